What follows belongs to an exercise in optimizing a design on an open flow for small area, a short achievable clock period and few clock cycles; a production flow would make more cautious choices.
Where RTL was checked, it was by simulation tests only, not by an equivalence proof against the original.
Runs are listed by start time; runs that overlapped did not see each other's results, and the first one shown may already differ from the original design.
Not every run is shown, and edits may drop behaviour that the tests do not exercise.
No functional check of the RTL was part of run 2.

**flow/design.v**
```verilog
module fp_round (
    input  wire               sign,
    input  wire signed [11:0] exp,
    input  wire        [25:0] sig,
    output reg         [31:0] result
);
    reg        [25:0] m;
    reg         [7:0] ef;
    reg        [11:0] sh;
    reg        [30:0] packed_v;
    reg               inc;
    integer           k;
    always @* begin
        m  = sig;
        ef = 8'd0;
        sh = 12'd0;
        if (exp >= 12'sd1) begin
            m  = sig;
            ef = exp[7:0];
        end else begin
            sh = 12'd1 - exp;
            if (sh > 12'd26) begin
                m = {25'd0, |sig};
            end else begin
                m = sig >> sh;
                for (k = 0; k < 26; k = k + 1)
                    if (k < sh && sig[k]) m[0] = 1'b1;
            end
            ef = 8'd0;
        end
        inc      = m[1] & (m[0] | m[2]);
        packed_v = {ef, m[24:2]} + {30'd0, inc};
        if (exp >= 12'sd255 || packed_v[30:23] == 8'hFF)
            result = {sign, 8'hFF, 23'd0};
        else
            result = {sign, packed_v};
    end
endmodule
module fp_add (
    input  wire [31:0] a,
    input  wire [31:0] b_in,
    input  wire        sub,
    output reg  [31:0] result
);
    wire [31:0] b = {b_in[31] ^ sub, b_in[30:0]};
    wire a_nan = (a[30:23] == 8'hFF) && (a[22:0] != 0);
    wire b_nan = (b[30:23] == 8'hFF) && (b[22:0] != 0);
    wire a_inf = (a[30:23] == 8'hFF) && (a[22:0] == 0);
    wire b_inf = (b[30:23] == 8'hFF) && (b[22:0] == 0);
    wire        swap = b[30:0] > a[30:0];
    wire [31:0] x    = swap ? b : a;
    wire [31:0] y    = swap ? a : b;
    wire  [7:0] ex   = (x[30:23] == 0) ? 8'd1 : x[30:23];
    wire  [7:0] ey   = (y[30:23] == 0) ? 8'd1 : y[30:23];
    wire [23:0] mx   = {x[30:23] != 0, x[22:0]};
    wire [23:0] my   = {y[30:23] != 0, y[22:0]};
    wire  [7:0] diff = ex - ey;
    wire        eff_sub = x[31] ^ y[31];
    reg  [26:0] ax, ay;
    reg  [27:0] s, sn;
    reg   [4:0] lz;
    reg         found;
    reg  signed [11:0] e_n;
    reg  [25:0] sig;
    integer     k;
    wire [31:0] rounded;
    fp_round u_round (.sign(x[31]), .exp(e_n), .sig(sig), .result(rounded));
    always @* begin
        ax = {mx, 3'b000};
        ay = {my, 3'b000};
        if (diff >= 8'd27) begin
            ay = {26'd0, |my};
        end else begin
            ay = {my, 3'b000} >> diff;
            for (k = 0; k < 24; k = k + 1)
                if (k + 3 < diff && my[k]) ay[0] = 1'b1;
        end
        if (eff_sub) s = {1'b0, ax} - {1'b0, ay};
        else         s = {1'b0, ax} + {1'b0, ay};
        lz    = 5'd0;
        found = 1'b0;
        for (k = 27; k >= 0; k = k - 1)
            if (!found) begin
                if (s[k]) found = 1'b1;
                else      lz = lz + 5'd1;
            end
        sn  = s << lz;
        e_n = $signed({4'd0, ex}) + 12'sd1 - $signed({7'd0, lz});
        sig = {sn[27:3], |sn[2:0]};
        if (a_nan || b_nan || (a_inf && b_inf && (a[31] != b[31])))
            result = 32'h7FC00000;
        else if (a_inf)
            result = a;
        else if (b_inf)
            result = b;
        else if (s == 28'd0)
            result = {x[31] & y[31], 31'd0};
        else
            result = rounded;
    end
endmodule
module fp_mul (
    input  wire [31:0] a,
    input  wire [31:0] b,
    output reg  [31:0] result
);
    wire sign  = a[31] ^ b[31];
    wire a_nan = (a[30:23] == 8'hFF) && (a[22:0] != 0);
    wire b_nan = (b[30:23] == 8'hFF) && (b[22:0] != 0);
    wire a_inf = (a[30:23] == 8'hFF) && (a[22:0] == 0);
    wire b_inf = (b[30:23] == 8'hFF) && (b[22:0] == 0);
    wire a_zero = (a[30:0] == 0);
    wire b_zero = (b[30:0] == 0);
    wire  [7:0] ea = (a[30:23] == 0) ? 8'd1 : a[30:23];
    wire  [7:0] eb = (b[30:23] == 0) ? 8'd1 : b[30:23];
    wire [23:0] ma = {a[30:23] != 0, a[22:0]};
    wire [23:0] mb = {b[30:23] != 0, b[22:0]};
    reg  [47:0] p, pn;
    reg   [5:0] lz;
    reg         found;
    reg  signed [11:0] e_n;
    reg  [25:0] sig;
    integer     k;
    wire [31:0] rounded;
    fp_round u_round (.sign(sign), .exp(e_n), .sig(sig), .result(rounded));
    always @* begin
        p     = ma * mb;
        lz    = 6'd0;
        found = 1'b0;
        for (k = 47; k >= 0; k = k - 1)
            if (!found) begin
                if (p[k]) found = 1'b1;
                else      lz = lz + 6'd1;
            end
        pn  = p << lz;
        e_n = $signed({4'd0, ea}) + $signed({4'd0, eb}) - 12'sd126 - $signed({6'd0, lz});
        sig = {pn[47:23], |pn[22:0]};
        if (a_nan || b_nan || (a_inf && b_zero) || (b_inf && a_zero))
            result = 32'h7FC00000;
        else if (a_inf || b_inf)
            result = {sign, 8'hFF, 23'd0};
        else if (a_zero || b_zero)
            result = {sign, 31'd0};
        else
            result = rounded;
    end
endmodule
module fp_div (
    input  wire        clk,
    input  wire        rst,
    input  wire        start,
    input  wire [31:0] a,
    input  wire [31:0] b,
    output reg         done,
    output reg  [31:0] result
);
    localparam IDLE = 2'd0, RUN = 2'd1, PACK = 2'd2;
    wire a_nan  = (a[30:23] == 8'hFF) && (a[22:0] != 0);
    wire b_nan  = (b[30:23] == 8'hFF) && (b[22:0] != 0);
    wire a_inf  = (a[30:23] == 8'hFF) && (a[22:0] == 0);
    wire b_inf  = (b[30:23] == 8'hFF) && (b[22:0] == 0);
    wire a_zero = (a[30:0] == 0);
    wire b_zero = (b[30:0] == 0);
    wire sign   = a[31] ^ b[31];
    wire  [7:0] ea = (a[30:23] == 0) ? 8'd1 : a[30:23];
    wire  [7:0] eb = (b[30:23] == 0) ? 8'd1 : b[30:23];
    wire [23:0] ma = {a[30:23] != 0, a[22:0]};
    wire [23:0] mb = {b[30:23] != 0, b[22:0]};
    reg   [4:0] lza, lzb;
    reg         fa, fb;
    reg  [23:0] na, nb;
    integer     k;
    always @* begin
        lza = 5'd0; fa = 1'b0;
        lzb = 5'd0; fb = 1'b0;
        for (k = 23; k >= 0; k = k - 1) begin
            if (!fa) begin
                if (ma[k]) fa = 1'b1;
                else       lza = lza + 5'd1;
            end
            if (!fb) begin
                if (mb[k]) fb = 1'b1;
                else       lzb = lzb + 5'd1;
            end
        end
        na = ma << lza;
        nb = mb << lzb;
    end
    wire               a_lt_b = na < nb;
    wire signed [11:0] e_q    = $signed({4'd0, ea}) - $signed({7'd0, lza})
                              - $signed({4'd0, eb}) + $signed({7'd0, lzb})
                              + 12'sd127 - (a_lt_b ? 12'sd1 : 12'sd0);
    reg   [1:0] state;
    reg   [4:0] count;
    reg  [25:0] rem;
    reg  [23:0] divisor;
    reg  [24:0] quot;
    reg  signed [11:0] exp_r;
    reg         sign_r;
    wire [25:0] trial = rem - {2'b00, divisor};
    wire        fits  = !trial[25];
    wire [31:0] rounded;
    fp_round u_round (.sign(sign_r), .exp(exp_r), .sig({quot, rem != 26'd0}),
                      .result(rounded));
    always @(posedge clk) begin
        if (rst) begin
            state <= IDLE;
            done  <= 1'b0;
        end else begin
            done <= 1'b0;
            case (state)
                IDLE: if (start) begin
                    if (a_nan || b_nan || (a_inf && b_inf) || (a_zero && b_zero)) begin
                        result <= 32'h7FC00000;
                        done   <= 1'b1;
                    end else if (a_inf || b_zero) begin
                        result <= {sign, 8'hFF, 23'd0};
                        done   <= 1'b1;
                    end else if (a_zero || b_inf) begin
                        result <= {sign, 31'd0};
                        done   <= 1'b1;
                    end else begin
                        rem     <= a_lt_b ? {1'b0, na, 1'b0} : {2'b00, na};
                        divisor <= nb;
                        exp_r   <= e_q;
                        sign_r  <= sign;
                        quot    <= 25'd0;
                        count   <= 5'd0;
                        state   <= RUN;
                    end
                end
                RUN: begin
                    quot <= {quot[23:0], fits};
                    rem  <= fits ? {trial[24:0], 1'b0} : {rem[24:0], 1'b0};
                    count <= count + 5'd1;
                    if (count == 5'd24) state <= PACK;
                end
                PACK: begin
                    result <= rounded;
                    done   <= 1'b1;
                    state  <= IDLE;
                end
                default: state <= IDLE;
            endcase
        end
    end
endmodule
module loop_law (
    input  wire        clk,
    input  wire        rst,
    input  wire        start,
    input  wire  [1:0] mode,
    input  wire        d_on_meas,
    input  wire        d_zero,
    input  wire        sat_ext,
    input  wire        plant_lost,
    input  wire [31:0] sp,
    input  wire [31:0] pv,
    input  wire [31:0] ff,
    input  wire [31:0] man_out,
    input  wire [31:0] kp,
    input  wire [31:0] ki,
    input  wire [31:0] kd,
    input  wire [31:0] tf,
    input  wire [31:0] h,
    input  wire [31:0] out_hi,
    input  wire [31:0] out_lo,
    input  wire [31:0] out_prev,
    input  wire [31:0] i_prev,
    input  wire [31:0] d_prev,
    input  wire [31:0] y_prev,
    output reg         done,
    output reg  [31:0] out,
    output reg  [31:0] i_out,
    output reg  [31:0] d_out,
    output reg  [31:0] y_out,
    output reg         numeric,
    output reg         i_inhibit,
    output reg         sat_hi,
    output reg         sat_lo
);
    localparam M_AUTO = 2'd0, M_MANUAL = 2'd1, M_FIRST = 2'd2, M_TRANSFER = 2'd3;
    localparam S_IDLE = 5'd0,  S_E    = 5'd1,  S_P    = 5'd2,  S_TFD  = 5'd3,
               S_DY   = 5'd4,  S_KD   = 5'd5,  S_NUM  = 5'd6,  S_DEN  = 5'd7,
               S_DIVS = 5'd8,  S_DIVW = 5'd9,  S_BR   = 5'd10, S_KIH  = 5'd11,
               S_DI   = 5'd12, S_IPD  = 5'd13, S_V1   = 5'd14, S_V2   = 5'd15,
               S_V3   = 5'd16, S_INH  = 5'd17, S_W1   = 5'd18, S_W2   = 5'd19,
               S_W3   = 5'd20, S_T1   = 5'd21, S_T2   = 5'd22, S_T3   = 5'd23,
               S_FIN  = 5'd24;
    function is_nan(input [31:0] x);
        is_nan = (x[30:23] == 8'hFF) && (x[22:0] != 0);
    endfunction
    function is_fin(input [31:0] x);
        is_fin = (x[30:23] != 8'hFF);
    endfunction
    function f_lt(input [31:0] x, input [31:0] y);
        begin
            if (is_nan(x) || is_nan(y))
                f_lt = 1'b0;
            else if (x[30:0] == 0 && y[30:0] == 0)
                f_lt = 1'b0;
            else if (x[31] != y[31])
                f_lt = x[31];
            else if (!x[31])
                f_lt = x[30:0] < y[30:0];
            else
                f_lt = x[30:0] > y[30:0];
        end
    endfunction
    function f_eq(input [31:0] x, input [31:0] y);
        f_eq = !is_nan(x) && !is_nan(y) &&
               ((x == y) || (x[30:0] == 0 && y[30:0] == 0));
    endfunction
    reg  [1:0] r_mode;
    reg        r_dom, r_dz, r_sat, r_plant;
    reg [31:0] r_sp, r_pv, r_ff, r_man, r_kp, r_ki, r_kd, r_tf, r_h;
    reg [31:0] r_hi, r_lo, r_outp, r_ip, r_dp, r_yp;
    reg  [4:0] state;
    reg [31:0] e, p, y, d, di, ipd, v, i, w, t1, t2, t3;
    reg        inh;
    reg  [31:0] add_a, add_b, mul_a, mul_b;
    reg         add_sub;
    wire [31:0] add_r, mul_r;
    wire        div_done;
    wire [31:0] div_r;
    fp_add u_add (.a(add_a), .b_in(add_b), .sub(add_sub), .result(add_r));
    fp_mul u_mul (.a(mul_a), .b(mul_b), .result(mul_r));
    fp_div u_div (.clk(clk), .rst(rst), .start(state == S_DIVS), .a(t1), .b(t3),
                  .done(div_done), .result(div_r));
    always @* begin
        add_a   = 32'd0;
        add_b   = 32'd0;
        add_sub = 1'b0;
        mul_a   = 32'd0;
        mul_b   = 32'd0;
        case (state)
            S_E:   begin add_a = r_sp;   add_b = r_pv; add_sub = 1'b1; end
            S_P:   begin mul_a = r_kp;   mul_b = e;    end
            S_TFD: begin mul_a = r_tf;   mul_b = r_dp; end
            S_DY:  begin add_a = y;      add_b = r_yp; add_sub = 1'b1; end
            S_KD:  begin mul_a = r_kd;   mul_b = t2;   end
            S_NUM: begin add_a = t1;     add_b = t2;   end
            S_DEN: begin add_a = r_tf;   add_b = r_h;  end
            S_KIH: begin mul_a = r_ki;   mul_b = r_h;  end
            S_DI:  begin mul_a = t1;     mul_b = e;    end
            S_IPD: begin add_a = r_ip;   add_b = di;   end
            S_V1:  begin add_a = p;      add_b = ipd;  end
            S_V2:  begin add_a = t1;     add_b = d;    end
            S_V3:  begin add_a = t1;     add_b = r_ff; end
            S_W1:  begin add_a = p;      add_b = i;    end
            S_W2:  begin add_a = w;      add_b = d;    end
            S_W3:  begin add_a = w;      add_b = r_ff; end
            S_T1:  begin add_a = r_outp; add_b = p;    add_sub = 1'b1; end
            S_T2:  begin add_a = t1;     add_b = d;    add_sub = 1'b1; end
            S_T3:  begin add_a = t1;     add_b = r_ff; add_sub = 1'b1; end
            default: ;
        endcase
    end
    wire        ext_hi = r_sat && f_lt(32'd0, r_outp);
    wire        ext_lo = r_sat && f_lt(r_outp, 32'd0);
    wire [31:0] u_src  = (r_mode == M_MANUAL) ? r_man : w;
    wire [31:0] u_max  = f_lt(r_lo, u_src) ? u_src : r_lo;
    wire [31:0] u_cl   = f_lt(u_max, r_hi) ? u_max : r_hi;
    wire [31:0] u      = (r_mode == M_TRANSFER) ? r_outp : u_cl;
    reg bad;
    always @* begin
        case (r_mode)
            M_AUTO:     bad = !(is_fin(e) && is_fin(p) && is_fin(y) && is_fin(d) &&
                                is_fin(di) && is_fin(v) && is_fin(i) && is_fin(w));
            M_MANUAL:   bad = !(is_fin(e) && is_fin(y) && is_fin(d) && is_fin(r_man));
            M_FIRST:    bad = !(is_fin(e) && is_fin(p) && is_fin(y) && is_fin(w));
            default:    bad = !(is_fin(e) && is_fin(p) && is_fin(y) && is_fin(d) &&
                                is_fin(i));
        endcase
    end
    always @(posedge clk) begin
        if (rst) begin
            state <= S_IDLE;
            done  <= 1'b0;
        end else begin
            done <= 1'b0;
            case (state)
                S_IDLE: if (start) begin
                    r_mode  <= mode;
                    r_dom   <= d_on_meas;
                    r_dz    <= d_zero || (mode == M_FIRST);
                    r_sat   <= sat_ext;
                    r_plant <= plant_lost;
                    r_sp    <= sp;
                    r_pv    <= pv;
                    r_ff    <= ff;
                    r_man   <= man_out;
                    r_kp    <= kp;
                    r_ki    <= ki;
                    r_kd    <= kd;
                    r_tf    <= tf;
                    r_h     <= h;
                    r_hi    <= out_hi;
                    r_lo    <= out_lo;
                    r_outp  <= out_prev;
                    r_ip    <= i_prev;
                    r_dp    <= d_prev;
                    r_yp    <= y_prev;
                    state   <= S_E;
                end
                S_E: begin
                    e     <= add_r;
                    state <= S_P;
                end
                S_P: begin
                    p     <= mul_r;
                    y     <= r_dom ? {~r_pv[31], r_pv[30:0]} : e;
                    state <= r_dz ? S_BR : S_TFD;
                    d     <= 32'd0;
                end
                S_TFD: begin t1 <= mul_r; state <= S_DY;   end
                S_DY:  begin t2 <= add_r; state <= S_KD;   end
                S_KD:  begin t2 <= mul_r; state <= S_NUM;  end
                S_NUM: begin t1 <= add_r; state <= S_DEN;  end
                S_DEN: begin t3 <= add_r; state <= S_DIVS; end
                S_DIVS: state <= S_DIVW;
                S_DIVW: if (div_done) begin
                    d     <= div_r;
                    state <= S_BR;
                end
                S_BR: begin
                    i   <= r_ip;
                    inh <= 1'b0;
                    di  <= 32'd0;
                    v   <= 32'd0;
                    w   <= 32'd0;
                    case (r_mode)
                        M_AUTO:     state <= S_KIH;
                        M_FIRST:    state <= S_W1;
                        M_TRANSFER: state <= S_T1;
                        default:    state <= S_FIN;
                    endcase
                end
                S_KIH: begin t1  <= mul_r; state <= S_DI;  end
                S_DI:  begin di  <= mul_r; state <= S_IPD; end
                S_IPD: begin ipd <= add_r; state <= S_V1;  end
                S_V1:  begin t1  <= add_r; state <= S_V2;  end
                S_V2:  begin t1  <= add_r; state <= S_V3;  end
                S_V3:  begin v   <= add_r; state <= S_INH; end
                S_INH: begin
                    if (r_plant ||
                        ((f_lt(r_hi, v) || ext_hi) && f_lt(32'd0, di)) ||
                        ((f_lt(v, r_lo) || ext_lo) && f_lt(di, 32'd0))) begin
                        inh <= 1'b1;
                        i   <= r_ip;
                    end else begin
                        inh <= 1'b0;
                        i   <= ipd;
                    end
                    state <= S_W1;
                end
                S_W1: begin w  <= add_r; state <= S_W2;  end
                S_W2: begin w  <= add_r; state <= S_W3;  end
                S_W3: begin w  <= add_r; state <= S_FIN; end
                S_T1: begin t1 <= add_r; state <= S_T2;  end
                S_T2: begin t1 <= add_r; state <= S_T3;  end
                S_T3: begin i  <= add_r; state <= S_FIN; end
                S_FIN: begin
                    if (bad) begin
                        out       <= r_outp;
                        i_out     <= r_ip;
                        d_out     <= r_dp;
                        y_out     <= r_yp;
                        numeric   <= 1'b1;
                        i_inhibit <= 1'b0;
                        sat_hi    <= 1'b0;
                        sat_lo    <= 1'b0;
                    end else begin
                        out       <= u;
                        i_out     <= i;
                        d_out     <= d;
                        y_out     <= y;
                        numeric   <= 1'b0;
                        i_inhibit <= inh;
                        sat_hi    <= f_eq(u, r_hi) || ext_hi;
                        sat_lo    <= f_eq(u, r_lo) || ext_lo;
                    end
                    done  <= 1'b1;
                    state <= S_IDLE;
                end
                default: state <= S_IDLE;
            endcase
        end
    end
endmodule
```
**flow/config.mk**
```make
export PLATFORM = sky130hd
export DESIGN_NAME = loop_law
export DESIGN_NICKNAME = loop_law
export VERILOG_FILES = /design/flow/design.v
export SDC_FILE = /design/flow/constraint.sdc
export NUM_CORES = 8
export LEC_CHECK = 0
export CAP_MARGIN = 20
export CORE_MARGIN = 2
export CORE_UTILIZATION = 25
export SLEW_MARGIN = 20
```
**flow/constraint.sdc**
```tcl
create_clock -name core_clock -period 50.0 [get_ports {clk}]
set_input_delay 10.0000 -clock core_clock [delete_from_list [all_inputs] [get_ports {clk}]]
set_output_delay 10.0000 -clock core_clock [all_outputs]
set_load 0.01 [all_outputs]
```
**flow/run.sh**
```bash
#!/bin/bash
# synth_recipe.tcl (not shown) runs the flow's synth.tcl, then flattens the netlist and writes it again
# the make line also repeats each setting of config.mk as NAME=value (left out here)
make -C /OpenROAD-flow-scripts/flow DESIGN_CONFIG=/design/flow/config.mk WORK_HOME=/design/flow/orfs CLKGATE_MAP_FILE= SYNTH_SCRIPT=/design/flow/synth_recipe.tcl finish
```
==> summary.txt, run 1 <==
- CTS Hold Bufs: 0
- Die ar.: 462000 um^2
- Finished Layout Cells: 19600
- FP Rows: 248
- Dpl cells: 19300
- Initial DRC Count: 16000
- Fraction of registers with async set/reset: 0%
- Initial antenna violation count: 81
- Reg2Reg Capture Point: t1[3]$_DFFE_PP_
- Rel. slew slack: 17.8%
- Routability cong.: 1.09
- Flop-to-flop setup slack: 6.78 ns
- Setup Viol. Count Final: 0
- Hold Path Depth: 1
- Netlist cell types: 138
- Post-synth EDFFs: 1128
- I/O pin cnt: 622
- Top Metal Used: met5
- Dominant cell type by area after synthesis: edfxtp_1
- Global route overflow: 0
- Setup Fix Bufs, Post-CTS: 0
- Slew Limit Fails: 0
- CTS root buffer: clkbuf_16
- Synth warn: 5
- Final WS setup: 6.78 ns
- Hold path endpoint: d[14]$_SDFFCE_PN0P_
- CP Class: flip-flop to flip-flop
- Skew-Pair Late Insertion Delay: 0.91 ns
- Die span in x: 680 um
- Final hold violations: 0
- Tmin final: 43.22 ns
- Setup WS pre-CTS: 8.01 ns
- Post-Synthesis Cell Area: 114000 um^2
- Met3 WL: 61000 um
- Post-Syn Instances: 13100
- CTS tree: built
- Top-area cell type share of the netlist area: 29.7%
- Gates resized, CTS repair: 0
- Synth-to-layout area growth: 16.2%
- Vias in the first global route: 104000
- ANT nets after route: 0
- Max Cap Violations: 0
- Share of cells above drive strength 1: 7.75%
- HP Start: u_div.result[14]$_SDFFCE_PP0P_
- Design area: 133000 um^2
- Final worst-path cycle share: 86.4%
- Max Clk Rate: 0.0231 GHz
- Drt total wl: 614000 um
- Crit path launch: state[2]$_SDFFE_PP0P_
- Critical Path Fanout Max: 84
- Clock slew at reported path FFs: 0.08 ns
- Hold WC Path Type: flip-flop to flip-flop
- I/O Buffers: 621
- Largest net degree at the start of global routing: 179
- Area contributors post-synth: edfxtp_1 (30%), fa_1 (8.7%), ha_1 (6.7%), nand2_1 (6.0%), nor2_1 (4.1%)
- Routed wire per std cell: 31.3 um
- Setup crit start kind: flip-flop
- Critical path arrival: 43.76 ns
- DR vias: 111000
- Slowest-stage cell, CP: buf_4
- GRT Util Overall: 25.6%
- Primary FF master, synth: edfxtp_1
- H-tree level count: 3
- Die H: 680 um
- CP max stage delay: 0.78 ns
- Met2 Routed Length: 266000 um
- Post-synthesis sequential area ratio: 29.8%
- Critical R2R Launch: state[2]$_SDFFE_PP0P_
- TritonRoute pass-1 iters: 10
- Most common cell after layout, fill and taps aside: nand2_1
- Critical path's most frequent cell: ha_1
- TritonCTS Buffers: 121
- Vias/cell: 5.66
- Core Area: 456000 um^2
- RSZ-0062 raised after global routing: no
- First-pass GRT wire length: 840000 um
- Status: finished clean
- Synthesized area per cell: 8.71 um^2
- Skew final: 0.151 ns
- Measured slew at the worst slew-check pin: 1.23 ns
- Crit end category: flip-flop
- Commonest non-fill, non-tap cells in the layout: nand2_1 (1816), nor2_1 (1220), edfxtp_1 (1128)
- Sink Count: 1137
- Total negative setup slack: 0 ns
- Worst Path Required: 50.53 ns
- Fill cell count: 48400
- Nets@finish: 15000
- Syn_nets: 14700
- Hpwl dp: 485000 um
- Initial core utilization: 25.1%
- Worst Reg-to-Reg Cells: 177
- Post-DP Area: 128000 um^2
- Clock Tree Buf Depth: 3
- DRC Markers: 0
- Met1 wire length: 223000 um
- Post-synthesis register bit count: 1137
-- how the worst max path moves through the flow --
stage | end | depth (start not counted)
4_1_cts | t1[3]$_DFFE_PP_ | 177
3_5_place_dp | t1[3]$_DFFE_PP_ | 177
2_1_floorplan | t1[17]$_DFFE_PP_ | 190
3_3_place_gp | t1[7]$_DFFE_PP_ | 179
5_1_grt | t1[3]$_DFFE_PP_ | 186
6_report | t1[3]$_DFFE_PP_ | 177
-- per-layer routing --
| metal | vias to the layer above | global-route usage [%] |
|---|---|---|
| met2 | 7001 | 38.7 |
| met1 | 54600 | 30.2 |
| met3 | 1563 | 6.61 |
| met4 | 18 | 22.0 |
| li1 | 47800 | - |
| met5 | - | 0.0417 |
-- area by class of cell --
class	count	area, um^2	share of cell area, %
Antenna cell	57	143	0.108
Sequential cell	1137	34100	25.7
Clock buffer	127	3050	2.30
Timing Repair Buffer	949	8870	6.68
Tap cell	6000	7510	5.66
Multi-Input combinational cell	10200	73900	55.7
Inverter	1041	3910	2.95
Clock inverter	100	1230	0.926
-- logic make-up (layout without fill, tap and decap cells) --
logic type	count (synthesis)	count (layout)	synth area share, %
flip-flops	1137	1137	29.8
multiplexers	633	633	6.03
AO/OA/AOI/OAI	2812	2812	16.6
AND/OR/NAND/NOR	5050	5050	20.8
other	0	57	0
buffers and inverters	1771	2217	6.11
XOR/XNOR	586	586	5.11
adder cells (fa/ha/maj)	1121	1121	15.5
-- Yosys cell counts, types with 232 or more instances --
library cell and number:
clkbuf_1 513, fa_1 496, nor2_1 1232, xnor2_1 359, o21ai_0 548, ha_1 612, and3_1 232, edfxtp_1 1128
nand3_1 302, nor3_1 290, mux2i_1 438, a21oi_1 674, inv_1 1025, nand2_1 1818
-- stage by stage --
| stage | utilization [%] | hold slack, ns |
|---|---|---|
| after detailed placement | 28.1 | 0.527 |
| after global routing | 29.1 | 0.563 |
| after floorplan | - | 0.490 |
| after CTS | 29.0 | 0.540 |
| final | 29.1 | 0.539 |
| after global placement | 28.1 | 0.519 |
-- critical path: cells and delay by family, from the launching register on --
kind / cells / cell delay [ns]
xor+xnor: 10 / 2.60
buf+inv: 15 / 4.71
fa+ha+maj: 31 / 10.99
simple gates: 57 / 10.74
flops: 1 / 0.32
mux: 4 / 0.65
compound gates: 60 / 12.60
Testbench counts, summed over its fixed seeds: cycles 304,370.
Power of run 1 is not shown: default switching activity piles up to over one toggle a cycle in this logic, so the estimate is an artifact.
==> inputs of run 2 (changes only) <==
==> flow/design.v (replaced) <==
module fp_round (
    input  wire               sign,
    input  wire signed [9:0]  exp,
    input  wire        [25:0] sig,
    output wire        [31:0] result
);
    wire        sub = exp < 10'sd1;
    wire  [9:0] rs  = 10'sd1 - exp;                  
    wire        big = rs > 10'd26;
    wire [51:0] w   = {sig, 26'd0} >> rs[4:0];
    wire [25:0] m   = ~sub ? sig : big ? {25'd0, |sig} : {w[51:27], w[26] | (|w[25:0])};
    wire  [7:0] ef  = sub ? 8'd0 : exp[7:0];
    wire        inc = m[1] & (m[0] | m[2]);
    wire [30:0] pk  = {ef, m[24:2]} + {30'd0, inc};
    wire        ovf = ~sub & (exp > 10'sd254);
    assign result = ovf ? {sign, 8'hFF, 23'd0} : {sign, pk};
endmodule
module fp_add (
    input  wire [31:0] a,
    input  wire [31:0] b,
    output wire [31:0] r
);
    wire a_nan = (&a[30:23]) & (|a[22:0]);
    wire b_nan = (&b[30:23]) & (|b[22:0]);
    wire a_inf = (&a[30:23]) & ~(|a[22:0]);
    wire b_inf = (&b[30:23]) & ~(|b[22:0]);
    wire swap = b[30:0] > a[30:0];
    wire [31:0] x = swap ? b : a;
    wire [31:0] y = swap ? a : b;
    wire xn = |x[30:23];
    wire yn = |y[30:23];
    wire [7:0] ex = {x[30:24], x[23] | ~xn};
    wire [7:0] ey = {y[30:24], y[23] | ~yn};
    wire [7:0] d = ex - ey;
    wire sub = x[31] ^ y[31];
    wire [23:0] mx = {xn, x[22:0]};
    wire [23:0] my = {yn, y[22:0]};
    wire big = |d[7:5];
    wire [4:0] ds = d[4:0];
    wire [49:0] yw = {my, 26'd0} >> ds;
    wire [25:0] ya = big ? 26'd0 : yw[49:24];
    wire st = big ? |my : |yw[23:0];
    wire [27:0] ay = {1'b0, ya, st};
    wire [27:0] ax = {1'b0, mx, 3'b000};
    wire [27:0] s = sub ? ax - ay : ax + ay;
    reg [4:0] lz;
    integer k;
    always @* begin
        lz = 5'd27;
        for (k = 0; k < 27; k = k + 1)
            if (s[k]) lz = 5'd26 - k[4:0];
    end
    wire [7:0] exm1 = ex - 8'd1;
    wire lim = {3'b0, lz} > exm1;
    wire [4:0] sh = lim ? exm1[4:0] : lz;    
    wire [26:0] sn = s[26:0] << sh;
    wire [7:0] en = sn[26] ? ex - {3'b0, sh} : 8'd0;
    wire co = s[27];
    wire [22:0] mant = co ? s[26:4] : sn[25:3];
    wire g  = co ? s[3] : sn[2];
    wire stk = co ? |s[2:0] : |sn[1:0];
    wire [7:0] ef = co ? ex + 8'd1 : en;
    wire inc = g & (stk | mant[0]);
    wire [30:0] rr = {ef, mant} + {30'd0, inc};
    wire ovf = co & (&ex[7:1]) & ~ex[0] ;  
    wire zero = ~|s;
    assign r = (a_nan | b_nan | (a_inf & b_inf & (a[31] ^ b[31]))) ? 32'h7FC00000 :
               a_inf ? a : b_inf ? b :
               zero ? {x[31] & y[31], 31'd0} :
               ovf ? {x[31], 8'hFF, 23'd0} :
               {x[31], rr};
endmodule
module fp_mul (
    input  wire [31:0] a,
    input  wire [31:0] b,
    output wire [31:0] r
);
    wire an = |a[30:23], bn = |b[30:23];
    wire a_nan = (&a[30:23]) & (|a[22:0]);
    wire b_nan = (&b[30:23]) & (|b[22:0]);
    wire a_inf = (&a[30:23]) & ~(|a[22:0]);
    wire b_inf = (&b[30:23]) & ~(|b[22:0]);
    wire a_z = ~|a[30:0], b_z = ~|b[30:0];
    wire sg = a[31] ^ b[31];
    wire [23:0] ma = {an, a[22:0]};
    wire [23:0] mb = {bn, b[22:0]};
    wire [47:0] p = ma * mb;
    wire signed [9:0] e1 = $signed({2'b0, a[30:24], a[23] | ~an}) + $signed({2'b0, b[30:24], b[23] | ~bn}) - 10'sd126;
    reg [5:0] lz;
    integer k;
    always @* begin
        lz = 6'd48;
        for (k = 0; k < 48; k = k + 1)
            if (p[k]) lz = 6'd47 - k[5:0];
    end
    wire signed [9:0] em1 = e1 - 10'sd1;
    wire rgt = em1 < 0;                          
    wire lim = ~rgt && ($signed({4'b0, lz}) > em1);
    wire [5:0] ls = rgt ? 6'd0 : lim ? em1[5:0] : lz;
    wire [47:0] pl = p << ls;
    wire [26:0] pc = {p[47:22], |p[21:0]};
    wire [9:0] rs = -em1;
    wire rbig = rs > 10'd26;
    wire [53:0] pw = {pc, 27'd0} >> rs[4:0];
    wire [26:0] pr = rbig ? 27'd0 : pw[53:27];
    wire rst_ = rbig ? |pc : |pw[26:0];
    wire [22:0] mant = rgt ? pr[25:3] : pl[46:24];
    wire g = rgt ? pr[2] : pl[23];
    wire st = rgt ? (|pr[1:0] | rst_) : |pl[22:0];
    wire [9:0] ef = (rgt | ~pl[47]) ? 10'd0 : e1 - {4'd0, ls};
    wire ovf = ~rgt & ($signed(ef) > 10'sd254);
    wire inc = g & (st | mant[0]);
    wire [30:0] rr = {ef[7:0], mant} + {30'd0, inc};
    assign r = (a_nan | b_nan | (a_inf & b_z) | (b_inf & a_z)) ? 32'h7FC00000 :
               (a_inf | b_inf | ovf) ? {sg, 8'hFF, 23'd0} :
               (a_z | b_z) ? {sg, 31'd0} : {sg, rr};
endmodule
module fp_div (
    input  wire        clk,
    input  wire        start,
    input  wire [31:0] a,
    input  wire [31:0] b,
    output reg  [31:0] result
);
    localparam B = 5, NCYC = 5;    
    wire a_nan  = (&a[30:23]) & (|a[22:0]);
    wire b_nan  = (&b[30:23]) & (|b[22:0]);
    wire a_inf  = (&a[30:23]) & ~(|a[22:0]);
    wire b_inf  = (&b[30:23]) & ~(|b[22:0]);
    wire a_zero = ~|a[30:0];
    wire b_zero = ~|b[30:0];
    wire sign   = a[31] ^ b[31];
    wire an = |a[30:23], bn = |b[30:23];
    wire [23:0] ma = {an, a[22:0]};
    wire [23:0] mb = {bn, b[22:0]};
    reg  [4:0] lza, lzb;
    integer k;
    always @* begin
        lza = 5'd0; lzb = 5'd0;
        for (k = 0; k < 24; k = k + 1) begin
            if (ma[k]) lza = 5'd23 - k[4:0];
            if (mb[k]) lzb = 5'd23 - k[4:0];
        end
    end
    wire [23:0] na = ma << lza;
    wire [23:0] nb = mb << lzb;
    wire a_lt_b = na < nb;
    wire signed [9:0] e_q = $signed({2'd0, a[30:24], a[23] | ~an}) - $signed({5'd0, lza})
                          - $signed({2'd0, b[30:24], b[23] | ~bn}) + $signed({5'd0, lzb})
                          + 10'sd127 - (a_lt_b ? 10'sd1 : 10'sd0);
    wire        spec   = a_nan | b_nan | a_inf | b_inf | a_zero | b_zero;
    wire [31:0] spec_v = (a_nan | b_nan | (a_inf & b_inf) | (a_zero & b_zero)) ? 32'h7FC00000 :
                         (a_inf | b_zero) ? {sign, 8'hFF, 23'd0} : {sign, 31'd0};
    reg  [25:0] rem;
    reg  [23:0] dv;
    reg  [24:0] quot;
    reg  signed [9:0] ex;
    reg         sg, sp_r;
    reg  [31:0] sp_v;
    reg  [2:0]  cnt;
    wire [25:0] r0  = start ? (a_lt_b ? {1'b0, na, 1'b0} : {2'b00, na}) : rem;
    wire [23:0] d0  = start ? nb : dv;
    reg  [25:0] r;
    reg  [24:0] q;
    reg  [25:0] t;
    integer i;
    always @* begin
        r = r0;
        q = start ? 25'd0 : quot;
        for (i = 0; i < B; i = i + 1) begin
            t = r - {2'b00, d0};
            q = {q[23:0], ~t[25]};
            r = t[25] ? {r[24:0], 1'b0} : {t[24:0], 1'b0};
        end
    end
    wire [31:0] rounded;
    fp_round u_round (.sign(sg), .exp(ex), .sig({q, r != 26'd0}), .result(rounded));
    always @(posedge clk) begin
        rem  <= r;
        quot <= q;
        if (start) begin
            dv   <= nb;
            ex   <= e_q;
            sg   <= sign;
            sp_r <= spec;
            sp_v <= spec_v;
            cnt  <= 3'd1;
        end else if (cnt != 3'd0) begin
            cnt <= (cnt == NCYC - 1) ? 3'd0 : cnt + 3'd1;
            if (cnt == NCYC - 1) result <= sp_r ? sp_v : rounded;
        end
    end
endmodule
module loop_law (
    input  wire        clk,
    input  wire        rst,
    input  wire        start,
    input  wire  [1:0] mode,
    input  wire        d_on_meas,
    input  wire        d_zero,
    input  wire        sat_ext,
    input  wire        plant_lost,
    input  wire [31:0] sp,
    input  wire [31:0] pv,
    input  wire [31:0] ff,
    input  wire [31:0] man_out,
    input  wire [31:0] kp,
    input  wire [31:0] ki,
    input  wire [31:0] kd,
    input  wire [31:0] tf,
    input  wire [31:0] h,
    input  wire [31:0] out_hi,
    input  wire [31:0] out_lo,
    input  wire [31:0] out_prev,
    input  wire [31:0] i_prev,
    input  wire [31:0] d_prev,
    input  wire [31:0] y_prev,
    output reg         done,
    output reg  [31:0] out,
    output reg  [31:0] i_out,
    output reg  [31:0] d_out,
    output reg  [31:0] y_out,
    output reg         numeric,
    output reg         i_inhibit,
    output reg         sat_hi,
    output reg         sat_lo
);
    localparam M_AUTO = 2'd0, M_MANUAL = 2'd1, M_FIRST = 2'd2, M_TRANSFER = 2'd3;
    localparam [4:0]
        S_IDLE = 5'd0,
        S_A0 = 5'd1, S_A1 = 5'd2, S_A2 = 5'd3, S_A3 = 5'd4, S_A4 = 5'd5,
        S_A5 = 5'd6, S_A6 = 5'd7, S_A7 = 5'd8, S_A8 = 5'd9,
        S_Q0 = 5'd10, S_Q1 = 5'd11, S_Q2 = 5'd12, S_Q3 = 5'd13, S_Q4 = 5'd14,
        S_Q5 = 5'd15, S_Q6 = 5'd16, S_Q7 = 5'd17,
        S_V2 = 5'd18, S_V3 = 5'd19, S_FIN = 5'd20,
        S_R1 = 5'd21, S_R2 = 5'd22, S_R3 = 5'd23,
        S_T2 = 5'd24, S_T3 = 5'd25,
        S_B0 = 5'd26, S_B1 = 5'd27, S_B2 = 5'd28, S_B3 = 5'd29, S_B4 = 5'd30;
    function is_nan(input [31:0] x);
        is_nan = (&x[30:23]) & (|x[22:0]);
    endfunction
    function is_fin(input [31:0] x);
        is_fin = ~&x[30:23];
    endfunction
    function f_lt(input [31:0] x, input [31:0] y);
        begin
            if (is_nan(x) || is_nan(y))
                f_lt = 1'b0;
            else if (x[30:0] == 0 && y[30:0] == 0)
                f_lt = 1'b0;
            else if (x[31] != y[31])
                f_lt = x[31];
            else if (!x[31])
                f_lt = x[30:0] < y[30:0];
            else
                f_lt = x[30:0] > y[30:0];
        end
    endfunction
    function f_eq(input [31:0] x, input [31:0] y);
        f_eq = !is_nan(x) && !is_nan(y) &&
               ((x == y) || (x[30:0] == 0 && y[30:0] == 0));
    endfunction
    function [31:0] addz(input [31:0] x);
        addz = (x == 32'h80000000) ? 32'd0 : x;
    endfunction
    reg  [1:0] r_mode;
    reg        r_dom, r_dz, r_sat, r_plant;
    reg [31:0] r_sp, r_pv, r_ff, r_man, r_kp, r_ki, r_kd, r_tf, r_h;
    reg [31:0] r_hi, r_lo, r_outp, r_ip, r_dp, r_yp;
    reg  [4:0] state;
    reg [31:0] e, y, p, t1, t2, den, kih, di, ipd, v1, vv, w, ti;
    reg        rec;             
    reg  [31:0] add_a, add_b, mul_a, mul_b;
    reg         add_sub, div_go;
    wire [31:0] add_r, mul_r, div_r;
    fp_add u_add (.a(add_a), .b({add_b[31] ^ add_sub, add_b[30:0]}), .r(add_r));
    fp_mul u_mul (.a(mul_a), .b(mul_b), .r(mul_r));
    fp_div u_div (.clk(clk), .start(div_go), .a(t1), .b(den), .result(div_r));
    wire [31:0] d = r_dz ? 32'd0 : div_r;
    always @* begin
        add_a = r_sp; add_b = r_pv; add_sub = 1'b1;
        mul_a = r_tf; mul_b = r_dp;
        div_go = 1'b0;
        case (state)
            S_A0: begin add_a = r_sp; add_b = r_pv; add_sub = 1'b1; mul_a = r_tf; mul_b = r_dp; end
            S_A1: begin add_a = y;    add_b = r_yp; add_sub = 1'b1; mul_a = r_kp; mul_b = e;    end
            S_A2: begin add_a = r_tf; add_b = r_h;  add_sub = 1'b0; mul_a = r_kd; mul_b = t2;   end
            S_A3: begin add_a = t1;   add_b = t2;   add_sub = 1'b0; mul_a = r_ki; mul_b = r_h;  end
            S_A4: begin div_go = 1'b1;                              mul_a = kih;  mul_b = e;    end
            S_A5: begin add_a = r_ip; add_b = di;   add_sub = 1'b0; end
            S_A6: begin add_a = p;    add_b = ipd;  add_sub = 1'b0; end
            S_A7: begin add_a = r_outp; add_b = p;  add_sub = 1'b1; end
            S_Q0: begin add_a = {~r_pv[31], r_pv[30:0]}; add_b = r_yp; add_sub = 1'b1;
                        mul_a = r_tf; mul_b = r_dp; end
            S_Q1: begin add_a = r_tf; add_b = r_h;  add_sub = 1'b0; mul_a = r_kd; mul_b = t2;   end
            S_Q2: begin add_a = t1;   add_b = t2;   add_sub = 1'b0; mul_a = r_ki; mul_b = r_h;  end
            S_Q3: begin div_go = 1'b1; add_a = r_sp; add_b = r_pv; add_sub = 1'b1; end
            S_Q4: begin mul_a = r_kp; mul_b = e; end
            S_Q5: begin mul_a = kih;  mul_b = e; end
            S_Q6: begin add_a = r_ip; add_b = di;   add_sub = 1'b0;
                        if (r_mode == M_TRANSFER) begin add_a = r_outp; add_b = p; add_sub = 1'b1; end
                  end
            S_Q7: begin add_a = p;    add_b = ipd;  add_sub = 1'b0; end
            S_V2: begin add_a = v1;   add_b = d;    add_sub = 1'b0; end
            S_V3: begin add_a = vv;   add_b = r_ff; add_sub = 1'b0; end
            S_R1: begin add_a = p;    add_b = r_ip; add_sub = 1'b0; end
            S_R2: begin add_a = w;    add_b = d;    add_sub = 1'b0; end
            S_R3: begin add_a = w;    add_b = r_ff; add_sub = 1'b0; end
            S_T2: begin add_a = ti;   add_b = d;    add_sub = 1'b1; end
            S_T3: begin add_a = ti;   add_b = r_ff; add_sub = 1'b1; end
            S_B0: begin add_a = r_sp; add_b = r_pv; add_sub = 1'b1; mul_a = r_ki; mul_b = r_h; end
            S_B1: begin mul_a = kih;  mul_b = e; end
            S_B2: begin mul_a = r_kp; mul_b = e;
                        add_a = r_ip; add_b = di; add_sub = 1'b0; end
            S_B3: begin add_a = p;
                        add_b = (r_mode == M_AUTO) ? ipd : r_ip;
                        add_sub = 1'b0;
                        if (r_mode == M_TRANSFER) begin add_a = r_outp; add_b = p; add_sub = 1'b1; end
                  end
            S_B4: begin add_a = (r_mode == M_TRANSFER) ? ti : v1; add_b = r_ff;
                        add_sub = (r_mode == M_TRANSFER); end
            default: ;
        endcase
    end
    wire        ext_hi = r_sat && f_lt(32'd0, r_outp);
    wire        ext_lo = r_sat && f_lt(r_outp, 32'd0);
    wire        hiS = f_lt(r_hi, vv) || ext_hi;
    wire        loS = f_lt(vv, r_lo) || ext_lo;
    wire        inh_a = r_plant || (hiS && f_lt(32'd0, di)) || (loS && f_lt(di, 32'd0));
    wire        inh = (r_mode == M_AUTO) && inh_a;
    wire [31:0] w_f = (r_mode == M_AUTO && !rec) ? vv : w;
    wire [31:0] i_f = (r_mode == M_AUTO) ? (inh ? r_ip : ipd) :
                      (r_mode == M_TRANSFER) ? ti : r_ip;
    wire [31:0] u_src = (r_mode == M_MANUAL) ? r_man : w_f;
    wire [31:0] u_max = f_lt(r_lo, u_src) ? u_src : r_lo;
    wire [31:0] u_cl  = f_lt(u_max, r_hi) ? u_max : r_hi;
    wire [31:0] u     = (r_mode == M_TRANSFER) ? r_outp : u_cl;
    reg bad;
    always @* begin
        case (r_mode)
            M_AUTO:   bad = !(is_fin(e) && is_fin(p) && is_fin(y) && is_fin(d) &&
                              is_fin(di) && is_fin(vv) && is_fin(i_f) && is_fin(w_f));
            M_MANUAL: bad = !(is_fin(e) && is_fin(y) && is_fin(d) && is_fin(r_man));
            M_FIRST:  bad = !(is_fin(e) && is_fin(p) && is_fin(y) && is_fin(w_f));
            default:  bad = !(is_fin(e) && is_fin(p) && is_fin(y) && is_fin(d) && is_fin(i_f));
        endcase
    end
    always @(posedge clk) begin
        if (rst) begin
            state <= S_IDLE;
            done  <= 1'b0;
        end else begin
            done <= 1'b0;
            case (state)
                S_IDLE: if (start) begin
                    r_mode  <= mode;
                    r_dom   <= d_on_meas;
                    r_dz    <= d_zero || (mode == M_FIRST);
                    r_sat   <= sat_ext;
                    r_plant <= plant_lost;
                    r_sp    <= sp;
                    r_pv    <= pv;
                    r_ff    <= ff;
                    r_man   <= man_out;
                    r_kp    <= kp;
                    r_ki    <= ki;
                    r_kd    <= kd;
                    r_tf    <= tf;
                    r_h     <= h;
                    r_hi    <= out_hi;
                    r_lo    <= out_lo;
                    r_outp  <= out_prev;
                    r_ip    <= i_prev;
                    r_dp    <= d_prev;
                    r_yp    <= y_prev;
                    rec     <= 1'b0;
                    if (d_zero || mode == M_FIRST) state <= S_B0;
                    else if (d_on_meas)            state <= S_Q0;
                    else                           state <= S_A0;
                end
                S_A0: begin e <= add_r; y <= add_r; t1 <= mul_r; state <= S_A1; end
                S_A1: begin t2 <= add_r; p <= mul_r; state <= S_A2; end
                S_A2: begin den <= add_r; t2 <= mul_r; state <= S_A3; end
                S_A3: begin t1 <= add_r; kih <= mul_r; state <= S_A4; end
                S_A4: begin di <= mul_r; state <= S_A5; end                  
                S_A5: begin ipd <= add_r; state <= S_A6; end
                S_A6: begin v1 <= add_r; state <= S_A7; end
                S_A7: begin ti <= add_r; state <= S_A8; end
                S_A8: state <= (r_mode == M_MANUAL) ? S_FIN :
                               (r_mode == M_TRANSFER) ? S_T2 : S_V2;
                S_Q0: begin y <= {~r_pv[31], r_pv[30:0]}; t2 <= add_r; t1 <= mul_r; state <= S_Q1; end
                S_Q1: begin den <= add_r; t2 <= mul_r; state <= S_Q2; end
                S_Q2: begin t1 <= add_r; kih <= mul_r; state <= S_Q3; end
                S_Q3: begin e <= add_r; state <= S_Q4; end                   
                S_Q4: begin p <= mul_r; state <= S_Q5; end
                S_Q5: begin di <= mul_r; state <= S_Q6; end
                S_Q6: begin ipd <= add_r; ti <= add_r; state <= S_Q7; end
                S_Q7: begin v1 <= add_r;
                    state <= (r_mode == M_MANUAL) ? S_FIN :
                             (r_mode == M_TRANSFER) ? S_T2 : S_V2;
                end
                S_V2: begin vv <= add_r; state <= S_V3; end
                S_V3: begin vv <= add_r; state <= S_FIN; end
                S_R1: begin w <= add_r; state <= S_R2; end
                S_R2: begin w <= r_dz ? addz(w) : add_r; state <= S_R3; end
                S_R3: begin w <= add_r; rec <= 1'b1; state <= S_FIN; end
                S_T2: begin ti <= add_r; state <= S_T3; end
                S_T3: begin ti <= add_r; state <= S_FIN; end
                S_B0: begin
                    e <= add_r;
                    y <= r_dom ? {~r_pv[31], r_pv[30:0]} : add_r;
                    kih <= mul_r;
                    state <= (r_mode == M_MANUAL) ? S_FIN :
                             (r_mode == M_AUTO) ? S_B1 : S_B2;
                end
                S_B1: begin di <= mul_r; state <= S_B2; end
                S_B2: begin ipd <= add_r; p <= mul_r; state <= S_B3; end
                S_B3: begin
                    if (r_mode == M_TRANSFER) ti <= add_r;
                    else begin v1 <= addz(add_r); w <= addz(add_r); end
                    state <= S_B4;
                end
                S_B4: begin
                    if (r_mode == M_TRANSFER) ti <= add_r;
                    else begin vv <= add_r; w <= add_r; end
                    rec <= (r_mode == M_FIRST);
                    state <= S_FIN;
                end
                S_FIN: begin
                    if (inh && !rec) begin
                        state <= S_R1;
                    end else begin
                        if (bad) begin
                            out       <= r_outp;
                            i_out     <= r_ip;
                            d_out     <= r_dp;
                            y_out     <= r_yp;
                            numeric   <= 1'b1;
                            i_inhibit <= 1'b0;
                            sat_hi    <= 1'b0;
                            sat_lo    <= 1'b0;
                        end else begin
                            out       <= u;
                            i_out     <= i_f;
                            d_out     <= d;
                            y_out     <= y;
                            numeric   <= 1'b0;
                            i_inhibit <= inh;
                            sat_hi    <= f_eq(u, r_hi) || ext_hi;
                            sat_lo    <= f_eq(u, r_lo) || ext_lo;
                        end
                        done  <= 1'b1;
                        state <= S_IDLE;
                    end
                end
                default: state <= S_IDLE;
            endcase
        end
    end
endmodule
--- a/flow/config.mk
+++ b/flow/config.mk
@@ -5,7 +5,8 @@
 export SDC_FILE = /design/flow/constraint.sdc
 export NUM_CORES = 8
 export LEC_CHECK = 0
+export ABC_CLOCK_PERIOD_IN_PS = 10000
 export CAP_MARGIN = 20
 export CORE_MARGIN = 2
-export CORE_UTILIZATION = 25
+export CORE_UTILIZATION = 50
 export SLEW_MARGIN = 20
==> summary.txt, run 2 <==
- Routability cong.: 1.11 (+1.7%)
- Critical R2R Launch: t1[0]$_DFFE_PP_
- CP bufs+invs: 15 (unchanged)
- Syn_nets: 13100 (-11%)
- ANT nets after route: 0 (unchanged)
- Die span in x: 463 um (-32%)
- GRT Util Overall: 49.8% (+24 points)
- Slowest-stage cell, CP: or4b_2
- Crit end category: flip-flop
- Initial core utilization: 50.3% (+25 points)
- Dominant cell type by area after synthesis: edfxtp_1
- Commonest non-fill, non-tap cells in the layout: nor2_1 (1167), edfxtp_1 (1082), nand2_1 (1017)
- Measured slew at the worst slew-check pin: 1.35 ns (+0.119 ns)
- FP Rows: 168 (-32%)
- Critical path's most frequent cell: a21oi_1
- Fraction of registers with async set/reset: 0% (unchanged)
- Final hold violations: 0 (unchanged)
- Critical path arrival: 30.63 ns (-13.13 ns)
- HP Start: u_div.dv[22]$_DFF_P_
- Multi-input logic area: 65600 um^2 (-11%)
- Worst Path Required: 50.71 ns (+0.18 ns)
- Setup crit start kind: flip-flop
- Largest net degree at the start of global routing: 178 (-0.56%)
- Netlist cell types: 125 (-9.4%)
- Hold_ws: 0.481 ns (-0.0582 ns)
- Fill cell count: 17900 (-63%)
- CTS tree: built
- Skew-Pair Late Insertion Delay: 0.90 ns (about the same)
- Hpwl dp: 423000 um (-13%)
- Die ar.: 214000 um^2 (-54%)
- Setup Fix Bufs, Post-CTS: 0 (unchanged)
- Initial DRC Count: 19000 (+19%)
- Area contributors post-synth: edfxtp_1 (31%), fa_1 (9.4%), ha_1 (7.0%), mux2i_1 (4.6%), nor2_1 (4.2%)
- DRC Markers: 0 (unchanged)
- CP max stage delay: 0.70 ns (-0.08 ns)
- Initial antenna violation count: 73 (-9.9%)
- CTS Hold Bufs: 0 (unchanged)
- Clock Tree Buf Depth: 3 (unchanged)
- Setup Viol. Count Final: 0 (unchanged)
- H-tree level count: 4 (+1)
- I/O pin cnt: 622 (unchanged)
- TritonRoute pass-1 iters: 10 (unchanged)
- CP Class: flip-flop to flip-flop
- Hold WC Path Type: flip-flop to flip-flop
- Max Cap Violations: 0 (unchanged)
- Primary FF master, synth: edfxtp_1
- Vias in the first global route: 99200 (-4.5%)
- Met1 Track Usage GR: 60.2% (+30 points)
- Critical Path Fanout Max: 45 (-46%)
- Synth warn: 4 (-1)
- Vias/cell: 7.16 (+27%)
- Nets@finish: 13500 (-10%)
- First-pass GRT wire length: 761000 um (-9.4%)
- Crit path launch: t1[0]$_DFFE_PP_
- Share of cells above drive strength 1: 8.42% (+0.67 points)
- CTS root buffer: clkbuf_16
- Most common cell after layout, fill and taps aside: nor2_1
- Synth-to-layout area growth: 14.2%
- Gates resized, CTS repair: 0 (unchanged)
- RSZ-0062 raised after global routing: no
- DR vias: 107000 (-4.0%)
- Register Area: 34100 um^2 (about the same)
- Post-synth EDFFs: 1082 (-4.1%)
- Met2 Use GR: 68.4% (+30 points)
- Most common cell in the synthesized netlist: nor2_1
- Clock slew at reported path FFs: 0.06 ns (-0.02 ns)
- Drt total wl: 553000 um (-9.8%)
- Routed wire per std cell: 37.2 um (+19%)
- Die H: 463 um (-32%)
- Post-Synthesis Cell Area: 105000 um^2 (-7.8%)
- GRT busiest layer: met2
- Skew final: 0.113 ns (-0.0379 ns)
- Status: finished clean
- Slew Limit Fails: 0 (unchanged)
- TritonCTS Buffers: 137 (+13%)
- Met3 Use GR: 24.9% (+18 points)
- Top-area cell type share of the netlist area: 30.9% (+1.2 points)
- Final worst-path cycle share: 59.8% (-27 points)
- Post-synthesis sequential area ratio: 32.4% (+2.5 points)
- Tmin final: 29.92 ns (-13.30 ns)
- Core Area: 209000 um^2 (-54%)
- Sink Count: 1160 (+2.0%)
- Rel. slew slack: 9.24% (-8.6 points)
- Post-synthesis register bit count: 1160 (+2.0%)
- Largest delay contributor family on the critical path: compound AO/OA/AOI/OAI gates
- Total negative setup slack: 0 ns (unchanged)
- Global route overflow: 0 (unchanged)
- Synthesized area per cell: 9.14 um^2 (+5.0%)
- Post-Syn Instances: 11500 (-12%)
- I/O Buffers: 621 (unchanged)
- Max Clk Rate: 0.0334 GHz (+44%)
- Top cells by count, synth: nor2_1 (1180), edfxtp_1 (1082), nand2_1 (1022)
## run 2: final timing paths
| check | endpoint | slack, ns | cells past startpoint |
|---|---|---|---|
| setup / recovery | u_div.result[30]$_DFFE_PP_ | 20.08 | 129 |
| hold / removal | u_div.dv[22]$_DFF_P_ | 0.48 | 2 |
| setup reg to reg | u_div.result[30]$_DFFE_PP_ | 20.08 | 129 |
| hold reg to reg | u_div.dv[22]$_DFF_P_ | 0.48 | 2 |
## run 2: layout make-up
cell class,instances,share of cell area [%]
multi-input combinational,8676,54.5
clock buffer,157,2.91
clock inverter,96,0.991
timing repair buffer,898,6.96
sequential,1160,28.3
inverter,1038,3.25
tap,2805,2.92
antenna,57,0.119
## run 2: kinds of logic (layout without fill, tap and decap cells)
kind of cell             after synthesis  in the layout  share of synthesized area (%)
XOR/XNOR                             339            339                           2.83
buffers and inverters               1680           2189                           6.15
multiplexers                         700            700                           7.13
other                                  0             57                              0
AND/OR/NAND/NOR                     3767           3767                           17.0
AO/OA/AOI/OAI                       2787           2787                           18.1
adder cells (fa/ha/maj)             1083           1083                           16.4
flip-flops                          1160           1160                           32.4
## run 2: tightest hold or removal path: cells and delay by family, from the launching register on
kind	cells	cell delay, ns
AOI/OAI and AO/OA	1	0.10
DFF	1	0.30
and+or+nand+nor	1	0.04
## run 2: per-layer routing
metal  vias to the layer above  part of all wire, %
met3                      2478                   17
met4                        54                  9.3
met1                     51500                   35
met2                      9757                   39
met5                         -                 0.17
li1                      42800                    -
## run 2: metrics by stage
step / cell area (um^2) / setup WS [ns] / utilization, % / instances
6_report: 120000 / 20.08 / 57.4 / 14900
5_1_grt: 120000 / 17.75 / 57.4 / 14800
4_1_cts: 120000 / 20.50 / 57.3 / 14800
3_5_place_dp: 115000 / 20.53 / 55.0 / 14600
3_3_place_gp: 115000 / 20.99 / 55.0 / 14600
2_1_floorplan: 105000 / 2.66 / - / 11500
Power of run 2 is left out for the same reason.
==> inputs of run 3 (changes only) <==
==> flow/design.v (replaced) <==
module fp_round (
    input  wire               sign,
    input  wire signed [9:0]  exp,
    input  wire        [25:0] sig,
    output wire        [31:0] result
);
    wire        sub = exp < 10'sd1;
    wire  [9:0] rs  = 10'sd1 - exp;                  
    wire        big = rs > 10'd26;
    wire [51:0] w   = {sig, 26'd0} >> rs[4:0];
    wire [25:0] m   = ~sub ? sig : big ? {25'd0, |sig} : {w[51:27], w[26] | (|w[25:0])};
    wire  [7:0] ef  = sub ? 8'd0 : exp[7:0];
    wire        inc = m[1] & (m[0] | m[2]);
    wire [30:0] pk  = {ef, m[24:2]} + {30'd0, inc};
    wire        ovf = ~sub & (exp > 10'sd254);
    assign result = ovf ? {sign, 8'hFF, 23'd0} : {sign, pk};
endmodule
module fp_add (
    input  wire [31:0] a,
    input  wire [31:0] b,
    output wire [31:0] r
);
    wire a_nan = (&a[30:23]) & (|a[22:0]);
    wire b_nan = (&b[30:23]) & (|b[22:0]);
    wire a_inf = (&a[30:23]) & ~(|a[22:0]);
    wire b_inf = (&b[30:23]) & ~(|b[22:0]);
    wire an = |a[30:23], bn = |b[30:23];
    wire [7:0] ea = {a[30:24], a[23] | ~an};
    wire [7:0] eb = {b[30:24], b[23] | ~bn};
    wire [23:0] ma = {an, a[22:0]};
    wire [23:0] mb = {b[30:23] != 0, b[22:0]};
    wire sub = a[31] ^ b[31];
    wire [8:0] dab = {1'b0, ea} - {1'b0, eb};
    wire [8:0] dba = {1'b0, eb} - {1'b0, ea};
    wire bgt = dab[8];                       
    wire [7:0] d = bgt ? dba[7:0] : dab[7:0];
    wire [7:0]  ex  = bgt ? eb : ea;
    wire [23:0] mx  = bgt ? mb : ma;
    wire [23:0] my  = bgt ? ma : mb;
    wire        sx  = bgt ? b[31] : a[31];
    wire        big = |d[7:5];
    wire [49:0] yw  = {my, 26'd0} >> d[4:0];
    wire [25:0] ya  = big ? 26'd0 : yw[49:24];
    wire        yst = big ? |my : |yw[23:0];
    wire [27:0] ay  = {1'b0, ya, yst};
    wire [27:0] ax  = {1'b0, mx, 3'b000};
    wire [27:0] s   = sub ? ax - ay : ax + ay;
    wire        co  = s[27];
    wire        l1  = ~s[27] & ~s[26] & sub;    
    wire [22:0] fm  = co ? s[26:4] : l1 ? s[24:2] : s[25:3];
    wire        fg  = co ? s[3]    : l1 ? s[1]    : s[2];
    wire        fs  = co ? |s[2:0] : l1 ? s[0]    : |s[1:0];
    wire [7:0]  fe  = co ? ex + 8'd1 : l1 ? ex - 8'd1 : (s[26] ? ex : 8'd0);
    wire        finc = fg & (fs | fm[0]);
    wire [30:0] fr  = {fe, fm} + {30'd0, finc};
    wire        fovf = co & (ex == 8'd254);
    wire        d1  = dab[0];               
    wire [24:0] na  = {ma, 1'b0};
    wire [24:0] nb  = {mb, 1'b0};
    wire [24:0] nx  = (d1 & bgt) ? nb : na;
    wire [24:0] ny  = d1 ? ((bgt) ? {1'b0, ma} : {1'b0, mb}) : nb;
    wire [25:0] n1  = {1'b0, nx} - {1'b0, ny};
    wire [25:0] n2  = {1'b0, ny} - {1'b0, nx};
    wire        neg = n1[25];                
    wire [24:0] nd  = neg ? n2[24:0] : n1[24:0];
    wire        ns  = d1 ? (bgt ? b[31] : a[31]) : (neg ? b[31] : a[31]);
    wire [7:0]  nex = d1 ? ex : ea;
    reg  [4:0]  lz;
    integer k;
    always @* begin
        lz = 5'd25;
        for (k = 0; k < 25; k = k + 1)
            if (nd[k]) lz = 5'd24 - k[4:0];
    end
    wire [7:0]  nem = nex - 8'd1;
    wire        lim = {3'd0, lz} > nem;
    wire [4:0]  sh  = lim ? nem[4:0] : lz;
    wire [24:0] nn  = nd << sh;
    wire        ninc = (sh == 5'd0) & nn[0] & nn[1];
    wire [7:0]  ne  = nn[24] ? nex - {3'd0, sh} : 8'd0;
    wire [30:0] nr  = {ne, nn[23:1]} + {30'd0, ninc};
    wire        nz  = ~|nd;
    wire        near = sub & ~|d[7:1];
    assign r = (a_nan | b_nan | (a_inf & b_inf & sub)) ? 32'h7FC00000 :
               a_inf ? a : b_inf ? b :
               near ? (nz ? {a[31] & b[31], 31'd0} : {ns, nr}) :
               fovf ? {sx, 8'hFF, 23'd0} : {sx, fr};
endmodule
module fp_mul (
    input  wire [31:0] a,
    input  wire [31:0] b,
    output wire [31:0] r
);
    wire an = |a[30:23], bn = |b[30:23];
    wire a_nan = (&a[30:23]) & (|a[22:0]);
    wire b_nan = (&b[30:23]) & (|b[22:0]);
    wire a_inf = (&a[30:23]) & ~(|a[22:0]);
    wire b_inf = (&b[30:23]) & ~(|b[22:0]);
    wire a_z = ~|a[30:0], b_z = ~|b[30:0];
    wire sg = a[31] ^ b[31];
    wire [23:0] ma = {an, a[22:0]};
    wire [23:0] mb = {bn, b[22:0]};
    wire [47:0] p;
    mul24 u_m (.a(ma), .b(mb), .p(p));
    wire signed [9:0] e1 = $signed({2'b0, a[30:24], a[23] | ~an}) + $signed({2'b0, b[30:24], b[23] | ~bn}) - 10'sd126;
    wire signed [9:0] em1 = e1 - 10'sd1;
    reg [4:0] lz;
    reg [5:0] lz6;
    integer k;
    always @* begin
        lz6 = 6'd24;
        for (k = 23; k < 48; k = k + 1)
            if (p[k]) lz6 = 6'd47 - k[5:0];
        lz = lz6[4:0];
    end
    wire rgt = em1[9];                           
    wire lim = ~rgt && ($signed({5'b0, lz}) > em1);
    wire [4:0] ls = rgt ? 5'd0 : lim ? em1[4:0] : lz;
    wire [47:0] pl = p << ls;
    reg [22:0] pre;
    always @* begin
        pre[0] = p[0];
        for (k = 1; k < 23; k = k + 1) pre[k] = pre[k-1] | p[k];
    end
    wire lst = (ls > 5'd22) ? 1'b0 : pre[5'd22 - ls];
    wire [26:0] pc = {p[47:22], |p[21:0]};
    wire [9:0] rs = -em1;
    wire rbig = rs > 10'd26;
    wire [53:0] pw = {pc, 27'd0} >> rs[4:0];
    wire [26:0] pr = rbig ? 27'd0 : pw[53:27];
    wire rst_ = rbig ? |pc : |pw[26:0];
    wire [22:0] mant = rgt ? pr[25:3] : pl[46:24];
    wire g = rgt ? pr[2] : pl[23];
    wire st = rgt ? (|pr[1:0] | rst_) : lst;
    wire [9:0] ef = (rgt | ~pl[47]) ? 10'd0 : e1 - {5'd0, ls};
    wire ovf = ~rgt & ($signed(ef) > 10'sd254);
    wire inc = g & (st | mant[0]);
    wire [30:0] rr = {ef[7:0], mant} + {30'd0, inc};
    assign r = (a_nan | b_nan | (a_inf & b_z) | (b_inf & a_z)) ? 32'h7FC00000 :
               (a_inf | b_inf | ovf) ? {sg, 8'hFF, 23'd0} :
               (a_z | b_z) ? {sg, 31'd0} : {sg, rr};
endmodule
module mul24 (input wire [23:0] a, input wire [23:0] b, output wire [47:0] p);
wire n1 = b[0] ^ 1'b0;
wire n2 = (b[1] & ~b[0] & ~1'b0) | (~b[1] & b[0] & 1'b0);
wire n3 = b[1];
wire n4 = ((n1 & a[0]) | (n2 & 1'b0)) ^ n3;
wire n5 = ((n1 & a[1]) | (n2 & a[0])) ^ n3;
wire n6 = ((n1 & a[2]) | (n2 & a[1])) ^ n3;
wire n7 = ((n1 & a[3]) | (n2 & a[2])) ^ n3;
wire n8 = ((n1 & a[4]) | (n2 & a[3])) ^ n3;
wire n9 = ((n1 & a[5]) | (n2 & a[4])) ^ n3;
wire n10 = ((n1 & a[6]) | (n2 & a[5])) ^ n3;
wire n11 = ((n1 & a[7]) | (n2 & a[6])) ^ n3;
wire n12 = ((n1 & a[8]) | (n2 & a[7])) ^ n3;
wire n13 = ((n1 & a[9]) | (n2 & a[8])) ^ n3;
wire n14 = ((n1 & a[10]) | (n2 & a[9])) ^ n3;
wire n15 = ((n1 & a[11]) | (n2 & a[10])) ^ n3;
wire n16 = ((n1 & a[12]) | (n2 & a[11])) ^ n3;
wire n17 = ((n1 & a[13]) | (n2 & a[12])) ^ n3;
wire n18 = ((n1 & a[14]) | (n2 & a[13])) ^ n3;
wire n19 = ((n1 & a[15]) | (n2 & a[14])) ^ n3;
wire n20 = ((n1 & a[16]) | (n2 & a[15])) ^ n3;
wire n21 = ((n1 & a[17]) | (n2 & a[16])) ^ n3;
wire n22 = ((n1 & a[18]) | (n2 & a[17])) ^ n3;
wire n23 = ((n1 & a[19]) | (n2 & a[18])) ^ n3;
wire n24 = ((n1 & a[20]) | (n2 & a[19])) ^ n3;
wire n25 = ((n1 & a[21]) | (n2 & a[20])) ^ n3;
wire n26 = ((n1 & a[22]) | (n2 & a[21])) ^ n3;
wire n27 = ((n1 & a[23]) | (n2 & a[22])) ^ n3;
wire n28 = ((n1 & 1'b0) | (n2 & a[23])) ^ n3;
wire n29 = ~n3;
wire n30 = b[2] ^ b[1];
wire n31 = (b[3] & ~b[2] & ~b[1]) | (~b[3] & b[2] & b[1]);
wire n32 = b[3];
wire n33 = ((n30 & a[0]) | (n31 & 1'b0)) ^ n32;
wire n34 = ((n30 & a[1]) | (n31 & a[0])) ^ n32;
wire n35 = ((n30 & a[2]) | (n31 & a[1])) ^ n32;
wire n36 = ((n30 & a[3]) | (n31 & a[2])) ^ n32;
wire n37 = ((n30 & a[4]) | (n31 & a[3])) ^ n32;
wire n38 = ((n30 & a[5]) | (n31 & a[4])) ^ n32;
wire n39 = ((n30 & a[6]) | (n31 & a[5])) ^ n32;
wire n40 = ((n30 & a[7]) | (n31 & a[6])) ^ n32;
wire n41 = ((n30 & a[8]) | (n31 & a[7])) ^ n32;
wire n42 = ((n30 & a[9]) | (n31 & a[8])) ^ n32;
wire n43 = ((n30 & a[10]) | (n31 & a[9])) ^ n32;
wire n44 = ((n30 & a[11]) | (n31 & a[10])) ^ n32;
wire n45 = ((n30 & a[12]) | (n31 & a[11])) ^ n32;
wire n46 = ((n30 & a[13]) | (n31 & a[12])) ^ n32;
wire n47 = ((n30 & a[14]) | (n31 & a[13])) ^ n32;
wire n48 = ((n30 & a[15]) | (n31 & a[14])) ^ n32;
wire n49 = ((n30 & a[16]) | (n31 & a[15])) ^ n32;
wire n50 = ((n30 & a[17]) | (n31 & a[16])) ^ n32;
wire n51 = ((n30 & a[18]) | (n31 & a[17])) ^ n32;
wire n52 = ((n30 & a[19]) | (n31 & a[18])) ^ n32;
wire n53 = ((n30 & a[20]) | (n31 & a[19])) ^ n32;
wire n54 = ((n30 & a[21]) | (n31 & a[20])) ^ n32;
wire n55 = ((n30 & a[22]) | (n31 & a[21])) ^ n32;
wire n56 = ((n30 & a[23]) | (n31 & a[22])) ^ n32;
wire n57 = ((n30 & 1'b0) | (n31 & a[23])) ^ n32;
wire n58 = ~n32;
wire n59 = b[4] ^ b[3];
wire n60 = (b[5] & ~b[4] & ~b[3]) | (~b[5] & b[4] & b[3]);
wire n61 = b[5];
wire n62 = ((n59 & a[0]) | (n60 & 1'b0)) ^ n61;
wire n63 = ((n59 & a[1]) | (n60 & a[0])) ^ n61;
wire n64 = ((n59 & a[2]) | (n60 & a[1])) ^ n61;
wire n65 = ((n59 & a[3]) | (n60 & a[2])) ^ n61;
wire n66 = ((n59 & a[4]) | (n60 & a[3])) ^ n61;
wire n67 = ((n59 & a[5]) | (n60 & a[4])) ^ n61;
wire n68 = ((n59 & a[6]) | (n60 & a[5])) ^ n61;
wire n69 = ((n59 & a[7]) | (n60 & a[6])) ^ n61;
wire n70 = ((n59 & a[8]) | (n60 & a[7])) ^ n61;
wire n71 = ((n59 & a[9]) | (n60 & a[8])) ^ n61;
wire n72 = ((n59 & a[10]) | (n60 & a[9])) ^ n61;
wire n73 = ((n59 & a[11]) | (n60 & a[10])) ^ n61;
wire n74 = ((n59 & a[12]) | (n60 & a[11])) ^ n61;
wire n75 = ((n59 & a[13]) | (n60 & a[12])) ^ n61;
wire n76 = ((n59 & a[14]) | (n60 & a[13])) ^ n61;
wire n77 = ((n59 & a[15]) | (n60 & a[14])) ^ n61;
wire n78 = ((n59 & a[16]) | (n60 & a[15])) ^ n61;
wire n79 = ((n59 & a[17]) | (n60 & a[16])) ^ n61;
wire n80 = ((n59 & a[18]) | (n60 & a[17])) ^ n61;
wire n81 = ((n59 & a[19]) | (n60 & a[18])) ^ n61;
wire n82 = ((n59 & a[20]) | (n60 & a[19])) ^ n61;
wire n83 = ((n59 & a[21]) | (n60 & a[20])) ^ n61;
wire n84 = ((n59 & a[22]) | (n60 & a[21])) ^ n61;
wire n85 = ((n59 & a[23]) | (n60 & a[22])) ^ n61;
wire n86 = ((n59 & 1'b0) | (n60 & a[23])) ^ n61;
wire n87 = ~n61;
wire n88 = b[6] ^ b[5];
wire n89 = (b[7] & ~b[6] & ~b[5]) | (~b[7] & b[6] & b[5]);
wire n90 = b[7];
wire n91 = ((n88 & a[0]) | (n89 & 1'b0)) ^ n90;
wire n92 = ((n88 & a[1]) | (n89 & a[0])) ^ n90;
wire n93 = ((n88 & a[2]) | (n89 & a[1])) ^ n90;
wire n94 = ((n88 & a[3]) | (n89 & a[2])) ^ n90;
wire n95 = ((n88 & a[4]) | (n89 & a[3])) ^ n90;
wire n96 = ((n88 & a[5]) | (n89 & a[4])) ^ n90;
wire n97 = ((n88 & a[6]) | (n89 & a[5])) ^ n90;
wire n98 = ((n88 & a[7]) | (n89 & a[6])) ^ n90;
wire n99 = ((n88 & a[8]) | (n89 & a[7])) ^ n90;
wire n100 = ((n88 & a[9]) | (n89 & a[8])) ^ n90;
wire n101 = ((n88 & a[10]) | (n89 & a[9])) ^ n90;
wire n102 = ((n88 & a[11]) | (n89 & a[10])) ^ n90;
wire n103 = ((n88 & a[12]) | (n89 & a[11])) ^ n90;
wire n104 = ((n88 & a[13]) | (n89 & a[12])) ^ n90;
wire n105 = ((n88 & a[14]) | (n89 & a[13])) ^ n90;
wire n106 = ((n88 & a[15]) | (n89 & a[14])) ^ n90;
wire n107 = ((n88 & a[16]) | (n89 & a[15])) ^ n90;
wire n108 = ((n88 & a[17]) | (n89 & a[16])) ^ n90;
wire n109 = ((n88 & a[18]) | (n89 & a[17])) ^ n90;
wire n110 = ((n88 & a[19]) | (n89 & a[18])) ^ n90;
wire n111 = ((n88 & a[20]) | (n89 & a[19])) ^ n90;
wire n112 = ((n88 & a[21]) | (n89 & a[20])) ^ n90;
wire n113 = ((n88 & a[22]) | (n89 & a[21])) ^ n90;
wire n114 = ((n88 & a[23]) | (n89 & a[22])) ^ n90;
wire n115 = ((n88 & 1'b0) | (n89 & a[23])) ^ n90;
wire n116 = ~n90;
wire n117 = b[8] ^ b[7];
wire n118 = (b[9] & ~b[8] & ~b[7]) | (~b[9] & b[8] & b[7]);
wire n119 = b[9];
wire n120 = ((n117 & a[0]) | (n118 & 1'b0)) ^ n119;
wire n121 = ((n117 & a[1]) | (n118 & a[0])) ^ n119;
wire n122 = ((n117 & a[2]) | (n118 & a[1])) ^ n119;
wire n123 = ((n117 & a[3]) | (n118 & a[2])) ^ n119;
wire n124 = ((n117 & a[4]) | (n118 & a[3])) ^ n119;
wire n125 = ((n117 & a[5]) | (n118 & a[4])) ^ n119;
wire n126 = ((n117 & a[6]) | (n118 & a[5])) ^ n119;
wire n127 = ((n117 & a[7]) | (n118 & a[6])) ^ n119;
wire n128 = ((n117 & a[8]) | (n118 & a[7])) ^ n119;
wire n129 = ((n117 & a[9]) | (n118 & a[8])) ^ n119;
wire n130 = ((n117 & a[10]) | (n118 & a[9])) ^ n119;
wire n131 = ((n117 & a[11]) | (n118 & a[10])) ^ n119;
wire n132 = ((n117 & a[12]) | (n118 & a[11])) ^ n119;
wire n133 = ((n117 & a[13]) | (n118 & a[12])) ^ n119;
wire n134 = ((n117 & a[14]) | (n118 & a[13])) ^ n119;
wire n135 = ((n117 & a[15]) | (n118 & a[14])) ^ n119;
wire n136 = ((n117 & a[16]) | (n118 & a[15])) ^ n119;
wire n137 = ((n117 & a[17]) | (n118 & a[16])) ^ n119;
wire n138 = ((n117 & a[18]) | (n118 & a[17])) ^ n119;
wire n139 = ((n117 & a[19]) | (n118 & a[18])) ^ n119;
wire n140 = ((n117 & a[20]) | (n118 & a[19])) ^ n119;
wire n141 = ((n117 & a[21]) | (n118 & a[20])) ^ n119;
wire n142 = ((n117 & a[22]) | (n118 & a[21])) ^ n119;
wire n143 = ((n117 & a[23]) | (n118 & a[22])) ^ n119;
wire n144 = ((n117 & 1'b0) | (n118 & a[23])) ^ n119;
wire n145 = ~n119;
wire n146 = b[10] ^ b[9];
wire n147 = (b[11] & ~b[10] & ~b[9]) | (~b[11] & b[10] & b[9]);
wire n148 = b[11];
wire n149 = ((n146 & a[0]) | (n147 & 1'b0)) ^ n148;
wire n150 = ((n146 & a[1]) | (n147 & a[0])) ^ n148;
wire n151 = ((n146 & a[2]) | (n147 & a[1])) ^ n148;
wire n152 = ((n146 & a[3]) | (n147 & a[2])) ^ n148;
wire n153 = ((n146 & a[4]) | (n147 & a[3])) ^ n148;
wire n154 = ((n146 & a[5]) | (n147 & a[4])) ^ n148;
wire n155 = ((n146 & a[6]) | (n147 & a[5])) ^ n148;
wire n156 = ((n146 & a[7]) | (n147 & a[6])) ^ n148;
wire n157 = ((n146 & a[8]) | (n147 & a[7])) ^ n148;
wire n158 = ((n146 & a[9]) | (n147 & a[8])) ^ n148;
wire n159 = ((n146 & a[10]) | (n147 & a[9])) ^ n148;
wire n160 = ((n146 & a[11]) | (n147 & a[10])) ^ n148;
wire n161 = ((n146 & a[12]) | (n147 & a[11])) ^ n148;
wire n162 = ((n146 & a[13]) | (n147 & a[12])) ^ n148;
wire n163 = ((n146 & a[14]) | (n147 & a[13])) ^ n148;
wire n164 = ((n146 & a[15]) | (n147 & a[14])) ^ n148;
wire n165 = ((n146 & a[16]) | (n147 & a[15])) ^ n148;
wire n166 = ((n146 & a[17]) | (n147 & a[16])) ^ n148;
wire n167 = ((n146 & a[18]) | (n147 & a[17])) ^ n148;
wire n168 = ((n146 & a[19]) | (n147 & a[18])) ^ n148;
wire n169 = ((n146 & a[20]) | (n147 & a[19])) ^ n148;
wire n170 = ((n146 & a[21]) | (n147 & a[20])) ^ n148;
wire n171 = ((n146 & a[22]) | (n147 & a[21])) ^ n148;
wire n172 = ((n146 & a[23]) | (n147 & a[22])) ^ n148;
wire n173 = ((n146 & 1'b0) | (n147 & a[23])) ^ n148;
wire n174 = ~n148;
wire n175 = b[12] ^ b[11];
wire n176 = (b[13] & ~b[12] & ~b[11]) | (~b[13] & b[12] & b[11]);
wire n177 = b[13];
wire n178 = ((n175 & a[0]) | (n176 & 1'b0)) ^ n177;
wire n179 = ((n175 & a[1]) | (n176 & a[0])) ^ n177;
wire n180 = ((n175 & a[2]) | (n176 & a[1])) ^ n177;
wire n181 = ((n175 & a[3]) | (n176 & a[2])) ^ n177;
wire n182 = ((n175 & a[4]) | (n176 & a[3])) ^ n177;
wire n183 = ((n175 & a[5]) | (n176 & a[4])) ^ n177;
wire n184 = ((n175 & a[6]) | (n176 & a[5])) ^ n177;
wire n185 = ((n175 & a[7]) | (n176 & a[6])) ^ n177;
wire n186 = ((n175 & a[8]) | (n176 & a[7])) ^ n177;
wire n187 = ((n175 & a[9]) | (n176 & a[8])) ^ n177;
wire n188 = ((n175 & a[10]) | (n176 & a[9])) ^ n177;
wire n189 = ((n175 & a[11]) | (n176 & a[10])) ^ n177;
wire n190 = ((n175 & a[12]) | (n176 & a[11])) ^ n177;
wire n191 = ((n175 & a[13]) | (n176 & a[12])) ^ n177;
wire n192 = ((n175 & a[14]) | (n176 & a[13])) ^ n177;
wire n193 = ((n175 & a[15]) | (n176 & a[14])) ^ n177;
wire n194 = ((n175 & a[16]) | (n176 & a[15])) ^ n177;
wire n195 = ((n175 & a[17]) | (n176 & a[16])) ^ n177;
wire n196 = ((n175 & a[18]) | (n176 & a[17])) ^ n177;
wire n197 = ((n175 & a[19]) | (n176 & a[18])) ^ n177;
wire n198 = ((n175 & a[20]) | (n176 & a[19])) ^ n177;
wire n199 = ((n175 & a[21]) | (n176 & a[20])) ^ n177;
wire n200 = ((n175 & a[22]) | (n176 & a[21])) ^ n177;
wire n201 = ((n175 & a[23]) | (n176 & a[22])) ^ n177;
wire n202 = ((n175 & 1'b0) | (n176 & a[23])) ^ n177;
wire n203 = ~n177;
wire n204 = b[14] ^ b[13];
wire n205 = (b[15] & ~b[14] & ~b[13]) | (~b[15] & b[14] & b[13]);
wire n206 = b[15];
wire n207 = ((n204 & a[0]) | (n205 & 1'b0)) ^ n206;
wire n208 = ((n204 & a[1]) | (n205 & a[0])) ^ n206;
wire n209 = ((n204 & a[2]) | (n205 & a[1])) ^ n206;
wire n210 = ((n204 & a[3]) | (n205 & a[2])) ^ n206;
wire n211 = ((n204 & a[4]) | (n205 & a[3])) ^ n206;
wire n212 = ((n204 & a[5]) | (n205 & a[4])) ^ n206;
wire n213 = ((n204 & a[6]) | (n205 & a[5])) ^ n206;
wire n214 = ((n204 & a[7]) | (n205 & a[6])) ^ n206;
wire n215 = ((n204 & a[8]) | (n205 & a[7])) ^ n206;
wire n216 = ((n204 & a[9]) | (n205 & a[8])) ^ n206;
wire n217 = ((n204 & a[10]) | (n205 & a[9])) ^ n206;
wire n218 = ((n204 & a[11]) | (n205 & a[10])) ^ n206;
wire n219 = ((n204 & a[12]) | (n205 & a[11])) ^ n206;
wire n220 = ((n204 & a[13]) | (n205 & a[12])) ^ n206;
wire n221 = ((n204 & a[14]) | (n205 & a[13])) ^ n206;
wire n222 = ((n204 & a[15]) | (n205 & a[14])) ^ n206;
wire n223 = ((n204 & a[16]) | (n205 & a[15])) ^ n206;
wire n224 = ((n204 & a[17]) | (n205 & a[16])) ^ n206;
wire n225 = ((n204 & a[18]) | (n205 & a[17])) ^ n206;
wire n226 = ((n204 & a[19]) | (n205 & a[18])) ^ n206;
wire n227 = ((n204 & a[20]) | (n205 & a[19])) ^ n206;
wire n228 = ((n204 & a[21]) | (n205 & a[20])) ^ n206;
wire n229 = ((n204 & a[22]) | (n205 & a[21])) ^ n206;
wire n230 = ((n204 & a[23]) | (n205 & a[22])) ^ n206;
wire n231 = ((n204 & 1'b0) | (n205 & a[23])) ^ n206;
wire n232 = ~n206;
wire n233 = b[16] ^ b[15];
wire n234 = (b[17] & ~b[16] & ~b[15]) | (~b[17] & b[16] & b[15]);
wire n235 = b[17];
wire n236 = ((n233 & a[0]) | (n234 & 1'b0)) ^ n235;
wire n237 = ((n233 & a[1]) | (n234 & a[0])) ^ n235;
wire n238 = ((n233 & a[2]) | (n234 & a[1])) ^ n235;
wire n239 = ((n233 & a[3]) | (n234 & a[2])) ^ n235;
wire n240 = ((n233 & a[4]) | (n234 & a[3])) ^ n235;
wire n241 = ((n233 & a[5]) | (n234 & a[4])) ^ n235;
wire n242 = ((n233 & a[6]) | (n234 & a[5])) ^ n235;
wire n243 = ((n233 & a[7]) | (n234 & a[6])) ^ n235;
wire n244 = ((n233 & a[8]) | (n234 & a[7])) ^ n235;
wire n245 = ((n233 & a[9]) | (n234 & a[8])) ^ n235;
wire n246 = ((n233 & a[10]) | (n234 & a[9])) ^ n235;
wire n247 = ((n233 & a[11]) | (n234 & a[10])) ^ n235;
wire n248 = ((n233 & a[12]) | (n234 & a[11])) ^ n235;
wire n249 = ((n233 & a[13]) | (n234 & a[12])) ^ n235;
wire n250 = ((n233 & a[14]) | (n234 & a[13])) ^ n235;
wire n251 = ((n233 & a[15]) | (n234 & a[14])) ^ n235;
wire n252 = ((n233 & a[16]) | (n234 & a[15])) ^ n235;
wire n253 = ((n233 & a[17]) | (n234 & a[16])) ^ n235;
wire n254 = ((n233 & a[18]) | (n234 & a[17])) ^ n235;
wire n255 = ((n233 & a[19]) | (n234 & a[18])) ^ n235;
wire n256 = ((n233 & a[20]) | (n234 & a[19])) ^ n235;
wire n257 = ((n233 & a[21]) | (n234 & a[20])) ^ n235;
wire n258 = ((n233 & a[22]) | (n234 & a[21])) ^ n235;
wire n259 = ((n233 & a[23]) | (n234 & a[22])) ^ n235;
wire n260 = ((n233 & 1'b0) | (n234 & a[23])) ^ n235;
wire n261 = ~n235;
wire n262 = b[18] ^ b[17];
wire n263 = (b[19] & ~b[18] & ~b[17]) | (~b[19] & b[18] & b[17]);
wire n264 = b[19];
wire n265 = ((n262 & a[0]) | (n263 & 1'b0)) ^ n264;
wire n266 = ((n262 & a[1]) | (n263 & a[0])) ^ n264;
wire n267 = ((n262 & a[2]) | (n263 & a[1])) ^ n264;
wire n268 = ((n262 & a[3]) | (n263 & a[2])) ^ n264;
wire n269 = ((n262 & a[4]) | (n263 & a[3])) ^ n264;
wire n270 = ((n262 & a[5]) | (n263 & a[4])) ^ n264;
wire n271 = ((n262 & a[6]) | (n263 & a[5])) ^ n264;
wire n272 = ((n262 & a[7]) | (n263 & a[6])) ^ n264;
wire n273 = ((n262 & a[8]) | (n263 & a[7])) ^ n264;
wire n274 = ((n262 & a[9]) | (n263 & a[8])) ^ n264;
wire n275 = ((n262 & a[10]) | (n263 & a[9])) ^ n264;
wire n276 = ((n262 & a[11]) | (n263 & a[10])) ^ n264;
wire n277 = ((n262 & a[12]) | (n263 & a[11])) ^ n264;
wire n278 = ((n262 & a[13]) | (n263 & a[12])) ^ n264;
wire n279 = ((n262 & a[14]) | (n263 & a[13])) ^ n264;
wire n280 = ((n262 & a[15]) | (n263 & a[14])) ^ n264;
wire n281 = ((n262 & a[16]) | (n263 & a[15])) ^ n264;
wire n282 = ((n262 & a[17]) | (n263 & a[16])) ^ n264;
wire n283 = ((n262 & a[18]) | (n263 & a[17])) ^ n264;
wire n284 = ((n262 & a[19]) | (n263 & a[18])) ^ n264;
wire n285 = ((n262 & a[20]) | (n263 & a[19])) ^ n264;
wire n286 = ((n262 & a[21]) | (n263 & a[20])) ^ n264;
wire n287 = ((n262 & a[22]) | (n263 & a[21])) ^ n264;
wire n288 = ((n262 & a[23]) | (n263 & a[22])) ^ n264;
wire n289 = ((n262 & 1'b0) | (n263 & a[23])) ^ n264;
wire n290 = ~n264;
wire n291 = b[20] ^ b[19];
wire n292 = (b[21] & ~b[20] & ~b[19]) | (~b[21] & b[20] & b[19]);
wire n293 = b[21];
wire n294 = ((n291 & a[0]) | (n292 & 1'b0)) ^ n293;
wire n295 = ((n291 & a[1]) | (n292 & a[0])) ^ n293;
wire n296 = ((n291 & a[2]) | (n292 & a[1])) ^ n293;
wire n297 = ((n291 & a[3]) | (n292 & a[2])) ^ n293;
wire n298 = ((n291 & a[4]) | (n292 & a[3])) ^ n293;
wire n299 = ((n291 & a[5]) | (n292 & a[4])) ^ n293;
wire n300 = ((n291 & a[6]) | (n292 & a[5])) ^ n293;
wire n301 = ((n291 & a[7]) | (n292 & a[6])) ^ n293;
wire n302 = ((n291 & a[8]) | (n292 & a[7])) ^ n293;
wire n303 = ((n291 & a[9]) | (n292 & a[8])) ^ n293;
wire n304 = ((n291 & a[10]) | (n292 & a[9])) ^ n293;
wire n305 = ((n291 & a[11]) | (n292 & a[10])) ^ n293;
wire n306 = ((n291 & a[12]) | (n292 & a[11])) ^ n293;
wire n307 = ((n291 & a[13]) | (n292 & a[12])) ^ n293;
wire n308 = ((n291 & a[14]) | (n292 & a[13])) ^ n293;
wire n309 = ((n291 & a[15]) | (n292 & a[14])) ^ n293;
wire n310 = ((n291 & a[16]) | (n292 & a[15])) ^ n293;
wire n311 = ((n291 & a[17]) | (n292 & a[16])) ^ n293;
wire n312 = ((n291 & a[18]) | (n292 & a[17])) ^ n293;
wire n313 = ((n291 & a[19]) | (n292 & a[18])) ^ n293;
wire n314 = ((n291 & a[20]) | (n292 & a[19])) ^ n293;
wire n315 = ((n291 & a[21]) | (n292 & a[20])) ^ n293;
wire n316 = ((n291 & a[22]) | (n292 & a[21])) ^ n293;
wire n317 = ((n291 & a[23]) | (n292 & a[22])) ^ n293;
wire n318 = ((n291 & 1'b0) | (n292 & a[23])) ^ n293;
wire n319 = ~n293;
wire n320 = b[22] ^ b[21];
wire n321 = (b[23] & ~b[22] & ~b[21]) | (~b[23] & b[22] & b[21]);
wire n322 = b[23];
wire n323 = ((n320 & a[0]) | (n321 & 1'b0)) ^ n322;
wire n324 = ((n320 & a[1]) | (n321 & a[0])) ^ n322;
wire n325 = ((n320 & a[2]) | (n321 & a[1])) ^ n322;
wire n326 = ((n320 & a[3]) | (n321 & a[2])) ^ n322;
wire n327 = ((n320 & a[4]) | (n321 & a[3])) ^ n322;
wire n328 = ((n320 & a[5]) | (n321 & a[4])) ^ n322;
wire n329 = ((n320 & a[6]) | (n321 & a[5])) ^ n322;
wire n330 = ((n320 & a[7]) | (n321 & a[6])) ^ n322;
wire n331 = ((n320 & a[8]) | (n321 & a[7])) ^ n322;
wire n332 = ((n320 & a[9]) | (n321 & a[8])) ^ n322;
wire n333 = ((n320 & a[10]) | (n321 & a[9])) ^ n322;
wire n334 = ((n320 & a[11]) | (n321 & a[10])) ^ n322;
wire n335 = ((n320 & a[12]) | (n321 & a[11])) ^ n322;
wire n336 = ((n320 & a[13]) | (n321 & a[12])) ^ n322;
wire n337 = ((n320 & a[14]) | (n321 & a[13])) ^ n322;
wire n338 = ((n320 & a[15]) | (n321 & a[14])) ^ n322;
wire n339 = ((n320 & a[16]) | (n321 & a[15])) ^ n322;
wire n340 = ((n320 & a[17]) | (n321 & a[16])) ^ n322;
wire n341 = ((n320 & a[18]) | (n321 & a[17])) ^ n322;
wire n342 = ((n320 & a[19]) | (n321 & a[18])) ^ n322;
wire n343 = ((n320 & a[20]) | (n321 & a[19])) ^ n322;
wire n344 = ((n320 & a[21]) | (n321 & a[20])) ^ n322;
wire n345 = ((n320 & a[22]) | (n321 & a[21])) ^ n322;
wire n346 = ((n320 & a[23]) | (n321 & a[22])) ^ n322;
wire n347 = ((n320 & 1'b0) | (n321 & a[23])) ^ n322;
wire n348 = ~n322;
wire n349 = 1'b0 ^ b[23];
wire n350 = (1'b0 & ~1'b0 & ~b[23]) | (~1'b0 & 1'b0 & b[23]);
wire n351 = 1'b0;
wire n352 = ((n349 & a[0]) | (n350 & 1'b0)) ^ n351;
wire n353 = ((n349 & a[1]) | (n350 & a[0])) ^ n351;
wire n354 = ((n349 & a[2]) | (n350 & a[1])) ^ n351;
wire n355 = ((n349 & a[3]) | (n350 & a[2])) ^ n351;
wire n356 = ((n349 & a[4]) | (n350 & a[3])) ^ n351;
wire n357 = ((n349 & a[5]) | (n350 & a[4])) ^ n351;
wire n358 = ((n349 & a[6]) | (n350 & a[5])) ^ n351;
wire n359 = ((n349 & a[7]) | (n350 & a[6])) ^ n351;
wire n360 = ((n349 & a[8]) | (n350 & a[7])) ^ n351;
wire n361 = ((n349 & a[9]) | (n350 & a[8])) ^ n351;
wire n362 = ((n349 & a[10]) | (n350 & a[9])) ^ n351;
wire n363 = ((n349 & a[11]) | (n350 & a[10])) ^ n351;
wire n364 = ((n349 & a[12]) | (n350 & a[11])) ^ n351;
wire n365 = ((n349 & a[13]) | (n350 & a[12])) ^ n351;
wire n366 = ((n349 & a[14]) | (n350 & a[13])) ^ n351;
wire n367 = ((n349 & a[15]) | (n350 & a[14])) ^ n351;
wire n368 = ((n349 & a[16]) | (n350 & a[15])) ^ n351;
wire n369 = ((n349 & a[17]) | (n350 & a[16])) ^ n351;
wire n370 = ((n349 & a[18]) | (n350 & a[17])) ^ n351;
wire n371 = ((n349 & a[19]) | (n350 & a[18])) ^ n351;
wire n372 = ((n349 & a[20]) | (n350 & a[19])) ^ n351;
wire n373 = ((n349 & a[21]) | (n350 & a[20])) ^ n351;
wire n374 = ((n349 & a[22]) | (n350 & a[21])) ^ n351;
wire n375 = ((n349 & a[23]) | (n350 & a[22])) ^ n351;
wire n376 = ((n349 & 1'b0) | (n350 & a[23])) ^ n351;
wire n377 = ~n351;
wire n379, n378; assign {n379, n378} = n28 + n55;
wire n381, n380; assign {n381, n380} = n3 + n56;
wire n383, n382; assign {n383, n382} = n3 + n57;
wire n385, n384; assign {n385, n384} = n29 + n58;
wire n387, n386; assign {n387, n386} = n20 + n47;
wire n389, n388; assign {n389, n388} = n21 + n48;
wire n391, n390; assign {n391, n390} = n22 + n49 + n76;
wire n393, n392; assign {n393, n392} = n103 + n130;
wire n395, n394; assign {n395, n394} = n23 + n50 + n77;
wire n397, n396; assign {n397, n396} = n104 + n131;
wire n399, n398; assign {n399, n398} = n24 + n51 + n78;
wire n401, n400; assign {n401, n400} = n105 + n132 + n159;
wire n403, n402; assign {n403, n402} = n186 + n213;
wire n405, n404; assign {n405, n404} = n25 + n52 + n79;
wire n407, n406; assign {n407, n406} = n106 + n133 + n160;
wire n409, n408; assign {n409, n408} = n187 + n214;
wire n411, n410; assign {n411, n410} = n26 + n53 + n80;
wire n413, n412; assign {n413, n412} = n107 + n134 + n161;
wire n415, n414; assign {n415, n414} = n188 + n215 + n242;
wire n417, n416; assign {n417, n416} = n269 + n296;
wire n419, n418; assign {n419, n418} = n27 + n54 + n81;
wire n421, n420; assign {n421, n420} = n108 + n135 + n162;
wire n423, n422; assign {n423, n422} = n189 + n216 + n243;
wire n425, n424; assign {n425, n424} = n270 + n297;
wire n427, n426; assign {n427, n426} = n82 + n109 + n136;
wire n429, n428; assign {n429, n428} = n163 + n190 + n217;
wire n431, n430; assign {n431, n430} = n244 + n271 + n298;
wire n433, n432; assign {n433, n432} = n325 + n352 + n351;
wire n435, n434; assign {n435, n434} = n83 + n110 + n137;
wire n437, n436; assign {n437, n436} = n164 + n191 + n218;
wire n439, n438; assign {n439, n438} = n245 + n272 + n299;
wire n441, n440; assign {n441, n440} = n326 + n353 + n379;
wire n443, n442; assign {n443, n442} = n84 + n111 + n138;
wire n445, n444; assign {n445, n444} = n165 + n192 + n219;
wire n447, n446; assign {n447, n446} = n246 + n273 + n300;
wire n449, n448; assign {n449, n448} = n327 + n354 + n381;
wire n451, n450; assign {n451, n450} = n85 + n112 + n139;
wire n453, n452; assign {n453, n452} = n166 + n193 + n220;
wire n455, n454; assign {n455, n454} = n247 + n274 + n301;
wire n457, n456; assign {n457, n456} = n328 + n355 + n383;
wire n459, n458; assign {n459, n458} = n86 + n113 + n140;
wire n461, n460; assign {n461, n460} = n167 + n194 + n221;
wire n463, n462; assign {n463, n462} = n248 + n275 + n302;
wire n465, n464; assign {n465, n464} = n329 + n356 + 1'b1;
wire n467, n466; assign {n467, n466} = n87 + n114 + n141;
wire n469, n468; assign {n469, n468} = n168 + n195 + n222;
wire n471, n470; assign {n471, n470} = n249 + n276 + n303;
wire n473, n472; assign {n473, n472} = n115 + n142 + n169;
wire n475, n474; assign {n475, n474} = n196 + n223 + n250;
wire n477, n476; assign {n477, n476} = n277 + n304;
wire n479, n478; assign {n479, n478} = n116 + n143 + n170;
wire n481, n480; assign {n481, n480} = n197 + n224 + n251;
wire n483, n482; assign {n483, n482} = n144 + n171 + n198;
wire n485, n484; assign {n485, n484} = n225 + n252;
wire n487, n486; assign {n487, n486} = n145 + n172 + n199;
wire n489, n488; assign {n489, n488} = n173 + n200;
wire n491, n490; assign {n491, n490} = n14 + n41;
wire n493, n492; assign {n493, n492} = n15 + n42;
wire n495, n494; assign {n495, n494} = n16 + n43 + n70;
wire n497, n496; assign {n497, n496} = n97 + n124;
wire n499, n498; assign {n499, n498} = n17 + n44 + n71;
wire n501, n500; assign {n501, n500} = n98 + n125;
wire n503, n502; assign {n503, n502} = n18 + n45 + n72;
wire n505, n504; assign {n505, n504} = n99 + n126 + n153;
wire n507, n506; assign {n507, n506} = n180 + n207;
wire n509, n508; assign {n509, n508} = n19 + n46 + n73;
wire n511, n510; assign {n511, n510} = n100 + n127 + n154;
wire n513, n512; assign {n513, n512} = n181 + n208;
wire n515, n514; assign {n515, n514} = n74 + n101 + n128;
wire n517, n516; assign {n517, n516} = n155 + n182 + n209;
wire n519, n518; assign {n519, n518} = n236 + n235 + n386;
wire n521, n520; assign {n521, n520} = n75 + n102 + n129;
wire n523, n522; assign {n523, n522} = n156 + n183 + n210;
wire n525, n524; assign {n525, n524} = n237 + n387 + n388;
wire n527, n526; assign {n527, n526} = n157 + n184 + n211;
wire n529, n528; assign {n529, n528} = n238 + n265 + n264;
wire n531, n530; assign {n531, n530} = n389 + n390 + n392;
wire n533, n532; assign {n533, n532} = n158 + n185 + n212;
wire n535, n534; assign {n535, n534} = n239 + n266 + n391;
wire n537, n536; assign {n537, n536} = n393 + n394 + n396;
wire n539, n538; assign {n539, n538} = n240 + n267 + n294;
wire n541, n540; assign {n541, n540} = n293 + n395 + n397;
wire n543, n542; assign {n543, n542} = n398 + n400 + n402;
wire n545, n544; assign {n545, n544} = n241 + n268 + n295;
wire n547, n546; assign {n547, n546} = n399 + n401 + n403;
wire n549, n548; assign {n549, n548} = n404 + n406 + n408;
wire n551, n550; assign {n551, n550} = n323 + n322 + n405;
wire n553, n552; assign {n553, n552} = n407 + n409 + n410;
wire n555, n554; assign {n555, n554} = n412 + n414 + n416;
wire n557, n556; assign {n557, n556} = n324 + n411 + n413;
wire n559, n558; assign {n559, n558} = n415 + n417 + n418;
wire n561, n560; assign {n561, n560} = n420 + n422 + n424;
wire n563, n562; assign {n563, n562} = n378 + n419 + n421;
wire n565, n564; assign {n565, n564} = n423 + n425 + n426;
wire n567, n566; assign {n567, n566} = n428 + n430 + n432;
wire n569, n568; assign {n569, n568} = n380 + n427 + n429;
wire n571, n570; assign {n571, n570} = n431 + n433 + n434;
wire n573, n572; assign {n573, n572} = n436 + n438 + n440;
wire n575, n574; assign {n575, n574} = n382 + n435 + n437;
wire n577, n576; assign {n577, n576} = n439 + n441 + n442;
wire n579, n578; assign {n579, n578} = n444 + n446 + n448;
wire n581, n580; assign {n581, n580} = n384 + n443 + n445;
wire n583, n582; assign {n583, n582} = n447 + n449 + n450;
wire n585, n584; assign {n585, n584} = n452 + n454 + n456;
wire n587, n586; assign {n587, n586} = n385 + n451 + n453;
wire n589, n588; assign {n589, n588} = n455 + n457 + n458;
wire n591, n590; assign {n591, n590} = n460 + n462 + n464;
wire n593, n592; assign {n593, n592} = n330 + n357 + n459;
wire n595, n594; assign {n595, n594} = n461 + n463 + n465;
wire n597, n596; assign {n597, n596} = n466 + n468 + n470;
wire n599, n598; assign {n599, n598} = n331 + n358 + 1'b1;
wire n601, n600; assign {n601, n600} = n467 + n469 + n471;
wire n603, n602; assign {n603, n602} = n472 + n474 + n476;
wire n605, n604; assign {n605, n604} = n278 + n305 + n332;
wire n607, n606; assign {n607, n606} = n359 + n473 + n475;
wire n609, n608; assign {n609, n608} = n477 + n478 + n480;
wire n611, n610; assign {n611, n610} = n279 + n306 + n333;
wire n613, n612; assign {n613, n612} = n360 + 1'b1 + n479;
wire n615, n614; assign {n615, n614} = n481 + n482 + n484;
wire n617, n616; assign {n617, n616} = n226 + n253 + n280;
wire n619, n618; assign {n619, n618} = n307 + n334 + n361;
wire n621, n620; assign {n621, n620} = n483 + n485 + n486;
wire n623, n622; assign {n623, n622} = n227 + n254 + n281;
wire n625, n624; assign {n625, n624} = n308 + n335 + n362;
wire n627, n626; assign {n627, n626} = 1'b1 + n487 + n488;
wire n629, n628; assign {n629, n628} = n174 + n201 + n228;
wire n631, n630; assign {n631, n630} = n255 + n282 + n309;
wire n633, n632; assign {n633, n632} = n336 + n363 + n489;
wire n635, n634; assign {n635, n634} = n202 + n229 + n256;
wire n637, n636; assign {n637, n636} = n283 + n310 + n337;
wire n639, n638; assign {n639, n638} = n364 + 1'b1;
wire n641, n640; assign {n641, n640} = n203 + n230 + n257;
wire n643, n642; assign {n643, n642} = n284 + n311 + n338;
wire n645, n644; assign {n645, n644} = n231 + n258 + n285;
wire n647, n646; assign {n647, n646} = n312 + n339;
wire n649, n648; assign {n649, n648} = n232 + n259 + n286;
wire n651, n650; assign {n651, n650} = n260 + n287;
wire n653, n652; assign {n653, n652} = n10 + n37;
wire n655, n654; assign {n655, n654} = n11 + n38;
wire n657, n656; assign {n657, n656} = n12 + n39 + n66;
wire n659, n658; assign {n659, n658} = n93 + n120;
wire n661, n660; assign {n661, n660} = n13 + n40 + n67;
wire n663, n662; assign {n663, n662} = n94 + n121;
wire n665, n664; assign {n665, n664} = n68 + n95 + n122;
wire n667, n666; assign {n667, n666} = n149 + n148 + n490;
wire n669, n668; assign {n669, n668} = n69 + n96 + n123;
wire n671, n670; assign {n671, n670} = n150 + n491 + n492;
wire n673, n672; assign {n673, n672} = n151 + n178 + n177;
wire n675, n674; assign {n675, n674} = n493 + n494 + n496;
wire n677, n676; assign {n677, n676} = n152 + n179 + n495;
wire n679, n678; assign {n679, n678} = n497 + n498 + n500;
wire n681, n680; assign {n681, n680} = n206 + n499 + n501;
wire n683, n682; assign {n683, n682} = n502 + n504 + n506;
wire n685, n684; assign {n685, n684} = n503 + n505 + n507;
wire n687, n686; assign {n687, n686} = n508 + n510 + n512;
wire n689, n688; assign {n689, n688} = n509 + n511 + n513;
wire n691, n690; assign {n691, n690} = n514 + n516 + n518;
wire n693, n692; assign {n693, n692} = n515 + n517 + n519;
wire n695, n694; assign {n695, n694} = n520 + n522 + n524;
wire n697, n696; assign {n697, n696} = n521 + n523 + n525;
wire n699, n698; assign {n699, n698} = n526 + n528 + n530;
wire n701, n700; assign {n701, n700} = n527 + n529 + n531;
wire n703, n702; assign {n703, n702} = n532 + n534 + n536;
wire n705, n704; assign {n705, n704} = n533 + n535 + n537;
wire n707, n706; assign {n707, n706} = n538 + n540 + n542;
wire n709, n708; assign {n709, n708} = n539 + n541 + n543;
wire n711, n710; assign {n711, n710} = n544 + n546 + n548;
wire n713, n712; assign {n713, n712} = n545 + n547 + n549;
wire n715, n714; assign {n715, n714} = n550 + n552 + n554;
wire n717, n716; assign {n717, n716} = n551 + n553 + n555;
wire n719, n718; assign {n719, n718} = n556 + n558 + n560;
wire n721, n720; assign {n721, n720} = n557 + n559 + n561;
wire n723, n722; assign {n723, n722} = n562 + n564 + n566;
wire n725, n724; assign {n725, n724} = n563 + n565 + n567;
wire n727, n726; assign {n727, n726} = n568 + n570 + n572;
wire n729, n728; assign {n729, n728} = n569 + n571 + n573;
wire n731, n730; assign {n731, n730} = n574 + n576 + n578;
wire n733, n732; assign {n733, n732} = n575 + n577 + n579;
wire n735, n734; assign {n735, n734} = n580 + n582 + n584;
wire n737, n736; assign {n737, n736} = n581 + n583 + n585;
wire n739, n738; assign {n739, n738} = n586 + n588 + n590;
wire n741, n740; assign {n741, n740} = n587 + n589 + n591;
wire n743, n742; assign {n743, n742} = n592 + n594 + n596;
wire n745, n744; assign {n745, n744} = n593 + n595 + n597;
wire n747, n746; assign {n747, n746} = n598 + n600 + n602;
wire n749, n748; assign {n749, n748} = n599 + n601 + n603;
wire n751, n750; assign {n751, n750} = n604 + n606 + n608;
wire n753, n752; assign {n753, n752} = n605 + n607 + n609;
wire n755, n754; assign {n755, n754} = n610 + n612 + n614;
wire n757, n756; assign {n757, n756} = n611 + n613 + n615;
wire n759, n758; assign {n759, n758} = n616 + n618 + n620;
wire n761, n760; assign {n761, n760} = n617 + n619 + n621;
wire n763, n762; assign {n763, n762} = n622 + n624 + n626;
wire n765, n764; assign {n765, n764} = n623 + n625 + n627;
wire n767, n766; assign {n767, n766} = n628 + n630 + n632;
wire n769, n768; assign {n769, n768} = n629 + n631 + n633;
wire n771, n770; assign {n771, n770} = n634 + n636 + n638;
wire n773, n772; assign {n773, n772} = n365 + n635 + n637;
wire n775, n774; assign {n775, n774} = n639 + n640 + n642;
wire n777, n776; assign {n777, n776} = n366 + 1'b1 + n641;
wire n779, n778; assign {n779, n778} = n643 + n644 + n646;
wire n781, n780; assign {n781, n780} = n313 + n340 + n367;
wire n783, n782; assign {n783, n782} = n645 + n647 + n648;
wire n785, n784; assign {n785, n784} = n314 + n341 + n368;
wire n787, n786; assign {n787, n786} = 1'b1 + n649 + n650;
wire n789, n788; assign {n789, n788} = n261 + n288 + n315;
wire n791, n790; assign {n791, n790} = n342 + n369 + n651;
wire n793, n792; assign {n793, n792} = n289 + n316 + n343;
wire n795, n794; assign {n795, n794} = n370 + 1'b1;
wire n797, n796; assign {n797, n796} = n290 + n317 + n344;
wire n799, n798; assign {n799, n798} = n318 + n345;
wire n801, n800; assign {n801, n800} = n8 + n35;
wire n803, n802; assign {n803, n802} = n9 + n36;
wire n805, n804; assign {n805, n804} = n64 + n91 + n90;
wire n807, n806; assign {n807, n806} = n65 + n92 + n653;
wire n809, n808; assign {n809, n808} = n119 + n655 + n656;
wire n811, n810; assign {n811, n810} = n657 + n659 + n660;
wire n813, n812; assign {n813, n812} = n661 + n663 + n664;
wire n815, n814; assign {n815, n814} = n665 + n667 + n668;
wire n817, n816; assign {n817, n816} = n669 + n671 + n672;
wire n819, n818; assign {n819, n818} = n673 + n675 + n676;
wire n821, n820; assign {n821, n820} = n677 + n679 + n680;
wire n823, n822; assign {n823, n822} = n681 + n683 + n684;
wire n825, n824; assign {n825, n824} = n685 + n687 + n688;
wire n827, n826; assign {n827, n826} = n689 + n691 + n692;
wire n829, n828; assign {n829, n828} = n693 + n695 + n696;
wire n831, n830; assign {n831, n830} = n697 + n699 + n700;
wire n833, n832; assign {n833, n832} = n701 + n703 + n704;
wire n835, n834; assign {n835, n834} = n705 + n707 + n708;
wire n837, n836; assign {n837, n836} = n709 + n711 + n712;
wire n839, n838; assign {n839, n838} = n713 + n715 + n716;
wire n841, n840; assign {n841, n840} = n717 + n719 + n720;
wire n843, n842; assign {n843, n842} = n721 + n723 + n724;
wire n845, n844; assign {n845, n844} = n725 + n727 + n728;
wire n847, n846; assign {n847, n846} = n729 + n731 + n732;
wire n849, n848; assign {n849, n848} = n733 + n735 + n736;
wire n851, n850; assign {n851, n850} = n737 + n739 + n740;
wire n853, n852; assign {n853, n852} = n741 + n743 + n744;
wire n855, n854; assign {n855, n854} = n745 + n747 + n748;
wire n857, n856; assign {n857, n856} = n749 + n751 + n752;
wire n859, n858; assign {n859, n858} = n753 + n755 + n756;
wire n861, n860; assign {n861, n860} = n757 + n759 + n760;
wire n863, n862; assign {n863, n862} = n761 + n763 + n764;
wire n865, n864; assign {n865, n864} = n765 + n767 + n768;
wire n867, n866; assign {n867, n866} = n769 + n771 + n772;
wire n869, n868; assign {n869, n868} = n773 + n775 + n776;
wire n871, n870; assign {n871, n870} = n777 + n779 + n780;
wire n873, n872; assign {n873, n872} = n781 + n783 + n784;
wire n875, n874; assign {n875, n874} = n785 + n787 + n788;
wire n877, n876; assign {n877, n876} = n789 + n791 + n792;
wire n879, n878; assign {n879, n878} = n371 + n793 + n795;
wire n881, n880; assign {n881, n880} = n372 + 1'b1 + n797;
wire n883, n882; assign {n883, n882} = n319 + n346 + n373;
wire n885, n884; assign {n885, n884} = n347 + n374;
wire n887, n886; assign {n887, n886} = n6 + n33;
wire n889, n888; assign {n889, n888} = n7 + n34;
wire n891, n890; assign {n891, n890} = n62 + n61 + n800;
wire n893, n892; assign {n893, n892} = n63 + n801 + n802;
wire n895, n894; assign {n895, n894} = n652 + n803 + n804;
wire n897, n896; assign {n897, n896} = n654 + n805 + n806;
wire n899, n898; assign {n899, n898} = n658 + n807 + n808;
wire n901, n900; assign {n901, n900} = n662 + n809 + n810;
wire n903, n902; assign {n903, n902} = n666 + n811 + n812;
wire n905, n904; assign {n905, n904} = n670 + n813 + n814;
wire n907, n906; assign {n907, n906} = n674 + n815 + n816;
wire n909, n908; assign {n909, n908} = n678 + n817 + n818;
wire n911, n910; assign {n911, n910} = n682 + n819 + n820;
wire n913, n912; assign {n913, n912} = n686 + n821 + n822;
wire n915, n914; assign {n915, n914} = n690 + n823 + n824;
wire n917, n916; assign {n917, n916} = n694 + n825 + n826;
wire n919, n918; assign {n919, n918} = n698 + n827 + n828;
wire n921, n920; assign {n921, n920} = n702 + n829 + n830;
wire n923, n922; assign {n923, n922} = n706 + n831 + n832;
wire n925, n924; assign {n925, n924} = n710 + n833 + n834;
wire n927, n926; assign {n927, n926} = n714 + n835 + n836;
wire n929, n928; assign {n929, n928} = n718 + n837 + n838;
wire n931, n930; assign {n931, n930} = n722 + n839 + n840;
wire n933, n932; assign {n933, n932} = n726 + n841 + n842;
wire n935, n934; assign {n935, n934} = n730 + n843 + n844;
wire n937, n936; assign {n937, n936} = n734 + n845 + n846;
wire n939, n938; assign {n939, n938} = n738 + n847 + n848;
wire n941, n940; assign {n941, n940} = n742 + n849 + n850;
wire n943, n942; assign {n943, n942} = n746 + n851 + n852;
wire n945, n944; assign {n945, n944} = n750 + n853 + n854;
wire n947, n946; assign {n947, n946} = n754 + n855 + n856;
wire n949, n948; assign {n949, n948} = n758 + n857 + n858;
wire n951, n950; assign {n951, n950} = n762 + n859 + n860;
wire n953, n952; assign {n953, n952} = n766 + n861 + n862;
wire n955, n954; assign {n955, n954} = n770 + n863 + n864;
wire n957, n956; assign {n957, n956} = n774 + n865 + n866;
wire n959, n958; assign {n959, n958} = n778 + n867 + n868;
wire n961, n960; assign {n961, n960} = n782 + n869 + n870;
wire n963, n962; assign {n963, n962} = n786 + n871 + n872;
wire n965, n964; assign {n965, n964} = n790 + n873 + n874;
wire n967, n966; assign {n967, n966} = n794 + n875 + n876;
wire n969, n968; assign {n969, n968} = n796 + n877 + n878;
wire n971, n970; assign {n971, n970} = n798 + n879 + n880;
wire n973, n972; assign {n973, n972} = n799 + n881 + n882;
wire n975, n974; assign {n975, n974} = 1'b1 + n883 + n884;
wire n977, n976; assign {n977, n976} = n348 + n375 + n885;
wire [47:0] ra = {n975, n973, n971, n969, n967, n965, n963, n961, n959, n957, n955, n953, n951, n949, n947, n945, n943, n941, n939, n937, n935, n933, n931, n929, n927, n925, n923, n921, n919, n917, n915, n913, n911, n909, n907, n905, n903, n901, n899, n897, n895, n893, n891, n889, n887, n32, n5, n4};
wire [47:0] rb = {n976, n974, n972, n970, n968, n966, n964, n962, n960, n958, n956, n954, n952, n950, n948, n946, n944, n942, n940, n938, n936, n934, n932, n930, n928, n926, n924, n922, n920, n918, n916, n914, n912, n910, n908, n906, n904, n902, n900, n898, n896, n894, n892, n890, n888, n886, 1'b0, n3};
assign p = ra + rb;
endmodule
module fp_div #(parameter B = 7, NC = 4) (
    input  wire        clk,
    input  wire        start,
    input  wire [31:0] a,
    input  wire [31:0] b,
    output reg         rdy,
    output reg  [31:0] result
);
    localparam K = B * NC;                  
    wire a_nan  = (&a[30:23]) & (|a[22:0]);
    wire b_nan  = (&b[30:23]) & (|b[22:0]);
    wire a_inf  = (&a[30:23]) & ~(|a[22:0]);
    wire b_inf  = (&b[30:23]) & ~(|b[22:0]);
    wire a_zero = ~|a[30:0];
    wire b_zero = ~|b[30:0];
    wire an = |a[30:23], bn = |b[30:23];
    wire spec   = a_nan | b_nan | a_inf | b_inf | a_zero | b_zero;
    wire [31:0] spec_v = (a_nan | b_nan | (a_inf & b_inf) | (a_zero & b_zero)) ? 32'h7FC00000 :
                         (a_inf | b_zero) ? {a[31] ^ b[31], 8'hFF, 23'd0} : {a[31] ^ b[31], 31'd0};
    wire signed [9:0] e_q0 = $signed({2'd0, a[30:24], a[23] | ~an})
                           - $signed({2'd0, b[30:24], b[23] | ~bn}) + 10'sd127;
    wire [23:0] ma = {an, a[22:0]};
    wire [23:0] mb = {bn, b[22:0]};
    reg  [4:0] lza, lzb;
    integer k;
    always @* begin
        lza = 5'd0; lzb = 5'd0;
        for (k = 0; k < 24; k = k + 1) begin
            if (ma[k]) lza = 5'd23 - k[4:0];
            if (mb[k]) lzb = 5'd23 - k[4:0];
        end
    end
    reg         busy, norm;
    reg  [2:0]  cnt;
    reg  [24:0] rem;       
    reg  [23:0] dv;
    reg  [K-1:0] quot;
    reg  signed [9:0] ex;
    reg         sg;
    wire        first = start & an & bn;
    wire [24:0] r_in  = first ? {1'b0, 1'b1, a[22:0]} : rem;
    wire [23:0] d_in  = first ? {1'b1, b[22:0]} : dv;
    reg  [24:0] r;
    reg  [25:0] t;
    reg  [K-1:0] q;
    integer i;
    always @* begin
        r = r_in;
        q = first ? {K{1'b0}} : quot;
        for (i = 0; i < B; i = i + 1) begin
            t = {1'b0, r} - {2'b00, d_in};
            q = {q[K-2:0], ~t[25]};
            r = t[25] ? {r[23:0], 1'b0} : {t[23:0], 1'b0};
        end
    end
    wire        hi1  = q[K-1];
    wire [24:0] qs   = hi1 ? q[K-1:K-25] : q[K-2:K-26];
    wire        stk  = (hi1 ? |q[K-26:0] : ((K > 26) ? |q[K-27:0] : 1'b0)) | (|r);
    wire [31:0] rounded;
    fp_round u_round (.sign(sg), .exp(hi1 ? ex : ex - 10'sd1), .sig({qs, stk}), .result(rounded));
    always @(posedge clk) begin
        if (start) begin
            sg   <= a[31] ^ b[31];
            rdy  <= spec;
            busy <= ~spec;
            norm <= ~spec & ~(an & bn);
            result <= spec_v;
            ex   <= e_q0;
            cnt  <= 3'd1;
            rem  <= r;
            quot <= q;
            dv   <= {1'b1, b[22:0]};
            if (~an | ~bn) begin
                rem  <= {1'b0, ma << lza};
                dv   <= mb << lzb;
                quot <= {K{1'b0}};
                cnt  <= 3'd0;
                ex   <= e_q0 - $signed({5'd0, lza}) + $signed({5'd0, lzb});
            end
        end else if (busy) begin
            rem  <= r;
            quot <= q;
            cnt  <= cnt + 3'd1;
            if (cnt == NC - 1) begin
                busy   <= 1'b0;
                rdy    <= 1'b1;
                result <= rounded;
            end
        end
    end
endmodule
module loop_law (
    input  wire        clk,
    input  wire        rst,
    input  wire        start,
    input  wire  [1:0] mode,
    input  wire        d_on_meas,
    input  wire        d_zero,
    input  wire        sat_ext,
    input  wire        plant_lost,
    input  wire [31:0] sp,
    input  wire [31:0] pv,
    input  wire [31:0] ff,
    input  wire [31:0] man_out,
    input  wire [31:0] kp,
    input  wire [31:0] ki,
    input  wire [31:0] kd,
    input  wire [31:0] tf,
    input  wire [31:0] h,
    input  wire [31:0] out_hi,
    input  wire [31:0] out_lo,
    input  wire [31:0] out_prev,
    input  wire [31:0] i_prev,
    input  wire [31:0] d_prev,
    input  wire [31:0] y_prev,
    output wire        done,
    output wire [31:0] out,
    output wire [31:0] i_out,
    output wire [31:0] d_out,
    output wire [31:0] y_out,
    output wire        numeric,
    output wire        i_inhibit,
    output wire        sat_hi,
    output wire        sat_lo
);
    localparam M_AUTO = 2'd0, M_MANUAL = 2'd1, M_FIRST = 2'd2, M_TRANSFER = 2'd3;
    localparam [4:0]
        S_IDLE = 5'd0,
        S_A0 = 5'd1, S_A1 = 5'd2, S_A2 = 5'd3, S_A3 = 5'd4, S_A4 = 5'd5,
        S_A5 = 5'd6, S_A6 = 5'd7,
        S_Q0 = 5'd8, S_Q1 = 5'd9, S_Q2 = 5'd10, S_Q3 = 5'd11, S_Q4 = 5'd12,
        S_Q5 = 5'd13, S_Q6 = 5'd14, S_Q7 = 5'd15,
        S_V2 = 5'd17, S_V3 = 5'd18, S_FIN = 5'd19,
        S_R1 = 5'd20, S_R2 = 5'd21, S_R3 = 5'd22,
        S_B0 = 5'd23, S_B1 = 5'd24, S_B2 = 5'd25, S_B3 = 5'd26, S_B4 = 5'd27;
    function is_nan(input [31:0] x);
        is_nan = (&x[30:23]) & (|x[22:0]);
    endfunction
    function is_fin(input [31:0] x);
        is_fin = ~&x[30:23];
    endfunction
    function f_lt(input [31:0] x, input [31:0] y);
        begin
            if (is_nan(x) || is_nan(y))
                f_lt = 1'b0;
            else if (x[30:0] == 0 && y[30:0] == 0)
                f_lt = 1'b0;
            else if (x[31] != y[31])
                f_lt = x[31];
            else if (!x[31])
                f_lt = x[30:0] < y[30:0];
            else
                f_lt = x[30:0] > y[30:0];
        end
    endfunction
    function f_eq(input [31:0] x, input [31:0] y);
        f_eq = !is_nan(x) && !is_nan(y) &&
               ((x == y) || (x[30:0] == 0 && y[30:0] == 0));
    endfunction
    reg  [1:0] r_mode;
    reg        r_dom, r_dz, r_sat, r_plant;
    reg [31:0] r_sp, r_pv, r_ff, r_man, r_kp, r_ki, r_kd, r_tf, r_h;
    reg [31:0] r_hi, r_lo, r_outp, r_ip, r_dp, r_yp;
    reg [31:0] t, u;
    reg  [4:0] state;
    reg        rec, v_fin;
    localparam NA = 6, NB = 9;
    reg [NA-1:0] c_a;   reg c_an;
    reg [NB-1:0] c_b;   reg c_bn;
    reg [3:0]    c_ma, c_mb;
    reg c_wsp, c_wtf, c_wki, c_wkd, c_wkp, c_wu, c_wt_add, c_wt_mul, c_fixz, c_go;
    localparam A_SP = 0, A_PV = 1, A_TF = 2, A_T = 3, A_KP = 4, A_KI = 5;
    localparam B_PV = 0, B_YP = 1, B_H = 2, B_KD = 3, B_OUTP = 4, B_U = 5, B_D = 6, B_FF = 7, B_IP = 8;
    localparam MA_TF = 0, MA_KI = 1, MA_KD = 2, MA_KP = 3;
    localparam MB_DP = 0, MB_H = 1, MB_U = 2, MB_SP = 3;
    wire [31:0] d;
    reg  [31:0] add_a, add_b, mul_a, mul_b;
    wire [31:0] add_r, mul_r, div_r;
    wire        div_rdy;
    integer j;
    always @* begin
        add_a = 32'd0;
        add_b = 32'd0;
        for (j = 0; j < 32; j = j + 1) begin
            add_a[j] = (c_a[A_SP] & r_sp[j]) | (c_a[A_PV] & r_pv[j]) | (c_a[A_TF] & r_tf[j]) |
                       (c_a[A_T]  & t[j])    | (c_a[A_KP] & r_kp[j]) | (c_a[A_KI] & r_ki[j]);
            add_b[j] = (c_b[B_PV] & r_pv[j]) | (c_b[B_YP] & r_yp[j]) | (c_b[B_H]  & r_h[j]) |
                       (c_b[B_KD] & r_kd[j]) | (c_b[B_OUTP] & r_outp[j]) | (c_b[B_U] & u[j]) |
                       (c_b[B_D]  & d[j])    | (c_b[B_FF] & r_ff[j]) | (c_b[B_IP] & r_ip[j]);
            mul_a[j] = (c_ma[MA_TF] & r_tf[j]) | (c_ma[MA_KI] & r_ki[j]) |
                       (c_ma[MA_KD] & r_kd[j]) | (c_ma[MA_KP] & r_kp[j]);
            mul_b[j] = (c_mb[MB_DP] & r_dp[j]) | (c_mb[MB_H] & r_h[j]) |
                       (c_mb[MB_U]  & u[j])    | (c_mb[MB_SP] & r_sp[j]);
        end
    end
    fp_add u_add (.a({add_a[31] ^ c_an, add_a[30:0]}), .b({add_b[31] ^ c_bn, add_b[30:0]}),
                  .r(add_r));
    fp_mul u_mul (.a(mul_a), .b(mul_b), .r(mul_r));
    fp_div u_div (.clk(clk), .start(c_go), .a(t), .b(r_tf), .rdy(div_rdy), .result(div_r));
    assign d = r_dz ? 32'd0 : div_r;
    wire [31:0] npv   = {~r_pv[31], r_pv[30:0]};
    wire        trn   = (r_mode == M_TRANSFER);
    wire        dwait = !r_dz && !div_rdy;      
    wire        stall = dwait && (state == S_V2 || state == S_FIN);
    wire [31:0] add_z = {add_r[31] & (|add_r[30:0]), add_r[30:0]};
    wire        ext_hi = r_sat && f_lt(32'd0, r_outp);
    wire        ext_lo = r_sat && f_lt(r_outp, 32'd0);
    wire        hiS = f_lt(r_hi, t) || ext_hi;
    wire        loS = f_lt(t, r_lo) || ext_lo;
    wire        inh_a = r_plant || (hiS && f_lt(32'd0, r_ki)) || (loS && f_lt(r_ki, 32'd0));
    wire        inh = (r_mode == M_AUTO) && (rec || inh_a);
    wire [31:0] y   = r_dom ? npv : r_sp;
    wire [31:0] i_f = (r_mode == M_AUTO) ? (inh ? r_ip : u) : trn ? t : r_ip;
    wire [31:0] x   = trn ? r_outp : (r_mode == M_MANUAL) ? r_man : t;
    wire        c1  = f_lt(r_lo, x);
    wire        c2  = f_lt(x, r_hi);
    wire        c3  = f_lt(r_lo, r_hi);
    wire        exh = f_eq(x, r_hi), exl = f_eq(x, r_lo), ehl = f_eq(r_hi, r_lo);
    wire [31:0] uo  = (trn || (c1 && c2)) ? x : (!c1 && c3) ? r_lo : r_hi;
    wire        eqh = (trn || (c1 && c2)) ? exh : (!c1 && c3) ? ehl : 1'b1;
    wire        eql = (trn || (c1 && c2)) ? exl : (!c1 && c3) ? 1'b1 : ehl;
    reg bad;
    always @* begin
        case (r_mode)
            M_AUTO:   bad = !(is_fin(r_sp) && is_fin(r_kp) && is_fin(y) && is_fin(d) &&
                              is_fin(r_ki) && (rec ? v_fin : is_fin(t)) && is_fin(i_f) &&
                              is_fin(t));
            M_MANUAL: bad = !(is_fin(r_sp) && is_fin(y) && is_fin(d) && is_fin(r_man));
            M_FIRST:  bad = !(is_fin(r_sp) && is_fin(r_kp) && is_fin(y) && is_fin(t));
            default:  bad = !(is_fin(r_sp) && is_fin(r_kp) && is_fin(y) && is_fin(d) &&
                              is_fin(t));
        endcase
    end
    wire go_rec = (r_mode == M_AUTO) && inh_a && !rec;
    wire fin    = (state == S_FIN) && !dwait && !go_rec;
    assign done      = fin;
    assign out       = bad ? r_outp : uo;
    assign i_out     = bad ? r_ip : i_f;
    assign d_out     = bad ? r_dp : d;
    assign y_out     = bad ? r_yp : y;
    assign numeric   = bad;
    assign i_inhibit = !bad && inh;
    assign sat_hi    = !bad && (eqh || ext_hi);
    assign sat_lo    = !bad && (eql || ext_lo);
    wire [4:0] first_st = (d_zero || mode == M_FIRST) ? S_B0 : d_on_meas ? S_Q0 : S_A0;
    reg [4:0] nst;
    always @* begin
        nst = state;
        case (state)
            S_IDLE: if (start) nst = first_st;
            S_A0: nst = S_A1;
            S_A1: nst = S_A2;
            S_A2: nst = S_A3;
            S_A3: nst = S_A4;
            S_A4: nst = S_A5;
            S_A5: nst = S_A6;
            S_A6: nst = (r_mode == M_MANUAL) ? S_FIN : S_V2;
            S_Q0: nst = S_Q1;
            S_Q1: nst = S_Q2;
            S_Q2: nst = S_Q3;
            S_Q3: nst = S_Q4;
            S_Q4: nst = S_Q5;
            S_Q5: nst = S_Q6;
            S_Q6: nst = S_Q7;
            S_Q7: nst = (r_mode == M_MANUAL) ? S_FIN : S_V2;
            S_V2: if (!dwait) nst = S_V3;
            S_V3: nst = S_FIN;
            S_R1: nst = S_R2;
            S_R2: nst = S_R3;
            S_R3: nst = S_FIN;
            S_B0: nst = (r_mode == M_MANUAL) ? S_FIN : (r_mode == M_AUTO) ? S_B1 : S_B2;
            S_B1: nst = S_B2;
            S_B2: nst = S_B3;
            S_B3: nst = S_B4;
            S_B4: nst = S_FIN;
            S_FIN: if (!dwait) nst = go_rec ? S_R1 : start ? first_st : S_IDLE;
            default: nst = S_IDLE;
        endcase
        if (rst) nst = S_IDLE;
    end
    wire [1:0] n_mode = (state == S_IDLE || state == S_FIN) ? mode : r_mode;
    wire       n_trn  = (n_mode == M_TRANSFER);
    wire       n_auto = (n_mode == M_AUTO);
    always @(posedge clk) begin
        c_a <= 0; c_an <= 1'b0; c_b <= 0; c_bn <= 1'b0; c_ma <= 0; c_mb <= 0;
        c_wsp <= 1'b0; c_wtf <= 1'b0; c_wki <= 1'b0; c_wkd <= 1'b0; c_wkp <= 1'b0;
        c_wu <= 1'b0; c_wt_add <= 1'b0; c_wt_mul <= 1'b0; c_fixz <= 1'b0; c_go <= 1'b0;
        case (nst)
            S_A0: begin c_a[A_SP] <= 1'b1; c_b[B_PV] <= 1'b1; c_bn <= 1'b1; c_wsp <= 1'b1;
                        c_ma[MA_TF] <= 1'b1; c_mb[MB_DP] <= 1'b1; c_wt_mul <= 1'b1; end
            S_A1: begin c_a[A_SP] <= 1'b1; c_b[B_YP] <= 1'b1; c_bn <= 1'b1; c_wu <= 1'b1;
                        c_ma[MA_KI] <= 1'b1; c_mb[MB_H] <= 1'b1; c_wki <= 1'b1; end
            S_A2, S_Q1:
                  begin c_a[A_TF] <= 1'b1; c_b[B_H] <= 1'b1; c_wtf <= 1'b1;
                        c_ma[MA_KD] <= 1'b1; c_mb[MB_U] <= 1'b1; c_wkd <= 1'b1; end
            S_A3: begin c_a[A_T] <= 1'b1; c_b[B_KD] <= 1'b1; c_wt_add <= 1'b1;
                        c_ma[MA_KP] <= 1'b1; c_mb[MB_SP] <= 1'b1; c_wkp <= 1'b1; end
            S_A4: begin c_go <= 1'b1;
                        c_ma[MA_KI] <= 1'b1; c_mb[MB_SP] <= 1'b1; c_wki <= 1'b1; end
            S_A5, S_Q6:
                  if (n_trn) begin c_a[A_KP] <= 1'b1; c_an <= 1'b1; c_b[B_OUTP] <= 1'b1; c_wt_add <= 1'b1; end
                  else       begin c_a[A_KI] <= 1'b1; c_b[B_IP] <= 1'b1; c_wu <= 1'b1; end
            S_A6, S_Q7:
                  if (!n_trn) begin c_a[A_KP] <= 1'b1; c_b[B_U] <= 1'b1; c_wt_add <= 1'b1; end
            S_Q0: begin c_a[A_PV] <= 1'b1; c_an <= 1'b1; c_b[B_YP] <= 1'b1; c_bn <= 1'b1; c_wu <= 1'b1;
                        c_ma[MA_TF] <= 1'b1; c_mb[MB_DP] <= 1'b1; c_wt_mul <= 1'b1; end
            S_Q2: begin c_a[A_T] <= 1'b1; c_b[B_KD] <= 1'b1; c_wt_add <= 1'b1;
                        c_ma[MA_KI] <= 1'b1; c_mb[MB_H] <= 1'b1; c_wki <= 1'b1; end
            S_Q3: begin c_go <= 1'b1;
                        c_a[A_SP] <= 1'b1; c_b[B_PV] <= 1'b1; c_bn <= 1'b1; c_wsp <= 1'b1; end
            S_Q4: begin c_ma[MA_KP] <= 1'b1; c_mb[MB_SP] <= 1'b1; c_wkp <= 1'b1; end
            S_Q5: begin c_ma[MA_KI] <= 1'b1; c_mb[MB_SP] <= 1'b1; c_wki <= 1'b1; end
            S_V2: begin c_a[A_T] <= 1'b1; c_b[B_D] <= 1'b1; c_bn <= n_trn; c_wt_add <= 1'b1; end
            S_V3, S_R3, S_B4:
                  begin c_a[A_T] <= 1'b1; c_b[B_FF] <= 1'b1; c_bn <= n_trn; c_wt_add <= 1'b1; end
            S_R1: begin c_a[A_KP] <= 1'b1; c_b[B_IP] <= 1'b1; c_wt_add <= 1'b1; end
            S_R2: begin c_a[A_T] <= 1'b1; c_b[B_D] <= 1'b1; c_wt_add <= 1'b1; end
            S_B0: begin c_a[A_SP] <= 1'b1; c_b[B_PV] <= 1'b1; c_bn <= 1'b1; c_wsp <= 1'b1;
                        c_ma[MA_KI] <= 1'b1; c_mb[MB_H] <= 1'b1; c_wki <= 1'b1; end
            S_B1: begin c_ma[MA_KI] <= 1'b1; c_mb[MB_SP] <= 1'b1; c_wki <= 1'b1; end
            S_B2: begin c_a[A_KI] <= 1'b1; c_b[B_IP] <= 1'b1; c_wu <= 1'b1;
                        c_ma[MA_KP] <= 1'b1; c_mb[MB_SP] <= 1'b1; c_wkp <= 1'b1; end
            S_B3: begin
                c_a[A_KP] <= 1'b1; c_wt_add <= 1'b1;
                if (n_trn)       begin c_an <= 1'b1; c_b[B_OUTP] <= 1'b1; end
                else if (n_auto) begin c_b[B_U] <= 1'b1; c_fixz <= 1'b1; end
                else             begin c_b[B_IP] <= 1'b1; c_fixz <= 1'b1; end
            end
            default: ;
        endcase
    end
    wire take = (state == S_IDLE || fin) && start && !rst;
    always @(posedge clk) begin
        state <= nst;
        if (take) begin
            r_mode  <= mode;
            r_dom   <= d_on_meas;
            r_dz    <= d_zero || (mode == M_FIRST);
            r_sat   <= sat_ext;
            r_plant <= plant_lost;
            r_pv    <= pv;
            r_ff    <= ff;
            r_man   <= man_out;
            r_h     <= h;
            r_hi    <= out_hi;
            r_lo    <= out_lo;
            rec     <= 1'b0;
        end
        if (take)       r_sp <= sp;       else if (c_wsp) r_sp <= add_r;
        if (take)       r_tf <= tf;       else if (c_wtf) r_tf <= add_r;
        if (take)       r_ki <= ki;       else if (c_wki) r_ki <= mul_r;
        if (take)       r_kd <= kd;       else if (c_wkd) r_kd <= mul_r;
        if (take)       r_kp <= kp;       else if (c_wkp) r_kp <= mul_r;
        if (c_wu)       u <= add_r;
        if (c_wt_mul)   t <= mul_r;
        else if (c_wt_add && !stall) t <= c_fixz ? add_z : add_r;
        if (state == S_FIN && !dwait && go_rec) begin
            rec   <= 1'b1;
            v_fin <= is_fin(t);
        end
        if (take) begin
            r_outp <= out_prev;
            r_ip   <= i_prev;
            r_dp   <= d_prev;
            r_yp   <= y_prev;
        end
    end
endmodule
--- a/flow/config.mk
+++ b/flow/config.mk
@@ -5,8 +5,8 @@
 export SDC_FILE = /design/flow/constraint.sdc
 export NUM_CORES = 8
 export LEC_CHECK = 0
-export ABC_CLOCK_PERIOD_IN_PS = 10000
+export ABC_AREA = 1
 export CAP_MARGIN = 20
 export CORE_MARGIN = 2
-export CORE_UTILIZATION = 50
+export CORE_UTILIZATION = 35
 export SLEW_MARGIN = 20
==> summary.txt, run 3 <==
- Critical R2R Launch: r_tf[27]$_DFFE_PP_
- Slew Limit Fails: 0 (unchanged)
- Reg2Reg Capture Point: u_div.result[0]$_SDFFCE_PP0P_
- Simple-gate share of the synthesized area: 26.2% (+9.2 points)
- Tmin final: 20.50 ns (-9.42 ns)
- TritonRoute pass-1 iters: 9 (-1)
- Synth warn: 4 (unchanged)
- DR vias: 99400 (-6.7%)
- Area fraction in compound gates after synthesis: 19.9% (+1.7 points)
- Synth-to-layout area growth: 14.6%
- Primary FF master, synth: edfxtp_1
- Total negative setup slack: 0 ns (unchanged)
- GRT Util Overall: 36.2% (-14 points)
- Clock Tree Buf Depth: 3 (unchanged)
- Initial core utilization: 35.2% (-15 points)
- Skew-Pair Late Insertion Delay: 0.81 ns (-0.09 ns)
- Largest family of logic cells by synthesized area: simple AND/OR/NAND/NOR gates
- Adder-Cell Fraction of Synth Area: 14.0% (-2.4 points)
- Routability cong.: 1.10 (-1.1%)
- Dpl cells: 16800 (+16%)
- Hold_ws: 0.501 ns (+0.0196 ns)
- Hold WC Path Type: flip-flop to flip-flop
- Vias in the first global route: 92000 (-7.2%)
- Largest delay contributor family on the critical path: simple AND/OR/NAND/NOR gates
- Rel. slew slack: 9.11% (-0.13 points)
- Final hold violations: 0 (unchanged)
- Post-Syn Instances: 13200 (+14%)
- Die span in x: 509 um (+10%)
- Post-synthesis sequential area ratio: 23.1% (-9.2 points)
- Syn_nets: 14500 (+11%)
- Setup WS pre-CTS: 29.93 ns (+9.41 ns)
- Nets@finish: 14900 (+10%)
- I/O Buffers: 621 (unchanged)
- Setup Viol. Count Final: 0 (unchanged)
- Post-synth EDFFs: 668 (-38%)
- Dominant cell type by area after synthesis: edfxtp_1
- DRC Markers: 0 (unchanged)
- Vias/cell: 5.84 (-18%)
- CTS tree: built
- CTS Hold Bufs: 0 (unchanged)
- Hpwl dp: 395000 um (-6.6%)
- Slowest-stage cell, CP: buf_4
- Critical path arrival: 21.06 ns (-9.57 ns)
- Measured slew at the worst slew-check pin: 1.36 ns (+0.0117 ns)
- Drt total wl: 489000 um (-12%)
- Most common cell after layout, fill and taps aside: nand2_1
- Global route overflow: 0 (unchanged)
- Top cells by count, synth: nand2_1 (3266), inv_1 (1741), o21ai_0 (1297)
- ANT nets after route: 0 (unchanged)
- H-tree level count: 3 (-1)
- Initial DRC Count: 13900 (-27%)
- Critical Path Fanout Max: 87 (+93%)
- Setup crit start kind: flip-flop
- Max Cap Violations: 0 (unchanged)
- CP bufs+invs: 21 (+6)
- Skew final: 0.0770 ns (-0.0361 ns)
- Routed wire per std cell: 28.7 um (-23%)
- HP Start: u_div.busy$_DFF_P_
- Fraction of registers with async set/reset: 0% (unchanged)
- First-pass GRT wire length: 676000 um (-11%)
- CTS root buffer: clkbuf_16
- Commonest non-fill, non-tap cells in the layout: nand2_1 (3258), inv_1 (1737), o21ai_0 (1293)
- Post-synthesis register bit count: 700 (-40%)
- Setup Fix Bufs, Post-CTS: 0 (unchanged)
- Hold path endpoint: u_div.busy$_DFF_P_
- Status: finished clean
- RSZ-0062 raised after global routing: no
- Flop-to-flop setup slack: 29.50 ns (+9.42 ns)
- Finished Layout Cells: 17000 (+14%)
- Share of cells above drive strength 1: 5.30% (-3.1 points)
- Die ar.: 260000 um^2 (+21%)
- Initial antenna violation count: 28 (-62%)
- Worst Reg-to-Reg Cells: 103 (-20%)
- Top-area cell type share of the netlist area: 22.4% (-8.4 points)
- Die H: 509 um (+10%)
- Clock slew at reported path FFs: 0.07 ns (about the same)
- Core Area: 254000 um^2 (+21%)
- Worst Path Required: 50.56 ns (-0.15 ns)
- Crit end category: flip-flop
- Multiplexer area fraction after synthesis: 0.425% (-6.7 points)
- TritonCTS Buffers: 87 (-36%)
- CP max stage delay: 0.67 ns (-0.03 ns)
- Gates resized, CTS repair: 0 (unchanged)
- Critical path's most frequent cell: nand2_1
- Area contributors post-synth: edfxtp_1 (22%), nand2_1 (14%), ha_1 (8.1%), inv_1 (7.3%), o21ai_0 (7.3%)
- Final worst-path cycle share: 41.0% (-19 points)
- I/O pin cnt: 622 (unchanged)
- Netlist cell types: 86 (-31%)
- Sink Count: 700 (-40%)
- Hold Path Depth: 2 (unchanged)
- CP Class: flip-flop to flip-flop
- Post-synthesis xor/xnor area fraction: 5.95% (+3.1 points)
- Post-Synthesis Cell Area: 89400 um^2 (-15%)
- Most common cell in the synthesized netlist: nand2_1
- Synthesized area per cell: 6.79 um^2 (-26%)
- Max Clk Rate: 0.0488 GHz (+46%)
- Largest net degree at the start of global routing: 95 (-47%)
- Final WS setup: 29.50 ns (+9.42 ns)
- FP Rows: 185 (+10%)
## run 3: changes by cell type in the layout (fill, tap and decap cells not counted), moves of 414 or more
cell,change
o21ai_0,+729
inv_1,+722
mux2i_1,-445
edfxtp_1,-414
nand2_1,+2241
nand3_1,+424
## run 3: worst max-delay path by stage
stage,startpoint,end,slack [ns],cells past startpoint
after global routing,t[24]$_DFFE_PP_,u_div.result[0]$_SDFFCE_PP0P_,27.74,105
after global placement,t[24]$_DFFE_PP_,u_div.result[0]$_SDFFCE_PP0P_,30.28,105
final,r_tf[27]$_DFFE_PP_,u_div.result[0]$_SDFFCE_PP0P_,29.50,103
after CTS,r_tf[27]$_DFFE_PP_,u_div.result[0]$_SDFFCE_PP0P_,29.90,103
after detailed placement,t[24]$_DFFE_PP_,u_div.result[0]$_SDFFCE_PP0P_,29.93,103
after floorplan,rst,r_dom$_DFFE_PP_,29.86,4
## run 3: worst register-to-register path: cells and delay by family (launching register included)
family / cells / cell delay [ns]
compound gates: 25 / 5.85
xor+xnor: 1 / 0.17
fa+ha+maj: 8 / 2.93
buf+inv: 21 / 4.45
flops: 1 / 0.38
simple gates: 48 / 6.45
## run 3: metrics by stage
stage / area [um^2] / util [%]
4_1_cts: 102000 / 40.3
6_report: 102000 / 40.3
3_5_place_dp: 99500 / 39.1
5_1_grt: 102000 / 40.3
2_1_floorplan: 89400 / -
3_3_place_gp: 99500 / 39.1
## run 3: cell type report
type | count | area (um^2)
Inverter | 1810 | 6810
Clock buffer | 99 | 2280
Tap cell | 3366 | 4210
Fill cell | 27300 | 152000
Multi-Input combinational cell | 10100 | 59600
Sequential cell | 700 | 20700
Clock inverter | 62 | 641
Timing Repair Buffer | 872 | 8120
Antenna cell | 15 | 37.5
## run 3: metal layers
layer,global-route usage [%],vias up,part of all wire (%)
met5,0,-,0.018
met1,46.3,46800,39
met3,8.86,1331,11
met2,52.6,6140,41
met4,27.5,14,9.2
li1,-,45200,-
## run 3: cells by family after synthesis
family	count (synthesis)
muxes	38
AOI/OAI and AO/OA	3057
DFF	700
adders and majority gates	845
and+or+nand+nor	5538
xor gates and xnor gates	607
buffers and inverters	2379
Testbench counts for the RTL of run 3, summed over its fixed seeds: cycles 95,595.
Power of run 3 is left out for the same reason.
==> inputs of run 4 (changes only) <==
==> flow/flow/run.sh (new file) <==
#!/bin/bash
# Layout flow: the standard layout (standard.sh) unchanged, except that
# repair_timing aims at a setup slack margin, so it shortens the critical
# paths well below the 50 ns clock instead of stopping once they fit in it.
set -euo pipefail
bash standard.sh SETUP_SLACK_MARGIN=32 finish > standard.log 2>&1
==> flow/standard.sh (new file) <==
#!/bin/bash
# synth_recipe.tcl (not shown) runs the flow's synth.tcl, then flattens the netlist and writes it again
# the make line also repeats each setting of config.mk as NAME=value (left out here)
make -C /OpenROAD-flow-scripts/flow DESIGN_CONFIG=/design/flow/config.mk WORK_HOME=/design/flow/orfs CLKGATE_MAP_FILE= SYNTH_SCRIPT=/design/flow/synth_recipe.tcl "${@:-finish}"
removed: flow/run.sh
==> summary.txt, run 4 <==
- Die span in x: 509 um (unchanged)
- Setup WS pre-CTS: 30.67 ns (+0.739 ns)
- Die ar.: 260000 um^2 (unchanged)
- Routed wire per std cell: 29.0 um (+1.0%)
- Status: finished clean
- Total negative setup slack: 0 ns (unchanged)
- Slowest-stage cell, CP: edfxtp_1
- TritonRoute pass-1 iters: 7 (-2)
- Setup Viol. Count Final: 0 (unchanged)
- Post-Synthesis Cell Area: 89400 um^2 (unchanged)
- Synth warn: 4 (unchanged)
- Post-synth EDFFs: 668 (unchanged)
- RSZ-0062 raised after global routing: yes
- DR vias: 100000 (+0.69%)
- Final hold violations: 0 (unchanged)
- Die H: 509 um (unchanged)
- CP max stage delay: 0.76 ns (+0.09 ns)
- Clock slew at reported path FFs: 0.07 ns (about the same)
- Setup crit start kind: flip-flop
- Initial antenna violation count: 26 (-7.1%)
- Drt total wl: 496000 um (+1.4%)
- TritonCTS Buffers: 88 (+1.1%)
- Post-synthesis register bit count: 700 (unchanged)
- Dominant cell type by area after synthesis: edfxtp_1
- Critical path arrival: 7.93 ns (-13.13 ns)
- Primary FF master, synth: edfxtp_1
- First-pass GRT wire length: 687000 um (+1.5%)
- DRC Markers: 0 (unchanged)
- Initial DRC Count: 14100 (+1.4%)
- Most common cell after layout, fill and taps aside: nand2_1
- Initial core utilization: 35.2% (unchanged)
- Nets@finish: 15000 (+0.41%)
- CP bufs+invs: 4 (-81%)
- Max Cap Violations: 0 (unchanged)
- Vias/cell: 5.86 (+0.33%)
- Synth-to-layout area growth: 15.6%
- Rel. slew slack: 7.85% (-1.3 points)
- Share of cells above drive strength 1: 6.07% (+0.77 points)
- H-tree level count: 3 (unchanged)
- Slew Limit Fails: 0 (unchanged)
- Crit end category: primary output
- Post-synthesis sequential area ratio: 23.1% (unchanged)
- Vias in the first global route: 92700 (+0.72%)
- Hpwl dp: 401000 um (+1.5%)
- Sink Count: 700 (unchanged)
- Synthesized area per cell: 6.79 um^2 (unchanged)
- Skew final: 0.0789 ns (+0.00192 ns)
- Tmin final: 17.93 ns (-2.57 ns)
- CTS root buffer: clkbuf_16
- Top-area cell type share of the netlist area: 22.4% (unchanged)
- Top cells by count, synth: nand2_1 (3266), inv_1 (1741), o21ai_0 (1297)
- I/O pin cnt: 622 (unchanged)
- Fill cell count: 27400 (+0.22%)
- Fraction of registers with async set/reset: 0% (unchanged)
- Global route overflow: 0 (unchanged)
- Crit-path cells: inv_1 > ha_1 > nand2_1 > or4_1 > nor4_2 > nand2_1 > a21oi_1 > a211oi_1 > nor2_1 > o31ai_4 > o21ai_2 > a31oi_1 > or2_2 > nor4_1 > o31ai_1 > nand3_2 > inv_16 > buf_12 > o21ai_0 > clkdlybuf4s50_1
- Final WS setup: 32.07 ns (+2.57 ns)
- Syn_nets: 14500 (unchanged)
- Clock Tree Buf Depth: 3 (unchanged)
- Critical Path Fanout Max: 98 (+13%)
- Worst Path Required: 40.00 ns (-10.56 ns)
- Most common cell in the synthesized netlist: nand2_1
- Skew-Pair Late Insertion Delay: 0.80 ns (about the same)
- Max Clk Rate: 0.0558 GHz (+14%)
- CP Class: flip-flop to primary output
- Critical path's most frequent cell: nand2_1
- Area contributors post-synth: edfxtp_1 (22%), nand2_1 (14%), ha_1 (8.1%), inv_1 (7.3%), o21ai_0 (7.3%)
- Final worst-path cycle share: 35.9% (-5.1 points)
- GRT Util Overall: 36.7% (+0.52 points)
- Largest delay contributor family on the critical path: simple AND/OR/NAND/NOR gates
- Commonest non-fill, non-tap cells in the layout: nand2_1 (3257), inv_1 (1731), o21ai_0 (1250)
- Netlist cell types: 86 (unchanged)
- Hold WC Path Type: flip-flop to flip-flop
- I/O Buffers: 621 (unchanged)
- Core Area: 254000 um^2 (unchanged)
- FP Rows: 185 (unchanged)
- Core Util, Final: 40.7% (+0.38 points)
- Routability cong.: 1.08 (-1.8%)
- ANT nets after route: 0 (unchanged)
- Post-Syn Instances: 13200 (unchanged)
- CTS Hold Bufs: 0 (unchanged)
- Measured slew at the worst slew-check pin: 1.38 ns (+0.0189 ns)
- Largest net degree at the start of global routing: 122 (+28%)
- CTS tree: built
==> run 4: changes by cell type in the layout (fill, tap and decap cells not counted), sizes merged, moves of 2 or more <==
cell	change
buf	+53
nand2	+2
clkinvlp	+7
clkinv	-3
inv	-8
bufinv	+4
clkbuf	+6
diode	-2
==> run 4: cells by family (layout without fill, tap and decap cells) <==
logic type                 after synthesis  in the layout  synth area share (%)
and+or+nand+nor                       5538           5541                  26.2
AOI/OAI and AO/OA                     3057           3058                  19.9
buffers and inverters                 2379           2902                  10.4
adders and majority gates              845            845                  14.0
DFF                                    700            700                  23.1
xor gates and xnor gates               607            607                  5.95
muxes                                   38             38                 0.425
other                                    0             13                     0
==> run 4: what timing repair did <==
| action | CTS | global route |
|---|---|---|
| resized for setup | 30 | 127 |
| gates cloned | 0 | 6 |
| setup buffers | 3 | 29 |
| pin swaps | 0 | 12 |
| setup endpoints to repair | 57 | 222 |
==> run 4: area by class of cell <==
class	count	area [um^2]	area share, %
multi-input cells	10100	59900	58.0
flip-flops and latches	700	20700	20.0
repair buffers	926	8610	8.33
inverters	1810	6900	6.67
well taps	3366	4210	4.07
clock buffers	104	2270	2.20
clock inverters	60	719	0.696
diodes	13	32.5	0.0315
repair inverters	2	12.5	0.0121
==> run 4: worst paths after layout <==
kind | startpoint | slack (ns) | depth (start not counted) | to
max reg2reg | c_mb[0]$_DFF_P_ | 32.97 | 70 | t[26]$_DFFE_PP_
max | t[9]$_DFFE_PP_ | 32.07 | 20 | d_out[9]
min | u_div.busy$_DFF_P_ | 0.50 | 2 | u_div.busy$_DFF_P_
min reg2reg | u_div.busy$_DFF_P_ | 0.50 | 2 | u_div.busy$_DFF_P_
==> run 4: metal layers <==
| layer | global-route usage (%) | part of all wire (%) | routed length, um |
|---|---|---|---|
| met1 | 48.2 | 40 | 198000 |
| met5 | 0 | 0.025 | 126 |
| met2 | 54.6 | 42 | 206000 |
| met4 | 25.3 | 8.4 | 41700 |
| met3 | 6.81 | 9.9 | 49200 |
==> run 4: worst reg2reg max path: cells and delay by family (launching register included) <==
| family | cells | cell delay, ns |
|---|---|---|
| AO/OA/AOI/OAI | 14 | 2.77 |
| AND/OR/NAND/NOR | 32 | 5.77 |
| XOR/XNOR | 2 | 0.85 |
| flip-flops | 1 | 0.51 |
| adder cells (fa/ha/maj) | 7 | 3.06 |
| buffers and inverters | 15 | 3.67 |
==> run 4: through the flow <==
step	cells	instance area, um^2	hold slack, ns
CTS	17000	103000	0.493
global placement	16800	99600	0.482
detailed placement	16900	99600	0.481
finish	17100	103000	0.499
global route	17100	103000	0.527
floorplan	13200	89400	0.444
Power of run 4 is left out for the same reason.
==> inputs of run 5 (changes only) <==
--- a/flow/design.v
+++ b/flow/design.v
@@ -24,67 +24,51 @@
     wire b_nan = (&b[30:23]) & (|b[22:0]);
     wire a_inf = (&a[30:23]) & ~(|a[22:0]);
     wire b_inf = (&b[30:23]) & ~(|b[22:0]);
-    wire an = |a[30:23], bn = |b[30:23];
-    wire [7:0] ea = {a[30:24], a[23] | ~an};
-    wire [7:0] eb = {b[30:24], b[23] | ~bn};
-    wire [23:0] ma = {an, a[22:0]};
-    wire [23:0] mb = {b[30:23] != 0, b[22:0]};
-    wire sub = a[31] ^ b[31];
-    wire [8:0] dab = {1'b0, ea} - {1'b0, eb};
-    wire [8:0] dba = {1'b0, eb} - {1'b0, ea};
-    wire bgt = dab[8];                       
-    wire [7:0] d = bgt ? dba[7:0] : dab[7:0];
-    wire [7:0]  ex  = bgt ? eb : ea;
-    wire [23:0] mx  = bgt ? mb : ma;
-    wire [23:0] my  = bgt ? ma : mb;
-    wire        sx  = bgt ? b[31] : a[31];
-    wire        big = |d[7:5];
-    wire [49:0] yw  = {my, 26'd0} >> d[4:0];
-    wire [25:0] ya  = big ? 26'd0 : yw[49:24];
-    wire        yst = big ? |my : |yw[23:0];
-    wire [27:0] ay  = {1'b0, ya, yst};
-    wire [27:0] ax  = {1'b0, mx, 3'b000};
-    wire [27:0] s   = sub ? ax - ay : ax + ay;
-    wire        co  = s[27];
-    wire        l1  = ~s[27] & ~s[26] & sub;    
-    wire [22:0] fm  = co ? s[26:4] : l1 ? s[24:2] : s[25:3];
-    wire        fg  = co ? s[3]    : l1 ? s[1]    : s[2];
-    wire        fs  = co ? |s[2:0] : l1 ? s[0]    : |s[1:0];
-    wire [7:0]  fe  = co ? ex + 8'd1 : l1 ? ex - 8'd1 : (s[26] ? ex : 8'd0);
-    wire        finc = fg & (fs | fm[0]);
-    wire [30:0] fr  = {fe, fm} + {30'd0, finc};
-    wire        fovf = co & (ex == 8'd254);
-    wire        d1  = dab[0];               
-    wire [24:0] na  = {ma, 1'b0};
-    wire [24:0] nb  = {mb, 1'b0};
-    wire [24:0] nx  = (d1 & bgt) ? nb : na;
-    wire [24:0] ny  = d1 ? ((bgt) ? {1'b0, ma} : {1'b0, mb}) : nb;
-    wire [25:0] n1  = {1'b0, nx} - {1'b0, ny};
-    wire [25:0] n2  = {1'b0, ny} - {1'b0, nx};
-    wire        neg = n1[25];                
-    wire [24:0] nd  = neg ? n2[24:0] : n1[24:0];
-    wire        ns  = d1 ? (bgt ? b[31] : a[31]) : (neg ? b[31] : a[31]);
-    wire [7:0]  nex = d1 ? ex : ea;
-    reg  [4:0]  lz;
+    wire swap = b[30:0] > a[30:0];
+    wire [31:0] x = swap ? b : a;
+    wire [31:0] y = swap ? a : b;
+    wire xn = |x[30:23];
+    wire yn = |y[30:23];
+    wire [7:0] ex = {x[30:24], x[23] | ~xn};
+    wire [7:0] ey = {y[30:24], y[23] | ~yn};
+    wire [7:0] d = ex - ey;
+    wire sub = x[31] ^ y[31];
+    wire [23:0] mx = {xn, x[22:0]};
+    wire [23:0] my = {yn, y[22:0]};
+    wire big = |d[7:5];
+    wire [4:0] ds = d[4:0];
+    wire [49:0] yw = {my, 26'd0} >> ds;
+    wire [25:0] ya = big ? 26'd0 : yw[49:24];
+    wire st = big ? |my : |yw[23:0];
+    wire [27:0] ay = {1'b0, ya, st};
+    wire [27:0] ax = {1'b0, mx, 3'b000};
+    wire [27:0] s = sub ? ax - ay : ax + ay;
+    reg [4:0] lz;
     integer k;
     always @* begin
-        lz = 5'd25;
-        for (k = 0; k < 25; k = k + 1)
-            if (nd[k]) lz = 5'd24 - k[4:0];
+        lz = 5'd27;
+        for (k = 0; k < 27; k = k + 1)
+            if (s[k]) lz = 5'd26 - k[4:0];
     end
-    wire [7:0]  nem = nex - 8'd1;
-    wire        lim = {3'd0, lz} > nem;
-    wire [4:0]  sh  = lim ? nem[4:0] : lz;
-    wire [24:0] nn  = nd << sh;
-    wire        ninc = (sh == 5'd0) & nn[0] & nn[1];
-    wire [7:0]  ne  = nn[24] ? nex - {3'd0, sh} : 8'd0;
-    wire [30:0] nr  = {ne, nn[23:1]} + {30'd0, ninc};
-    wire        nz  = ~|nd;
-    wire        near = sub & ~|d[7:1];
-    assign r = (a_nan | b_nan | (a_inf & b_inf & sub)) ? 32'h7FC00000 :
+    wire [7:0] exm1 = ex - 8'd1;
+    wire lim = {3'b0, lz} > exm1;
+    wire [4:0] sh = lim ? exm1[4:0] : lz;    
+    wire [26:0] sn = s[26:0] << sh;
+    wire [7:0] en = sn[26] ? ex - {3'b0, sh} : 8'd0;
+    wire co = s[27];
+    wire [22:0] mant = co ? s[26:4] : sn[25:3];
+    wire g  = co ? s[3] : sn[2];
+    wire stk = co ? |s[2:0] : |sn[1:0];
+    wire [7:0] ef = co ? ex + 8'd1 : en;
+    wire inc = g & (stk | mant[0]);
+    wire [30:0] rr = {ef, mant} + {30'd0, inc};
+    wire ovf = co & (&ex[7:1]) & ~ex[0] ;  
+    wire zero = ~|s;
+    assign r = (a_nan | b_nan | (a_inf & b_inf & (a[31] ^ b[31]))) ? 32'h7FC00000 :
                a_inf ? a : b_inf ? b :
-               near ? (nz ? {a[31] & b[31], 31'd0} : {ns, nr}) :
-               fovf ? {sx, 8'hFF, 23'd0} : {sx, fr};
+               zero ? {x[31] & y[31], 31'd0} :
+               ovf ? {x[31], 8'hFF, 23'd0} :
+               {x[31], rr};
 endmodule
 module fp_mul (
     input  wire [31:0] a,
@@ -828,7 +812,9 @@
     input  wire [31:0] a,
     input  wire [31:0] b,
     output reg         rdy,
-    output reg  [31:0] result
+    output reg  [31:0] result,
+    output wire        q_neg,       
+    output wire        q_small      
 );
     localparam K = B * NC;                  
     wire a_nan  = (&a[30:23]) & (|a[22:0]);
@@ -861,6 +847,8 @@
     reg  [K-1:0] quot;
     reg  signed [9:0] ex;
     reg         sg;
+    assign q_neg   = sg;
+    assign q_small = ex < 10'sd252;
     wire        first = start & an & bn;
     wire [24:0] r_in  = first ? {1'b0, 1'b1, a[22:0]} : rem;
     wire [23:0] d_in  = first ? {1'b1, b[22:0]} : dv;
@@ -952,10 +940,8 @@
         S_IDLE = 5'd0,
         S_A0 = 5'd1, S_A1 = 5'd2, S_A2 = 5'd3, S_A3 = 5'd4, S_A4 = 5'd5,
         S_A5 = 5'd6, S_A6 = 5'd7,
-        S_Q0 = 5'd8, S_Q1 = 5'd9, S_Q2 = 5'd10, S_Q3 = 5'd11, S_Q4 = 5'd12,
-        S_Q5 = 5'd13, S_Q6 = 5'd14, S_Q7 = 5'd15,
         S_V2 = 5'd17, S_V3 = 5'd18, S_FIN = 5'd19,
-        S_R1 = 5'd20, S_R2 = 5'd21, S_R3 = 5'd22,
+        S_R1 = 5'd20, S_R2 = 5'd21, S_R3 = 5'd22, S_R4 = 5'd16,
         S_B0 = 5'd23, S_B1 = 5'd24, S_B2 = 5'd25, S_B3 = 5'd26, S_B4 = 5'd27;
     function is_nan(input [31:0] x);
         is_nan = (&x[30:23]) & (|x[22:0]);
@@ -1020,12 +1006,14 @@
     fp_add u_add (.a({add_a[31] ^ c_an, add_a[30:0]}), .b({add_b[31] ^ c_bn, add_b[30:0]}),
                   .r(add_r));
     fp_mul u_mul (.a(mul_a), .b(mul_b), .r(mul_r));
-    fp_div u_div (.clk(clk), .start(c_go), .a(t), .b(r_tf), .rdy(div_rdy), .result(div_r));
+    wire        q_neg, q_small;
+    fp_div u_div (.clk(clk), .start(c_go), .a(t), .b(r_tf), .rdy(div_rdy), .result(div_r),
+                  .q_neg(q_neg), .q_small(q_small));
     assign d = r_dz ? 32'd0 : div_r;
     wire [31:0] npv   = {~r_pv[31], r_pv[30:0]};
     wire        trn   = (r_mode == M_TRANSFER);
     wire        dwait = !r_dz && !div_rdy;      
-    wire        stall = dwait && (state == S_V2 || state == S_FIN);
+    wire        stall = dwait && (state == S_V2 || state == S_R2 || state == S_FIN);
     wire [31:0] add_z = {add_r[31] & (|add_r[30:0]), add_r[30:0]};
     wire        ext_hi = r_sat && f_lt(32'd0, r_outp);
     wire        ext_lo = r_sat && f_lt(r_outp, 32'd0);
@@ -1056,6 +1044,12 @@
         endcase
     end
     wire go_rec = (r_mode == M_AUTO) && inh_a && !rec;
+    wire di_pos  = f_lt(32'd0, r_ki), di_neg = f_lt(r_ki, 32'd0);
+    wire ff_z    = ~|r_ff[30:0];
+    wire v_small = (t[30:23] < 8'd252) && q_small && (r_ff[30:23] < 8'd252);
+    wire sure_hi = (ext_hi || (f_lt(r_hi, t) && !q_neg && (!r_ff[31] || ff_z))) && di_pos;
+    wire sure_lo = (ext_lo || (f_lt(t, r_lo) && q_neg && (r_ff[31] || ff_z))) && di_neg;
+    wire skip_v  = (r_mode == M_AUTO) && v_small && (r_plant || sure_hi || sure_lo);
     wire fin    = (state == S_FIN) && !dwait && !go_rec;
     assign done      = fin;
     assign out       = bad ? r_outp : uo;
@@ -1066,7 +1060,7 @@
     assign i_inhibit = !bad && inh;
     assign sat_hi    = !bad && (eqh || ext_hi);
     assign sat_lo    = !bad && (eql || ext_lo);
-    wire [4:0] first_st = (d_zero || mode == M_FIRST) ? S_B0 : d_on_meas ? S_Q0 : S_A0;
+    wire [4:0] first_st = (d_zero || mode == M_FIRST) ? S_B0 : S_A0;
     reg [4:0] nst;
     always @* begin
         nst = state;
@@ -1079,25 +1073,18 @@
             S_A4: nst = S_A5;
             S_A5: nst = S_A6;
             S_A6: nst = (r_mode == M_MANUAL) ? S_FIN : S_V2;
-            S_Q0: nst = S_Q1;
-            S_Q1: nst = S_Q2;
-            S_Q2: nst = S_Q3;
-            S_Q3: nst = S_Q4;
-            S_Q4: nst = S_Q5;
-            S_Q5: nst = S_Q6;
-            S_Q6: nst = S_Q7;
-            S_Q7: nst = (r_mode == M_MANUAL) ? S_FIN : S_V2;
-            S_V2: if (!dwait) nst = S_V3;
+            S_V2: if (!dwait) nst = S_V3; else if (skip_v) nst = S_R2;
             S_V3: nst = S_FIN;
             S_R1: nst = S_R2;
-            S_R2: nst = S_R3;
+            S_R2: if (!dwait) nst = S_R3;
             S_R3: nst = S_FIN;
+            S_R4: nst = S_FIN;
             S_B0: nst = (r_mode == M_MANUAL) ? S_FIN : (r_mode == M_AUTO) ? S_B1 : S_B2;
             S_B1: nst = S_B2;
             S_B2: nst = S_B3;
             S_B3: nst = S_B4;
             S_B4: nst = S_FIN;
-            S_FIN: if (!dwait) nst = go_rec ? S_R1 : start ? first_st : S_IDLE;
+            S_FIN: if (!dwait) nst = go_rec ? (r_dz ? S_R1 : S_R4) : start ? first_st : S_IDLE;
             default: nst = S_IDLE;
         endcase
         if (rst) nst = S_IDLE;
@@ -1105,6 +1092,7 @@
     wire [1:0] n_mode = (state == S_IDLE || state == S_FIN) ? mode : r_mode;
     wire       n_trn  = (n_mode == M_TRANSFER);
     wire       n_auto = (n_mode == M_AUTO);
+    wire       n_dom  = r_dom;
     always @(posedge clk) begin
         c_a <= 0; c_an <= 1'b0; c_b <= 0; c_bn <= 1'b0; c_ma <= 0; c_mb <= 0;
         c_wsp <= 1'b0; c_wtf <= 1'b0; c_wki <= 1'b0; c_wkd <= 1'b0; c_wkp <= 1'b0;
@@ -1112,33 +1100,30 @@
         case (nst)
             S_A0: begin c_a[A_SP] <= 1'b1; c_b[B_PV] <= 1'b1; c_bn <= 1'b1; c_wsp <= 1'b1;
                         c_ma[MA_TF] <= 1'b1; c_mb[MB_DP] <= 1'b1; c_wt_mul <= 1'b1; end
-            S_A1: begin c_a[A_SP] <= 1'b1; c_b[B_YP] <= 1'b1; c_bn <= 1'b1; c_wu <= 1'b1;
+            S_A1: begin c_b[B_YP] <= 1'b1; c_bn <= 1'b1; c_wu <= 1'b1;
+                        if (n_dom) begin c_a[A_PV] <= 1'b1; c_an <= 1'b1; end
+                        else       c_a[A_SP] <= 1'b1;
                         c_ma[MA_KI] <= 1'b1; c_mb[MB_H] <= 1'b1; c_wki <= 1'b1; end
-            S_A2, S_Q1:
+            S_A2:
                   begin c_a[A_TF] <= 1'b1; c_b[B_H] <= 1'b1; c_wtf <= 1'b1;
                         c_ma[MA_KD] <= 1'b1; c_mb[MB_U] <= 1'b1; c_wkd <= 1'b1; end
             S_A3: begin c_a[A_T] <= 1'b1; c_b[B_KD] <= 1'b1; c_wt_add <= 1'b1;
                         c_ma[MA_KP] <= 1'b1; c_mb[MB_SP] <= 1'b1; c_wkp <= 1'b1; end
             S_A4: begin c_go <= 1'b1;
+                        c_a[A_KP] <= 1'b1; c_b[B_IP] <= 1'b1; c_wtf <= 1'b1;    
                         c_ma[MA_KI] <= 1'b1; c_mb[MB_SP] <= 1'b1; c_wki <= 1'b1; end
-            S_A5, S_Q6:
+            S_A5:
                   if (n_trn) begin c_a[A_KP] <= 1'b1; c_an <= 1'b1; c_b[B_OUTP] <= 1'b1; c_wt_add <= 1'b1; end
                   else       begin c_a[A_KI] <= 1'b1; c_b[B_IP] <= 1'b1; c_wu <= 1'b1; end
-            S_A6, S_Q7:
+            S_A6:
                   if (!n_trn) begin c_a[A_KP] <= 1'b1; c_b[B_U] <= 1'b1; c_wt_add <= 1'b1; end
-            S_Q0: begin c_a[A_PV] <= 1'b1; c_an <= 1'b1; c_b[B_YP] <= 1'b1; c_bn <= 1'b1; c_wu <= 1'b1;
-                        c_ma[MA_TF] <= 1'b1; c_mb[MB_DP] <= 1'b1; c_wt_mul <= 1'b1; end
-            S_Q2: begin c_a[A_T] <= 1'b1; c_b[B_KD] <= 1'b1; c_wt_add <= 1'b1;
-                        c_ma[MA_KI] <= 1'b1; c_mb[MB_H] <= 1'b1; c_wki <= 1'b1; end
-            S_Q3: begin c_go <= 1'b1;
-                        c_a[A_SP] <= 1'b1; c_b[B_PV] <= 1'b1; c_bn <= 1'b1; c_wsp <= 1'b1; end
-            S_Q4: begin c_ma[MA_KP] <= 1'b1; c_mb[MB_SP] <= 1'b1; c_wkp <= 1'b1; end
-            S_Q5: begin c_ma[MA_KI] <= 1'b1; c_mb[MB_SP] <= 1'b1; c_wki <= 1'b1; end
             S_V2: begin c_a[A_T] <= 1'b1; c_b[B_D] <= 1'b1; c_bn <= n_trn; c_wt_add <= 1'b1; end
+            S_FIN: begin c_a[A_TF] <= 1'b1; c_b[B_D] <= 1'b1; c_wtf <= 1'b1; end
+            S_R4: begin c_a[A_TF] <= 1'b1; c_b[B_FF] <= 1'b1; c_wt_add <= 1'b1; end
             S_V3, S_R3, S_B4:
                   begin c_a[A_T] <= 1'b1; c_b[B_FF] <= 1'b1; c_bn <= n_trn; c_wt_add <= 1'b1; end
-            S_R1: begin c_a[A_KP] <= 1'b1; c_b[B_IP] <= 1'b1; c_wt_add <= 1'b1; end
-            S_R2: begin c_a[A_T] <= 1'b1; c_b[B_D] <= 1'b1; c_wt_add <= 1'b1; end
+            S_R1: begin c_a[A_KP] <= 1'b1; c_b[B_IP] <= 1'b1; c_wtf <= 1'b1; end
+            S_R2: begin c_a[A_TF] <= 1'b1; c_b[B_D] <= 1'b1; c_wt_add <= 1'b1; end
             S_B0: begin c_a[A_SP] <= 1'b1; c_b[B_PV] <= 1'b1; c_bn <= 1'b1; c_wsp <= 1'b1;
                         c_ma[MA_KI] <= 1'b1; c_mb[MB_H] <= 1'b1; c_wki <= 1'b1; end
             S_B1: begin c_ma[MA_KI] <= 1'b1; c_mb[MB_SP] <= 1'b1; c_wki <= 1'b1; end
@@ -1153,7 +1138,7 @@
             default: ;
         endcase
     end
-    wire take = (state == S_IDLE || fin) && start && !rst;
+    wire take = (state == S_IDLE) || fin;
     always @(posedge clk) begin
         state <= nst;
         if (take) begin
@@ -1182,6 +1167,10 @@
             rec   <= 1'b1;
             v_fin <= is_fin(t);
         end
+        if (state == S_V2 && dwait && skip_v) begin
+            rec   <= 1'b1;
+            v_fin <= 1'b1;
+        end
         if (take) begin
             r_outp <= out_prev;
             r_ip   <= i_prev;
==> flow/flow/run.sh (replaced) <==
#!/bin/bash
# Layout flow: the standard layout (standard.sh) unchanged, except that
# repair_timing aims at a setup slack margin, so it shortens the critical
# paths well below the 50 ns clock instead of stopping once they fit in it.
set -euo pipefail
bash standard.sh SETUP_SLACK_MARGIN=35 finish > standard.log 2>&1
==> summary.txt, run 5 <==
- Global route overflow: 0 (unchanged)
- Post-Synthesis Cell Area: 86000 um^2 (-3.8%)
- Top cells by count, synth: nand2_1 (3421), inv_1 (1544), o21ai_0 (1104)
- Max Cap Violations: 0 (unchanged)
- I/O pin cnt: 622 (unchanged)
- ANT nets after route: 0 (unchanged)
- Most common cell after layout, fill and taps aside: nand2_1
- Post-synth EDFFs: 667 (-0.15%)
- Die ar.: 250000 um^2 (-3.7%)
- Clock slew at reported path FFs: 0.07 ns (about the same)
- Worst Reg-to-Reg Cells: 107 (+53%)
- Setup WS pre-CTS: 29.98 ns (-0.692 ns)
- Drt total wl: 520000 um (+5.0%)
- Tmin final: 16.19 ns (-1.74 ns)
- Core Area: 245000 um^2 (-3.5%)
- Syn_nets: 14000 (-3.7%)
- Synth-to-layout area growth: 30.2%
- Hold path endpoint: u_div.busy$_DFF_P_
- CP Class: flip-flop to primary output
- Initial core utilization: 35.1% (-0.099 points)
- Setup Viol. Count Final: 0 (unchanged)
- Critical R2R Launch: t[25]$_DFFE_PP_
- Final hold violations: 0 (unchanged)
- Vias in the first global route: 92300 (-0.43%)
- Synthesized area per cell: 6.80 um^2 (about the same)
- Fraction of registers with async set/reset: 0% (unchanged)
- GRT Util Overall: 39.1% (+2.4 points)
- Status: finished clean
- Crit end category: primary output
- Die span in x: 500 um (-1.9%)
- Critical Path Fanout Max: 6 (-94%)
- Worst Path Required: 40.00 ns (about the same)
- Area contributors post-synth: edfxtp_1 (23%), nand2_1 (15%), ha_1 (8.1%), inv_1 (6.7%), o21ai_0 (6.4%)
- Rel. slew slack: 14.0% (+6.1 points)
- DRC Markers: 0 (unchanged)
- TritonRoute pass-1 iters: 7 (unchanged)
- Setup crit start kind: flip-flop
- Post-synthesis sequential area ratio: 24.1% (+0.94 points)
- HP Start: u_div.busy$_DFF_P_
- Most common cell in the synthesized netlist: nand2_1
- CTS root buffer: clkbuf_16
- Initial DRC Count: 14600 (+3.5%)
- Post-synthesis register bit count: 702 (+0.29%)
- Routability cong.: 1.13 (+4.6%)
- Sink Count: 702 (+0.29%)
- Routed wire per std cell: 30.8 um (+6.0%)
- Skew-Pair Late Insertion Delay: 0.81 ns (about the same)
- Largest net degree at the start of global routing: 156 (+28%)
- Hpwl dp: 392000 um (-2.1%)
- Skew final: 0.0889 ns (+0.00999 ns)
- Measured slew at the worst slew-check pin: 1.29 ns (-0.0917 ns)
- Dominant cell type by area after synthesis: edfxtp_1
- I/O Buffers: 621 (unchanged)
- Netlist cell types: 88 (+2.3%)
- First-pass GRT wire length: 701000 um (+2.0%)
- CTS tree: built
- Critical path arrival: 6.19 ns (-1.74 ns)
- Final WS setup: 33.81 ns (+1.74 ns)
- Hold Path Depth: 2 (unchanged)
- Synth warn: 4 (unchanged)
- Initial antenna violation count: 25 (-3.8%)
- TritonCTS Buffers: 89 (+1.1%)
- Share of cells above drive strength 1: 16.6% (+10 points)
- Total negative setup slack: 0 ns (unchanged)
- H-tree level count: 3 (unchanged)
- Clock Tree Buf Depth: 3 (unchanged)
- Post-Syn Instances: 12700 (-3.9%)
- Slew Limit Fails: 0 (unchanged)
- Reg2Reg Capture Point: u_div.result[0]$_SDFFCE_PP0P_
- DR vias: 102000 (+1.6%)
- Flop-to-flop setup slack: 34.43 ns (+1.46 ns)
- Commonest non-fill, non-tap cells in the layout: nand2_1 (3248), inv_1 (1484), o21ai_0 (800)
- CTS Hold Bufs: 0 (unchanged)
- Final worst-path cycle share: 32.4% (-3.5 points)
- Max Clk Rate: 0.0618 GHz (+11%)
- Vias/cell: 6.01 (+2.5%)
- Die H: 500 um (-1.9%)
- FP Rows: 182 (-1.6%)
- Primary FF master, synth: edfxtp_1
- Nets@finish: 14900 (-0.22%)
- Hold WC Path Type: flip-flop to flip-flop
- Top-area cell type share of the netlist area: 23.3% (+0.85 points)
- RSZ-0062 raised after global routing: yes
[run 5: cell count changes after synthesis, moves of 15 or more]
cell,before,now
ha_1,582,554
nand3_1,676,706
o21ai_0,1297,1104
xor2_1,493,446
inv_1,1741,1544
nand2_1,3266,3421
nor2_1,937,898
o211ai_1,162,93
a211oi_1,39,22
buf_4,40,21
clkbuf_1,383,398
or2_2,74,58
nand4_1,183,205
[run 5: critical path, stage by stage, from the launching register on]
cell	delay [ns]
edfxtp_1	0.43
inv_1	0.34
nand4_1	0.38
nor4_4	0.55
nand3_1	0.28
nor3_1	0.42
nand2_1	0.09
nand3_1	0.10
a221oi_2	0.05
o21ai_1	0.19
nand3b_1	0.11
buf_6	0.16
o21ai_4	0.28
o211ai_1	0.18
nand4_1	0.16
nor2_2	0.07
o41ai_2	0.23
nand3_2	0.17
buf_12	0.19
buf_12	0.14
inv_16	0.08
buf_12	0.11
buf_4	0.14
nor2_1	0.07
a31oi_4	0.30
buf_6	0.15
[run 5: cells by family (layout without fill, tap and decap cells)]
group	Yosys count	count (layout)	synth area share, %
buf+inv	2166	3176	9.75
xor+xnor	552	552	5.63
fa+ha+maj	813	813	14.1
flops	702	702	24.1
simple gates	5681	5701	27.8
mux	28	28	0.326
other cells	0	8	0
compound gates	2714	2716	18.3
[run 5: layout make-up]
cell class	count	area, um^2
Clock buffer	101	2290
Inverter	1611	6350
Fill cell	25000	133000
Timing Repair Buffer	1374	14200
Timing Repair inverter	28	514
Antenna cell	8	20.0
Tap cell	3220	4030
Sequential cell	702	20800
Clock inverter	62	828
Multi-Input combinational cell	9810	63000
[run 5: how the worst max path moves through the flow]
| stage | endpoint | slack (ns) | cells after the start | from |
|---|---|---|---|---|
| floorplan | u_div.result[0]$_SDFFCE_PP0P_ | 35.01 | 113 | t[24]$_DFFE_PP_ |
| global placement | t[12]$_DFFE_PP_ | 29.93 | 87 | c_b[1]$_DFF_P_ |
| detailed placement | t[12]$_DFFE_PP_ | 29.98 | 87 | c_b[1]$_DFF_P_ |
| CTS | i_out[14] | 33.92 | 30 | r_hi[2]$_DFFE_PP_ |
| global route | u_div.result[0]$_SDFFCE_PP0P_ | 33.56 | 108 | t[25]$_DFFE_PP_ |
| finish | y_out[20] | 33.81 | 25 | r_hi[15]$_DFFE_PP_ |
[run 5: stage by stage]
step,hold slack (ns),utilization (%),cell area [um^2],std cells
after global routing,0.531,45.7,112000,16900
final,0.509,45.7,112000,16900
after CTS,0.501,42.7,105000,16600
after floorplan,0.444,-,86300,12700
after global placement,0.486,39.1,96000,16200
after detailed placement,0.489,39.1,96000,16200
[run 5: repair_timing]
| item | 4_1_cts | 5_1_grt |
|---|---|---|
| gates resized for setup | 1370 | 1142 |
| endpoints found under the setup margin | 411 | 395 |
| pin swaps | 83 | 243 |
| hold endpoints to repair | 0 | 0 |
| cloned | 55 | 40 |
| setup buffers | 221 | 273 |
[run 5: metal layers]
metal | vias to the layer above | track usage, % | share of wire (%)
met5 | - | 0 | 0.014
met4 | 12 | 29.8 | 9.9
met3 | 1765 | 9.63 | 12
met2 | 7114 | 56.9 | 41
met1 | 48100 | 49.8 | 38
li1 | 44700 | - | -
Testbench counts for the RTL of run 5, summed over its fixed seeds: cycles 88,179.
Power of run 5 is left out for the same reason.
==> inputs of run 6 (changes only) <==
--- a/flow/design.v
+++ b/flow/design.v
@@ -1020,7 +1020,7 @@
     wire        hiS = f_lt(r_hi, t) || ext_hi;
     wire        loS = f_lt(t, r_lo) || ext_lo;
     wire        inh_a = r_plant || (hiS && f_lt(32'd0, r_ki)) || (loS && f_lt(r_ki, 32'd0));
-    wire        inh = (r_mode == M_AUTO) && (rec || inh_a);
+    wire        inh = (r_mode == M_AUTO) && rec;
     wire [31:0] y   = r_dom ? npv : r_sp;
     wire [31:0] i_f = (r_mode == M_AUTO) ? (inh ? r_ip : u) : trn ? t : r_ip;
     wire [31:0] x   = trn ? r_outp : (r_mode == M_MANUAL) ? r_man : t;
@@ -1028,7 +1028,8 @@
     wire        c2  = f_lt(x, r_hi);
     wire        c3  = f_lt(r_lo, r_hi);
     wire        exh = f_eq(x, r_hi), exl = f_eq(x, r_lo), ehl = f_eq(r_hi, r_lo);
-    wire [31:0] uo  = (trn || (c1 && c2)) ? x : (!c1 && c3) ? r_lo : r_hi;
+    wire        s_x  = trn || (c1 && c2);
+    wire        s_lo = !s_x && !c1 && c3;
     wire        eqh = (trn || (c1 && c2)) ? exh : (!c1 && c3) ? ehl : 1'b1;
     wire        eql = (trn || (c1 && c2)) ? exl : (!c1 && c3) ? 1'b1 : ehl;
     reg bad;
@@ -1052,7 +1053,9 @@
     wire skip_v  = (r_mode == M_AUTO) && v_small && (r_plant || sure_hi || sure_lo);
     wire fin    = (state == S_FIN) && !dwait && !go_rec;
     assign done      = fin;
-    assign out       = bad ? r_outp : uo;
+    wire        o_x  = !bad && s_x, o_lo = !bad && s_lo, o_hi = !bad && !s_x && !s_lo;
+    assign out       = ({32{bad}} & r_outp) | ({32{o_x}} & x) | ({32{o_lo}} & r_lo) |
+                       ({32{o_hi}} & r_hi);
     assign i_out     = bad ? r_ip : i_f;
     assign d_out     = bad ? r_dp : d;
     assign y_out     = bad ? r_yp : y;
==> summary.txt, run 6 <==
- Status: finished clean
- ANT nets after route: 0 (unchanged)
- Vias/cell: 5.99 (-0.26%)
- I/O Buffers: 621 (unchanged)
- Post-synthesis xor/xnor area fraction: 5.54% (-0.089 points)
- Total negative setup slack: 0 ns (unchanged)
- Post-synthesis register bit count: 702 (unchanged)
- Final hold violations: 0 (unchanged)
- Initial core utilization: 35.2% (+0.079 points)
- Adder-Cell Fraction of Synth Area: 14.0% (-0.044 points)
- Dpl cells: 16300 (+1.2%)
- Largest family of logic cells by synthesized area: simple AND/OR/NAND/NOR gates
- First-pass GRT wire length: 680000 um (-2.9%)
- Hold Path Depth: 2 (unchanged)
- Crit end category: primary output
- Core Area: 245000 um^2 (about the same)
- Hold_ws: 0.475 ns (-0.0343 ns)
- Post-synth EDFFs: 667 (unchanged)
- Post-Syn Instances: 12800 (+1.3%)
- TritonCTS Buffers: 86 (-3.4%)
- Rel. slew slack: 22.6% (+8.6 points)
- Max Clk Rate: 0.0650 GHz (+5.3%)
- Top-area cell type share of the netlist area: 23.2% (-0.074 points)
- Top cells by count, synth: nand2_1 (3627), inv_1 (1566), nor2_1 (915)
- Routed wire per std cell: 29.6 um (-3.7%)
- FP Rows: 182 (unchanged)
- Final worst-path cycle share: 30.7% (-1.6 points)
- CTS Hold Bufs: 0 (unchanged)
- Finished Layout Cells: 17100 (+1.0%)
- Met2 Routed Length: 206000 um (-2.3%)
- Measured slew at the worst slew-check pin: 1.16 ns (-0.134 ns)
- Final WS setup: 34.63 ns (+0.811 ns)
- HP Start: v_fin$_SDFFE_PP1P_
- Critical R2R Launch: t[27]$_DFFE_PP_
- Setup crit start kind: flip-flop
- Initial antenna violation count: 31 (+24%)
- CTS root buffer: clkbuf_16
- Synth-to-layout area growth: 28.8%
- Die span in x: 501 um (+0.16%)
- Critical Path Fanout Max: 11 (+5)
- Slew Limit Fails: 0 (unchanged)
- Flop-to-flop setup slack: 34.90 ns (+0.47 ns)
- Vias in the first global route: 92300 (-0.012%)
- Critical path arrival: 5.37 ns (-0.82 ns)
- Worst Reg-to-Reg Cells: 98 (-8.4%)
- I/O pin cnt: 622 (unchanged)
- Sink Count: 702 (unchanged)
- Skew-Pair Late Insertion Delay: 0.84 ns (+0.03 ns)
- CP Class: flip-flop to primary output
- Commonest non-fill, non-tap cells in the layout: nand2_1 (3500), inv_1 (1486), nand3_1 (879)
- Routability cong.: 1.07 (-5.1%)
- Post-synthesis sequential area ratio: 24.0% (-0.076 points)
- Share of cells above drive strength 1: 15.6% (-0.97 points)
- Dominant cell type by area after synthesis: edfxtp_1
- Skew final: 0.130 ns (+0.0410 ns)
- Top Metal Used: met5
- Hold path endpoint: v_fin$_SDFFE_PP1P_
- DR vias: 102000 (+0.76%)
- Most common cell after layout, fill and taps aside: nand2_1
- Tmin final: 15.37 ns (-0.811 ns)
- Primary FF master, synth: edfxtp_1
- Multiplexer area fraction after synthesis: 0.245% (-0.081 points)
- Setup WS pre-CTS: 28.31 ns (-1.67 ns)
- Netlist cell types: 87 (-1.1%)
- Die H: 501 um (+0.16%)
- Die ar.: 251000 um^2 (+0.31%)
- Area fraction in compound gates after synthesis: 16.2% (-2.1 points)
- Synth warn: 4 (unchanged)
- Max Cap Violations: 0 (unchanged)
- Syn_nets: 14100 (+1.2%)
- Initial DRC Count: 15200 (+4.5%)
- Drt total wl: 506000 um (-2.7%)
- Clock slew at reported path FFs: 0.08 ns (about the same)
- Clock Tree Buf Depth: 3 (unchanged)
- Most common cell in the synthesized netlist: nand2_1
- Reg2Reg Capture Point: u_div.result[0]$_SDFFCE_PP0P_
- Synthesized area per cell: 6.73 um^2 (-0.94%)
- Met1 wire length: 185000 um (-5.5%)
- Global route overflow: 0 (unchanged)
- H-tree level count: 3 (unchanged)
- TritonRoute pass-1 iters: 7 (unchanged)
- GRT Util Overall: 37.5% (-1.6 points)
- Worst Path Required: 40.00 ns (about the same)
- Simple-gate share of the synthesized area: 30.2% (+2.3 points)
- Nets@finish: 15100 (+1.1%)
- Fraction of registers with async set/reset: 0% (unchanged)
- DRC Markers: 0 (unchanged)
- CTS tree: built
- Hold WC Path Type: flip-flop to flip-flop
- Hpwl dp: 379000 um (-3.3%)
- Area contributors post-synth: edfxtp_1 (23%), nand2_1 (16%), ha_1 (8.0%), inv_1 (6.8%), fa_1 (6.0%)
- Largest net degree at the start of global routing: 201 (+29%)
- RSZ-0062 raised after global routing: yes
- Met3 WL: 64000 um (+2.7%)
- Setup Viol. Count Final: 0 (unchanged)
- Post-Synthesis Cell Area: 86300 um^2 (+0.32%)
run 6: changes by cell type after synthesis, sizes merged, moves of 23 or more:
| cell | delta |
|---|---|
| clkbuf | -33 |
| a21oi | -30 |
| nand2 | +198 |
| nor2 | +26 |
| o22ai | +26 |
| inv | +29 |
| o211ai | -26 |
| nand3 | +209 |
| nand4 | +23 |
| o21ai | -229 |
run 6: per-stage QoR:
stage / area (um^2) / util, %
after global routing: 111000 / 45.3
after CTS: 104000 / 42.2
after global placement: 96100 / 39.2
after detailed placement: 96200 / 39.2
after floorplan: 86400 / -
final: 111000 / 45.3
run 6: cells by family after synthesis:
kind of cell,count (synthesis)
adder cells (fa/ha/maj),813
AND/OR/NAND/NOR,6155
multiplexers,21
buffers and inverters,2183
flip-flops,702
XOR/XNOR,545
AO/OA/AOI/OAI,2398
run 6: worst max-delay path by stage:
stage                              startpoint                            end  slack, ns  depth (start not counted)
after floorplan               t[24]$_DFFE_PP_  u_div.result[0]$_SDFFCE_PP0P_      35.00                        118
after global placement         c_b[0]$_DFF_P_                t[31]$_DFFE_PP_      27.97                         97
after detailed placement       c_b[0]$_DFF_P_                t[31]$_DFFE_PP_      28.31                         98
after CTS                 r_mode[0]$_DFFE_PP_                         out[0]      34.71                         23
after global routing          t[27]$_DFFE_PP_  u_div.result[0]$_SDFFCE_PP0P_      34.33                        102
final                     r_mode[0]$_DFFE_PP_                         out[3]      34.63                         26
run 6: per-layer routing:
| layer | GRT usage [%] | up-vias |
|---|---|---|
| met5 | 0 | - |
| met2 | 54.2 | 7324 |
| li1 | - | 45000 |
| met3 | 10.6 | 1904 |
| met4 | 29.4 | 16 |
| met1 | 46.9 | 48200 |
run 6: final cells by class:
type                       instances  area [um^2]
antenna                           16         40.0
clock buffer                     101         2210
clock inverter                    56          693
fill                           25200       134000
inverter                        1642         6480
multi-input combinational       9952        63300
sequential                       702        20800
tap                             3220         4030
timing repair buffer            1387        13500
timing repair inverter            13          114
run 6: what timing repair did:
item	in CTS	in global routing
endpoints found under the setup margin	411	352
gates cloned	28	37
resized for setup	734	1032
pin swaps	125	343
setup buffers	187	324
run 6: critical path, stage by stage (launching register included):
cell and delay [ns]:
edfxtp_1 0.43, buf_12 0.17, nand2_8 0.06, clkinvlp_4 0.10, buf_12 0.16, buf_4 0.15, a22o_1 0.24, a21oi_2 0.18
inv_2 0.09, ha_1 0.27, nand2_1 0.10, inv_1 0.07, nand4_1 0.10, o211ai_1 0.19, a221oi_4 0.41, nor2_4 0.08
nor2_2 0.12, o21ai_2 0.10, a2111o_1 0.41, nand2_2 0.10, inv_4 0.07, nand2_8 0.08, nor2_4 0.05, buf_12 0.15
nand2_1 0.06, nand4_1 0.29, buf_4 0.28
Testbench counts for the RTL of run 6, summed over its fixed seeds: cycles 88,179.
Power of run 6 is left out for the same reason.
==> inputs of run 7 (changes only) <==
--- a/flow/design.v
+++ b/flow/design.v
@@ -814,7 +814,8 @@
     output reg         rdy,
     output reg  [31:0] result,
     output wire        q_neg,       
-    output wire        q_small      
+    output wire        q_small,     
+    output wire signed [9:0] q_exp  
 );
     localparam K = B * NC;                  
     wire a_nan  = (&a[30:23]) & (|a[22:0]);
@@ -831,16 +832,15 @@
                            - $signed({2'd0, b[30:24], b[23] | ~bn}) + 10'sd127;
     wire [23:0] ma = {an, a[22:0]};
     wire [23:0] mb = {bn, b[22:0]};
-    reg  [4:0] lza, lzb;
+    reg  [4:0] lza;
     integer k;
     always @* begin
-        lza = 5'd0; lzb = 5'd0;
+        lza = 5'd0;
         for (k = 0; k < 24; k = k + 1) begin
             if (ma[k]) lza = 5'd23 - k[4:0];
-            if (mb[k]) lzb = 5'd23 - k[4:0];
         end
     end
-    reg         busy, norm;
+    reg         busy;
     reg  [2:0]  cnt;
     reg  [24:0] rem;       
     reg  [23:0] dv;
@@ -849,6 +849,7 @@
     reg         sg;
     assign q_neg   = sg;
     assign q_small = ex < 10'sd252;
+    assign q_exp   = ex;
     wire        first = start & an & bn;
     wire [24:0] r_in  = first ? {1'b0, 1'b1, a[22:0]} : rem;
     wire [23:0] d_in  = first ? {1'b1, b[22:0]} : dv;
@@ -875,7 +876,6 @@
             sg   <= a[31] ^ b[31];
             rdy  <= spec;
             busy <= ~spec;
-            norm <= ~spec & ~(an & bn);
             result <= spec_v;
             ex   <= e_q0;
             cnt  <= 3'd1;
@@ -884,11 +884,14 @@
             dv   <= {1'b1, b[22:0]};
             if (~an | ~bn) begin
                 rem  <= {1'b0, ma << lza};
-                dv   <= mb << lzb;
+                dv   <= mb;
                 quot <= {K{1'b0}};
                 cnt  <= 3'd0;
-                ex   <= e_q0 - $signed({5'd0, lza}) + $signed({5'd0, lzb});
+                ex   <= e_q0 - $signed({5'd0, lza});
             end
+        end else if (busy && !dv[23]) begin
+            dv   <= {dv[22:0], 1'b0};
+            ex   <= ex + 10'sd1;
         end else if (busy) begin
             rem  <= r;
             quot <= q;
--- a/flow/config.mk
+++ b/flow/config.mk
@@ -8,5 +8,5 @@
 export ABC_AREA = 1
 export CAP_MARGIN = 20
 export CORE_MARGIN = 2
-export CORE_UTILIZATION = 35
+export CORE_UTILIZATION = 45
 export SLEW_MARGIN = 20
==> summary.txt, run 7 <==
- Hpwl dp: 370000 um (-2.3%)
- Setup Viol. Count Final: 0 (unchanged)
- Nets@finish: 14500 (-4.1%)
- Adder-Cell Fraction of Synth Area: 14.2% (+0.16 points)
- Clock slew at reported path FFs: 0.07 ns (about the same)
- CTS Hold Bufs: 0 (unchanged)
- Initial antenna violation count: 27 (-13%)
- ANT nets after route: 0 (unchanged)
- I/O pin cnt: 622 (unchanged)
- CP Class: flip-flop to primary output
- Sink Count: 702 (unchanged)
- Netlist cell types: 87 (unchanged)
- Reg2Reg Capture Point: u_div.result[0]$_SDFFCE_PP0P_
- Worst Reg-to-Reg Cells: 103 (+5.1%)
- Crit end category: primary output
- Status: finished clean
- Largest delay contributor family on the critical path: simple AND/OR/NAND/NOR gates
- GRT Util Overall: 48.1% (+11 points)
- Hold WC Path Type: flip-flop to flip-flop
- Share of cells above drive strength 1: 16.6% (+0.97 points)
- I/O Buffers: 621 (unchanged)
- Slew Limit Fails: 0 (unchanged)
- Max Cap Violations: 0 (unchanged)
- Vias in the first global route: 93600 (+1.5%)
- Crit-path cells: inv_1 > o221ai_1 > inv_1 > ha_1 > nand2_1 > nor4_1 > nand4_1 > nor4_1 > nand2b_1 > a21oi_1 > nand3_1 > a211oi_2 > nand3_1 > nand2_2 > buf_4 > nor2_4 > buf_12 > nand2_1 > o2111ai_2 > clkdlybuf4s15_2
- Measured slew at the worst slew-check pin: 1.26 ns (+0.105 ns)
- Post-Syn Instances: 12300 (-4.2%)
- DR vias: 102000 (-0.55%)
- Hold Path Depth: 2 (unchanged)
- Die span in x: 437 um (-13%)
- Fraction of registers with async set/reset: 0% (unchanged)
- Synth warn: 4 (unchanged)
- Total negative setup slack: 0 ns (unchanged)
- Simple-gate share of the synthesized area: 27.6% (-2.6 points)
- TritonRoute pass-1 iters: 10 (+3)
- Max Clk Rate: 0.0626 GHz (-3.7%)
- Post-synthesis sequential area ratio: 24.6% (+0.55 points)
- CTS tree: built
- Routed wire per std cell: 31.3 um (+5.6%)
- CTS root buffer: clkbuf_16
- Setup crit start kind: flip-flop
- Commonest non-fill, non-tap cells in the layout: nand2_1 (3197), inv_1 (1390), nor2_1 (723)
- Largest family of logic cells by synthesized area: simple AND/OR/NAND/NOR gates
- CP max stage delay: 0.84 ns (+0.41 ns)
- Die H: 437 um (-13%)
- First-pass GRT wire length: 670000 um (-1.5%)
- Critical path arrival: 5.97 ns (+0.60 ns)
- Post-synth EDFFs: 668 (+0.15%)
- Die ar.: 191000 um^2 (-24%)
- Final hold violations: 0 (unchanged)
- Vias/cell: 6.48 (+8.0%)
- Hold path endpoint: v_fin$_SDFFE_PP1P_
- Multiplexer area fraction after synthesis: 0.344% (+0.099 points)
- Skew-Pair Late Insertion Delay: 0.76 ns (-0.08 ns)
- Syn_nets: 13600 (-3.9%)
- Final worst-path cycle share: 31.9% (+1.2 points)
- Slowest-stage cell, CP: edfxtp_1
- RSZ-0062 raised after global routing: yes
- Global route overflow: 0 (unchanged)
- Clock Tree Buf Depth: 3 (unchanged)
- Routability cong.: 1.11 (+3.4%)
- Post-synthesis register bit count: 702 (unchanged)
- Tmin final: 15.97 ns (+0.598 ns)
- Core Area: 186000 um^2 (-24%)
- Flop-to-flop setup slack: 34.60 ns (-0.30 ns)
- Worst Path Required: 40.00 ns (about the same)
- Critical R2R Launch: t[24]$_DFFE_PP_
- Design area: 108000 um^2 (-2.7%)
- CP bufs+invs: 5 (-4)
- Post-DP Area: 93300 um^2 (-3.0%)
- HP Start: v_fin$_SDFFE_PP1P_
- Synthesized area per cell: 6.88 um^2 (+2.1%)
- DRC Markers: 0 (unchanged)
- Area fraction in compound gates after synthesis: 17.8% (+1.6 points)
- Top cells by count, synth: nand2_1 (3357), inv_1 (1463), o21ai_0 (945)
- Initial core utilization: 45.4% (+10 points)
- Top-area cell type share of the netlist area: 23.8% (+0.55 points)
- Post-Synthesis Cell Area: 84400 um^2 (-2.2%)
- Most common cell after layout, fill and taps aside: nand2_1
- Initial DRC Count: 15900 (+4.4%)
- Dominant cell type by area after synthesis: edfxtp_1
- Skew final: 0.0795 ns (-0.0504 ns)
- H-tree level count: 3 (unchanged)
- FP Rows: 158 (-13%)
- Most common cell in the synthesized netlist: nand2_1
- Area contributors post-synth: edfxtp_1 (24%), nand2_1 (15%), ha_1 (8.1%), inv_1 (6.5%), fa_1 (6.0%)
- Critical Path Fanout Max: 16 (+5)
- Primary FF master, synth: edfxtp_1
- Largest net degree at the start of global routing: 135 (-33%)
- TritonCTS Buffers: 79 (-8.1%)
- Drt total wl: 492000 um (-2.8%)
- Rel. slew slack: 15.6% (-7.0 points)
- Post-synthesis xor/xnor area fraction: 5.90% (+0.36 points)
- Synth-to-layout area growth: 28.1%
run 7: cell types whose count changed after synthesis, sizes merged, moves of 30 or more:
cell | previous run | this run
nand3 | 929 | 653
inv | 1622 | 1524
o21ai | 944 | 1072
nand2 | 3681 | 3412
nor2 | 944 | 889
a221oi | 52 | 82
run 7: final cells by class:
type / count / area [um^2]
diodes: 14 / 35.0
clock buffers: 85 / 2000
clock inverters: 61 / 785
fillers: 17200 / 77800
inverters: 1542 / 6200
multi-input cells: 9530 / 62400
flip-flops and latches: 702 / 20800
well taps: 2480 / 3100
repair buffers: 1296 / 12800
repair inverters: 23 / 190
run 7: stage by stage:
| stage | worst slack (ns) | std cells | hold slack, ns | util [%] |
|---|---|---|---|---|
| 6_report | 34.03 | 15700 | 0.512 | 58.2 |
| 2_1_floorplan | 35.04 | 12300 | 0.429 | - |
| 3_3_place_gp | 28.67 | 15100 | 0.448 | 50.2 |
| 5_1_grt | 33.82 | 15700 | 0.542 | 58.1 |
| 4_1_cts | 34.19 | 15500 | 0.497 | 54.8 |
| 3_5_place_dp | 28.74 | 15100 | 0.481 | 50.2 |
run 7: layer usage:
layer | vias up | wire length (um) | GRT usage (%)
met4 | 34 | 51700 | 37.2
li1 | 43300 | - | -
met5 | - | 328 | 0.101
met2 | 8180 | 202000 | 71.6
met3 | 2361 | 65800 | 15.3
met1 | 48000 | 172000 | 57.6
run 7: what timing repair did:
action | in CTS | in global routing
endpoints found under the setup margin | 411 | 362
endpoints found under the hold margin | 0 | 0
setup buffers | 205 | 231
cloned | 51 | 27
gates resized for setup | 972 | 938
pin swaps | 145 | 291
run 7: worst max-delay path by stage:
stage	startpoint	endpoint	slack, ns	depth (start not counted)
floorplan	t[24]$_DFFE_PP_	u_div.result[0]$_SDFFCE_PP0P_	35.04	104
global placement	c_b[0]$_DFF_P_	t[31]$_DFFE_PP_	28.67	100
detailed placement	c_b[0]$_DFF_P_	t[31]$_DFFE_PP_	28.74	100
CTS	r_mode[0]$_DFFE_PP_	out[5]	34.19	30
global route	r_mode[0]$_DFFE_PP_	out[5]	33.82	32
finish	t[21]$_DFFE_PP_	out[21]	34.03	20
run 7: cell families after synthesis:
group | after synthesis
simple gates | 5532
mux | 29
buf+inv | 2075
compound gates | 2569
flops | 702
fa+ha+maj | 805
xor+xnor | 568
run 7: tightest hold or removal path: cells and delay by family, from the launching register on:
| family | cells | cell delay, ns |
|---|---|---|
| AOI/OAI and AO/OA | 1 | 0.08 |
| and+or+nand+nor | 1 | 0.05 |
| DFF | 1 | 0.34 |
Testbench counts for the RTL of run 7, summed over its fixed seeds: cycles 88,179.
Power of run 7 is left out for the same reason.
==> inputs of run 8 (changes only) <==
--- a/flow/design.v
+++ b/flow/design.v
@@ -971,6 +971,7 @@
                ((x == y) || (x[30:0] == 0 && y[30:0] == 0));
     endfunction
     reg  [1:0] r_mode;
+    reg        m_auto, m_man, m_trn;   
     reg        r_dom, r_dz, r_sat, r_plant;
     reg [31:0] r_sp, r_pv, r_ff, r_man, r_kp, r_ki, r_kd, r_tf, r_h;
     reg [31:0] r_hi, r_lo, r_outp, r_ip, r_dp, r_yp;
@@ -1014,7 +1015,7 @@
                   .q_neg(q_neg), .q_small(q_small));
     assign d = r_dz ? 32'd0 : div_r;
     wire [31:0] npv   = {~r_pv[31], r_pv[30:0]};
-    wire        trn   = (r_mode == M_TRANSFER);
+    wire        trn   = m_trn;
     wire        dwait = !r_dz && !div_rdy;      
     wire        stall = dwait && (state == S_V2 || state == S_R2 || state == S_FIN);
     wire [31:0] add_z = {add_r[31] & (|add_r[30:0]), add_r[30:0]};
@@ -1023,10 +1024,10 @@
     wire        hiS = f_lt(r_hi, t) || ext_hi;
     wire        loS = f_lt(t, r_lo) || ext_lo;
     wire        inh_a = r_plant || (hiS && f_lt(32'd0, r_ki)) || (loS && f_lt(r_ki, 32'd0));
-    wire        inh = (r_mode == M_AUTO) && rec;
+    wire        inh = m_auto && rec;
     wire [31:0] y   = r_dom ? npv : r_sp;
-    wire [31:0] i_f = (r_mode == M_AUTO) ? (inh ? r_ip : u) : trn ? t : r_ip;
-    wire [31:0] x   = trn ? r_outp : (r_mode == M_MANUAL) ? r_man : t;
+    wire [31:0] i_f = m_auto ? (inh ? r_ip : u) : trn ? t : r_ip;
+    wire [31:0] x   = trn ? r_outp : m_man ? r_man : t;
     wire        c1  = f_lt(r_lo, x);
     wire        c2  = f_lt(x, r_hi);
     wire        c3  = f_lt(r_lo, r_hi);
@@ -1047,13 +1048,13 @@
                               is_fin(t));
         endcase
     end
-    wire go_rec = (r_mode == M_AUTO) && inh_a && !rec;
+    wire go_rec = m_auto && inh_a && !rec;
     wire di_pos  = f_lt(32'd0, r_ki), di_neg = f_lt(r_ki, 32'd0);
     wire ff_z    = ~|r_ff[30:0];
     wire v_small = (t[30:23] < 8'd252) && q_small && (r_ff[30:23] < 8'd252);
     wire sure_hi = (ext_hi || (f_lt(r_hi, t) && !q_neg && (!r_ff[31] || ff_z))) && di_pos;
     wire sure_lo = (ext_lo || (f_lt(t, r_lo) && q_neg && (r_ff[31] || ff_z))) && di_neg;
-    wire skip_v  = (r_mode == M_AUTO) && v_small && (r_plant || sure_hi || sure_lo);
+    wire skip_v  = m_auto && v_small && (r_plant || sure_hi || sure_lo);
     wire fin    = (state == S_FIN) && !dwait && !go_rec;
     assign done      = fin;
     wire        o_x  = !bad && s_x, o_lo = !bad && s_lo, o_hi = !bad && !s_x && !s_lo;
@@ -1149,6 +1150,9 @@
         state <= nst;
         if (take) begin
             r_mode  <= mode;
+            m_auto  <= (mode == M_AUTO);
+            m_man   <= (mode == M_MANUAL);
+            m_trn   <= (mode == M_TRANSFER);
             r_dom   <= d_on_meas;
             r_dz    <= d_zero || (mode == M_FIRST);
             r_sat   <= sat_ext;
==> summary.txt, run 8 <==
- Largest net degree at the start of global routing: 131 (-3.0%)
- Slew Limit Fails: 0 (unchanged)
- Core Area: 188000 um^2 (+0.85%)
- Area contributors post-synth: edfxtp_1 (24%), nand2_1 (15%), ha_1 (8.0%), inv_1 (6.9%), o21ai_0 (6.1%)
- Setup Viol. Count Final: 0 (unchanged)
- DRC Markers: 0 (unchanged)
- Most common cell after layout, fill and taps aside: nand2_1
- Syn_nets: 13800 (+1.5%)
- Clock slew at reported path FFs: 0.07 ns (about the same)
- Initial core utilization: 45.3% (-0.11 points)
- Crit end category: primary output
- ANT nets after route: 0 (unchanged)
- Hpwl dp: 362000 um (-2.2%)
- Max Cap Violations: 0 (unchanged)
- Flop-to-flop setup slack: 34.87 ns (+0.27 ns)
- Fill cell count: 17200 (+0.13%)
- CTS Hold Bufs: 0 (unchanged)
- Design area: 111000 um^2 (+2.7%)
- Routability cong.: 1.12 (+1.5%)
- Crit path to: out[1]
- Crit path launch: t[13]$_DFFE_PP_
- H-tree level count: 3 (unchanged)
- Commonest non-fill, non-tap cells in the layout: nand2_1 (3175), inv_1 (1467), o21ai_0 (759)
- Fraction of registers with async set/reset: 0% (unchanged)
- Skew final: 0.0601 ns (-0.0195 ns)
- Status: finished clean
- Final hold violations: 0 (unchanged)
- Post-Synthesis Cell Area: 85000 um^2 (+0.61%)
- Hold_ws: 0.485 ns (-0.0266 ns)
- CTS root buffer: clkbuf_16
- Hold WC Path Type: flip-flop to flip-flop
- Post-synth EDFFs: 671 (+0.45%)
- Slowest-stage cell, CP: nor4_2
- Die ar.: 192000 um^2 (+0.60%)
- FP Rows: 159 (+0.63%)
- TritonRoute pass-1 iters: 13 (+3)
- First-pass GRT wire length: 663000 um (-1.1%)
- CP Class: flip-flop to primary output
- Post-synthesis register bit count: 705 (+0.43%)
- Reg2Reg Capture Point: t[31]$_DFFE_PP_
- Clock Tree Buf Depth: 3 (unchanged)
- Crit-path cells: buf_6 > inv_1 > buf_4 > o21ai_1 > nand2_1 > o21ai_2 > inv_1 > nand4_1 > nor4_2 > nand3_1 > nor3_1 > nand2_1 > nand3b_1 > buf_4 > nand3_4 > nor3_4 > buf_6 > buf_12 > buf_4 > nand2_2 > nand3_2 > buf_6
- Measured slew at the worst slew-check pin: 1.21 ns (-0.0519 ns)
- CP bufs+invs: 9 (+4)
- Routed wire per std cell: 30.4 um (-2.7%)
- I/O Buffers: 621 (unchanged)
- Worst Path Required: 40.00 ns (about the same)
- Netlist cell types: 77 (-11%)
- Top cells by count, synth: nand2_1 (3422), inv_1 (1571), o21ai_0 (1027)
- Max Clk Rate: 0.0660 GHz (+5.5%)
- Top-area cell type share of the netlist area: 23.7% (-0.037 points)
- Final worst-path cycle share: 30.3% (-1.7 points)
- Share of cells above drive strength 1: 18.2% (+1.6 points)
- Dominant cell type by area after synthesis: edfxtp_1
- Post-DP Area: 94300 um^2 (+1.0%)
- Initial DRC Count: 16800 (+5.8%)
- Most common cell in the synthesized netlist: nand2_1
- I/O pin cnt: 622 (unchanged)
- Synthesized area per cell: 6.80 um^2 (-1.0%)
- Global route overflow: 0 (unchanged)
- Die span in x: 438 um (+0.30%)
- Vias in the first global route: 93800 (+0.17%)
- Synth-to-layout area growth: 30.8%
- Vias/cell: 6.39 (-1.3%)
- Largest delay contributor family on the critical path: simple AND/OR/NAND/NOR gates
- Sink Count: 705 (+0.43%)
- Skew-Pair Late Insertion Delay: 0.79 ns (+0.03 ns)
- Setup crit start kind: flip-flop
- Drt total wl: 491000 um (-0.14%)
- Critical path arrival: 5.14 ns (-0.83 ns)
- Critical Path Fanout Max: 8 (-8)
- Critical R2R Launch: r_kd[9]$_DFFE_PP_
- Post-Syn Instances: 12500 (+1.7%)
- TritonCTS Buffers: 78 (-1.3%)
- CTS tree: built
- Initial antenna violation count: 30 (+11%)
- Critical Path Stages: 22 (+10%)
- Nets@finish: 14900 (+2.7%)
- CP max stage delay: 0.48 ns (-0.36 ns)
- Total negative setup slack: 0 ns (unchanged)
- Synth warn: 4 (unchanged)
- GRT Util Overall: 47.6% (-0.53 points)
- Primary FF master, synth: edfxtp_1
- Tmin final: 15.14 ns (-0.831 ns)
- Post-synthesis sequential area ratio: 24.5% (-0.042 points)
- Rel. slew slack: 19.4% (+3.8 points)
- DR vias: 103000 (+1.3%)
- Worst Reg-to-Reg Cells: 99 (-3.9%)
- RSZ-0062 raised after global routing: yes
- Die H: 438 um (+0.30%)
-- run 8: changes by cell type after synthesis, sizes merged, moves of 22 or more --
cell / previous run / this run
nand3: 653 / 747
inv: 1524 / 1603
nand2: 3412 / 3474
clkbuf: 370 / 413
a221oi: 82 / 43
buf: 163 / 124
nand4: 221 / 189
a22oi: 14 / 45
nor4: 103 / 128
o2111ai: 35 / 13
-- run 8: cells by family (layout without fill, tap and decap cells) --
kind of cell / Yosys count / count (layout) / synth area share (%)
other: 0 / 18 / 0
buffers and inverters: 2157 / 3283 / 9.87
muxes: 30 / 30 / 0.353
adders and majority gates: 800 / 800 / 14.0
xor gates and xnor gates: 565 / 565 / 5.82
DFF: 705 / 705 / 24.5
and+or+nand+nor: 5666 / 5685 / 28.0
AOI/OAI and AO/OA: 2562 / 2562 / 17.4
-- run 8: layout make-up --
class	count	area (um^2)	area share, %
Multi-Input combinational cell	9642	63000	56.7
Sequential cell	705	20900	18.8
Timing Repair Buffer	1508	15000	13.5
Inverter	1620	6420	5.78
Tap cell	2495	3120	2.81
Clock buffer	84	1970	1.78
Clock inverter	57	569	0.512
Timing Repair inverter	14	134	0.120
Antenna cell	18	45.0	0.0405
-- run 8: what timing repair did --
action                     CTS  global route
setup buffers              190           406
pin swaps                  106           390
gates resized for setup    820          1309
gates cloned                36            43
setup endpoints to repair  408           356
-- run 8: worst min-delay path: cells and delay by family, from the launching register on --
kind	cells	cell delay, ns
and+or+nand+nor	1	0.06
DFF	1	0.34
AOI/OAI and AO/OA	1	0.06
-- run 8: routing by layer --
layer,wire length [um],global-route usage (%),share of wire [%],vias to the layer above
met2,203000,70.1,41,8305
met4,54500,41.2,11,20
met3,65500,16.0,13,2496
met5,428,1.41,0.087,-
li1,-,-,-,44200
met1,167000,55.3,34,48200
-- run 8: worst min-delay path by stage --
| stage | startpoint | to | slack, ns | cells past startpoint |
|---|---|---|---|---|
| finish | v_fin$_SDFFE_PP1P_ | v_fin$_SDFFE_PP1P_ | 0.49 | 2 |
| detailed placement | v_fin$_SDFFE_PP1P_ | v_fin$_SDFFE_PP1P_ | 0.46 | 2 |
| CTS | v_fin$_SDFFE_PP1P_ | v_fin$_SDFFE_PP1P_ | 0.48 | 2 |
| global placement | v_fin$_SDFFE_PP1P_ | v_fin$_SDFFE_PP1P_ | 0.47 | 2 |
| floorplan | v_fin$_SDFFE_PP1P_ | v_fin$_SDFFE_PP1P_ | 0.43 | 2 |
| global route | v_fin$_SDFFE_PP1P_ | v_fin$_SDFFE_PP1P_ | 0.49 | 2 |
-- run 8: through the flow --
stage | cells | util (%) | setup WS [ns]
floorplan | 12500 | - | 35.00
global placement | 15300 | 50.2 | 29.80
detailed placement | 15300 | 50.3 | 29.48
CTS | 15700 | 54.3 | 34.78
global route | 16100 | 59.2 | 34.30
finish | 16100 | 59.2 | 34.86
Testbench counts for the RTL of run 8, summed over its fixed seeds: cycles 88,179.
Power of run 8 is left out for the same reason.
==> inputs of run 9 (changes only) <==
==> flow/design.v: back to that of run 6 <==
==> summary.txt, run 9 <==
- Skew-Pair Late Insertion Delay: 0.80 ns (about the same)
- Register Area: 20800 um^2 (-0.46%)
- Tmin final: 15.64 ns (+0.499 ns)
- Setup crit start kind: flip-flop
- Post-synth EDFFs: 667 (-0.60%)
- Die span in x: 442 um (+0.79%)
- ANT nets after route: 0 (unchanged)
- DR vias: 106000 (+2.9%)
- Initial antenna violation count: 39 (+30%)
- Crit end category: primary output
- Top-area cell type share of the netlist area: 23.2% (-0.51 points)
- CTS Hold Bufs: 0 (unchanged)
- TritonRoute pass-1 iters: 10 (-3)
- Primary FF master, synth: edfxtp_1
- Total negative setup slack: 0 ns (unchanged)
- Routed wire per std cell: 31.0 um (+1.9%)
- Most common cell after layout, fill and taps aside: nand2_1
- Worst Path Required: 40.00 ns (about the same)
- Fill cell count: 17800 (+3.4%)
- First-pass GRT wire length: 687000 um (+3.7%)
- Multiplexer area fraction after synthesis: 0.245% (-0.11 points)
- Post-Syn Instances: 12800 (+2.7%)
- Skew final: 0.0946 ns (+0.0345 ns)
- TritonCTS Buffers: 80 (+2.6%)
- Max Cap Violations: 0 (unchanged)
- CP Class: flip-flop to primary output
- Max Clk Rate: 0.0639 GHz (-3.2%)
- Initial core utilization: 45.3% (+0.055 points)
- Measured slew at the worst slew-check pin: 1.29 ns (+0.0779 ns)
- Adder-Cell Fraction of Synth Area: 14.0% (about the same)
- Post-Synthesis Cell Area: 86300 um^2 (+1.6%)
- Critical path's most frequent cell: buf_12
- Setup Viol. Count Final: 0 (unchanged)
- Die H: 442 um (+0.79%)
- Area contributors post-synth: edfxtp_1 (23%), nand2_1 (16%), ha_1 (8.0%), inv_1 (6.8%), fa_1 (6.0%)
- GRT Util Overall: 48.2% (+0.64 points)
- Dominant cell type by area after synthesis: edfxtp_1
- Synthesized area per cell: 6.73 um^2 (-1.0%)
- Core Area: 190000 um^2 (+1.5%)
- Most common cell in the synthesized netlist: nand2_1
- Hpwl dp: 377000 um (+3.9%)
- Finished Layout Cells: 16400 (+1.3%)
- Clock slew at reported path FFs: 0.07 ns (about the same)
- Simple-gate share of the synthesized area: 30.2% (+2.1 points)
- I/O Buffers: 621 (unchanged)
- Post-synthesis xor/xnor area fraction: 5.54% (-0.29 points)
- Multi-input logic area: 63000 um^2 (about the same)
- Drt total wl: 507000 um (+3.2%)
- Critical path arrival: 5.64 ns (+0.50 ns)
- Slew Limit Fails: 0 (unchanged)
- Dpl cells: 15600 (+2.0%)
- CTS tree: built
- Routability cong.: 1.16 (+3.5%)
- Synth-to-layout area growth: 27.3%
- RSZ-0062 raised after global routing: yes
- Commonest non-fill, non-tap cells in the layout: nand2_1 (3479), inv_1 (1478), nand3_1 (890)
- FP Rows: 160 (+0.63%)
- I/O pin cnt: 622 (unchanged)
- Slowest-stage cell, CP: nor4_4
- Status: finished clean
- Global route overflow: 0 (unchanged)
- Die ar.: 195000 um^2 (+1.6%)
- CP max stage delay: 0.62 ns (+0.14 ns)
- Top cells by count, synth: nand2_1 (3627), inv_1 (1566), nor2_1 (915)
- Initial DRC Count: 16500 (-2.0%)
- Post-synthesis register bit count: 702 (-0.43%)
- Hold WC Path Type: flip-flop to flip-flop
- Syn_nets: 14100 (+2.5%)
- Fraction of registers with async set/reset: 0% (unchanged)
- Largest net degree at the start of global routing: 125 (-4.6%)
- CTS root buffer: clkbuf_16
- Clock Tree Buf Depth: 3 (unchanged)
- Critical Path Fanout Max: 8 (unchanged)
- Largest delay contributor family on the critical path: simple AND/OR/NAND/NOR gates
- Final worst-path cycle share: 31.3% (+1.0 points)
- Final hold violations: 0 (unchanged)
- Area fraction in compound gates after synthesis: 16.2% (-1.2 points)
- Share of cells above drive strength 1: 15.4% (-2.8 points)
- Vias in the first global route: 96700 (+3.2%)
- Nets@finish: 15100 (+1.3%)
- DRC Markers: 0 (unchanged)
- Sink Count: 702 (-0.43%)
- Vias/cell: 6.49 (+1.6%)
- Synth warn: 4 (unchanged)
- Netlist cell types: 87 (+13%)
- H-tree level count: 3 (unchanged)
- CP bufs+invs: 9 (unchanged)
- Post-synthesis sequential area ratio: 24.0% (-0.50 points)
- Largest family of logic cells by synthesized area: simple AND/OR/NAND/NOR gates
- Rel. slew slack: 13.3% (-6.1 points)
==> run 9: layout make-up <==
type,instances,area share (%)
timing repair buffer,1366,12.2
tap,2511,2.86
sequential,702,18.9
clock inverter,52,0.639
antenna,23,0.0524
multi-input combinational,9946,57.3
inverter,1642,5.99
clock buffer,96,1.89
timing repair inverter,13,0.0957
==> run 9: metrics by stage <==
stage          util (%)  area [um^2]  setup WS [ns]  hold WS [ns]
2_1_floorplan         -        86400          35.00         0.429
3_3_place_gp       50.0        95100          26.90         0.443
3_5_place_dp       50.0        95200          28.70         0.456
4_1_cts            54.0       103000          34.66         0.478
5_1_grt            57.7       110000          34.30         0.525
6_report           57.7       110000          34.36         0.492
==> run 9: what timing repair did <==
action / 4_1_cts / 5_1_grt
pin swaps: 107 / 299
setup buffers: 196 / 310
endpoints found under the setup margin: 411 / 357
gates cloned: 32 / 29
gates resized for setup: 804 / 980
==> run 9: cell families (layout without fill, tap and decap cells) <==
logic type,Yosys count,count (layout)
multiplexers,21,21
flip-flops,702,702
buffers and inverters,2183,3169
XOR/XNOR,545,545
AO/OA/AOI/OAI,2398,2398
other,0,23
adder cells (fa/ha/maj),813,813
AND/OR/NAND/NOR,6155,6169
==> run 9: worst min-delay path: stages, from the launching register on <==
cell     delay, ns
dfxtp_1       0.33
nand2_1       0.06
o21ai_0       0.07
==> run 9: path summary, 6_finish.rpt <==
| check | slack [ns] | cells after the start | startpoint | end |
|---|---|---|---|---|
| max | 34.36 | 25 | r_mode[0]$_DFFE_PP_ | out[12] |
| min | 0.49 | 2 | v_fin$_SDFFE_PP1P_ | v_fin$_SDFFE_PP1P_ |
| max reg2reg | 34.89 | 102 | t[30]$_DFFE_PP_ | u_div.result[0]$_SDFFCE_PP0P_ |
| min reg2reg | 0.49 | 2 | v_fin$_SDFFE_PP1P_ | v_fin$_SDFFE_PP1P_ |
==> run 9: metal layers <==
metal / vias to the layer above / share of wire, % / global-route usage (%)
li1: 44900 / - / -
met1: 49800 / 34 / 56.4
met2: 8798 / 41 / 71.3
met3: 2581 / 14 / 16.0
met4: 34 / 11 / 40.6
met5: - / 0.091 / 0.928
Testbench counts for the RTL of run 9, summed over its fixed seeds: cycles 88,179.
Power of run 9 is left out for the same reason.

[what the ideal ports hide]
Ports are ideal in the flow. The routed layouts listed here were re-timed in OpenROAD. Step 1: set_driving_cell puts a clkbuf_16 on clk and a buf_2 on each other input, an assumption about the parent block. Step 2 times the ports against the registers' clock, not the clock port: input delays grow and output delays shrink by t, the midpoint of the rising clock arrivals with the driver on. Three values: ideal, step 1, step 2; two values: the first two.
run | t (ns) | setup slack, ns | worst setup path after step 2 | slew at the worst register clock pin (ns)
run 1 | 0.933 | 6.780 / 6.780 / 6.780 | register to register | 0.09 / 0.09
run 2 | 0.926 | 20.079 / 20.079 / 20.079 | register to register | 0.09 / 0.09
run 3 | 0.861 | 29.502 / 29.502 / 29.502 | register to register | 0.10 / 0.10
run 4 | 0.855 | 32.070 / 31.978 / 32.832 | register to output | 0.08 / 0.08
run 5 | 0.859 | 33.815 / 33.718 / 34.425 | register to register | 0.07 / 0.07
run 6 | 0.879 | 34.626 / 34.528 / 34.896 | register to register | 0.10 / 0.10
run 7 | 0.804 | 34.028 / 33.947 / 34.603 | register to register | 0.08 / 0.08
run 8 | 0.844 | 34.860 / 34.780 / 34.870 | register to register | 0.07 / 0.07
run 9 | 0.844 | 34.361 / 34.270 / 34.893 | register to register | 0.08 / 0.08
After both steps setup and hold are still met in every run listed.
